From an optimization exercise on the open Yosys and OpenROAD flow, aimed at small area, a short achievable clock period and few clock cycles per item; shortcuts taken in it are not production practice. At most, simulation tests tie the RTL to the original design; equivalence was not proved. The runs stand in the order in which they began. Some may have run side by side, so a run need not build on the results above it, and the first need not be the original design. Not every run is shown, and edits may drop behaviour that the tests do not exercise. Only the layout flow was run in runs 1 to 10, 12, 14, 15 and 18; the RTL was not checked for function there. Power and IR drop assume default switching activity.

File: flow/config.mk
export PLATFORM = sky130hd
export DESIGN_NAME = mtr_pulse
export DESIGN_NICKNAME = mtr_pulse
export VERILOG_FILES = /design/flow/design.v
export SDC_FILE = /design/flow/constraint.sdc
export NUM_CORES = 4
export LEC_CHECK = 0
export CAP_MARGIN = 20
export CORE_MARGIN = 2
export CORE_UTILIZATION = 40
export SLEW_MARGIN = 20
File: flow/constraint.sdc
create_clock -name core_clock -period 12.0 [get_ports {clk}]
set_input_delay 2.4000 -clock core_clock [delete_from_list [all_inputs] [get_ports {clk}]]
set_output_delay 2.4000 -clock core_clock [all_outputs]
set_load 0.01 [all_outputs]
File: flow/design.v
module mtr_pulse (
    input  wire        clk,
    input  wire        rst,
    input  wire        in_valid,
    output wire        in_ready,
    input  wire        in_op,         
    input  wire [47:0] in_de,         
    input  wire [39:0] in_ts,         
    input  wire [23:0] in_dt,         
    input  wire [31:0] in_const,      
    output wire        out_valid,
    input  wire        out_ready,
    output wire [39:0] out_start,     
    output wire        busy,
    output wire [63:0] resid,         
    output wire [31:0] count          
);
    localparam [39:0] PULSE_DELAY_US = 40'd25000;
    localparam [31:0] CONST_RESET    = 32'd1000;
    localparam integer QBITS = 25;    
    localparam [2:0] S_IDLE  = 3'd0;
    localparam [2:0] S_CHECK = 3'd1;
    localparam [2:0] S_MUL   = 3'd2;
    localparam [2:0] S_DIV   = 3'd3;
    localparam [2:0] S_OUT   = 3'd4;
    reg [2:0]  state_q;
    reg [63:0] a_q;           
    reg [63:0] k_q;           
    reg [31:0] count_q;
    reg [47:0] de_q;
    reg [39:0] ts_q;
    reg [23:0] dt_q;
    reg [72:0] num_q;         
    reg [49:0] rem_q;         
    reg [QBITS-1:0] quo_q;
    reg [4:0]  step_q;
    function [63:0] k_of(input [31:0] c);
        reg [31:0] c1;
        begin
            c1   = (c == 32'd0) ? 32'd1 : c;
            k_of = ({32'd0, c1} * 64'd3600) << 16;
        end
    endfunction
    wire accept = in_valid && in_ready;
    assign in_ready  = (state_q == S_IDLE);
    assign busy      = (state_q != S_IDLE);
    assign out_valid = (state_q == S_OUT);
    assign out_start = ts_q + {15'd0, quo_q} + PULSE_DELAY_US;
    assign resid     = a_q;
    assign count     = count_q;
    wire [47:0] frac_num = de_q - a_q[47:0];
    wire [71:0] prod     = frac_num * dt_q;
    wire [72:0] num_full = {prod, 1'b0} + {25'd0, de_q};
    wire [49:0] den      = {1'b0, de_q, 1'b0};
    wire [49:0] rem_shift = {rem_q[48:0], num_q[72]};
    wire        rem_ge    = (rem_shift >= den);
    always @(posedge clk) begin
        if (rst) begin
            state_q <= S_IDLE;
            a_q     <= 64'd0;
            k_q     <= k_of(CONST_RESET);
            count_q <= 32'd0;
            de_q    <= 48'd0;
            ts_q    <= 40'd0;
            dt_q    <= 24'd0;
            num_q   <= 73'd0;
            rem_q   <= 50'd0;
            quo_q   <= {QBITS{1'b0}};
            step_q  <= 5'd0;
        end else begin
            case (state_q)
                S_IDLE: begin
                    if (accept) begin
                        if (in_op) begin
                            k_q <= k_of(in_const);
                            a_q <= 64'd0;
                        end else begin
                            a_q     <= a_q + {16'd0, in_de};
                            de_q    <= in_de;
                            ts_q    <= in_ts;
                            dt_q    <= in_dt;
                            state_q <= S_CHECK;
                        end
                    end
                end
                S_CHECK: begin
                    if (a_q >= k_q) begin
                        a_q     <= a_q - k_q;
                        state_q <= S_MUL;
                    end else begin
                        state_q <= S_IDLE;
                    end
                end
                S_MUL: begin
                    num_q   <= num_full << (73 - QBITS);
                    rem_q   <= {1'b0, num_full[72:QBITS]};
                    quo_q   <= {QBITS{1'b0}};
                    step_q  <= 5'd0;
                    state_q <= S_DIV;
                end
                S_DIV: begin
                    rem_q  <= rem_ge ? (rem_shift - den) : rem_shift;
                    quo_q  <= {quo_q[QBITS-2:0], rem_ge};
                    num_q  <= num_q << 1;
                    step_q <= step_q + 5'd1;
                    if (step_q == QBITS - 1)
                        state_q <= S_OUT;
                end
                S_OUT: begin
                    if (out_ready) begin
                        count_q <= count_q + 32'd1;
                        state_q <= S_CHECK;
                    end
                end
                default: state_q <= S_IDLE;
            endcase
        end
    end
endmodule
File: flow/run.sh
#!/bin/bash
# synth_recipe.tcl (not shown) runs the flow's synth.tcl, then flattens the netlist and writes it again
# the make line also repeats each setting of config.mk as NAME=value (left out here)
make -C /OpenROAD-flow-scripts/flow DESIGN_CONFIG=/design/flow/config.mk WORK_HOME=/design/flow/orfs CLKGATE_MAP_FILE= SYNTH_SCRIPT=/design/flow/synth_recipe.tcl finish
==> results of run 1 <==
-- worst register-to-register path: cells and delay by family (launching register included) --
kind / cells / cell delay [ps]
simple gates: 12 / 2500
fa+ha+maj: 11 / 4540
flops: 1 / 330
compound gates: 15 / 2680
buf+inv: 8 / 840
xor+xnor: 3 / 650
-- worst max-delay path by stage --
stage	startpoint	end	slack, ps	cells after the start
6_report	de_q[0]	rem_q[33]	260	49
5_1_grt	de_q[0]	rem_q[33]	-80	49
4_1_cts	de_q[0]	rem_q[47]	-10	50
3_5_place_dp	de_q[0]	rem_q[36]	-660	47
3_3_place_gp	de_q[0]	rem_q[36]	-520	47
2_1_floorplan	a_q[1]	rem_q[47]	900	49
-- layer usage --
metal	track usage [%]	part of all wire [%]	routed length, µm	vias up
li1	-	-	-	28010
met1	34.77	45	100500	30080
met2	41.57	47	105900	1694
met3	2.973	5.5	12480	309
met4	7.101	3.0	6711	4
met5	0	0.012	26	-
-- layout make-up --
type,count,area [µm²]
antenna,14,35.03
clock buffer,60,1296
clock inverter,27,421.7
fill,17250,94540
inverter,1493,5604
multi-input combinational,6361,56780
sequential,355,7119
tap,2325,2909
timing repair buffer,587,5308
-- sequential cells by signal (all words and copies together), names as in the netlist --
signal   flops
a_q         64
rem_q       49
de_q        48
k_q         40
ts_q        40
count_q     32
num_q       25
quo_q       25
dt_q        24
step_q       5
state_q      3
-- Yosys cell counts (all sizes together), types with 18 or more instances --
cell type,number
a31oi,46
or3,33
o211ai,84
o22ai,18
o21ai,267
a21o,233
nor2b,77
nand3,119
nand2,1172
inv,1492
buf,26
a211oi,77
o31ai,29
dfxtp,355
a21oi,593
a21boi,20
o21a,34
nand2b,59
nand4,78
nor4,33
and2,608
o21bai,53
ha,590
nor2,309
nor3,80
a221oi,18
xnor2,214
clkbuf,436
xor2,158
a22oi,36
fa,1072
and3,47
-- logic make-up (layout without fill, tap and decap cells) --
| logic type | after synthesis | after routing |
|---|---|---|
| AOI/OAI and AO/OA | 1640 | 1640 |
| xor gates and xnor gates | 372 | 374 |
| adders and majority gates | 1662 | 1662 |
| buffers and inverters | 1955 | 2167 |
| DFF | 355 | 355 |
| muxes | 16 | 16 |
| other | 0 | 14 |
| and+or+nand+nor | 2669 | 2669 |
-- metrics by stage --
stage | area (µm²) | setup TNS (ps)
2_1_floorplan | 70130 | 0
3_3_place_gp | 76600 | -6734
3_5_place_dp | 76610 | -9076
4_1_cts | 78490 | -15.51
5_1_grt | 79470 | -307.8
6_report | 79470 | 0
-- timing repair --
item / in CTS / in global routing
pin swaps: 7 / 99
gates resized for setup: 16 / 159
setup endpoints to repair: 30 / 39
cloned: 0 / 3
setup buffers: 11 / 27
==> summary.md, run 1 <==
| Metric | Value |
|---|---|
| Unique masters post-synth | `101` |
| Initial DRT Pass Iterations | `5` |
| Post-Place Cells | `11080` |
| Worst Setup Slack post-DPL | `-663.5 ps` |
| Sort of element at the end of the critical path | `flop` |
| Fin util | `45.67%` |
| Kind of critical path | `flop to flop` |
| Simple-gate share of the synthesized area | `18.38%` |
| DRC violation count after routing | `0` |
| Proportion of synthesized area in mux cells | `0.2337%` |
| Combined buffer and inverter count along the critical path | `8` |
| Post-synthesis register bit count | `355` |
| Worst Tran Pin Value | `1128 ps` |
| Buffer depth of the longest clock path | `3` |
| Most used cells in the layout excluding fill and tap cells | `sky130_fd_sc_hd__inv_1 (1483), sky130_fd_sc_hd__nand2_1 (1169), sky130_fd_sc_hd__fa_1 (1062)` |
| Average footprint of a synthesized cell | `8.090 µm²` |
| Remaining global-route overflow | `0` |
| Adder and majority gate portion of the synthesized area | `41.13%` |
| Number of placement rows | `153` |
| Normalized max-slew margin | `24.10%` |
| Clock Skew | `77.24 ps` |
| GR Util All Layers | `25.22%` |
| Number of warnings reported in the yosys synthesis log | `1` |
| Total via count in the routed design | `60100` |
| Most used DFF post-synth | `sky130_fd_sc_hd__dfxtp_1` |
| Largest family of logic cells by synthesized area | `adder cells` |
| Skew-Pair Late Insertion Delay | `690 ps` |
| Compound-gate portion of the synthesized area | `14.96%` |
| Endpoint of the worst hold path | `k_q[32]` |
| Floorplan die height | `422.7 µm` |
| Endpoint of the worst register-to-register path | `rem_q[33]` |
| Gpl congestion | `0.9306` |
| Clock slew at reported path FFs | `60 ps` |
| Category of the worst setup path launch point | `flop` |
| Hold violation total from the final report | `0` |
| Die Span X | `422.7 µm` |
| Non-filler cells in the finished layout | `11220` |
| Top Family by Delay on Critical Path | `adder cells` |
| Number of hold buffers added after CTS | `0` |
| First-pass GRT wire length | `356.9 mm` |
| Count of port buffers added during placement | `287` |
| Post-synthesis to final-layout area growth | `13.32%` |
| Largest area contributor in the netlist | `sky130_fd_sc_hd__fa_1` |
| Time the final worst path needs with I/O delays and setup | `11740 ps` |
| Wirelength, routed | `225.5 mm` |
| Number of cells traversed by the worst hold path | `2` |
| Largest net degree at the start of global routing | `135` |
| Crit path max fanout | `6` |
| Maximum level of the CTS H-tree | `2` |
| Synthesized instance count | `8669` |
| Number of nets in the layout | `10660` |
| Vias in the first global route | `61780` |
| Delay contributed by the slowest stage of the critical path | `620 ps` |
| Buffer type at the clock tree root | `sky130_fd_sc_hd__clkbuf_16` |
| Launching point of the worst reg2reg path | `de_q[0]` |
| Remaining antenna violation count after routing | `0` |
| Final slew viol count | `0` |
| HPWL reported at the end of detailed placement | `184.9 mm` |
| Sequential fraction of the synthesis area | `10.13%` |
| Min-Delay Path Class | `flop to flop` |
| IO Pins | `288` |
| Fmax | `0.08519 GHz` |
| Full die area | `178700 µm²` |
| Clock tree from TritonCTS | `done` |
| DRT iter0 DRCs | `4047` |
| Post-synth EDFFs | `0` |
| Unrepaired setup endpoints after global routing | `yes` |
| Count of endpoints failing setup in the final report | `0` |
| Initial antenna violation count | `15` |
| Avg Vias per Cell | `5.356` |
| Data required time at the worst endpoint | `12480 ps` |
| Clk sink count | `355` |
| Most common cell after layout, fill and taps aside | `sky130_fd_sc_hd__inv_1` |
| Tcrit/Tclk final | `97.82%` |
| Max stage delay cell, worst path | `sky130_fd_sc_hd__fa_1` |
| Worst-case setup margin in the final layout | `261.0 ps` |
| Async SR Flop Fraction | `0%` |
| Average wire length per cell after detail routing | `20.10 µm` |
| Core area | `174000 µm²` |
| Most common cell on crit path | `sky130_fd_sc_hd__fa_1` |
| Starting density of the core | `40.30%` |
| Hold Worst Slack | `448.8 ps` |
| Worst EP arrival | `12220 ps` |
| Worst R2R Setup Slack | `260 ps` |
| Largest cells by area after synthesis | `sky130_fd_sc_hd__fa_1 (31%), sky130_fd_sc_hd__ha_1 (11%), sky130_fd_sc_hd__dfxtp_1 (10%)` |
| Startpoint of the tightest hold check path | `k_q[32]` |
| Outcome | `no timing/DRC/antenna violations` |
| TritonCTS buffer count | `48` |
| Syn Std Cell Area | `70130 µm²` |
| Fraction of layout instances using a drive strength above 1 | `6.980%` |
| # Max-Cap Violations | `0` |
| Area share of xor/xnor cells in the synthesized design | `4.667%` |
| Area share of the largest cell type after synthesis | `30.60%` |
| Number of cells traversed by the worst register-to-register path | `49` |
Power of run 1 is not shown: default switching activity piles up to over one toggle a cycle in this logic, so the estimate is an artifact.
==> inputs of run 2 (changes only) <==
==> flow/design.v (replaced) <==
module mtr_pulse (
    input  wire        clk,
    input  wire        rst,
    input  wire        in_valid,
    output wire        in_ready,
    input  wire        in_op,         
    input  wire [47:0] in_de,         
    input  wire [39:0] in_ts,         
    input  wire [23:0] in_dt,         
    input  wire [31:0] in_const,      
    output wire        out_valid,
    input  wire        out_ready,
    output wire [39:0] out_start,     
    output wire        busy,
    output wire [63:0] resid,         
    output wire [31:0] count          
);
    localparam [39:0] PULSE_DELAY_US = 40'd25000;
    localparam [39:0] KH_RESET       = 40'd225000;    
    reg        s1_valid;
    reg        s1_op;
    reg [47:0] s1_de;
    reg [39:0] s1_ts;
    reg [23:0] s1_dt;
    reg [31:0] s1_c;
    reg [60:0] a_q;           
    reg [39:0] kh_q;          
    reg [31:0] count_q;
    reg        rep_q;         
    reg        sl_valid;
    reg [47:0] sl_f;
    reg [47:0] sl_de;
    reg [23:0] sl_dt;
    reg [39:0] sl_tsp;        
    reg        dv_busy;
    reg        dv_fin;        
    reg [4:0]  dv_cnt;        
    reg [47:0] dv_f;
    reg [47:0] dv_de;
    reg [47:0] dv_r;
    reg [23:0] dv_x;          
    reg [39:0] dv_tsp;
    reg        o_valid;
    reg [39:0] o_start;
    wire dv_take    = sl_valid && (!dv_busy || (dv_fin && !o_valid));
    wire sl_space   = !sl_valid || dv_take;
    wire s1_leave   = s1_valid && !rep_q && (s1_op || sl_space);
    wire s1_free    = !s1_valid || s1_leave;
    assign in_ready  = s1_free;
    assign busy      = s1_valid || rep_q || sl_valid || dv_busy || o_valid;
    assign out_valid = o_valid;
    assign out_start = o_start;
    assign resid     = {3'd0, a_q};
    assign count     = count_q;
    wire [60:0] k_full = {1'b0, kh_q, 20'd0};
    wire [60:0] add_de = rep_q ? 61'd0 : {13'd0, s1_de};
    wire [60:0] sum_s  = a_q + add_de;
    wire [60:0] nk     = ~k_full;
    wire [60:0] cs_s   = a_q ^ add_de ^ nk;
    wire [60:0] cs_c   = (a_q & add_de) | (a_q & nk) | (add_de & nk);
    wire [61:0] sum_t  = {1'b0, cs_s} + {cs_c, 1'b1};
    wire        ge     = sum_t[61];    
    wire [60:0] a_next = ge ? sum_t[60:0] : sum_s;
    wire        big    = (kh_q[39:28] == 12'd0) && (s1_de[47:20] >= kh_q[27:0]);
    wire apply_e  = s1_leave && !s1_op;
    wire apply_c  = s1_leave && s1_op;
    wire rep_step = rep_q && sl_space;
    wire pulse    = ge && (apply_e || rep_step);
    wire [47:0] f_op   = rep_q ? sl_f : ~a_q[47:0];
    wire [47:0] f_next = {kh_q[27:0], 20'd0} + f_op + {47'd0, !rep_q};
    wire [31:0] c1     = (s1_c == 32'd0) ? 32'd1 : s1_c;
    wire [39:0] kh_new = {c1, 8'd0} - {3'd0, c1, 5'd0} + {8'd0, c1};
    wire        dv_b   = dv_x[23];
    wire [50:0] r2     = {2'b0, dv_r, 1'b0};
    wire [50:0] bf     = dv_b ? {3'b0, dv_f} : 51'd0;
    wire [50:0] t0     = r2 + bf;
    wire [50:0] nd1    = ~{3'b0, dv_de};
    wire [50:0] nd2    = ~{2'b0, dv_de, 1'b0};
    wire [50:0] c1s    = r2 ^ bf ^ nd1;
    wire [50:0] c1c    = (r2 & bf) | (r2 & nd1) | (bf & nd1);
    wire [50:0] t1     = c1s + {c1c[49:0], 1'b1};
    wire [50:0] c2s    = r2 ^ bf ^ nd2;
    wire [50:0] c2c    = (r2 & bf) | (r2 & nd2) | (bf & nd2);
    wire [50:0] t2     = c2s + {c2c[49:0], 1'b1};
    wire        ge2    = !t2[50];
    wire        ge1    = !t1[50];
    wire [47:0] r_next = ge2 ? t2[47:0] : ge1 ? t1[47:0] : t0[47:0];
    wire [22:0] xh     = dv_x[22:0] + {22'd0, ge2};
    wire [23:0] x_next = {xh, ge1 & !ge2};
    reg  [4:0]  lz;
    integer     i;
    always @(*) begin
        lz = 5'd24;
        for (i = 0; i < 24; i = i + 1)
            if (sl_dt[i]) lz = 5'd23 - i[4:0];
    end
    wire [23:0] dt_norm = sl_dt << lz;
    wire [48:0] rnd_d  = {dv_r, 1'b0} - {1'b0, dv_de};
    wire        rnd    = !rnd_d[48] ;
    wire [39:0] start  = dv_tsp + {16'd0, dv_x} + {39'd0, rnd};
    wire        fin_out = dv_busy && dv_fin && !o_valid;
    always @(posedge clk) begin
        if (rst) begin
            s1_valid <= 1'b0;
            a_q      <= 61'd0;
            kh_q     <= KH_RESET;
            count_q  <= 32'd0;
            rep_q    <= 1'b0;
            sl_valid <= 1'b0;
            dv_busy  <= 1'b0;
            dv_fin   <= 1'b0;
            o_valid  <= 1'b0;
        end else begin
            if (s1_free)
                s1_valid <= in_valid;
            if (apply_c)
                a_q <= 61'd0;
            else if (apply_e || rep_step)
                a_q <= a_next;
            if (apply_c)
                kh_q <= kh_new;
            if (rep_q) begin
                if (!ge) rep_q <= 1'b0;
            end else if (apply_e && ge && big)
                rep_q <= 1'b1;
            if (sl_space)
                sl_valid <= pulse;
            if (dv_take) begin
                dv_busy <= 1'b1;
                dv_fin  <= (lz == 5'd24);
            end else if (dv_busy && !dv_fin) begin
                dv_fin  <= (dv_cnt == 5'd1);
            end else if (fin_out) begin
                dv_busy <= 1'b0;
            end
            if (fin_out)
                o_valid <= 1'b1;
            else if (out_ready)
                o_valid <= 1'b0;
            if (o_valid && out_ready)
                count_q <= count_q + 32'd1;
        end
    end
    always @(posedge clk) begin
        if (s1_free) begin
            s1_op <= in_op;
            s1_de <= in_de;
            s1_ts <= in_ts;
            s1_dt <= in_dt;
            s1_c  <= in_const;
        end
        if (sl_space) begin
            sl_f <= f_next;
            if (!rep_q) begin
                sl_de  <= s1_de;
                sl_dt  <= s1_dt;
                sl_tsp <= s1_ts + PULSE_DELAY_US;
            end
        end
        if (dv_take) begin
            dv_f   <= sl_f;
            dv_de  <= sl_de;
            dv_r   <= 48'd0;
            dv_x   <= dt_norm;
            dv_cnt <= 5'd24 - lz;
            dv_tsp <= sl_tsp;
        end else if (dv_busy && !dv_fin) begin
            dv_r   <= r_next;
            dv_x   <= x_next;
            dv_cnt <= dv_cnt - 5'd1;
        end
        if (fin_out)
            o_start <= start;
    end
endmodule
==> summary.md, run 2 <==
| Metric | Value |
|---|---|
| Outcome | `no timing/DRC/antenna violations` |
| Remaining antenna violation count after routing | `0` |
| Core area | `131300 µm²` |
| Largest cells by area after synthesis | `sky130_fd_sc_hd__edfxtp_1 (29%), sky130_fd_sc_hd__ha_1 (11%), sky130_fd_sc_hd__dfxtp_1 (7.1%)` |
| Reg with most FFs | `a_q` |
| # Max-Cap Violations | `0` |
| Total setup buffers inserted after CTS | `0` |
| Worst Setup Slack post-DPL | `4891 ps` |
| Max stage delay cell, worst path | `sky130_fd_sc_hd__a31oi_1` |
| Normalized max-slew margin | `26.85%` |
| Top post-synthesis cells by count | `sky130_fd_sc_hd__inv_1 (746), sky130_fd_sc_hd__edfxtp_1 (510), sky130_fd_sc_hd__a21oi_1 (464), sky130_fd_sc_hd__ha_1 (463), sky130_fd_sc_hd__nand2_1 (454)` |
| Launching point of the worst reg2reg path | `dv_de[1]` |
| Standard cell area after detailed placement | `57410 µm²` |
| Largest area contributor in the netlist | `sky130_fd_sc_hd__edfxtp_1` |
| Post-synth EDFFs | `510` |
| Remaining global-route overflow | `0` |
| Syn Std Cell Area | `52850 µm²` |
| Met1 demand-to-capacity share in global routing | `34.99%` |
| Number of hold buffers added after CTS | `0` |
| Count of port buffers added during placement | `284` |
| Top-count cell post-synth | `sky130_fd_sc_hd__inv_1` |
| Category of the worst setup path launch point | `flop` |
| Unrepaired setup endpoints after global routing | `no` |
| Combined buffer and inverter count along the critical path | `2` |
| Hold violation total from the final report | `0` |
| Most common cell on crit path | `sky130_fd_sc_hd__o21a_1` |
| Avg Vias per Cell | `5.498` |
| Maximum level of the CTS H-tree | `3` |
| Worst-case setup margin in the final layout | `4851 ps` |
| Vias in the first global route | `40790` |
| Setup crit start | `dv_de[1]` |
| Most common cell after layout, fill and taps aside | `sky130_fd_sc_hd__inv_1` |
| Starting density of the core | `40.25%` |
| IO Pins | `288` |
| TritonCTS buffer count | `82` |
| Number of warnings reported in the yosys synthesis log | `1` |
| Crit path max fanout | `8` |
| Grt met2 use | `35.11%` |
| Full die area | `135000 µm²` |
| Summed negative setup slack over all endpoints | `0 ps` |
| Average wire length per cell after detail routing | `20.64 µm` |
| Data required time at the worst endpoint | `12480 ps` |
| First-pass GRT wire length | `245.7 mm` |
| Final slew viol count | `0` |
| Delay contributed by the slowest stage of the critical path | `760 ps` |
| Unique masters post-synth | `85` |
| Skew-Pair Late Insertion Delay | `730 ps` |
| Busiest layer in global routing | `met2` |
| Initial antenna violation count | `2` |
| Post_cts resized | `0` |
| Min-Delay Path Class | `flop to flop` |
| Sequential fraction of the synthesis area | `36.06%` |
| Async SR Flop Fraction | `0%` |
| Tcrit/Tclk final | `59.57%` |
| Total via count in the routed design | `42960` |
| Buffer depth of the longest clock path | `3` |
| Fmax | `0.1399 GHz` |
| Clock tree from TritonCTS | `done` |
| Time the final worst path needs with I/O delays and setup | `7149 ps` |
| Worst Tran Pin Value | `1097 ps` |
| Most used cells in the layout excluding fill and tap cells | `sky130_fd_sc_hd__inv_1 (744), sky130_fd_sc_hd__edfxtp_1 (510), sky130_fd_sc_hd__a21oi_1 (464)` |
| Largest net degree at the start of global routing | `84` |
| Clock slew at reported path FFs | `60 ps` |
| Floorplan die height | `367.5 µm` |
| Most used DFF post-synth | `sky130_fd_sc_hd__edfxtp_1` |
| Top Family by Delay on Critical Path | `compound AO/OA/AOI/OAI gates` |
| Synthesized instance count | `5789` |
| Average footprint of a synthesized cell | `9.129 µm²` |
| Post-synthesis to final-layout area growth | `14.01%` |
| Buffer type at the clock tree root | `sky130_fd_sc_hd__clkbuf_16` |
| Worst EP arrival | `7620 ps` |
| Post-synthesis register bit count | `697` |
| Fin util | `45.89%` |
| Wirelength, routed | `161.2 mm` |
| Max FFs per register | `61` |
| Area share of the largest cell type after synthesis | `28.98%` |
| Count of endpoints failing setup in the final report | `0` |
| Sort of element at the end of the critical path | `flop` |
| Die Span X | `367.5 µm` |
| DRT iter0 DRCs | `4180` |
| Number of placement rows | `133` |
| Clk sink count | `697` |
| Initial DRT Pass Iterations | `5` |
| Number of nets in the layout | `6753` |
| GRT met3 Usage | `3.215%` |
| Startpoint of the tightest hold check path | `sl_de[17]` |
| DRC violation count after routing | `0` |
| Gpl congestion | `0.9319` |
| HPWL reported at the end of detailed placement | `125.9 mm` |
| Fraction of layout instances using a drive strength above 1 | `3.698%` |
| Clock Skew | `64.09 ps` |
| GR Util All Layers | `23.34%` |
| Post-route standard cell area excluding fillers | `60250 µm²` |
| Kind of critical path | `flop to flop` |
-- run 2: cell type report --
type                            count  area [µm²]
Tap cell                         1755        2196
Clock inverter                     52       691.9
Fill cell                       12540       71050
Antenna cell                        1       2.502
Timing Repair Buffer              316        3078
Multi-Input combinational cell   4144       30270
Clock buffer                      101        2143
Inverter                          747        2809
Sequential cell                   697       19060
-- run 2: worst paths after layout --
check,to,slack [ps],depth (start not counted)
worst max-delay path,o_start[28],4850,29
worst min-delay path,dv_de[17],410,0
worst max register to register,o_start[28],4850,29
worst min register to register,dv_de[17],410,0
-- run 2: per-stage QoR --
stage,hold slack (ps),std cells
2_1_floorplan,400.3,5791
3_3_place_gp,400.7,7659
3_5_place_dp,404.5,7659
4_1_cts,404.4,7812
5_1_grt,407.1,7812
6_report,408.4,7813
-- run 2: kinds of logic (layout without fill, tap and decap cells) --
logic type                 Yosys count  count (layout)  share of synthesized area, %
AOI/OAI and AO/OA                 1588            1588                         19.16
xor gates and xnor gates           407             407                         6.745
adders and majority gates          616             616                         16.76
buffers and inverters              950            1216                         6.859
DFF                                697             697                         36.06
muxes                               56              56                         1.080
other                                1               4                      0.007096
and+or+nand+nor                   1474            1474                         13.33
-- run 2: worst register-to-register path: cells and delay by family (launching register included) --
family,cells,cell delay (ps)
compound gates,17,4230
flops,1,430
simple gates,5,790
fa+ha+maj,3,910
xor+xnor,2,370
buf+inv,2,150
-- run 2: metal layers --
metal / share of wire, % / vias up
met5: 0 / -
met4: 2.2 / 0
met3: 6.2 / 152
met2: 43 / 1314
met1: 49 / 20640
li1: - / 20860
Power of run 2 is not shown: the default activity estimate is doubtful for this run.
==> inputs of run 3 (changes only) <==
--- a/flow/design.v
+++ b/flow/design.v
@@ -33,3 +33,3 @@
     reg [23:0] sl_dt;
-    reg [39:0] sl_tsp;        
+    reg [39:0] sl_ts;
     reg        dv_busy;
@@ -41,6 +41,8 @@
     reg [23:0] dv_x;          
-    reg [39:0] dv_tsp;
+    reg [39:0] dv_ts;
+    reg        o_pend;        
+    reg        o_rnd;
     reg        o_valid;
     reg [39:0] o_start;
-    wire dv_take    = sl_valid && (!dv_busy || (dv_fin && !o_valid));
+    wire dv_take    = sl_valid && (!dv_busy || (dv_fin && !o_valid && !o_pend));
     wire sl_space   = !sl_valid || dv_take;
@@ -49,3 +51,3 @@
     assign in_ready  = s1_free;
-    assign busy      = s1_valid || rep_q || sl_valid || dv_busy || o_valid;
+    assign busy      = s1_valid || rep_q || sl_valid || dv_busy || o_pend || o_valid;
     assign out_valid = o_valid;
@@ -71,4 +73,9 @@
     wire [31:0] c1     = (s1_c == 32'd0) ? 32'd1 : s1_c;
-    wire [39:0] kh_new = {c1, 8'd0} - {3'd0, c1, 5'd0} + {8'd0, c1};
-    wire        dv_b   = dv_x[23];
+    wire [39:0] kc_a   = {c1, 8'd0};
+    wire [39:0] kc_b   = ~{3'd0, c1, 5'd0};
+    wire [39:0] kc_c   = {8'd0, c1};
+    wire [39:0] kc_s   = kc_a ^ kc_b ^ kc_c;
+    wire [39:0] kc_k   = (kc_a & kc_b) | (kc_a & kc_c) | (kc_b & kc_c);
+    wire [39:0] kh_new = kc_s + {kc_k[38:0], 1'b1};
+    wire        dv_b   = dv_x[23] && !dv_fin;    
     wire [50:0] r2     = {2'b0, dv_r, 1'b0};
@@ -97,6 +104,5 @@
     wire [23:0] dt_norm = sl_dt << lz;
-    wire [48:0] rnd_d  = {dv_r, 1'b0} - {1'b0, dv_de};
-    wire        rnd    = !rnd_d[48] ;
-    wire [39:0] start  = dv_tsp + {16'd0, dv_x} + {39'd0, rnd};
-    wire        fin_out = dv_busy && dv_fin && !o_valid;
+    wire        fin_out = dv_busy && dv_fin && !o_valid && !o_pend;
+    wire [39:0] start0  = dv_ts + {16'd0, dv_x};
+    wire [39:0] start1  = o_start + PULSE_DELAY_US + {39'd0, o_rnd};
     always @(posedge clk) begin
@@ -111,2 +117,3 @@
             dv_fin   <= 1'b0;
+            o_pend   <= 1'b0;
             o_valid  <= 1'b0;
@@ -135,3 +142,4 @@
             end
-            if (fin_out)
+            o_pend <= fin_out;
+            if (o_pend)
                 o_valid <= 1'b1;
@@ -156,3 +164,3 @@
                 sl_dt  <= s1_dt;
-                sl_tsp <= s1_ts + PULSE_DELAY_US;
+                sl_ts  <= s1_ts;
             end
@@ -165,3 +173,3 @@
             dv_cnt <= 5'd24 - lz;
-            dv_tsp <= sl_tsp;
+            dv_ts  <= sl_ts;
         end else if (dv_busy && !dv_fin) begin
@@ -171,4 +179,7 @@
         end
-        if (fin_out)
-            o_start <= start;
+        if (fin_out) begin
+            o_start <= start0;
+            o_rnd   <= ge1;
+        end else if (o_pend)
+            o_start <= start1;
     end
==> summary.md, run 3 <==
| Metric | Value |
|---|---|
| Outcome | `no timing/DRC/antenna violations` |
| Most used cells in the layout excluding fill and tap cells | `sky130_fd_sc_hd__inv_1 (695), sky130_fd_sc_hd__edfxtp_1 (511), sky130_fd_sc_hd__nand2_1 (486)` |
| Fraction of layout instances using a drive strength above 1 | `4.238%` |
| Largest area contributor in the netlist | `sky130_fd_sc_hd__edfxtp_1` |
| Average footprint of a synthesized cell | `9.250 µm²` |
| Wirelength, routed | `152.1 mm` |
| Largest net degree at the start of global routing | `90` |
| Clock slew at reported path FFs | `60 ps` |
| Post-synth EDFFs | `511` |
| Worst Tran Pin Value | `1079 ps` |
| Tcrit/Tclk final | `57.04%` |
| Endpoint of the worst hold path | `dv_ts[25]` |
| Avg Vias per Cell | `5.432` |
| Clk sink count | `699` |
| Number of warnings reported in the yosys synthesis log | `1` |
| Average wire length per cell after detail routing | `19.90 µm` |
| Number of nets in the layout | `6547` |
| Worst EP arrival | `7450 ps` |
| Largest cells by area after synthesis | `sky130_fd_sc_hd__edfxtp_1 (29%), sky130_fd_sc_hd__ha_1 (10%), sky130_fd_sc_hd__dfxtp_1 (7.2%)` |
| Async SR Flop Fraction | `0%` |
| Number of antenna repair diodes | `0` |
| Reg with most FFs | `a_q` |
| Number of hold buffers added after CTS | `0` |
| Area share of the largest cell type after synthesis | `29.48%` |
| Total via count in the routed design | `41500` |
| Hold violation total from the final report | `0` |
| Max FFs per register | `61` |
| Category of the worst setup path launch point | `flop` |
| Kind of critical path | `flop to flop` |
| Total setup buffers inserted after CTS | `0` |
| Crit path max fanout | `48` |
| Count of endpoints failing setup in the final report | `0` |
| Worst R2R Setup Slack | `5160 ps` |
| Final slew viol count | `0` |
| Data required time at the worst endpoint | `12600 ps` |
| Number of cells traversed by the worst hold path | `0` |
| Summed negative setup slack over all endpoints | `0 ps` |
| Most used DFF post-synth | `sky130_fd_sc_hd__edfxtp_1` |
| Clock Skew | `31.68 ps` |
| Total of fill cells in the finished design | `12390` |
| Normalized max-slew margin | `28.07%` |
| Gpl congestion | `0.9368` |
| IO Pins | `288` |
| Full die area | `133000 µm²` |
| Count of port buffers added during placement | `284` |
| Buffer depth of the longest clock path | `3` |
| Top post-synthesis cells by count | `sky130_fd_sc_hd__inv_1 (697), sky130_fd_sc_hd__edfxtp_1 (511), sky130_fd_sc_hd__nand2_1 (488), sky130_fd_sc_hd__a21oi_1 (446), sky130_fd_sc_hd__ha_1 (419)` |
| First-pass GRT wire length | `233.6 mm` |
| Post-synthesis register bit count | `699` |
| Maximum level of the CTS H-tree | `3` |
| DRC violation count after routing | `0` |
| Unique masters post-synth | `104` |
| Initial antenna violation count | `3` |
| Top-count cell post-synth | `sky130_fd_sc_hd__inv_1` |
| Skew-Pair Late Insertion Delay | `690 ps` |
| Launching point of the worst reg2reg path | `dv_x[23]` |
| Min-Delay Path Class | `flop to flop` |
| Sort of element at the end of the critical path | `flop` |
| Number of cells traversed by the worst register-to-register path | `20` |
| Floorplan die height | `364.7 µm` |
| Number of placement rows | `132` |
| Vias in the first global route | `40170` |
| TritonCTS buffer count | `85` |
| Sequential fraction of the synthesis area | `36.71%` |
| Core area | `129300 µm²` |
| Endpoint of the worst register-to-register path | `dv_r[31]` |
| Remaining antenna violation count after routing | `0` |
| Unrepaired setup endpoints after global routing | `no` |
| Clock tree from TritonCTS | `done` |
| Starting density of the core | `40.25%` |
| # Max-Cap Violations | `0` |
| Most common cell after layout, fill and taps aside | `sky130_fd_sc_hd__inv_1` |
| Post_cts resized | `0` |
| HPWL reported at the end of detailed placement | `117.4 mm` |
| Fmax | `0.1461 GHz` |
| Die Span X | `364.7 µm` |
| Post-synthesis to final-layout area growth | `14.34%` |
| Buffer type at the clock tree root | `sky130_fd_sc_hd__clkbuf_16` |
| Synthesized instance count | `5627` |
| GR Util All Layers | `22.49%` |
| Initial DRT Pass Iterations | `6` |
| Time the final worst path needs with I/O delays and setup | `6844 ps` |
| Syn Std Cell Area | `52050 µm²` |
| Startpoint of the tightest hold check path | `sl_ts[25]` |
| Remaining global-route overflow | `0` |
| DRT iter0 DRCs | `3009` |
run 3: cell types whose count changed after synthesis, moves of 24 or more:
cell,change
sky130_fd_sc_hd__nor2_1,-24
sky130_fd_sc_hd__ha_1,-44
sky130_fd_sc_hd__o221ai_1,+26
sky130_fd_sc_hd__inv_1,-49
sky130_fd_sc_hd__nand2_1,+34
sky130_fd_sc_hd__nor3_1,-38
sky130_fd_sc_hd__o21ai_0,-30
sky130_fd_sc_hd__xnor2_1,+26
sky130_fd_sc_hd__nand4_1,-25
run 3: worst max path at each step:
stage	start	endpoint	slack [ps]	cells past startpoint
CTS	dv_x[23]	dv_x[21]	5180	24
finish	dv_x[23]	dv_r[31]	5160	20
global placement	dv_x[23]	dv_x[21]	5340	24
global route	dv_x[23]	dv_r[24]	4650	21
detailed placement	dv_x[23]	dv_x[21]	5210	24
floorplan	o_valid	in_ready	1110	5
run 3: logic make-up after synthesis:
kind of cell | synth area share, %
AO/OA/AOI/OAI | 19.12
XOR/XNOR | 7.029
adder cells (fa/ha/maj) | 15.92
buffers and inverters | 6.685
flip-flops | 36.71
multiplexers | 1.452
other | 0.007204
AND/OR/NAND/NOR | 13.08
run 3: through the flow:
step	worst slack, ps	hold slack (ps)	cells	instance area (µm²)	util, %
finish	5156	407.0	7641	59520	46.02
floorplan	1112	400.3	5629	52060	-
CTS	5182	413.9	7641	59520	46.02
global placement	5336	401.3	7482	56610	43.78
global route	4650	418.1	7641	59520	46.02
detailed placement	5214	404.5	7482	56610	43.78
run 3: layout make-up:
cell class | count | area (µm²) | area share [%]
well taps | 1742 | 2180 | 3.662
multi-input cells | 4023 | 29590 | 49.72
clock buffers | 111 | 2337 | 3.927
repair buffers | 318 | 3093 | 5.197
flip-flops and latches | 699 | 19110 | 32.11
clock inverters | 48 | 570.5 | 0.9586
inverters | 700 | 2633 | 4.423
run 3: worst max-delay path, stage by stage, from the launching register on:
cell and delay, ps:
sky130_fd_sc_hd__edfxtp_1 410, sky130_fd_sc_hd__nor2b_4 160, sky130_fd_sc_hd__buf_4 530, sky130_fd_sc_hd__nand2_1 250
sky130_fd_sc_hd__fa_1 530, sky130_fd_sc_hd__inv_1 40, sky130_fd_sc_hd__ha_1 340, sky130_fd_sc_hd__a211o_1 300
sky130_fd_sc_hd__nor3b_1 430, sky130_fd_sc_hd__o21ai_1 240, sky130_fd_sc_hd__a31oi_1 430, sky130_fd_sc_hd__o21ai_1 230
sky130_fd_sc_hd__a2bb2oi_1 450, sky130_fd_sc_hd__o21ai_0 310, sky130_fd_sc_hd__a31oi_4 220, sky130_fd_sc_hd__buf_4 480
sky130_fd_sc_hd__inv_2 40, sky130_fd_sc_hd__buf_4 300, sky130_fd_sc_hd__nor2_1 650, sky130_fd_sc_hd__a22oi_1 220
sky130_fd_sc_hd__o221ai_1 130
run 3: metal layers:
metal / vias up / track usage (%) / routed length (µm)
li1: 20290 / - / -
met2: 1161 / 36.61 / 69800
met5: - / 0 / 13
met4: 2 / 7.333 / 4993
met3: 220 / 2.969 / 8128
met1: 19830 / 30.84 / 69130
Power of run 3 is not shown: the default activity estimate is doubtful for this run.
==> inputs of run 4 (changes only) <==
--- a/flow/design.v
+++ b/flow/design.v
@@ -19,8 +19,2 @@
     localparam [39:0] KH_RESET       = 40'd225000;    
-    reg        s1_valid;
-    reg        s1_op;
-    reg [47:0] s1_de;
-    reg [39:0] s1_ts;
-    reg [23:0] s1_dt;
-    reg [31:0] s1_c;
     reg [60:0] a_q;           
@@ -46,8 +40,7 @@
     reg [39:0] o_start;
-    wire dv_take    = sl_valid && (!dv_busy || (dv_fin && !o_valid && !o_pend));
-    wire sl_space   = !sl_valid || dv_take;
-    wire s1_leave   = s1_valid && !rep_q && (s1_op || sl_space);
-    wire s1_free    = !s1_valid || s1_leave;
-    assign in_ready  = s1_free;
-    assign busy      = s1_valid || rep_q || sl_valid || dv_busy || o_pend || o_valid;
+    wire fin_out  = dv_busy && dv_fin && !o_valid && !o_pend;
+    wire dv_take  = sl_valid && (!dv_busy || fin_out);
+    wire sl_space = !sl_valid || dv_take;
+    assign in_ready  = !rep_q && sl_space;
+    assign busy      = rep_q || sl_valid || dv_busy || o_pend || o_valid;
     assign out_valid = o_valid;
@@ -56,19 +49,17 @@
     assign count     = count_q;
-    wire [60:0] k_full = {1'b0, kh_q, 20'd0};
-    wire [60:0] add_de = rep_q ? 61'd0 : {13'd0, s1_de};
+    wire accept   = in_valid && in_ready;
+    wire acc_e    = accept && !in_op;
+    wire acc_c    = accept && in_op;
+    wire rep_step = rep_q && sl_space;
+    wire [61:0] amk    = {1'b0, a_q} - {2'b0, kh_q, 20'd0};    
+    wire [60:0] add_de = rep_q ? 61'd0 : {13'd0, in_de};
     wire [60:0] sum_s  = a_q + add_de;
-    wire [60:0] nk     = ~k_full;
-    wire [60:0] cs_s   = a_q ^ add_de ^ nk;
-    wire [60:0] cs_c   = (a_q & add_de) | (a_q & nk) | (add_de & nk);
-    wire [61:0] sum_t  = {1'b0, cs_s} + {cs_c, 1'b1};
-    wire        ge     = sum_t[61];    
+    wire [61:0] sum_t  = amk + {1'b0, add_de};
+    wire        ge     = !sum_t[61];                           
     wire [60:0] a_next = ge ? sum_t[60:0] : sum_s;
-    wire        big    = (kh_q[39:28] == 12'd0) && (s1_de[47:20] >= kh_q[27:0]);
-    wire apply_e  = s1_leave && !s1_op;
-    wire apply_c  = s1_leave && s1_op;
-    wire rep_step = rep_q && sl_space;
-    wire pulse    = ge && (apply_e || rep_step);
+    wire        pulse  = ge && (acc_e || rep_step);
+    wire        big    = (kh_q[39:28] == 12'd0) && (in_de[47:20] >= kh_q[27:0]);
     wire [47:0] f_op   = rep_q ? sl_f : ~a_q[47:0];
     wire [47:0] f_next = {kh_q[27:0], 20'd0} + f_op + {47'd0, !rep_q};
-    wire [31:0] c1     = (s1_c == 32'd0) ? 32'd1 : s1_c;
+    wire [31:0] c1     = (in_const == 32'd0) ? 32'd1 : in_const;
     wire [39:0] kc_a   = {c1, 8'd0};
@@ -104,3 +95,2 @@
     wire [23:0] dt_norm = sl_dt << lz;
-    wire        fin_out = dv_busy && dv_fin && !o_valid && !o_pend;
     wire [39:0] start0  = dv_ts + {16'd0, dv_x};
@@ -109,3 +99,2 @@
         if (rst) begin
-            s1_valid <= 1'b0;
             a_q      <= 61'd0;
@@ -120,9 +109,7 @@
         end else begin
-            if (s1_free)
-                s1_valid <= in_valid;
-            if (apply_c)
+            if (acc_c)
                 a_q <= 61'd0;
-            else if (apply_e || rep_step)
+            else if (acc_e || rep_step)
                 a_q <= a_next;
-            if (apply_c)
+            if (acc_c)
                 kh_q <= kh_new;
@@ -130,3 +117,3 @@
                 if (!ge) rep_q <= 1'b0;
-            end else if (apply_e && ge && big)
+            end else if (acc_e && ge && big)
                 rep_q <= 1'b1;
@@ -152,9 +139,2 @@
     always @(posedge clk) begin
-        if (s1_free) begin
-            s1_op <= in_op;
-            s1_de <= in_de;
-            s1_ts <= in_ts;
-            s1_dt <= in_dt;
-            s1_c  <= in_const;
-        end
         if (sl_space) begin
@@ -162,5 +142,5 @@
             if (!rep_q) begin
-                sl_de  <= s1_de;
-                sl_dt  <= s1_dt;
-                sl_ts  <= s1_ts;
+                sl_de <= in_de;
+                sl_dt <= in_dt;
+                sl_ts <= in_ts;
             end
==> summary.md, run 4 <==
| Metric | Value |
|---|---|
| Most used DFF post-synth | `sky130_fd_sc_hd__edfxtp_1` |
| Category of the worst setup path launch point | `flop` |
| Clock tree from TritonCTS | `done` |
| DRT iter0 DRCs | `2990` |
| Area share of the largest cell type after synthesis | `22.81%` |
| Most common cell after layout, fill and taps aside | `sky130_fd_sc_hd__inv_1` |
| Vias in the first global route | `39330` |
| Number of hold buffers added after CTS | `0` |
| Average footprint of a synthesized cell | `8.601 µm²` |
| Synthesized instance count | `5601` |
| Floorplan die height | `351.0 µm` |
| Starting density of the core | `40.26%` |
| Async SR Flop Fraction | `0%` |
| Most used cells in the layout excluding fill and tap cells | `sky130_fd_sc_hd__inv_1 (689), sky130_fd_sc_hd__nand2_1 (510), sky130_fd_sc_hd__a21oi_1 (461)` |
| Tcrit/Tclk final | `59.66%` |
| Fmax | `0.1397 GHz` |
| Number of nets in the layout | `6501` |
| Total via count in the routed design | `40780` |
| Outcome | `no timing/DRC/antenna violations` |
| Unique masters post-synth | `109` |
| Switching power summed over all nets | `6744 µW` |
| Count of endpoints failing setup in the final report | `0` |
| Hold violation total from the final report | `0` |
| Total of fill cells in the finished design | `11570` |
| Core area | `119700 µm²` |
| Overall power | `14050 µW` |
| Maximum level of the CTS H-tree | `3` |
| HPWL reported at the end of detailed placement | `115.0 mm` |
| Largest cells by area after synthesis | `sky130_fd_sc_hd__edfxtp_1 (23%), sky130_fd_sc_hd__ha_1 (11%), sky130_fd_sc_hd__dfxtp_1 (7.8%)` |
| Clock Skew | `49.02 ps` |
| Post-synthesis to final-layout area growth | `14.07%` |
| Syn Std Cell Area | `48180 µm²` |
| Post-synthesis register bit count | `553` |
| Unrepaired setup endpoints after global routing | `no` |
| Top-count cell post-synth | `sky130_fd_sc_hd__inv_1` |
| Initial antenna violation count | `11` |
| Pleak | `0.02380 µW` |
| Gpl congestion | `0.9642` |
| Largest area contributor in the netlist | `sky130_fd_sc_hd__edfxtp_1` |
| Sequential share of power | `20.6%` |
| Worst Tran Pin Value | `1104 ps` |
| Normalized max-slew margin | `25.73%` |
| Max FFs per register | `61` |
| Clock power frac | `15.7%` |
| Largest net degree at the start of global routing | `178` |
| Time the final worst path needs with I/O delays and setup | `7159 ps` |
| Total setup buffers inserted after CTS | `0` |
| Remaining antenna violation count after routing | `0` |
| Count of port buffers added during placement | `284` |
| Post-synth EDFFs | `366` |
| TritonCTS buffer count | `71` |
| Post_cts resized | `0` |
| Data required time at the worst endpoint | `12400 ps` |
| Summed negative setup slack over all endpoints | `0 ps` |
| First-pass GRT wire length | `226.7 mm` |
| Wirelength, routed | `147.3 mm` |
| Sequential fraction of the synthesis area | `30.58%` |
| Number of placement rows | `127` |
| Skew-Pair Late Insertion Delay | `670 ps` |
| Reg with most FFs | `a_q` |
| Final slew viol count | `0` |
| Internal power summed over all cells | `7303 µW` |
| Fraction of layout instances using a drive strength above 1 | `4.039%` |
| # Max-Cap Violations | `0` |
| Initial DRT Pass Iterations | `6` |
| Top post-synthesis cells by count | `sky130_fd_sc_hd__inv_1 (690), sky130_fd_sc_hd__nand2_1 (511), sky130_fd_sc_hd__a21oi_1 (462), sky130_fd_sc_hd__ha_1 (417), sky130_fd_sc_hd__nor2_1 (383)` |
| Full die area | `123200 µm²` |
| Min-Delay Path Class | `flop to flop` |
| Sort of element at the end of the critical path | `flop` |
| GR Util All Layers | `23.45%` |
| Clock slew at reported path FFs | `60 ps` |
| Cell breakdown of the critical path | `nor2b_4 -> buf_4 -> nand2_1 -> fa_1 -> inv_1 -> ha_1 -> a211oi_1 -> nand3_1 -> o22ai_1 -> o211ai_1 -> nor4b_1 -> o211a_1 -> o2111a_1 -> nor2_4 -> inv_2 -> ha_1 -> ha_1 -> and3_1 -> nand3_1 -> nor2_1 -> nand3_1 -> xnor2_1 -> a222oi_1 -> o211ai_1` |
| Die Span X | `351.0 µm` |
| Number of warnings reported in the yosys synthesis log | `1` |
| IO Pins | `288` |
| Delay contributed by the slowest stage of the critical path | `670 ps` |
| Max stage delay cell, worst path | `sky130_fd_sc_hd__nor2_4` |
| Clk sink count | `553` |
| Switching part of the total power | `48.01%` |
| Avg Vias per Cell | `5.464` |
| Buffer depth of the longest clock path | `3` |
| Buffer type at the clock tree root | `sky130_fd_sc_hd__clkbuf_16` |
| Kind of critical path | `flop to flop` |
| Ratio of total power to cell area | `255.6 nW/µm²` |
| Combinational fraction of design power | `63.7%` |
| VDD IR-drop max | `280.5 µV` |
| Remaining global-route overflow | `0` |
| Crit path max fanout | `42` |
| Average wire length per cell after detail routing | `19.74 µm` |
| DRC violation count after routing | `0` |
| Worst EP arrival | `7560 ps` |
run 4: final timing paths:
| check | depth (start not counted) | slack [ps] | startpoint | endpoint |
|---|---|---|---|---|
| worst max-delay path | 24 | 4840 | dv_x[23] | dv_x[17] |
| worst min-delay path | 0 | 390 | sl_de[24] | dv_de[24] |
| worst max register to register | 24 | 4840 | dv_x[23] | dv_x[17] |
| worst min register to register | 0 | 390 | sl_de[24] | dv_de[24] |
run 4: worst max-delay path: cells and delay by family (launching register included):
kind | cells | cell delay [ps]
simple gates | 9 | 2220
compound gates | 7 | 2110
fa+ha+maj | 4 | 1290
buf+inv | 3 | 580
flops | 1 | 570
xor+xnor | 1 | 90
run 4: metrics by stage:
stage          cell area [µm²]  worst slack, ps  hold slack [ps]  utilization, %  std cells
2_1_floorplan            48180             2819            400.3               -       5603
3_3_place_gp             52540             4468            401.6           43.91       7323
3_5_place_dp             52540             4324            404.5           43.91       7323
4_1_cts                  54940             4804            395.9           45.91       7455
5_1_grt                  54950             4361            413.9           45.92       7460
6_report                 54960             4841            394.7           45.93       7463
run 4: cell families after synthesis:
| logic type | count (synthesis) | synth area share, % |
|---|---|---|
| compound gates | 1572 | 21.23 |
| mux | 70 | 1.467 |
| simple gates | 1520 | 14.89 |
| buf+inv | 904 | 7.202 |
| flops | 553 | 30.58 |
| fa+ha+maj | 568 | 17.10 |
| other cells | 1 | 0.007784 |
| xor+xnor | 413 | 7.508 |
run 4: layout make-up:
cell class / instances / area (µm²) / area share [%]
multi-input cells: 4146 / 30070 / 54.72
flip-flops and latches: 553 / 14740 / 26.82
repair buffers: 318 / 3105 / 5.651
inverters: 694 / 2610 / 4.749
well taps: 1612 / 2017 / 3.670
clock buffers: 88 / 1923 / 3.499
clock inverters: 44 / 471.7 / 0.8583
diodes: 8 / 20.02 / 0.03643
run 4: power by group through the flow:
stage	sequential [µW]	combinational [µW]	clock [µW]
detailed placement	2920	8770	0
finish	2890	8950	2210
global route	2930	9930	2330
CTS	2890	8830	2270
global placement	2910	8700	0
floorplan	2770	6720	0
run 4: per-layer routing:
| metal | track usage (%) | up-vias | wire length [µm] |
|---|---|---|---|
| met2 | 36.65 | 1169 | 65120 |
| met5 | 0 | - | 12 |
| met4 | 7.603 | 2 | 4382 |
| met1 | 33.34 | 19320 | 68840 |
| met3 | 3.152 | 205 | 8924 |
| li1 | - | 20080 | - |
==> inputs of run 5 (changes only) <==
--- a/flow/config.mk
+++ b/flow/config.mk
@@ -7,2 +7,3 @@
 export LEC_CHECK = 0
+export ABC_CLOCK_PERIOD_IN_PS = 4000
 export CAP_MARGIN = 20
@@ -10,2 +11,3 @@
 export CORE_UTILIZATION = 40
+export SETUP_SLACK_MARGIN = 5
 export SLEW_MARGIN = 20
==> summary.md, run 5 <==
| Metric | Value |
|---|---|
| Ratio of total power to cell area | `255.0 nW/µm²` |
| Clock slew at reported path FFs | `60 ps` |
| Buffer type at the clock tree root | `sky130_fd_sc_hd__clkbuf_16` |
| Timing endpoint of the critical path | `a_q[59]` |
| Count of endpoints failing setup in the final report | `0` |
| Kind of critical path | `input pin to flop` |
| Gpl congestion | `0.9537` |
| Hold violation total from the final report | `0` |
| Most common cell after layout, fill and taps aside | `sky130_fd_sc_hd__inv_1` |
| # Max-Cap Violations | `0` |
| Maximum level of the CTS H-tree | `3` |
| First-pass GRT wire length | `224.4 mm` |
| Full die area | `123200 µm²` |
| Number of cells traversed by the worst hold path | `0` |
| Post-synthesis to final-layout area growth | `14.03%` |
| Number of warnings reported in the yosys synthesis log | `1` |
| Fraction of layout instances using a drive strength above 1 | `4.079%` |
| Post-route standard cell area excluding fillers | `54930 µm²` |
| IO Pins | `288` |
| Floorplan die height | `351.0 µm` |
| HPWL reported at the end of detailed placement | `114.5 mm` |
| Remaining global-route overflow | `0` |
| Wirelength, routed | `145.7 mm` |
| Area share of the largest cell type after synthesis | `22.81%` |
| Clock Skew | `32.88 ps` |
| Reg with most FFs | `a_q` |
| Outcome | `no timing/DRC/antenna violations` |
| Vias in the first global route | `39030` |
| Standard cell area after detailed placement | `52510 µm²` |
| Post-synth EDFFs | `366` |
| Die Span X | `351.0 µm` |
| Synthesized instance count | `5601` |
| Syn Std Cell Area | `48180 µm²` |
| VDD IR-drop max | `206.6 µV` |
| Time the final worst path needs with I/O delays and setup | `6713 ps` |
| Final slew viol count | `0` |
| Worst EP arrival | `7230 ps` |
| Data required time at the worst endpoint | `12520 ps` |
| Fmax | `0.1490 GHz` |
| Launching point of the worst reg2reg path | `dv_fin` |
| Switching part of the total power | `47.93%` |
| Non-filler cells in the finished layout | `7451` |
| GR Util All Layers | `23.16%` |
| Category of the worst setup path launch point | `input pin` |
| Clock power frac | `15.6%` |
| Tcrit/Tclk final | `55.94%` |
| Top post-synthesis cells by count | `sky130_fd_sc_hd__inv_1 (690), sky130_fd_sc_hd__nand2_1 (511), sky130_fd_sc_hd__a21oi_1 (462), sky130_fd_sc_hd__ha_1 (417), sky130_fd_sc_hd__nor2_1 (383)` |
| Initial DRT Pass Iterations | `6` |
| Most used DFF post-synth | `sky130_fd_sc_hd__edfxtp_1` |
| Average wire length per cell after detail routing | `19.56 µm` |
| Most used cells in the layout excluding fill and tap cells | `sky130_fd_sc_hd__inv_1 (689), sky130_fd_sc_hd__nand2_1 (510), sky130_fd_sc_hd__a21oi_1 (461)` |
| Pleak | `0.02380 µW` |
| Total of fill cells in the finished design | `11690` |
| Clk sink count | `553` |
| Core area | `119700 µm²` |
| Average footprint of a synthesized cell | `8.601 µm²` |
| Sequential fraction of the synthesis area | `30.58%` |
| Largest area contributor in the netlist | `sky130_fd_sc_hd__edfxtp_1` |
| Crit path max fanout | `76` |
| Largest net degree at the start of global routing | `81` |
| Avg Vias per Cell | `5.478` |
| Number of cells traversed by the worst register-to-register path | `26` |
| Count of port buffers added during placement | `284` |
| Initial antenna violation count | `6` |
| Post-Place Cells | `7320` |
| Unique masters post-synth | `109` |
| Top-count cell post-synth | `sky130_fd_sc_hd__inv_1` |
| TritonCTS buffer count | `69` |
| Number of nets in the layout | `6498` |
| Starting density of the core | `40.26%` |
| Sort of element at the end of the critical path | `flop` |
| Summed negative setup slack over all endpoints | `0 ps` |
| Unrepaired setup endpoints after global routing | `no` |
| Internal power summed over all cells | `7294 µW` |
| Number of placement rows | `127` |
| Remaining antenna violation count after routing | `0` |
| Min-Delay Path Class | `flop to flop` |
| Post-synthesis register bit count | `553` |
| Clock tree from TritonCTS | `done` |
| DRT iter0 DRCs | `3087` |
| Normalized max-slew margin | `25.13%` |
| Total via count in the routed design | `40810` |
| Largest cells by area after synthesis | `sky130_fd_sc_hd__edfxtp_1 (23%), sky130_fd_sc_hd__ha_1 (11%), sky130_fd_sc_hd__dfxtp_1 (7.8%)` |
| Switching power summed over all nets | `6713 µW` |
| Setup crit start | `in_de[8]` |
| Skew-Pair Late Insertion Delay | `660 ps` |
| Endpoint of the worst register-to-register path | `dv_x[17]` |
| Worst R2R Setup Slack | `5520 ps` |
| Max FFs per register | `61` |
| Buffer depth of the longest clock path | `3` |
| Sequential share of power | `20.6%` |
| Worst Tran Pin Value | `1113 ps` |
| Combinational fraction of design power | `63.8%` |
| DRC violation count after routing | `0` |
| Number of hold buffers added after CTS | `0` |
| Async SR Flop Fraction | `0%` |
run 5: cell types whose count changed in the layout (fill, tap and decap cells not counted), sizes merged:
cell and delta:
buf -1, clkbuf -9, clkinvlp -2, bufinv +2
inv -3, diode -4, clkinv +5
run 5: worst min-delay path by stage:
stage	from	to	slack (ps)
4_1_cts	sl_de[23]	dv_de[23]	390
3_3_place_gp	sl_de[30]	dv_de[30]	400
3_5_place_dp	sl_de[16]	dv_de[16]	400
6_report	sl_de[23]	dv_de[23]	400
5_1_grt	sl_de[23]	dv_de[23]	410
2_1_floorplan	sl_de[0]	dv_de[0]	400
run 5: power groups by stage:
stage | logic [µW] | clock network (µW) | registers (µW)
3_5_place_dp | 8750 | 0 | 2910
2_1_floorplan | 6720 | 0 | 2770
3_3_place_gp | 8680 | 0 | 2910
6_report | 8940 | 2190 | 2880
4_1_cts | 8820 | 2240 | 2880
5_1_grt | 9910 | 2300 | 2930
run 5: per-stage QoR:
stage | hold slack (ps) | utilization [%] | worst slack (ps) | power [µW]
2_1_floorplan | 400.3 | - | 5092 | 9487
3_3_place_gp | 400.9 | 43.88 | 4442 | 11590
3_5_place_dp | 404.5 | 43.88 | 4301 | 11660
4_1_cts | 389.9 | 45.88 | 5105 | 13930
5_1_grt | 405.1 | 45.91 | 4991 | 15140
6_report | 399.3 | 45.91 | 5287 | 14010
run 5: final cells by class:
cell class	instances	area [µm²]	share of cell area, %
antenna	4	10.01	0.01822
tap	1612	2017	3.672
timing repair buffer	317	3093	5.630
clock inverter	46	564.3	1.027
clock buffer	79	1805	3.287
multi-input combinational	4146	30090	54.77
inverter	694	2618	4.765
sequential	553	14740	26.83
run 5: what timing repair did:
action | CTS | global route
endpoints found under the setup margin | 17 | 8
resized for setup | 4 | 2
pin swaps | 0 | 1
setup buffers | 0 | 1
run 5: cells by family after synthesis:
logic type                 synth area share, %
other                                 0.007784
xor gates and xnor gates                 7.508
adders and majority gates                17.10
muxes                                    1.467
buffers and inverters                    7.202
AOI/OAI and AO/OA                        21.23
DFF                                      30.58
and+or+nand+nor                          14.89
run 5: per-layer routing:
layer / vias up / wire [µm] / track usage (%)
li1: 20080 / - / -
met1: 19340 / 68390 / 33.43
met2: 1217 / 64750 / 36.38
met3: 176 / 8744 / 2.607
met4: 2 / 3854 / 6.736
met5: - / 16 / 0
run 5: worst max-delay path, cell delays in order:
cell and delay [ps]:
sky130_fd_sc_hd__clkdlybuf4s50_1 490, sky130_fd_sc_hd__nand2b_1 190, sky130_fd_sc_hd__ha_1 410, sky130_fd_sc_hd__inv_1 80, sky130_fd_sc_hd__ha_1 390, sky130_fd_sc_hd__and4_1 260
sky130_fd_sc_hd__a32o_1 210, sky130_fd_sc_hd__a31oi_1 330, sky130_fd_sc_hd__a21oi_1 180, sky130_fd_sc_hd__o211ai_2 310, sky130_fd_sc_hd__a21boi_2 130, sky130_fd_sc_hd__o31a_1 340
sky130_fd_sc_hd__nor3_4 190, sky130_fd_sc_hd__buf_4 720, sky130_fd_sc_hd__nor2_1 270, sky130_fd_sc_hd__a32oi_1 230, sky130_fd_sc_hd__o31ai_1 90
==> inputs of run 6 (changes only) <==
--- a/flow/design.v
+++ b/flow/design.v
@@ -53,6 +53,12 @@
     wire rep_step = rep_q && sl_space;
-    wire [61:0] amk    = {1'b0, a_q} - {2'b0, kh_q, 20'd0};    
+    wire [41:0] amk_h;
+    wire        amk_co;
+    bk_add #(42) u_amk (.a({1'b0, a_q[60:20]}), .b(~{2'b0, kh_q}), .ci(1'b1), .s(amk_h), .co(amk_co));
+    wire [61:0] amk    = {amk_h, a_q[19:0]};
     wire [60:0] add_de = rep_q ? 61'd0 : {13'd0, in_de};
-    wire [60:0] sum_s  = a_q + add_de;
-    wire [61:0] sum_t  = amk + {1'b0, add_de};
+    wire [60:0] sum_s;
+    wire [61:0] sum_t;
+    wire        ss_co, st_co;
+    bk_add #(61) u_ss (.a(a_q), .b(add_de), .ci(1'b0), .s(sum_s), .co(ss_co));
+    bk_add #(62) u_st (.a(amk), .b({1'b0, add_de}), .ci(1'b0), .s(sum_t), .co(st_co));
     wire        ge     = !sum_t[61];                           
@@ -62,3 +68,8 @@
     wire [47:0] f_op   = rep_q ? sl_f : ~a_q[47:0];
-    wire [47:0] f_next = {kh_q[27:0], 20'd0} + f_op + {47'd0, !rep_q};
+    wire [27:0] f_hi;
+    wire        f_co;
+    wire [19:0] f_lo   = f_op[19:0] + {19'd0, !rep_q};      
+    wire        f_lc   = !rep_q && (a_q[19:0] == 20'd0);   
+    bk_add #(28) u_f (.a(kh_q[27:0]), .b(f_op[47:20]), .ci(f_lc), .s(f_hi), .co(f_co));
+    wire [47:0] f_next = {f_hi, f_lo};
     wire [31:0] c1     = (in_const == 32'd0) ? 32'd1 : in_const;
@@ -69,3 +80,5 @@
     wire [39:0] kc_k   = (kc_a & kc_b) | (kc_a & kc_c) | (kc_b & kc_c);
-    wire [39:0] kh_new = kc_s + {kc_k[38:0], 1'b1};
+    wire [39:0] kh_new;
+    wire        kh_co;
+    bk_add #(40) u_kh (.a(kc_s), .b({kc_k[38:0], 1'b0}), .ci(1'b1), .s(kh_new), .co(kh_co));
     wire        dv_b   = dv_x[23] && !dv_fin;    
@@ -73,3 +86,5 @@
     wire [50:0] bf     = dv_b ? {3'b0, dv_f} : 51'd0;
-    wire [50:0] t0     = r2 + bf;
+    wire [50:0] t0, t1, t2;
+    wire        t0_co, t1_co, t2_co;
+    bk_add #(51) u_t0 (.a(r2), .b(bf), .ci(1'b0), .s(t0), .co(t0_co));
     wire [50:0] nd1    = ~{3'b0, dv_de};
@@ -78,6 +93,6 @@
     wire [50:0] c1c    = (r2 & bf) | (r2 & nd1) | (bf & nd1);
-    wire [50:0] t1     = c1s + {c1c[49:0], 1'b1};
+    bk_add #(51) u_t1 (.a(c1s), .b({c1c[49:0], 1'b0}), .ci(1'b1), .s(t1), .co(t1_co));
     wire [50:0] c2s    = r2 ^ bf ^ nd2;
     wire [50:0] c2c    = (r2 & bf) | (r2 & nd2) | (bf & nd2);
-    wire [50:0] t2     = c2s + {c2c[49:0], 1'b1};
+    bk_add #(51) u_t2 (.a(c2s), .b({c2c[49:0], 1'b0}), .ci(1'b1), .s(t2), .co(t2_co));
     wire        ge2    = !t2[50];
@@ -95,4 +110,9 @@
     wire [23:0] dt_norm = sl_dt << lz;
-    wire [39:0] start0  = dv_ts + {16'd0, dv_x};
-    wire [39:0] start1  = o_start + PULSE_DELAY_US + {39'd0, o_rnd};
+    wire [39:0] start0, start1;
+    wire        st0_co, st1_co;
+    bk_add #(40) u_st0 (.a(dv_ts), .b({16'd0, dv_x}), .ci(1'b0), .s(start0), .co(st0_co));
+    bk_add #(40) u_st1 (.a(o_start), .b(PULSE_DELAY_US), .ci(o_rnd), .s(start1), .co(st1_co));
+    wire [31:0] count_inc;
+    wire        cnt_co;
+    bk_add #(32) u_cnt (.a(count_q), .b(32'd0), .ci(1'b1), .s(count_inc), .co(cnt_co));
     always @(posedge clk) begin
@@ -135,3 +155,3 @@
             if (o_valid && out_ready)
-                count_q <= count_q + 32'd1;
+                count_q <= count_inc;
         end
@@ -166 +186,44 @@
 endmodule
+module bk_add #(parameter integer W = 32) (
+    input  wire [W-1:0] a,
+    input  wire [W-1:0] b,
+    input  wire         ci,
+    output wire [W-1:0] s,
+    output wire         co
+);
+    localparam integer L = $clog2(W + 1);
+    wire [W:0] g0 = {a & b, ci};
+    wire [W:0] p0 = {a ^ b, 1'b0};
+    wire [W:0] g [0:2*L];
+    wire [W:0] p [0:2*L];
+    assign g[0] = g0;
+    assign p[0] = p0;
+    genvar lv, k;
+    generate
+        for (lv = 0; lv < L; lv = lv + 1) begin : up
+            for (k = 0; k <= W; k = k + 1) begin : n
+                if (((k + 1) % (2 << lv)) == 0) begin : c
+                    assign g[lv+1][k] = g[lv][k] | (p[lv][k] & g[lv][k - (1 << lv)]);
+                    assign p[lv+1][k] = p[lv][k] & p[lv][k - (1 << lv)];
+                end else begin : t
+                    assign g[lv+1][k] = g[lv][k];
+                    assign p[lv+1][k] = p[lv][k];
+                end
+            end
+        end
+        for (lv = L - 1; lv > 0; lv = lv - 1) begin : dn
+            for (k = 0; k <= W; k = k + 1) begin : n
+                if (((k + 1) % (1 << lv)) == ((1 << lv) >> 1) && k >= (1 << lv)) begin : c
+                    assign g[2*L-lv][k] = g[2*L-lv-1][k] | (p[2*L-lv-1][k] & g[2*L-lv-1][k - ((1 << lv) >> 1)]);
+                    assign p[2*L-lv][k] = p[2*L-lv-1][k] & p[2*L-lv-1][k - ((1 << lv) >> 1)];
+                end else begin : t
+                    assign g[2*L-lv][k] = g[2*L-lv-1][k];
+                    assign p[2*L-lv][k] = p[2*L-lv-1][k];
+                end
+            end
+        end
+    endgenerate
+    wire [W:0] cg = g[2*L-1];
+    assign s  = p0[W:1] ^ cg[W-1:0];
+    assign co = cg[W];
+endmodule
--- a/flow/config.mk
+++ b/flow/config.mk
@@ -7,3 +7,2 @@
 export LEC_CHECK = 0
-export ABC_CLOCK_PERIOD_IN_PS = 4000
 export CAP_MARGIN = 20
@@ -11,3 +10,2 @@
 export CORE_UTILIZATION = 40
-export SETUP_SLACK_MARGIN = 5
 export SLEW_MARGIN = 20
==> summary.md, run 6 <==
| Metric | Value |
|---|---|
| Final slew viol count | `0` |
| DRC violation count after routing | `0` |
| Kind of critical path | `flop to flop` |
| Post-synthesis register bit count | `553` |
| Normalized max-slew margin | `29.27%` |
| Count of endpoints failing setup in the final report | `0` |
| Startpoint of the tightest hold check path | `sl_de[10]` |
| Vias in the first global route | `32450` |
| Data required time at the worst endpoint | `12510 ps` |
| Overall power | `10110 µW` |
| Worst-case setup margin in the final layout | `4860 ps` |
| Die Span X | `331.3 µm` |
| Total setup buffers inserted after CTS | `0` |
| Maximum level of the CTS H-tree | `3` |
| Average wire length per cell after detail routing | `19.56 µm` |
| Sequential fraction of the synthesis area | `34.38%` |
| Setup crit start | `a_q[21]` |
| Avg Vias per Cell | `5.263` |
| Worst Tran Pin Value | `1060 ps` |
| Average footprint of a synthesized cell | `9.943 µm²` |
| Remaining global-route overflow | `0` |
| Largest cells by area after synthesis | `sky130_fd_sc_hd__edfxtp_1 (26%), sky130_fd_sc_hd__fa_1 (13%), sky130_fd_sc_hd__ha_1 (13%)` |
| Proportion of synthesized area in mux cells | `1.950%` |
| Initial DRT Pass Iterations | `5` |
| Total via count in the routed design | `31630` |
| Syn Std Cell Area | `42860 µm²` |
| GR Util All Layers | `21.54%` |
| Area share of xor/xnor cells in the synthesized design | `5.521%` |
| Most common cell on crit path | `sky130_fd_sc_hd__a21oi_1` |
| Pleak | `0.02259 µW` |
| Initial antenna violation count | `6` |
| Top Family by Delay on Critical Path | `compound AO/OA/AOI/OAI gates` |
| Most used cells in the layout excluding fill and tap cells | `sky130_fd_sc_hd__inv_1 (540), sky130_fd_sc_hd__ha_1 (442), sky130_fd_sc_hd__nand2_1 (392)` |
| Max FFs per register | `61` |
| Outcome | `no timing/DRC/antenna violations` |
| Skew-Pair Late Insertion Delay | `640 ps` |
| Unique masters post-synth | `88` |
| HPWL reported at the end of detailed placement | `90.77 mm` |
| Fmax | `0.1401 GHz` |
| Clock tree from TritonCTS | `done` |
| Most used DFF post-synth | `sky130_fd_sc_hd__edfxtp_1` |
| Max stage delay cell, worst path | `sky130_fd_sc_hd__buf_4` |
| Reg with most FFs | `a_q` |
| Combined buffer and inverter count along the critical path | `1` |
| Summed negative setup slack over all endpoints | `0 ps` |
| # Max-Cap Violations | `0` |
| Clock Skew | `18.04 ps` |
| Largest family of logic cells by synthesized area | `adder cells` |
| VDD IR-drop max | `140.7 µV` |
| Post_cts resized | `0` |
| Crit path max fanout | `67` |
| Synthesized instance count | `4310` |
| Unrepaired setup endpoints after global routing | `no` |
| Largest area contributor in the netlist | `sky130_fd_sc_hd__edfxtp_1` |
| First-pass GRT wire length | `186.7 mm` |
| Tcrit/Tclk final | `59.50%` |
| Category of the worst setup path launch point | `flop` |
| Fraction of layout instances using a drive strength above 1 | `4.300%` |
| IO Pins | `288` |
| Time the final worst path needs with I/O delays and setup | `7140 ps` |
| DRT iter0 DRCs | `1939` |
| Ratio of total power to cell area | `203.9 nW/µm²` |
| Most common cell after layout, fill and taps aside | `sky130_fd_sc_hd__inv_1` |
| Number of placement rows | `120` |
| Core area | `106600 µm²` |
| Top-count cell post-synth | `sky130_fd_sc_hd__inv_1` |
| Worst Setup Slack post-DPL | `4425 ps` |
| Hold Worst Slack | `416.4 ps` |
| Clock slew at reported path FFs | `60 ps` |
| Min-Delay Path Class | `flop to flop` |
| Buffer type at the clock tree root | `sky130_fd_sc_hd__clkbuf_16` |
| Count of port buffers added during placement | `284` |
| Number of warnings reported in the yosys synthesis log | `8` |
| Largest net degree at the start of global routing | `100` |
| Compound-gate portion of the synthesized area | `14.66%` |
| Number of hold buffers added after CTS | `0` |
| Area share of the largest cell type after synthesis | `25.65%` |
| Async SR Flop Fraction | `0%` |
| Simple-gate share of the synthesized area | `10.97%` |
| Remaining antenna violation count after routing | `0` |
| Buffer depth of the longest clock path | `3` |
| Post-synthesis to final-layout area growth | `15.66%` |
| Full die area | `109800 µm²` |
| Top post-synthesis cells by count | `sky130_fd_sc_hd__inv_1 (543), sky130_fd_sc_hd__ha_1 (442), sky130_fd_sc_hd__nand2_1 (392), sky130_fd_sc_hd__edfxtp_1 (366), sky130_fd_sc_hd__fa_1 (287)` |
| Worst EP arrival | `7640 ps` |
| Delay contributed by the slowest stage of the critical path | `700 ps` |
| Wirelength, routed | `117.5 mm` |
| Number of nets in the layout | `5426` |
| Clk sink count | `553` |
| Adder and majority gate portion of the synthesized area | `26.31%` |
| TritonCTS buffer count | `71` |
| Hold violation total from the final report | `0` |
| Sort of element at the end of the critical path | `flop` |
| Floorplan die height | `331.3 µm` |
| Post-synth EDFFs | `366` |
| Launching point of the worst reg2reg path | `a_q[21]` |
| Starting density of the core | `40.20%` |
| Gpl congestion | `0.8968` |
==> run 6: cell count changes after synthesis, moves of 59 or more <==
cell	before	now
sky130_fd_sc_hd__fa_1	151	287
sky130_fd_sc_hd__a21oi_1	462	234
sky130_fd_sc_hd__a211oi_1	134	56
sky130_fd_sc_hd__nand2b_1	98	39
sky130_fd_sc_hd__o21ai_0	292	214
sky130_fd_sc_hd__xnor2_1	262	120
sky130_fd_sc_hd__nand2_1	511	392
sky130_fd_sc_hd__inv_1	690	543
sky130_fd_sc_hd__nor2_1	383	231
sky130_fd_sc_hd__nand3_1	119	41
==> run 6: path summary, 6_finish.rpt <==
kind                             endpoint  depth (start not counted)  slack (ps)
worst max register to register    a_q[60]                         26        4860
worst min-delay path            dv_de[10]                          0         420
worst max-delay path              a_q[60]                         26        4860
worst min register to register  dv_de[10]                          0         420
==> run 6: where the power goes <==
part | internal (µW) | total, µW | switching [µW]
clock network | 1340 | 2250 | 901
logic | 2190 | 5170 | 2970
registers | 2390 | 2700 | 307
==> run 6: stage by stage <==
step,util (%),instances,instance area [µm²]
final,46.50,6009,49570
after global routing,46.50,6009,49570
after CTS,46.50,6008,49570
after detailed placement,44.22,5878,47140
after global placement,44.22,5878,47140
after floorplan,-,4312,42860
==> run 6: cells by family (layout without fill, tap and decap cells) <==
| kind of cell | Yosys count | in the layout |
|---|---|---|
| adders and majority gates | 729 | 729 |
| buffers and inverters | 696 | 989 |
| muxes | 80 | 80 |
| AOI/OAI and AO/OA | 978 | 978 |
| and+or+nand+nor | 1005 | 1005 |
| other | 1 | 4 |
| DFF | 553 | 553 |
| xor gates and xnor gates | 268 | 268 |
==> run 6: layout make-up <==
class                           instances  area (µm²)
Multi-Input combinational cell       3063       25540
Sequential cell                       553       14740
Tap cell                             1403        1755
Fill cell                           10120       57030
Timing Repair Buffer                  313        3058
Clock buffer                           84        1878
Clock inverter                         46       543.0
Inverter                              546        2056
Antenna cell                            1       2.502
==> run 6: per-layer routing <==
layer	vias to the layer above	part of all wire, %	global-route usage (%)
li1	15440	-	-
met1	15270	46	29.18
met2	748	47	35.90
met3	168	4.7	3.011
met4	0	3.0	6.189
met5	-	0	0
==> inputs of run 7 (changes only) <==
==> flow/flow/run.sh (new file) <==
#!/bin/bash
set -euo pipefail
bash standard.sh SETUP_SLACK_MARGIN=8.5 finish > standard_make.log 2>&1
==> flow/standard.sh (new file) <==
#!/bin/bash
# synth_recipe.tcl (not shown) runs the flow's synth.tcl, then flattens the netlist and writes it again
# the make line also repeats each setting of config.mk as NAME=value (left out here)
make -C /OpenROAD-flow-scripts/flow DESIGN_CONFIG=/design/flow/config.mk WORK_HOME=/design/flow/orfs CLKGATE_MAP_FILE= SYNTH_SCRIPT=/design/flow/synth_recipe.tcl "${@:-finish}"
removed: flow/run.sh
==> summary.md, run 7 <==
| Metric | Value |
|---|---|
| Min-Delay Path Class | `flop to flop` |
| Hold Worst Slack | `416.6 ps` |
| Normalized max-slew margin | `17.76%` |
| Initial antenna violation count | `6` |
| Most common cell after layout, fill and taps aside | `sky130_fd_sc_hd__inv_1` |
| DRC violation count after routing | `0` |
| Max FFs per register | `61` |
| Synthesized instance count | `4310` |
| Post-synth EDFFs | `366` |
| Most used cells in the layout excluding fill and tap cells | `sky130_fd_sc_hd__inv_1 (509), sky130_fd_sc_hd__ha_1 (384), sky130_fd_sc_hd__edfxtp_1 (366)` |
| Summed negative setup slack over all endpoints | `0 ps` |
| Final slew viol count | `0` |
| Worst Tran Pin Value | `1232 ps` |
| Gpl congestion | `0.8775` |
| Floorplan die height | `331.3 µm` |
| Tcrit/Tclk final | `48.91%` |
| Buffer type at the clock tree root | `sky130_fd_sc_hd__clkbuf_16` |
| Average footprint of a synthesized cell | `9.943 µm²` |
| Post-synthesis register bit count | `553` |
| Starting density of the core | `40.20%` |
| Number of hold buffers added after CTS | `0` |
| Initial DRT Pass Iterations | `6` |
| Vias in the first global route | `35730` |
| Launching point of the worst reg2reg path | `dv_x[23]` |
| Top post-synthesis cells by count | `sky130_fd_sc_hd__inv_1 (543), sky130_fd_sc_hd__ha_1 (442), sky130_fd_sc_hd__nand2_1 (392), sky130_fd_sc_hd__edfxtp_1 (366), sky130_fd_sc_hd__fa_1 (287)` |
| Count of port buffers added during placement | `284` |
| Avg Vias per Cell | `5.401` |
| Remaining global-route overflow | `0` |
| Clk sink count | `553` |
| Clock Skew | `34.69 ps` |
| Ratio of total power to cell area | `216.3 nW/µm²` |
| Sort of element at the end of the critical path | `flop` |
| Kind of critical path | `input pin to flop` |
| Skew-Pair Late Insertion Delay | `650 ps` |
| Number of warnings reported in the yosys synthesis log | `8` |
| Remaining antenna violation count after routing | `0` |
| Area share of the largest cell type after synthesis | `25.65%` |
| Async SR Flop Fraction | `0%` |
| Total via count in the routed design | `35430` |
| Largest area contributor in the netlist | `sky130_fd_sc_hd__edfxtp_1` |
| Pleak | `0.02687 µW` |
| Worst R2R Setup Slack | `6270 ps` |
| Time the final worst path needs with I/O delays and setup | `5869 ps` |
| Maximum level of the CTS H-tree | `3` |
| VDD IR-drop max | `192.2 µV` |
| Fmax | `0.1704 GHz` |
| Unrepaired setup endpoints after global routing | `yes` |
| TritonCTS buffer count | `70` |
| Number of cells traversed by the worst hold path | `0` |
| Largest net degree at the start of global routing | `97` |
| Category of the worst setup path launch point | `input pin` |
| Clock tree from TritonCTS | `done` |
| Die Span X | `331.3 µm` |
| Reg with most FFs | `a_q` |
| Buffer depth of the longest clock path | `3` |
| Clock slew at reported path FFs | `60 ps` |
| # Max-Cap Violations | `0` |
| Worst EP arrival | `6430 ps` |
| Core area | `106600 µm²` |
| Crit path max fanout | `4` |
| DRT iter0 DRCs | `2450` |
| Sequential fraction of the synthesis area | `34.38%` |
| Fraction of layout instances using a drive strength above 1 | `30.81%` |
| Hold violation total from the final report | `0` |
| Wirelength, routed | `141.3 mm` |
| Number of cells traversed by the worst register-to-register path | `26` |
| Number of nets in the layout | `5975` |
| Startpoint of the tightest hold check path | `sl_ts[16]` |
| Full die area | `109800 µm²` |
| Unique masters post-synth | `88` |
| HPWL reported at the end of detailed placement | `91.68 mm` |
| Outcome | `no timing/DRC/antenna violations` |
| Count of endpoints failing setup in the final report | `0` |
| Top-count cell post-synth | `sky130_fd_sc_hd__inv_1` |
| Most used DFF post-synth | `sky130_fd_sc_hd__edfxtp_1` |
| Setup crit start | `in_const[20]` |
| Largest cells by area after synthesis | `sky130_fd_sc_hd__edfxtp_1 (26%), sky130_fd_sc_hd__fa_1 (13%), sky130_fd_sc_hd__ha_1 (13%)` |
| Post-synthesis to final-layout area growth | `37.87%` |
| Syn Std Cell Area | `42860 µm²` |
| Average wire length per cell after detail routing | `21.54 µm` |
| Data required time at the worst endpoint | `12560 ps` |
| IO Pins | `288` |
| Number of placement rows | `120` |
| GR Util All Layers | `24.60%` |
| First-pass GRT wire length | `209.8 mm` |
run 7: area by class of cell:
type	count	area, µm²
Inverter	546	2121
Tap cell	1403	1755
Timing Repair inverter	2	46.29
Multi-Input combinational cell	3065	28960
Sequential cell	553	15040
Antenna cell	2	5.005
Fill cell	8938	47520
Timing Repair Buffer	859	8777
Clock buffer	83	1886
Clock inverter	46	499.2
run 7: kinds of logic after synthesis:
kind of cell | Yosys count | synth area share (%)
other | 1 | 0.008750
DFF | 553 | 34.38
adders and majority gates | 729 | 26.31
and+or+nand+nor | 1005 | 10.97
muxes | 80 | 1.950
AOI/OAI and AO/OA | 978 | 14.66
buffers and inverters | 696 | 6.198
xor gates and xnor gates | 268 | 5.521
run 7: path summary, 6_finish.rpt:
path          endpoint
min reg2reg  dv_ts[16]
min          dv_ts[16]
max reg2reg   dv_x[23]
max           kh_q[33]
run 7: what timing repair did:
| action | 4_1_cts | 5_1_grt |
|---|---|---|
| pin swaps | 242 | 268 |
| cloned | 24 | 8 |
| setup buffers | 383 | 134 |
| endpoints found under the setup margin | 451 | 359 |
| gates resized for setup | 1478 | 439 |
run 7: worst max-delay path, stage by stage:
cell and delay (ps):
sky130_fd_sc_hd__buf_4 140, sky130_fd_sc_hd__nor4_4 280, sky130_fd_sc_hd__nand4_1 180, sky130_fd_sc_hd__o21bai_2 230, sky130_fd_sc_hd__fa_1 490, sky130_fd_sc_hd__ha_4 260, sky130_fd_sc_hd__a211oi_4 230, sky130_fd_sc_hd__nand2b_1 100
sky130_fd_sc_hd__o21ai_2 220, sky130_fd_sc_hd__nand4_1 260, sky130_fd_sc_hd__a31oi_4 310, sky130_fd_sc_hd__o21ai_4 90, sky130_fd_sc_hd__a21oi_4 200, sky130_fd_sc_hd__o21ai_2 90, sky130_fd_sc_hd__a21o_1 170, sky130_fd_sc_hd__a21oi_2 120
sky130_fd_sc_hd__fa_1 430, sky130_fd_sc_hd__a211oi_2 210
run 7: stage by stage:
step	total power [µW]	cells	util, %	instance area (µm²)	worst slack, ps
2_1_floorplan	6828	4312	-	43840	6209
3_3_place_gp	8040	5879	44.89	47850	4300
3_5_place_dp	8108	5879	44.89	47850	4237
4_1_cts	11800	6415	52.67	56150	6096
5_1_grt	13620	6558	55.42	59080	5959
6_report	12780	6559	55.43	59090	6131
run 7: layer usage:
| layer | vias up | share of wire (%) | track usage, % |
|---|---|---|---|
| met5 | - | 0.018 | 0 |
| met1 | 17420 | 42 | 31.68 |
| li1 | 16550 | - | - |
| met3 | 272 | 5.7 | 3.794 |
| met2 | 1177 | 48 | 41.94 |
| met4 | 4 | 3.9 | 8.754 |
run 7: report_power, final:
part | switching [µW] | leakage [µW] | internal, µW
Combinational | 4120 | 0.0206 | 3750
Sequential | 295 | 0.00516 | 2390
Clock | 911 | 0.00116 | 1310
Total | 5320 | 0.0269 | 7460
==> inputs of run 8 (changes only) <==
--- a/flow/design.v
+++ b/flow/design.v
@@ -74,3 +74,3 @@
     wire [47:0] f_next = {f_hi, f_lo};
-    wire [31:0] c1     = (in_const == 32'd0) ? 32'd1 : in_const;
+    wire [31:0] c1     = {in_const[31:1], in_const[0] | (in_const[31:1] == 31'd0)};
     wire [39:0] kc_a   = {c1, 8'd0};
@@ -110,2 +110,3 @@
     wire [23:0] dt_norm = sl_dt << lz;
+    wire        f_eq    = (sl_f == sl_de);
     wire [39:0] start0, start1;
@@ -143,3 +144,3 @@
                 dv_busy <= 1'b1;
-                dv_fin  <= (lz == 5'd24);
+                dv_fin  <= (lz >= 5'd23);
             end else if (dv_busy && !dv_fin) begin
@@ -170,5 +171,5 @@
             dv_de  <= sl_de;
-            dv_r   <= 48'd0;
-            dv_x   <= dt_norm;
-            dv_cnt <= 5'd24 - lz;
+            dv_r   <= (lz == 5'd24 || f_eq) ? 48'd0 : sl_f;
+            dv_x   <= {dt_norm[22:0], f_eq && (lz != 5'd24)};
+            dv_cnt <= 5'd23 - lz;
             dv_ts  <= sl_ts;
==> summary.md, run 8 <==
| Metric | Value |
|---|---|
| Combinational fraction of design power | `61.8%` |
| Internal power summed over all cells | `7631 µW` |
| Worst-case setup margin in the final layout | `5788 ps` |
| IO Pins | `288` |
| Number of placement rows | `121` |
| Buffer type at the clock tree root | `sky130_fd_sc_hd__clkbuf_16` |
| Worst R2R Setup Slack | `6010 ps` |
| Switching part of the total power | `42.58%` |
| Time the final worst path needs with I/O delays and setup | `6212 ps` |
| Post-synthesis register bit count | `553` |
| Unrepaired setup endpoints after global routing | `yes` |
| GR Util All Layers | `25.82%` |
| Clk sink count | `553` |
| Worst EP arrival | `6780 ps` |
| Sort of element at the end of the critical path | `flop` |
| HPWL reported at the end of detailed placement | `100.2 mm` |
| Top-count cell post-synth | `sky130_fd_sc_hd__inv_1` |
| Die Span X | `335.9 µm` |
| Category of the worst setup path launch point | `input pin` |
| Average footprint of a synthesized cell | `9.985 µm²` |
| Data required time at the worst endpoint | `12570 ps` |
| Timing endpoint of the critical path | `kh_q[37]` |
| Full die area | `112800 µm²` |
| Initial DRT Pass Iterations | `6` |
| Hold violation total from the final report | `0` |
| TritonCTS buffer count | `69` |
| Syn Std Cell Area | `44050 µm²` |
| Post-synthesis to final-layout area growth | `37.30%` |
| # Max-Cap Violations | `0` |
| Max FFs per register | `61` |
| Min-Delay Path Class | `flop to flop` |
| Fin util | `55.49%` |
| Total via count in the routed design | `36290` |
| Tcrit/Tclk final | `51.77%` |
| Starting density of the core | `40.41%` |
| Reg with most FFs | `a_q` |
| Worst Setup Slack post-DPL | `4086 ps` |
| Largest cells by area after synthesis | `sky130_fd_sc_hd__edfxtp_1 (28%), sky130_fd_sc_hd__fa_1 (13%), sky130_fd_sc_hd__ha_1 (13%)` |
| Async SR Flop Fraction | `0%` |
| Ratio of total power to cell area | `219.7 nW/µm²` |
| Core area | `109000 µm²` |
| Sequential fraction of the synthesis area | `34.54%` |
| Initial antenna violation count | `11` |
| Summed negative setup slack over all endpoints | `0 ps` |
| Largest net degree at the start of global routing | `136` |
| Clock tree from TritonCTS | `done` |
| Clock slew at reported path FFs | `60 ps` |
| Most used DFF post-synth | `sky130_fd_sc_hd__edfxtp_1` |
| Number of cells traversed by the worst register-to-register path | `29` |
| Sequential share of power | `21.6%` |
| Count of port buffers added during placement | `284` |
| Remaining antenna violation count after routing | `0` |
| Kind of critical path | `input pin to flop` |
| Unique masters post-synth | `84` |
| Floorplan die height | `335.9 µm` |
| VDD IR-drop max | `179.1 µV` |
| Endpoint of the worst register-to-register path | `dv_x[22]` |
| Largest area contributor in the netlist | `sky130_fd_sc_hd__edfxtp_1` |
| Hold Worst Slack | `417.2 ps` |
| Area share of the largest cell type after synthesis | `28.22%` |
| Remaining global-route overflow | `0` |
| Total of fill cells in the finished design | `9175` |
| DRT iter0 DRCs | `2431` |
| Fmax | `0.1610 GHz` |
| Number of nets in the layout | `6074` |
| Switching power summed over all nets | `5659 µW` |
| Crit path max fanout | `3` |
| Number of warnings reported in the yosys synthesis log | `8` |
| Number of hold buffers added after CTS | `0` |
| Setup crit start | `in_const[1]` |
| Gpl congestion | `0.9101` |
| Wirelength, routed | `150.0 mm` |
| Vias in the first global route | `36650` |
| Skew-Pair Late Insertion Delay | `670 ps` |
| Buffer depth of the longest clock path | `3` |
| Synthesized instance count | `4412` |
| Launching point of the worst reg2reg path | `dv_x[23]` |
| Fraction of layout instances using a drive strength above 1 | `29.81%` |
| Normalized max-slew margin | `22.84%` |
| DRC violation count after routing | `0` |
| Most common cell after layout, fill and taps aside | `sky130_fd_sc_hd__inv_1` |
| Most used cells in the layout excluding fill and tap cells | `sky130_fd_sc_hd__inv_1 (499), sky130_fd_sc_hd__edfxtp_1 (414), sky130_fd_sc_hd__nand2_1 (387)` |
| First-pass GRT wire length | `221.9 mm` |
| Top post-synthesis cells by count | `sky130_fd_sc_hd__inv_1 (531), sky130_fd_sc_hd__nand2_1 (453), sky130_fd_sc_hd__ha_1 (452), sky130_fd_sc_hd__edfxtp_1 (414), sky130_fd_sc_hd__fa_1 (287)` |
| Clock Skew | `41.59 ps` |
| Post-synth EDFFs | `414` |
| Count of endpoints failing setup in the final report | `0` |
| Outcome | `no timing/DRC/antenna violations` |
| Maximum level of the CTS H-tree | `3` |
| Avg Vias per Cell | `5.449` |
| Worst Tran Pin Value | `1156 ps` |
| Average wire length per cell after detail routing | `22.52 µm` |
| Clock power frac | `16.6%` |
| Final slew viol count | `0` |
| Pleak | `0.02690 µW` |
-- run 8: cell types whose count changed after synthesis, sizes merged, moves of 27 or more --
| cell | change |
|---|---|
| nand2 | +61 |
| nor3 | +57 |
| dfxtp | -48 |
| edfxtp | +48 |
| o22ai | -43 |
| xor2 | +40 |
| clkbuf | -33 |
| nor2 | -27 |
| o211ai | +27 |
-- run 8: kinds of logic after synthesis --
logic type	synth area share (%)
flops	34.54
other cells	0.008512
compound gates	13.98
mux	1.758
simple gates	11.83
buf+inv	5.740
fa+ha+maj	25.88
xor+xnor	6.263
-- run 8: repair_timing --
action / 4_1_cts / 5_1_grt
endpoints found under the setup margin: 447 / 352
pin swaps: 295 / 251
resized for setup: 1565 / 342
cloned: 26 / 5
setup buffers: 374 / 108
-- run 8: critical path: stages --
cell and delay [ps]:
sky130_fd_sc_hd__buf_8 100, sky130_fd_sc_hd__clkinvlp_4 80, sky130_fd_sc_hd__ha_4 120, sky130_fd_sc_hd__nor4b_4 200, sky130_fd_sc_hd__nand3_2 140, sky130_fd_sc_hd__nor2_2 140, sky130_fd_sc_hd__nor2_2 60, sky130_fd_sc_hd__inv_2 70
sky130_fd_sc_hd__fa_2 460, sky130_fd_sc_hd__ha_4 240, sky130_fd_sc_hd__a211o_1 320, sky130_fd_sc_hd__a21oi_2 130, sky130_fd_sc_hd__o21ai_1 80, sky130_fd_sc_hd__o21bai_4 200, sky130_fd_sc_hd__a21bo_2 200, sky130_fd_sc_hd__a21o_1 190
sky130_fd_sc_hd__a21oi_4 200, sky130_fd_sc_hd__buf_6 130, sky130_fd_sc_hd__o21ai_4 60, sky130_fd_sc_hd__a31oi_4 170, sky130_fd_sc_hd__o21bai_2 100, sky130_fd_sc_hd__a21oi_2 140, sky130_fd_sc_hd__nor2_1 80, sky130_fd_sc_hd__nor2_2 100
sky130_fd_sc_hd__fa_2 450, sky130_fd_sc_hd__a211oi_2 210
-- run 8: power by group through the flow --
stage | registers (µW) | logic (µW) | clock network (µW)
2_1_floorplan | 2790 | 4520 | 0
3_3_place_gp | 2920 | 5830 | 0
3_5_place_dp | 2920 | 5900 | 0
4_1_cts | 2870 | 7620 | 2240
5_1_grt | 2910 | 8940 | 2310
6_report | 2880 | 8210 | 2200
-- run 8: metal layers --
layer | global-route usage (%) | wire [µm] | vias up
met5 | 0 | 80 | -
met4 | 9.961 | 6539 | 12
met3 | 4.931 | 9627 | 327
met2 | 43.79 | 72150 | 1106
met1 | 32.49 | 61570 | 17900
li1 | - | - | 16950
-- run 8: how the worst min path moves through the flow --
stage               from  depth (start not counted)  slack [ps]        end
2_1_floorplan   sl_ts[0]                          0         400   dv_ts[0]
3_3_place_gp    sl_ts[2]                          0         400   dv_ts[2]
3_5_place_dp   sl_ts[16]                          0         400  dv_ts[16]
4_1_cts         sl_ts[7]                          0         420   dv_ts[7]
5_1_grt        sl_ts[28]                          0         430  dv_ts[28]
6_report        sl_ts[7]                          0         420   dv_ts[7]
-- run 8: stage by stage --
step	cell area, µm²	total power, µW	cells
2_1_floorplan	45470	7317	4414
3_3_place_gp	49600	8750	6016
3_5_place_dp	49600	8824	6016
4_1_cts	58200	12730	6544
5_1_grt	60480	14160	6658
6_report	60480	13290	6660
-- run 8: final cells by class --
type / count / area (µm²) / share of cell area, %
Inverter: 535 / 2061 / 3.407
Multi-Input combinational cell: 3204 / 30320 / 50.13
Tap cell: 1414 / 1769 / 2.925
Clock inverter: 50 / 623.1 / 1.030
Timing Repair Buffer: 823 / 8428 / 13.93
Sequential cell: 553 / 15510 / 25.65
Clock buffer: 78 / 1760 / 2.911
Antenna cell: 3 / 7.507 / 0.01241
==> inputs of run 9 (changes only) <==
--- a/flow/design.v
+++ b/flow/design.v
@@ -19,2 +19,8 @@
     localparam [39:0] KH_RESET       = 40'd225000;    
+    reg        s1_valid;
+    reg        s1_op;
+    reg [47:0] s1_de;
+    reg [39:0] s1_ts;
+    reg [23:0] s1_dt;
+    reg [31:0] s1_c;
     reg [60:0] a_q;           
@@ -43,4 +49,6 @@
     wire sl_space = !sl_valid || dv_take;
-    assign in_ready  = !rep_q && sl_space;
-    assign busy      = rep_q || sl_valid || dv_busy || o_pend || o_valid;
+    wire s1_leave = s1_valid && !rep_q && (s1_op || sl_space);
+    wire s1_free  = !s1_valid || s1_leave;
+    assign in_ready  = s1_free;
+    assign busy      = s1_valid || rep_q || sl_valid || dv_busy || o_pend || o_valid;
     assign out_valid = o_valid;
@@ -49,11 +57,9 @@
     assign count     = count_q;
-    wire accept   = in_valid && in_ready;
-    wire acc_e    = accept && !in_op;
-    wire acc_c    = accept && in_op;
+    wire acc_e    = s1_leave && !s1_op;
+    wire acc_c    = s1_leave && s1_op;
     wire rep_step = rep_q && sl_space;
-    wire [41:0] amk_h;
-    wire        amk_co;
-    bk_add #(42) u_amk (.a({1'b0, a_q[60:20]}), .b(~{2'b0, kh_q}), .ci(1'b1), .s(amk_h), .co(amk_co));
-    wire [61:0] amk    = {amk_h, a_q[19:0]};
-    wire [60:0] add_de = rep_q ? 61'd0 : {13'd0, in_de};
+    wire [60:0] add_de = rep_q ? 61'd0 : {13'd0, s1_de};
+    wire [60:0] nk     = ~{1'b0, kh_q, 20'd0};
+    wire [60:0] cs_s   = a_q ^ add_de ^ nk;
+    wire [60:0] cs_c   = (a_q & add_de) | (a_q & nk) | (add_de & nk);
     wire [60:0] sum_s;
@@ -62,7 +68,7 @@
     bk_add #(61) u_ss (.a(a_q), .b(add_de), .ci(1'b0), .s(sum_s), .co(ss_co));
-    bk_add #(62) u_st (.a(amk), .b({1'b0, add_de}), .ci(1'b0), .s(sum_t), .co(st_co));
-    wire        ge     = !sum_t[61];                           
+    bk_add #(62) u_st (.a({1'b0, cs_s}), .b({cs_c, 1'b0}), .ci(1'b1), .s(sum_t), .co(st_co));
+    wire        ge     = sum_t[61];                            
     wire [60:0] a_next = ge ? sum_t[60:0] : sum_s;
     wire        pulse  = ge && (acc_e || rep_step);
-    wire        big    = (kh_q[39:28] == 12'd0) && (in_de[47:20] >= kh_q[27:0]);
+    wire        big    = (kh_q[39:28] == 12'd0) && (s1_de[47:20] >= kh_q[27:0]);
     wire [47:0] f_op   = rep_q ? sl_f : ~a_q[47:0];
@@ -74,3 +80,3 @@
     wire [47:0] f_next = {f_hi, f_lo};
-    wire [31:0] c1     = {in_const[31:1], in_const[0] | (in_const[31:1] == 31'd0)};
+    wire [31:0] c1     = {s1_c[31:1], s1_c[0] | (s1_c[31:1] == 31'd0)};
     wire [39:0] kc_a   = {c1, 8'd0};
@@ -120,2 +126,3 @@
         if (rst) begin
+            s1_valid <= 1'b0;
             a_q      <= 61'd0;
@@ -130,2 +137,4 @@
         end else begin
+            if (s1_free)
+                s1_valid <= in_valid;
             if (acc_c)
@@ -160,2 +169,9 @@
     always @(posedge clk) begin
+        if (s1_free) begin
+            s1_op <= in_op;
+            s1_de <= in_de;
+            s1_ts <= in_ts;
+            s1_dt <= in_dt;
+            s1_c  <= in_const;
+        end
         if (sl_space) begin
@@ -163,5 +179,5 @@
             if (!rep_q) begin
-                sl_de <= in_de;
-                sl_dt <= in_dt;
-                sl_ts <= in_ts;
+                sl_de <= s1_de;
+                sl_dt <= s1_dt;
+                sl_ts <= s1_ts;
             end
==> summary.md, run 9 <==
| Metric | Value |
|---|---|
| Post-synthesis register bit count | `699` |
| Sort of element at the end of the critical path | `flop` |
| Data required time at the worst endpoint | `12420 ps` |
| Fraction of layout instances using a drive strength above 1 | `23.93%` |
| Starting density of the core | `40.31%` |
| Final slew viol count | `0` |
| Clock tree from TritonCTS | `done` |
| Number of antenna repair diodes | `0` |
| Clock Skew | `43.67 ps` |
| Gpl congestion | `0.8884` |
| Average wire length per cell after detail routing | `22.32 µm` |
| Initial antenna violation count | `2` |
| GR Util All Layers | `24.49%` |
| Initial DRT Pass Iterations | `30` |
| Count of port buffers added during placement | `284` |
| Die Span X | `357.2 µm` |
| Most used cells in the layout excluding fill and tap cells | `sky130_fd_sc_hd__inv_1 (663), sky130_fd_sc_hd__edfxtp_1 (559), sky130_fd_sc_hd__ha_1 (400)` |
| Hold violation total from the final report | `0` |
| Reg with most FFs | `a_q` |
| Kind of critical path | `flop to flop` |
| Delay contributed by the slowest stage of the critical path | `490 ps` |
| # Max-Cap Violations | `0` |
| Buffer type at the clock tree root | `sky130_fd_sc_hd__clkbuf_16` |
| Total number of cells along the worst setup path | `27` |
| First-pass GRT wire length | `237.0 mm` |
| Remaining global-route overflow | `0` |
| Async SR Flop Fraction | `0%` |
| Worst Tran Pin Value | `1072 ps` |
| Fmax | `0.1774 GHz` |
| DRC violation count after routing | `0` |
| Top Family by Delay on Critical Path | `compound AO/OA/AOI/OAI gates` |
| Launching point of the worst reg2reg path | `dv_x[23]` |
| Crit path max fanout | `5` |
| Largest cells by area after synthesis | `sky130_fd_sc_hd__edfxtp_1 (34%), sky130_fd_sc_hd__fa_1 (12%), sky130_fd_sc_hd__ha_1 (12%)` |
| Buffer depth of the longest clock path | `3` |
| Post-synthesis to final-layout area growth | `30.73%` |
| DRT iter0 DRCs | `2981` |
| Most common cell on crit path | `sky130_fd_sc_hd__ha_4` |
| Syn Std Cell Area | `49900 µm²` |
| Sequential fraction of the synthesis area | `39.26%` |
| Clock slew at reported path FFs | `60 ps` |
| Top post-synthesis cells by count | `sky130_fd_sc_hd__inv_1 (687), sky130_fd_sc_hd__edfxtp_1 (559), sky130_fd_sc_hd__ha_1 (470), sky130_fd_sc_hd__nand2_1 (436), sky130_fd_sc_hd__fa_1 (311)` |
| Clk sink count | `699` |
| Number of hold buffers added after CTS | `0` |
| Unrepaired setup endpoints after global routing | `yes` |
| Unique masters post-synth | `89` |
| TritonCTS buffer count | `85` |
| IO Pins | `288` |
| Most used DFF post-synth | `sky130_fd_sc_hd__edfxtp_1` |
| Outcome | `no timing/DRC/antenna violations` |
| Count of endpoints failing setup in the final report | `0` |
| Summed negative setup slack over all endpoints | `0 ps` |
| Avg Vias per Cell | `5.410` |
| Wirelength, routed | `158.6 mm` |
| Number of nets in the layout | `6329` |
| Hold Worst Slack | `410.2 ps` |
| Maximum level of the CTS H-tree | `3` |
| Remaining antenna violation count after routing | `0` |
| Full die area | `127600 µm²` |
| Normalized max-slew margin | `28.31%` |
| Largest area contributor in the netlist | `sky130_fd_sc_hd__edfxtp_1` |
| Most common cell after layout, fill and taps aside | `sky130_fd_sc_hd__inv_1` |
| Vias in the first global route | `38980` |
| Category of the worst setup path launch point | `flop` |
| Worst EP arrival | `6060 ps` |
| Min-Delay Path Class | `flop to flop` |
| Pleak | `0.02830 µW` |
| HPWL reported at the end of detailed placement | `104.2 mm` |
| Floorplan die height | `357.2 µm` |
| Timing endpoint of the critical path | `dv_x[21]` |
| Average footprint of a synthesized cell | `10.52 µm²` |
| Largest net degree at the start of global routing | `113` |
| Setup crit start | `dv_x[23]` |
| Number of warnings reported in the yosys synthesis log | `7` |
| Endpoint of the worst register-to-register path | `dv_x[21]` |
| Combined buffer and inverter count along the critical path | `4` |
| Time the final worst path needs with I/O delays and setup | `5637 ps` |
| Post-synth EDFFs | `559` |
| Number of cells traversed by the worst register-to-register path | `27` |
| Worst R2R Setup Slack | `6360 ps` |
| VDD IR-drop max | `130.5 µV` |
| Max stage delay cell, worst path | `sky130_fd_sc_hd__fa_1` |
| Core area | `123800 µm²` |
| Synthesized instance count | `4745` |
| Max FFs per register | `61` |
| Skew-Pair Late Insertion Delay | `710 ps` |
| Total of fill cells in the finished design | `10580` |
| Total via count in the routed design | `38450` |
| Top-count cell post-synth | `sky130_fd_sc_hd__inv_1` |
| Tcrit/Tclk final | `46.97%` |
| Number of placement rows | `129` |
| Area share of the largest cell type after synthesis | `33.64%` |
| Ratio of total power to cell area | `196.4 nW/µm²` |
run 9: stage by stage:
| stage | instances | total power [µW] | setup WS (ps) | area [µm²] | utilization [%] |
|---|---|---|---|---|---|
| after floorplan | 4747 | 6626 | 6155 | 49980 | - |
| after global placement | 6556 | 7919 | 5257 | 54580 | 44.09 |
| after detailed placement | 6556 | 7992 | 5168 | 54590 | 44.09 |
| after CTS | 7030 | 12390 | 6452 | 63560 | 51.34 |
| after global routing | 7107 | 13550 | 6160 | 65230 | 52.69 |
| final | 7107 | 12810 | 6363 | 65230 | 52.69 |
run 9: cell type report:
cell class / instances / area, µm² / share of cell area [%]
multi-input cells: 3218 / 30200 / 46.30
inverters: 690 / 2597 / 3.982
well taps: 1637 / 2048 / 3.140
repair buffers: 705 / 7567 / 11.60
flip-flops and latches: 699 / 19870 / 30.45
clock inverters: 62 / 764.5 / 1.172
clock buffers: 96 / 2188 / 3.355
run 9: cells by family after synthesis:
family / Yosys count / synth area share [%]
and+or+nand+nor: 1107 / 10.44
AOI/OAI and AO/OA: 938 / 12.54
buffers and inverters: 832 / 6.394
adders and majority gates: 781 / 24.26
DFF: 699 / 39.26
xor gates and xnor gates: 306 / 5.371
muxes: 81 / 1.728
other: 1 / 0.007516
run 9: how the worst min path moves through the flow:
stage / startpoint / cells after the start / slack [ps] / end
after CTS: sl_ts[16] / 0 / 400 / dv_ts[16]
after detailed placement: sl_ts[7] / 0 / 400 / dv_ts[7]
after floorplan: sl_ts[0] / 0 / 400 / dv_ts[0]
final: sl_ts[16] / 0 / 410 / dv_ts[16]
after global placement: s1_ts[2] / 0 / 400 / sl_ts[2]
after global routing: sl_ts[16] / 0 / 420 / dv_ts[16]
run 9: repair_timing:
item | 4_1_cts | 5_1_grt
gates resized for setup | 1325 | 243
endpoints found under the setup margin | 494 | 335
cloned | 42 | 1
setup buffers | 274 | 76
pin swaps | 202 | 162
run 9: report_power, final:
group | switching (µW) | leakage [µW] | internal, µW
sequential | 388 | 0.00673 | 3040
combinational | 3470 | 0.0201 | 3150
clock | 1130 | 0.00142 | 1630
total | 4990 | 0.0283 | 7820
run 9: layer usage:
layer / global-route usage, % / share of wire (%)
met1: 31.38 / 41
met2: 41.28 / 48
met3: 3.949 / 6.4
met4: 9.891 / 4.7
met5: 0 / 0
==> inputs of run 10 (changes only) <==
--- a/flow/design.v
+++ b/flow/design.v
@@ -22,5 +22,4 @@
     reg [47:0] s1_de;
-    reg [39:0] s1_ts;
+    reg [39:0] s1_ts;         
     reg [23:0] s1_dt;
-    reg [31:0] s1_c;
     reg [60:0] a_q;           
@@ -80,3 +79,3 @@
     wire [47:0] f_next = {f_hi, f_lo};
-    wire [31:0] c1     = {s1_c[31:1], s1_c[0] | (s1_c[31:1] == 31'd0)};
+    wire [31:0] c1     = {s1_ts[31:1], s1_ts[0] | (s1_ts[31:1] == 31'd0)};
     wire [39:0] kc_a   = {c1, 8'd0};
@@ -106,3 +105,4 @@
     wire [47:0] r_next = ge2 ? t2[47:0] : ge1 ? t1[47:0] : t0[47:0];
-    wire [22:0] xh     = dv_x[22:0] + {22'd0, ge2};
+    wire [22:0] x_inc  = dv_x[22:0] + 23'd1;                  
+    wire [22:0] xh     = ge2 ? x_inc : dv_x[22:0];
     wire [23:0] x_next = {xh, ge1 & !ge2};
@@ -172,5 +172,4 @@
             s1_de <= in_de;
-            s1_ts <= in_ts;
+            s1_ts <= in_op ? {8'd0, in_const} : in_ts;
             s1_dt <= in_dt;
-            s1_c  <= in_const;
         end
==> flow/flow/run.sh (replaced) <==
#!/bin/bash
set -euo pipefail
bash standard.sh SETUP_SLACK_MARGIN=7.5 finish > standard_make.log 2>&1
==> summary.md, run 10 <==
| Metric | Value |
|---|---|
| Outcome | `no timing/DRC/antenna violations` |
| Syn Std Cell Area | `49270 µm²` |
| Largest net degree at the start of global routing | `115` |
| Hold Worst Slack | `395.6 ps` |
| Wirelength, routed | `155.6 mm` |
| Number of nets in the layout | `6148` |
| Unique masters post-synth | `80` |
| HPWL reported at the end of detailed placement | `107.5 mm` |
| Avg Vias per Cell | `5.379` |
| Kind of critical path | `flop to flop` |
| Clock Skew | `49.96 ps` |
| Endpoint of the worst register-to-register path | `dv_x[5]` |
| Total via count in the routed design | `37160` |
| Time the final worst path needs with I/O delays and setup | `4866 ps` |
| Clock tree from TritonCTS | `done` |
| Fmax | `0.2055 GHz` |
| Worst EP arrival | `5230 ps` |
| Buffer depth of the longest clock path | `3` |
| Sequential fraction of the synthesis area | `37.80%` |
| GR Util All Layers | `23.98%` |
| Clk sink count | `667` |
| Summed negative setup slack over all endpoints | `0 ps` |
| Setup crit start | `dv_x[23]` |
| Worst R2R Setup Slack | `7130 ps` |
| Min-Delay Path Class | `flop to flop` |
| Number of cells traversed by the worst register-to-register path | `23` |
| Unrepaired setup endpoints after global routing | `yes` |
| Vias in the first global route | `37450` |
| DRT iter0 DRCs | `2671` |
| Gpl congestion | `0.8978` |
| DRC violation count after routing | `0` |
| Clock slew at reported path FFs | `60 ps` |
| Remaining antenna violation count after routing | `0` |
| Max FFs per register | `61` |
| Initial DRT Pass Iterations | `5` |
| Top post-synthesis cells by count | `sky130_fd_sc_hd__inv_1 (713), sky130_fd_sc_hd__edfxtp_1 (527), sky130_fd_sc_hd__ha_1 (469), sky130_fd_sc_hd__nand2_1 (332), sky130_fd_sc_hd__fa_1 (311)` |
| Post-synthesis to final-layout area growth | `26.30%` |
| # Max-Cap Violations | `0` |
| Reg with most FFs | `a_q` |
| Non-filler cells in the finished layout | `6909` |
| Post-synthesis register bit count | `667` |
| Number of placement rows | `128` |
| Average wire length per cell after detail routing | `22.53 µm` |
| Die Span X | `355.0 µm` |
| Pleak | `0.02715 µW` |
| Crit path max fanout | `6` |
| Hold violation total from the final report | `0` |
| Top-count cell post-synth | `sky130_fd_sc_hd__inv_1` |
| Async SR Flop Fraction | `0%` |
| Floorplan die height | `355.0 µm` |
| Count of endpoints failing setup in the final report | `0` |
| Full die area | `126000 µm²` |
| Buffer type at the clock tree root | `sky130_fd_sc_hd__clkbuf_16` |
| Count of port buffers added during placement | `284` |
| Most used cells in the layout excluding fill and tap cells | `sky130_fd_sc_hd__inv_1 (689), sky130_fd_sc_hd__edfxtp_1 (527), sky130_fd_sc_hd__ha_1 (426)` |
| Average footprint of a synthesized cell | `10.44 µm²` |
| Post-Place Cells | `6528` |
| Largest area contributor in the netlist | `sky130_fd_sc_hd__edfxtp_1` |
| TritonCTS buffer count | `81` |
| Area share of the largest cell type after synthesis | `32.12%` |
| First-pass GRT wire length | `228.1 mm` |
| Synthesized instance count | `4721` |
| Total of fill cells in the finished design | `10770` |
| Post-synth EDFFs | `527` |
| VDD IR-drop max | `125.6 µV` |
| Ratio of total power to cell area | `222.8 nW/µm²` |
| Skew-Pair Late Insertion Delay | `700 ps` |
| Remaining global-route overflow | `0` |
| Largest cells by area after synthesis | `sky130_fd_sc_hd__edfxtp_1 (32%), sky130_fd_sc_hd__fa_1 (13%), sky130_fd_sc_hd__ha_1 (12%)` |
| IO Pins | `288` |
| Most common cell after layout, fill and taps aside | `sky130_fd_sc_hd__inv_1` |
| Most used DFF post-synth | `sky130_fd_sc_hd__edfxtp_1` |
| Timing endpoint of the critical path | `dv_x[5]` |
| Launching point of the worst reg2reg path | `dv_x[23]` |
| Normalized max-slew margin | `22.77%` |
| Category of the worst setup path launch point | `flop` |
| Maximum level of the CTS H-tree | `3` |
| Worst Tran Pin Value | `1158 ps` |
| Number of warnings reported in the yosys synthesis log | `7` |
| Final slew viol count | `0` |
| Fraction of layout instances using a drive strength above 1 | `15.64%` |
| Number of hold buffers added after CTS | `0` |
| Starting density of the core | `40.38%` |
| Data required time at the worst endpoint | `12370 ps` |
| Sort of element at the end of the critical path | `flop` |
| Tcrit/Tclk final | `40.55%` |
| Core area | `122000 µm²` |
| Initial antenna violation count | `0` |
==> run 10: cell count changes after synthesis, sizes merged, moves of 20 or more <==
cell,previous run,this run
mux2i,49,96
nor3,46,71
a32o,21,1
a21o,136,188
nand2,436,332
edfxtp,559,527
nand2b,91,71
inv,688,713
a211oi,75,49
==> run 10: metrics by stage <==
| step | power [µW] | cell area (µm²) | setup WS, ps | utilization, % |
|---|---|---|---|---|
| 2_1_floorplan | 7353 | 49450 | 5985 | - |
| 3_3_place_gp | 8942 | 54080 | 6110 | 44.31 |
| 3_5_place_dp | 9021 | 54080 | 6024 | 44.31 |
| 4_1_cts | 13140 | 60410 | 7147 | 49.50 |
| 5_1_grt | 14690 | 62230 | 6945 | 50.99 |
| 6_report | 13870 | 62230 | 7134 | 51.00 |
==> run 10: final cells by class <==
cell class | count | area (µm²) | area share, %
multi-input combinational | 3209 | 29940 | 48.12
sequential | 667 | 18650 | 29.97
timing repair buffer | 546 | 6058 | 9.735
inverter | 714 | 2690 | 4.323
clock buffer | 90 | 2102 | 3.378
tap | 1625 | 2033 | 3.267
clock inverter | 57 | 754.5 | 1.212
antenna | 1 | 2.502 | 0.004021
==> run 10: timing repair <==
item / CTS / global route
gates cloned: 29 / 9
setup buffers: 118 / 77
pin swaps: 141 / 156
setup endpoints to repair: 187 / 162
resized for setup: 394 / 211
==> run 10: power by group <==
group / leakage, µW / switching (µW) / internal, µW / total, µW
Combinational: 0.0194 / 4170 / 3580 / 7750
Sequential: 0.00635 / 469 / 2990 / 3460
Clock: 0.00137 / 1080 / 1580 / 2660
==> run 10: cell families (layout without fill, tap and decap cells) <==
kind of cell	count (synthesis)	count (layout)	share of synthesized area [%]
simple gates	1007	1008	9.715
compound gates	977	977	13.09
buf+inv	848	1407	6.539
fa+ha+maj	780	780	24.54
flops	667	667	37.80
xor+xnor	305	305	5.437
mux	136	136	2.864
other cells	1	4	0.007610
==> run 10: worst max-delay path, stage by stage, from the launching register on <==
cell and delay (ps):
sky130_fd_sc_hd__edfxtp_1 340, sky130_fd_sc_hd__nor2b_4 220, sky130_fd_sc_hd__buf_6 130, sky130_fd_sc_hd__buf_12 130
sky130_fd_sc_hd__buf_16 170, sky130_fd_sc_hd__nand2_8 60, sky130_fd_sc_hd__fa_2 570, sky130_fd_sc_hd__inv_2 60
sky130_fd_sc_hd__ha_4 260, sky130_fd_sc_hd__nand4_1 90, sky130_fd_sc_hd__o31a_1 370, sky130_fd_sc_hd__a2111oi_4 290
sky130_fd_sc_hd__buf_4 200, sky130_fd_sc_hd__o211ai_4 100, sky130_fd_sc_hd__buf_6 140, sky130_fd_sc_hd__a21oi_4 180
sky130_fd_sc_hd__o211ai_4 140, sky130_fd_sc_hd__buf_8 180, sky130_fd_sc_hd__buf_12 130, sky130_fd_sc_hd__buf_16 130
sky130_fd_sc_hd__buf_4 140, sky130_fd_sc_hd__a211oi_2 200, sky130_fd_sc_hd__xnor2_1 160, sky130_fd_sc_hd__o22ai_1 110
==> run 10: worst min-delay path by stage <==
stage,slack (ps),start,cells past startpoint,to
4_1_cts,400,sl_ts[0],0,dv_ts[0]
6_report,400,sl_ts[0],0,dv_ts[0]
3_3_place_gp,400,sl_ts[4],0,dv_ts[4]
3_5_place_dp,400,sl_ts[0],0,dv_ts[0]
2_1_floorplan,400,sl_ts[0],0,dv_ts[0]
5_1_grt,420,sl_ts[24],0,dv_ts[24]
==> run 10: metal layers <==
| layer | global-route usage (%) | part of all wire [%] | up-vias |
|---|---|---|---|
| li1 | - | - | 17400 |
| met1 | 30.85 | 42 | 18300 |
| met2 | 38.65 | 46 | 1184 |
| met3 | 5.395 | 7.1 | 285 |
| met4 | 10.63 | 5.0 | 0 |
| met5 | 0 | 0 | - |
==> inputs of run 11 (changes only) <==
--- a/flow/design.v
+++ b/flow/design.v
@@ -209,3 +209,11 @@
 );
-    localparam integer L = $clog2(W + 1);
+    function integer lg2;              
+        input integer n;
+        integer m;
+        begin
+            lg2 = 0;
+            for (m = n - 1; m > 0; m = m >> 1) lg2 = lg2 + 1;
+        end
+    endfunction
+    localparam integer L = lg2(W + 1);
     wire [W:0] g0 = {a & b, ci};
==> summary.md, run 11 <==
| Metric | Value |
|---|---|
| Cell breakdown of the critical path | `nor2b_4 -> buf_6 -> buf_12 -> buf_16 -> nand2_8 -> fa_2 -> inv_2 -> ha_4 -> nand4_1 -> o31a_1 -> a2111oi_4 -> buf_4 -> o211ai_4 -> buf_6 -> a21oi_4 -> o211ai_4 -> buf_8 -> buf_12 -> buf_16 -> buf_4 -> a211oi_2 -> xnor2_1 -> o22ai_1` |
| Fin util | `51.00%` |
| IO Pins | `288` |
| Kind of critical path | `flop to flop` |
| Clk sink count | `667` |
| Maximum level of the CTS H-tree | `3` |
| Hold violation total from the final report | `0` |
| Fraction of layout instances using a drive strength above 1 | `15.64%` |
| Final slew viol count | `0` |
| TritonCTS buffer count | `81` |
| Most used DFF post-synth | `sky130_fd_sc_hd__edfxtp_1` |
| Time the final worst path needs with I/O delays and setup | `4866 ps` |
| Top-count cell post-synth | `sky130_fd_sc_hd__inv_1` |
| Post-route standard cell area excluding fillers | `62230 µm²` |
| Clock slew at reported path FFs | `60 ps` |
| # Max-Cap Violations | `0` |
| Async SR Flop Fraction | `0%` |
| Ratio of total power to cell area | `222.8 nW/µm²` |
| Largest net degree at the start of global routing | `115` |
| Reg with most FFs | `a_q` |
| Total of fill cells in the finished design | `10770` |
| Post-synthesis register bit count | `667` |
| Remaining antenna violation count after routing | `0` |
| Total via count in the routed design | `37160` |
| Unique masters post-synth | `80` |
| Area share of the largest cell type after synthesis | `32.12%` |
| Buffer depth of the longest clock path | `3` |
| Average footprint of a synthesized cell | `10.44 µm²` |
| Unrepaired setup endpoints after global routing | `yes` |
| Category of the worst setup path launch point | `flop` |
| Worst-case setup margin in the final layout | `7134 ps` |
| Fmax | `0.2055 GHz` |
| Top post-synthesis cells by count | `sky130_fd_sc_hd__inv_1 (713), sky130_fd_sc_hd__edfxtp_1 (527), sky130_fd_sc_hd__ha_1 (469), sky130_fd_sc_hd__nand2_1 (332), sky130_fd_sc_hd__fa_1 (311)` |
| Max stage delay cell, worst path | `sky130_fd_sc_hd__fa_2` |
| Clock tree from TritonCTS | `done` |
| Remaining global-route overflow | `0` |
| VDD IR-drop max | `125.6 µV` |
| Pleak | `0.02715 µW` |
| Syn Std Cell Area | `49270 µm²` |
| Post-synth EDFFs | `527` |
| Post-synthesis to final-layout area growth | `26.30%` |
| Full die area | `126000 µm²` |
| Top Family by Delay on Critical Path | `buffers and inverters` |
| Most common cell after layout, fill and taps aside | `sky130_fd_sc_hd__inv_1` |
| Data required time at the worst endpoint | `12370 ps` |
| Count of endpoints failing setup in the final report | `0` |
| Gpl congestion | `0.8978` |
| Vias in the first global route | `37450` |
| Core area | `122000 µm²` |
| Largest cells by area after synthesis | `sky130_fd_sc_hd__edfxtp_1 (32%), sky130_fd_sc_hd__fa_1 (13%), sky130_fd_sc_hd__ha_1 (12%)` |
| DRC violation count after routing | `0` |
| Number of warnings reported in the yosys synthesis log | `7` |
| Summed negative setup slack over all endpoints | `0 ps` |
| Count of port buffers added during placement | `284` |
| Max FFs per register | `61` |
| Buffer type at the clock tree root | `sky130_fd_sc_hd__clkbuf_16` |
| Initial DRT Pass Iterations | `5` |
| Min-Delay Path Class | `flop to flop` |
| Number of hold buffers added after CTS | `0` |
| Synthesized instance count | `4721` |
| Combined buffer and inverter count along the critical path | `10` |
| Sort of element at the end of the critical path | `flop` |
| Die Span X | `355.0 µm` |
| Average wire length per cell after detail routing | `22.53 µm` |
| GR Util All Layers | `23.98%` |
| Initial antenna violation count | `0` |
| Sequential fraction of the synthesis area | `37.80%` |
| Standard cell area after detailed placement | `54080 µm²` |
| Skew-Pair Late Insertion Delay | `700 ps` |
| Outcome | `no timing/DRC/antenna violations` |
| Worst Tran Pin Value | `1158 ps` |
| Largest area contributor in the netlist | `sky130_fd_sc_hd__edfxtp_1` |
| HPWL reported at the end of detailed placement | `107.5 mm` |
| Tcrit/Tclk final | `40.55%` |
| Number of placement rows | `128` |
| Worst EP arrival | `5230 ps` |
| Avg Vias per Cell | `5.379` |
| Clock Skew | `49.96 ps` |
| DRT iter0 DRCs | `2671` |
| Delay contributed by the slowest stage of the critical path | `570 ps` |
| First-pass GRT wire length | `228.1 mm` |
| Worst Setup Slack post-DPL | `6024 ps` |
| Most used cells in the layout excluding fill and tap cells | `sky130_fd_sc_hd__inv_1 (689), sky130_fd_sc_hd__edfxtp_1 (527), sky130_fd_sc_hd__ha_1 (426)` |
| Floorplan die height | `355.0 µm` |
| Crit path max fanout | `6` |
| Normalized max-slew margin | `22.77%` |
| Wirelength, routed | `155.6 mm` |
| Starting density of the core | `40.38%` |
| Number of nets in the layout | `6148` |
==> run 11: cell counts after synthesis <==
Identical to the previous run, type by type.
==> run 11: cell families (layout without fill, tap and decap cells) <==
logic type	Yosys count	count (layout)	synth area share, %
AO/OA/AOI/OAI	977	977	13.09
XOR/XNOR	305	305	5.437
adder cells (fa/ha/maj)	780	780	24.54
buffers and inverters	848	1407	6.539
flip-flops	667	667	37.80
multiplexers	136	136	2.864
other	1	4	0.007610
AND/OR/NAND/NOR	1007	1008	9.715
==> run 11: area by class of cell <==
class / count / area [µm²] / area share (%)
multi-input cells: 3209 / 29940 / 48.12
flip-flops and latches: 667 / 18650 / 29.97
repair buffers: 546 / 6058 / 9.735
inverters: 714 / 2690 / 4.323
clock buffers: 90 / 2102 / 3.378
well taps: 1625 / 2033 / 3.267
clock inverters: 57 / 754.5 / 1.212
diodes: 1 / 2.502 / 0.004021
==> run 11: metrics by stage <==
stage                     total power (µW)  std cells  hold slack (ps)
after floorplan                       7353       4723            400.3
after detailed placement              9021       6528            404.5
after global routing                 14690       6908            419.5
after CTS                            13140       6822            398.2
after global placement                8942       6528            400.5
final                                13870       6909            395.6
==> run 11: worst paths after layout <==
| kind | startpoint | end | slack (ps) | depth (start not counted) |
|---|---|---|---|---|
| worst max-delay path | dv_x[23] | dv_x[5] | 7130 | 23 |
| worst min-delay path | sl_ts[0] | dv_ts[0] | 400 | 0 |
| worst max register to register | dv_x[23] | dv_x[5] | 7130 | 23 |
| worst min register to register | sl_ts[0] | dv_ts[0] | 400 | 0 |
==> run 11: layer usage <==
layer,GRT usage (%),up-vias,part of all wire (%)
li1,-,17400,-
met1,30.85,18300,42
met2,38.65,1184,46
met3,5.395,285,7.1
met4,10.63,0,5.0
met5,0,-,0
==> run 11: what timing repair did <==
item	4_1_cts	5_1_grt
setup buffers	118	77
resized for setup	394	211
cloned	29	9
pin swaps	141	156
hold endpoints to repair	0	0
setup endpoints to repair	187	162
==> run 11: report_power, final <==
part           leakage [µW]  internal [µW]  switching (µW)
clock network       0.00137           1580            1080
registers           0.00635           2990             469
logic                0.0194           3580            4170
total                0.0271           8150            5720
==> run 11: worst register-to-register path, stage by stage (launching register included) <==
cell and delay (ps):
sky130_fd_sc_hd__edfxtp_1 340, sky130_fd_sc_hd__nor2b_4 220, sky130_fd_sc_hd__buf_6 130, sky130_fd_sc_hd__buf_12 130
sky130_fd_sc_hd__buf_16 170, sky130_fd_sc_hd__nand2_8 70, sky130_fd_sc_hd__fa_2 570, sky130_fd_sc_hd__inv_2 60
sky130_fd_sc_hd__ha_4 260, sky130_fd_sc_hd__nand4_1 90, sky130_fd_sc_hd__o31a_1 370, sky130_fd_sc_hd__a2111oi_4 300
sky130_fd_sc_hd__buf_4 200, sky130_fd_sc_hd__o211ai_4 100, sky130_fd_sc_hd__buf_6 140, sky130_fd_sc_hd__a21oi_4 180
sky130_fd_sc_hd__o211ai_4 150, sky130_fd_sc_hd__buf_8 180, sky130_fd_sc_hd__buf_12 130, sky130_fd_sc_hd__buf_16 130
sky130_fd_sc_hd__buf_4 140, sky130_fd_sc_hd__a211oi_2 200, sky130_fd_sc_hd__xnor2_1 160, sky130_fd_sc_hd__o22ai_1 110
Testbench counts for the RTL of run 11, summed over its fixed seeds: cycles 27,111, increments 19,380.
==> inputs of run 12 (changes only) <==
--- a/flow/design.v
+++ b/flow/design.v
@@ -19,7 +19,2 @@
     localparam [39:0] KH_RESET       = 40'd225000;    
-    reg        s1_valid;
-    reg        s1_op;
-    reg [47:0] s1_de;
-    reg [39:0] s1_ts;         
-    reg [23:0] s1_dt;
     reg [60:0] a_q;           
@@ -28,2 +23,3 @@
     reg        rep_q;         
+    reg        kpend_q;       
     reg        sl_valid;
@@ -48,6 +44,4 @@
     wire sl_space = !sl_valid || dv_take;
-    wire s1_leave = s1_valid && !rep_q && (s1_op || sl_space);
-    wire s1_free  = !s1_valid || s1_leave;
-    assign in_ready  = s1_free;
-    assign busy      = s1_valid || rep_q || sl_valid || dv_busy || o_pend || o_valid;
+    assign in_ready  = !rep_q && !kpend_q && sl_space;
+    assign busy      = rep_q || kpend_q || sl_valid || dv_busy || o_pend || o_valid;
     assign out_valid = o_valid;
@@ -56,9 +50,11 @@
     assign count     = count_q;
-    wire acc_e    = s1_leave && !s1_op;
-    wire acc_c    = s1_leave && s1_op;
+    wire accept   = in_valid && in_ready;
+    wire acc_e    = accept && !in_op;
+    wire acc_c    = accept && in_op;
     wire rep_step = rep_q && sl_space;
-    wire [60:0] add_de = rep_q ? 61'd0 : {13'd0, s1_de};
-    wire [60:0] nk     = ~{1'b0, kh_q, 20'd0};
-    wire [60:0] cs_s   = a_q ^ add_de ^ nk;
-    wire [60:0] cs_c   = (a_q & add_de) | (a_q & nk) | (add_de & nk);
+    wire [41:0] amk_h;
+    wire        amk_co;
+    bk_add #(42) u_amk (.a({1'b0, a_q[60:20]}), .b(~{2'b0, kh_q}), .ci(1'b1), .s(amk_h), .co(amk_co));
+    wire [61:0] amk    = {amk_h, a_q[19:0]};
+    wire [60:0] add_de = rep_q ? 61'd0 : {13'd0, in_de};
     wire [60:0] sum_s;
@@ -67,7 +63,7 @@
     bk_add #(61) u_ss (.a(a_q), .b(add_de), .ci(1'b0), .s(sum_s), .co(ss_co));
-    bk_add #(62) u_st (.a({1'b0, cs_s}), .b({cs_c, 1'b0}), .ci(1'b1), .s(sum_t), .co(st_co));
-    wire        ge     = sum_t[61];                            
+    bk_add #(62) u_st (.a(amk), .b({1'b0, add_de}), .ci(1'b0), .s(sum_t), .co(st_co));
+    wire        ge     = !sum_t[61];                           
     wire [60:0] a_next = ge ? sum_t[60:0] : sum_s;
     wire        pulse  = ge && (acc_e || rep_step);
-    wire        big    = (kh_q[39:28] == 12'd0) && (s1_de[47:20] >= kh_q[27:0]);
+    wire        big    = (kh_q[39:28] == 12'd0) && (in_de[47:20] >= kh_q[27:0]);
     wire [47:0] f_op   = rep_q ? sl_f : ~a_q[47:0];
@@ -79,3 +75,3 @@
     wire [47:0] f_next = {f_hi, f_lo};
-    wire [31:0] c1     = {s1_ts[31:1], s1_ts[0] | (s1_ts[31:1] == 31'd0)};
+    wire [31:0] c1     = kh_q[31:0];
     wire [39:0] kc_a   = {c1, 8'd0};
@@ -126,3 +122,2 @@
         if (rst) begin
-            s1_valid <= 1'b0;
             a_q      <= 61'd0;
@@ -131,2 +126,3 @@
             rep_q    <= 1'b0;
+            kpend_q  <= 1'b0;
             sl_valid <= 1'b0;
@@ -137,4 +133,2 @@
         end else begin
-            if (s1_free)
-                s1_valid <= in_valid;
             if (acc_c)
@@ -144,3 +138,6 @@
             if (acc_c)
+                kh_q <= {8'd0, in_const[31:1], in_const[0] | (in_const[31:1] == 31'd0)};
+            else if (kpend_q)
                 kh_q <= kh_new;
+            kpend_q <= acc_c;
             if (rep_q) begin
@@ -169,8 +166,2 @@
     always @(posedge clk) begin
-        if (s1_free) begin
-            s1_op <= in_op;
-            s1_de <= in_de;
-            s1_ts <= in_op ? {8'd0, in_const} : in_ts;
-            s1_dt <= in_dt;
-        end
         if (sl_space) begin
@@ -178,5 +169,5 @@
             if (!rep_q) begin
-                sl_de <= s1_de;
-                sl_dt <= s1_dt;
-                sl_ts <= s1_ts;
+                sl_de <= in_de;
+                sl_dt <= in_dt;
+                sl_ts <= in_ts;
             end
==> summary.md, run 12 <==
| Metric | Value |
|---|---|
| Outcome | `no timing/DRC/antenna violations` |
| Number of cells traversed by the worst hold path | `0` |
| Number of warnings reported in the yosys synthesis log | `8` |
| Count of port buffers added during placement | `284` |
| Async SR Flop Fraction | `0%` |
| Total of fill cells in the finished design | `9312` |
| Buffer type at the clock tree root | `sky130_fd_sc_hd__clkbuf_16` |
| Most used cells in the layout excluding fill and tap cells | `sky130_fd_sc_hd__inv_1 (466), sky130_fd_sc_hd__edfxtp_1 (414), sky130_fd_sc_hd__ha_1 (389)` |
| Endpoint of the worst hold path | `dv_ts[27]` |
| Most used DFF post-synth | `sky130_fd_sc_hd__edfxtp_1` |
| Die Span X | `337.0 µm` |
| Wirelength, routed | `155.1 mm` |
| Worst Tran Pin Value | `1156 ps` |
| Average footprint of a synthesized cell | `10.06 µm²` |
| Average wire length per cell after detail routing | `23.38 µm` |
| Full die area | `113600 µm²` |
| Maximum level of the CTS H-tree | `3` |
| HPWL reported at the end of detailed placement | `99.96 mm` |
| Data required time at the worst endpoint | `12580 ps` |
| Clk sink count | `554` |
| Fmax | `0.1724 GHz` |
| DRC violation count after routing | `0` |
| Min-Delay Path Class | `flop to flop` |
| Max stage delay cell, worst path | `sky130_fd_sc_hd__ha_4` |
| Delay contributed by the slowest stage of the critical path | `300 ps` |
| Grt met2 use | `45.63%` |
| Unique masters post-synth | `97` |
| Time the final worst path needs with I/O delays and setup | `5800 ps` |
| Largest area contributor in the netlist | `sky130_fd_sc_hd__edfxtp_1` |
| Worst Setup Slack post-DPL | `4877 ps` |
| GR Util All Layers | `26.50%` |
| Initial antenna violation count | `8` |
| Count of endpoints failing setup in the final report | `0` |
| Syn Std Cell Area | `44350 µm²` |
| Cell breakdown of the critical path | `clkdlybuf4s15_1 -> nor2b_4 -> ha_4 -> a21o_1 -> nand3_2 -> o2bb2ai_4 -> o2111ai_4 -> buf_6 -> o211ai_4 -> a31oi_4 -> a221oi_2 -> buf_4 -> o21ai_4 -> and2_4 -> and3_4 -> nand3_4 -> nor3_2 -> ha_2 -> xnor2_2 -> nand2_1 -> nor2_1 -> mux2i_1 -> a21o_1 -> a21oi_1` |
| Crit path max fanout | `4` |
| Sort of element at the end of the critical path | `flop` |
| Avg Vias per Cell | `5.536` |
| Floorplan die height | `337.0 µm` |
| Synthesized instance count | `4408` |
| Final slew viol count | `0` |
| Number of nets in the layout | `5963` |
| Max FFs per register | `61` |
| Largest cells by area after synthesis | `sky130_fd_sc_hd__edfxtp_1 (28%), sky130_fd_sc_hd__fa_1 (13%), sky130_fd_sc_hd__ha_1 (13%)` |
| Gpl congestion | `0.9154` |
| Kind of critical path | `input pin to flop` |
| Top-count cell post-synth | `sky130_fd_sc_hd__inv_1` |
| First-pass GRT wire length | `227.5 mm` |
| Launching point of the worst reg2reg path | `kh_q[4]` |
| Normalized max-slew margin | `22.87%` |
| Sequential fraction of the synthesis area | `34.35%` |
| Post-route standard cell area excluding fillers | `59250 µm²` |
| Category of the worst setup path launch point | `input pin` |
| # Max-Cap Violations | `0` |
| Number of placement rows | `122` |
| Vias in the first global route | `37430` |
| Summed negative setup slack over all endpoints | `0 ps` |
| Tcrit/Tclk final | `48.33%` |
| Worst EP arrival | `6380 ps` |
| Most common cell after layout, fill and taps aside | `sky130_fd_sc_hd__inv_1` |
| GRT met3 Usage | `4.475%` |
| Area share of the largest cell type after synthesis | `28.03%` |
| Core area | `110400 µm²` |
| Fraction of layout instances using a drive strength above 1 | `22.08%` |
| Post-synthesis register bit count | `554` |
| Skew-Pair Late Insertion Delay | `660 ps` |
| Clock slew at reported path FFs | `60 ps` |
| Unrepaired setup endpoints after global routing | `yes` |
| Top post-synthesis cells by count | `sky130_fd_sc_hd__inv_1 (499), sky130_fd_sc_hd__ha_1 (449), sky130_fd_sc_hd__edfxtp_1 (414), sky130_fd_sc_hd__nand2_1 (412), sky130_fd_sc_hd__fa_1 (287)` |
| Buffer depth of the longest clock path | `3` |
| Post-synth EDFFs | `414` |
| Remaining antenna violation count after routing | `0` |
| Reg with most FFs | `a_q` |
| Busiest layer in global routing | `met2` |
| Most common cell on crit path | `sky130_fd_sc_hd__a21o_1` |
| TritonCTS buffer count | `72` |
| Hold violation total from the final report | `0` |
| Remaining global-route overflow | `0` |
| DRT iter0 DRCs | `2550` |
| Post-synthesis to final-layout area growth | `33.59%` |
| Total via count in the routed design | `36710` |
| Startpoint of the tightest hold check path | `sl_ts[27]` |
| Largest net degree at the start of global routing | `80` |
| Worst R2R Setup Slack | `6310 ps` |
| Standard cell area after detailed placement | `49000 µm²` |
| Hold Worst Slack | `416.6 ps` |
| IO Pins | `288` |
| Starting density of the core | `40.19%` |
| Met1 demand-to-capacity share in global routing | `31.45%` |
| Number of cells traversed by the worst register-to-register path | `29` |
| Endpoint of the worst register-to-register path | `a_q[48]` |
| Worst-case setup margin in the final layout | `6200 ps` |
| Clock Skew | `42.58 ps` |
| Clock tree from TritonCTS | `done` |
| Initial DRT Pass Iterations | `6` |
run 12: cell type report:
type                       instances  area, µm²  area share [%]
antenna                            7      17.52         0.02957
clock buffer                      88       1986           3.351
clock inverter                    45      506.7          0.8553
inverter                         501       1922           3.244
multi-input combinational       3235      29900           50.46
sequential                       554      15290           25.81
tap                             1488       1862           3.142
timing repair buffer             714       7764           13.10
run 12: per-layer routing:
metal	vias up	share of wire, %
met4	2	6.4
met3	464	6.7
met5	-	0.0097
met2	1458	48
met1	17930	39
li1	16870	-
run 12: worst max-delay path by stage:
| stage | slack (ps) | endpoint | from | cells after the start |
|---|---|---|---|---|
| after floorplan | 6230 | a_q[46] | in_de[10] | 17 |
| after global placement | 4860 | a_q[60] | in_de[16] | 22 |
| after detailed placement | 4880 | a_q[56] | in_de[16] | 15 |
| after CTS | 6440 | a_q[60] | kh_q[6] | 29 |
| after global routing | 6100 | a_q[60] | kh_q[4] | 29 |
| final | 6200 | a_q[60] | in_de[8] | 24 |
run 12: logic make-up after synthesis:
logic type	count (synthesis)	share of synthesized area, %
other	1	0.008455
buffers and inverters	629	5.507
AO/OA/AOI/OAI	979	14.41
multiplexers	84	1.913
AND/OR/NAND/NOR	1112	12.01
adder cells (fa/ha/maj)	736	25.62
XOR/XNOR	313	6.181
flip-flops	554	34.35
run 12: what timing repair did:
action	CTS	global route
setup buffers	296	57
pin swaps	193	139
gates cloned	42	3
endpoints found under the setup margin	152	150
hold buffers	0	0
gates resized for setup	759	242
run 12: per-stage QoR:
| step | util [%] | cells |
|---|---|---|
| 3_5_place_dp | 44.40 | 6093 |
| 4_1_cts | 52.20 | 6564 |
| 2_1_floorplan | - | 4410 |
| 3_3_place_gp | 44.39 | 6093 |
| 6_report | 53.68 | 6632 |
| 5_1_grt | 53.68 | 6631 |
run 12: critical path: cells and delay by family:
kind | cells | cell delay, ps
AO/OA/AOI/OAI | 9 | 1530
AND/OR/NAND/NOR | 8 | 1190
buffers and inverters | 3 | 530
adder cells (fa/ha/maj) | 2 | 510
XOR/XNOR | 1 | 100
multiplexers | 1 | 100
Power of run 12 is not shown: the default activity estimate is doubtful for this run.
==> inputs of run 13 (changes only) <==
==> flow/design.v: back to that of run 11 <==
==> flow/flow/run.sh (replaced) <==
#!/bin/bash
set -euo pipefail
bash standard.sh SETUP_SLACK_MARGIN=6.5 finish > standard_make.log 2>&1
==> summary.md, run 13 <==
| Metric | Value |
|---|---|
| Outcome | `no timing/DRC/antenna violations` |
| Average wire length per cell after detail routing | `21.30 µm` |
| Die Span X | `355.0 µm` |
| IO Pins | `288` |
| Fin util | `46.80%` |
| Area share of the largest cell type after synthesis | `32.12%` |
| Grt met2 use | `36.76%` |
| Most common cell after layout, fill and taps aside | `sky130_fd_sc_hd__inv_1` |
| Number of antenna repair diodes | `0` |
| Unrepaired setup endpoints after global routing | `no` |
| Starting density of the core | `40.38%` |
| Initial DRT Pass Iterations | `7` |
| Normalized max-slew margin | `24.43%` |
| Fraction of layout instances using a drive strength above 1 | `5.837%` |
| Fmax | `0.1873 GHz` |
| Top-count cell post-synth | `sky130_fd_sc_hd__inv_1` |
| Vias in the first global route | `35670` |
| Count of port buffers added during placement | `284` |
| Post-synthesis to final-layout area growth | `15.91%` |
| Sort of element at the end of the critical path | `flop` |
| Core area | `122000 µm²` |
| Post-synthesis register bit count | `667` |
| Unique masters post-synth | `80` |
| Count of endpoints failing setup in the final report | `0` |
| Reg with most FFs | `a_q` |
| Crit path max fanout | `24` |
| Synthesized instance count | `4721` |
| Top post-synthesis cells by count | `sky130_fd_sc_hd__inv_1 (713), sky130_fd_sc_hd__edfxtp_1 (527), sky130_fd_sc_hd__ha_1 (469), sky130_fd_sc_hd__nand2_1 (332), sky130_fd_sc_hd__fa_1 (311)` |
| Tcrit/Tclk final | `44.49%` |
| Worst-case setup margin in the final layout | `6662 ps` |
| Number of placement rows | `128` |
| Remaining global-route overflow | `0` |
| Async SR Flop Fraction | `0%` |
| Number of warnings reported in the yosys synthesis log | `7` |
| Buffer depth of the longest clock path | `3` |
| Initial antenna violation count | `2` |
| Met1 demand-to-capacity share in global routing | `30.02%` |
| Post-synth EDFFs | `527` |
| Register Area | `18640 µm²` |
| Number of nets in the layout | `5935` |
| Skew-Pair Late Insertion Delay | `670 ps` |
| Remaining antenna violation count after routing | `0` |
| Clk sink count | `667` |
| Syn Std Cell Area | `49270 µm²` |
| Gpl congestion | `0.8997` |
| Hold violation total from the final report | `0` |
| GR Util All Layers | `22.50%` |
| Clock slew at reported path FFs | `70 ps` |
| Max FFs per register | `61` |
| TritonCTS buffer count | `79` |
| Largest cells by area after synthesis | `sky130_fd_sc_hd__edfxtp_1 (32%), sky130_fd_sc_hd__fa_1 (13%), sky130_fd_sc_hd__ha_1 (12%)` |
| Category of the worst setup path launch point | `flop` |
| Sequential fraction of the synthesis area | `37.80%` |
| Pleak | `0.02533 µW` |
| HPWL reported at the end of detailed placement | `108.7 mm` |
| Data required time at the worst endpoint | `12390 ps` |
| Average footprint of a synthesized cell | `10.44 µm²` |
| # Max-Cap Violations | `0` |
| Floorplan die height | `355.0 µm` |
| Clock Skew | `47.83 ps` |
| Worst Setup Slack post-DPL | `5377 ps` |
| Final slew viol count | `0` |
| Multi-input gate area | `27740 µm²` |
| Ratio of total power to cell area | `204.6 nW/µm²` |
| DRC violation count after routing | `0` |
| Full die area | `126000 µm²` |
| Worst Tran Pin Value | `1131 ps` |
| First-pass GRT wire length | `216.6 mm` |
| Avg Vias per Cell | `5.321` |
| Clock tree from TritonCTS | `done` |
| Kind of critical path | `flop to flop` |
| Worst EP arrival | `5730 ps` |
| Wirelength, routed | `142.6 mm` |
| Total of fill cells in the finished design | `11360` |
| Min-Delay Path Class | `flop to flop` |
| Largest net degree at the start of global routing | `92` |
| Total via count in the routed design | `35630` |
| Busiest layer in global routing | `met2` |
| VDD IR-drop max | `156.3 µV` |
| DRT iter0 DRCs | `2836` |
| Buffer type at the clock tree root | `sky130_fd_sc_hd__clkbuf_16` |
| Most used cells in the layout excluding fill and tap cells | `sky130_fd_sc_hd__inv_1 (712), sky130_fd_sc_hd__edfxtp_1 (527), sky130_fd_sc_hd__ha_1 (469)` |
| GRT met3 Usage | `4.210%` |
| Most used DFF post-synth | `sky130_fd_sc_hd__edfxtp_1` |
| Summed negative setup slack over all endpoints | `0 ps` |
| Time the final worst path needs with I/O delays and setup | `5338 ps` |
| Maximum level of the CTS H-tree | `3` |
| Largest area contributor in the netlist | `sky130_fd_sc_hd__edfxtp_1` |
| Overall power | `11690 µW` |
run 13: layout make-up:
cell class	instances	area share (%)
clock buffers	100	3.670
repair buffers	333	5.928
inverters	714	4.701
flip-flops and latches	667	32.63
multi-input cells	3211	48.57
clock inverters	46	0.9398
well taps	1625	3.560
run 13: kinds of logic (layout without fill, tap and decap cells):
kind of cell | Yosys count | count (layout) | synth area share, %
AOI/OAI and AO/OA | 977 | 978 | 13.09
and+or+nand+nor | 1007 | 1009 | 9.715
muxes | 136 | 136 | 2.864
adders and majority gates | 780 | 780 | 24.54
DFF | 667 | 667 | 37.80
other | 1 | 3 | 0.007610
buffers and inverters | 848 | 1193 | 6.539
xor gates and xnor gates | 305 | 305 | 5.437
run 13: path summary, 6_finish.rpt:
check,start,to,slack [ps],cells after the start
setup reg to reg,dv_fin,dv_r[46],6660,19
setup / recovery,dv_fin,dv_r[46],6660,19
hold reg to reg,sl_ts[3],dv_ts[3],410,0
hold / removal,sl_ts[3],dv_ts[3],410,0
run 13: repair_timing:
action | 4_1_cts | 5_1_grt
setup endpoints to repair | 144 | 103
hold buffers | 0 | 0
gates cloned | 5 | 2
pin swaps | 5 | 4
hold endpoints to repair | 0 | 0
setup buffers | 5 | 10
resized for setup | 30 | 26
run 13: per-layer routing:
layer  wire length, µm  vias to the layer above
li1                  -                    16950
met1             62380                    17520
met2             66140                      957
met3              9209                      207
met4              4903                        0
met5                 0                        -
run 13: metrics by stage:
stage / instance area [µm²] / hold slack [ps] / instances
after global routing: 57110 / 418.3 / 6696
after floorplan: 49300 / 400.3 / 4723
after CTS: 56910 / 413.6 / 6684
after detailed placement: 54000 / 404.5 / 6528
final: 57110 / 410.6 / 6696
after global placement: 54000 / 401.1 / 6528
run 13: report_power, final:
part / total (µW) / leakage [µW] / switching, µW / internal (µW)
Sequential: 3430 / 0.00634 / 442 / 2990
Combinational: 5770 / 0.0177 / 3320 / 2450
Clock: 2490 / 0.00127 / 1060 / 1430
run 13: worst max-delay path, cell delays in order (launching register included):
cell and delay [ps]:
sky130_fd_sc_hd__dfxtp_1 400, sky130_fd_sc_hd__nor2b_4 180, sky130_fd_sc_hd__buf_12 200, sky130_fd_sc_hd__nand2_1 150, sky130_fd_sc_hd__fa_1 500, sky130_fd_sc_hd__inv_1 70
sky130_fd_sc_hd__ha_1 290, sky130_fd_sc_hd__a21o_1 180, sky130_fd_sc_hd__a21o_1 260, sky130_fd_sc_hd__a2111oi_4 430, sky130_fd_sc_hd__o32a_1 360, sky130_fd_sc_hd__a21oi_1 210
sky130_fd_sc_hd__or2_4 320, sky130_fd_sc_hd__a211o_1 330, sky130_fd_sc_hd__a21o_1 200, sky130_fd_sc_hd__a21o_1 180, sky130_fd_sc_hd__fa_1 370, sky130_fd_sc_hd__xor2_1 150
sky130_fd_sc_hd__a21oi_1 170, sky130_fd_sc_hd__o21ai_0 100
Testbench counts for the RTL of run 13, summed over its fixed seeds: cycles 27,111, increments 19,380.
==> inputs of run 14 (changes only) <==
--- a/flow/design.v
+++ b/flow/design.v
@@ -29,3 +29,3 @@
     reg        sl_valid;
-    reg [47:0] sl_f;
+    reg [47:0] sl_h;
     reg [47:0] sl_de;
@@ -59,3 +59,3 @@
     wire rep_step = rep_q && sl_space;
-    wire [60:0] add_de = rep_q ? 61'd0 : {13'd0, s1_de};
+    wire [60:0] add_de = {13'd0, s1_de};
     wire [60:0] nk     = ~{1'b0, kh_q, 20'd0};
@@ -69,13 +69,11 @@
     wire        ge     = sum_t[61];                            
-    wire [60:0] a_next = ge ? sum_t[60:0] : sum_s;
-    wire        pulse  = ge && (acc_e || rep_step);
+    wire [41:0] amk_h;
+    wire        amk_co;
+    bk_add #(42) u_amk (.a({1'b0, a_q[60:20]}), .b(~{2'b0, kh_q}), .ci(1'b1), .s(amk_h), .co(amk_co));
+    wire        ge_rep = !amk_h[41];
+    wire [60:0] a_next = rep_q ? {amk_h[40:0], a_q[19:0]} : ge ? sum_t[60:0] : sum_s;
+    wire        pulse  = rep_q ? (ge_rep && sl_space) : (ge && acc_e);
     wire        big    = (kh_q[39:28] == 12'd0) && (s1_de[47:20] >= kh_q[27:0]);
-    wire [47:0] f_op   = rep_q ? sl_f : ~a_q[47:0];
-    wire [27:0] f_hi;
-    wire        f_co;
-    wire [19:0] f_lo   = f_op[19:0] + {19'd0, !rep_q};      
-    wire        f_lc   = !rep_q && (a_q[19:0] == 20'd0);   
-    bk_add #(28) u_f (.a(kh_q[27:0]), .b(f_op[47:20]), .ci(f_lc), .s(f_hi), .co(f_co));
-    wire [47:0] f_next = {f_hi, f_lo};
-    wire [31:0] c1     = {s1_ts[31:1], s1_ts[0] | (s1_ts[31:1] == 31'd0)};
+    wire [31:0] c1     = s1_ts[31:0];
+    wire        c_zero = (c1 == 32'd0);                        
     wire [39:0] kc_a   = {c1, 8'd0};
@@ -87,3 +85,5 @@
     wire        kh_co;
-    bk_add #(40) u_kh (.a(kc_s), .b({kc_k[38:0], 1'b0}), .ci(1'b1), .s(kh_new), .co(kh_co));
+    wire [39:0] kh_mul;
+    bk_add #(40) u_kh (.a(kc_s), .b({kc_k[38:0], 1'b0}), .ci(1'b1), .s(kh_mul), .co(kh_co));
+    assign kh_new = c_zero ? 40'd225 : kh_mul;
     wire        dv_b   = dv_x[23] && !dv_fin;    
@@ -116,3 +116,6 @@
     wire [23:0] dt_norm = sl_dt << lz;
-    wire        f_eq    = (sl_f == sl_de);
+    wire        f_eq    = (sl_h == 48'd0);                    
+    wire [47:0] f_take;
+    wire        ft_co;
+    bk_add #(48) u_ft (.a(sl_de), .b(~sl_h), .ci(1'b1), .s(f_take), .co(ft_co));
     wire [39:0] start0, start1;
@@ -141,3 +144,3 @@
                 a_q <= 61'd0;
-            else if (acc_e || rep_step)
+            else if (acc_e || (rep_step && ge_rep))
                 a_q <= a_next;
@@ -146,3 +149,3 @@
             if (rep_q) begin
-                if (!ge) rep_q <= 1'b0;
+                if (!ge_rep) rep_q <= 1'b0;
             end else if (acc_e && ge && big)
@@ -176,3 +179,3 @@
         if (sl_space) begin
-            sl_f <= f_next;
+            sl_h <= a_next[47:0];
             if (!rep_q) begin
@@ -184,5 +187,5 @@
         if (dv_take) begin
-            dv_f   <= sl_f;
+            dv_f   <= f_take;
             dv_de  <= sl_de;
-            dv_r   <= (lz == 5'd24 || f_eq) ? 48'd0 : sl_f;
+            dv_r   <= (lz == 5'd24 || f_eq) ? 48'd0 : f_take;
             dv_x   <= {dt_norm[22:0], f_eq && (lz != 5'd24)};
==> flow/flow/run.sh (replaced) <==
#!/bin/bash
set -euo pipefail
bash standard.sh SETUP_SLACK_MARGIN=7.5 finish > standard_make.log 2>&1
==> summary.md, run 14 <==
| Metric | Value |
|---|---|
| Outcome | `no timing/DRC/antenna violations` |
| Number of warnings reported in the yosys synthesis log | `8` |
| Async SR Flop Fraction | `0%` |
| TritonCTS buffer count | `82` |
| Most used cells in the layout excluding fill and tap cells | `sky130_fd_sc_hd__inv_1 (743), sky130_fd_sc_hd__edfxtp_1 (527), sky130_fd_sc_hd__ha_1 (460)` |
| Full die area | `133100 µm²` |
| Post-synthesis register bit count | `667` |
| Hold violation total from the final report | `0` |
| Summed negative setup slack over all endpoints | `0 ps` |
| Clk sink count | `667` |
| Top post-synthesis cells by count | `sky130_fd_sc_hd__inv_1 (772), sky130_fd_sc_hd__edfxtp_1 (527), sky130_fd_sc_hd__ha_1 (516), sky130_fd_sc_hd__nand2_1 (420), sky130_fd_sc_hd__fa_1 (346)` |
| Fmax | `0.2051 GHz` |
| Switching part of the total power | `40.85%` |
| Crit path max fanout | `5` |
| Buffer type at the clock tree root | `sky130_fd_sc_hd__clkbuf_16` |
| Most common cell on crit path | `sky130_fd_sc_hd__a21o_1` |
| Average wire length per cell after detail routing | `22.32 µm` |
| DRT iter0 DRCs | `3538` |
| GR Util All Layers | `24.32%` |
| Sort of element at the end of the critical path | `flop` |
| Wirelength, routed | `165.2 mm` |
| Sequential fraction of the synthesis area | `35.76%` |
| Largest area contributor in the netlist | `sky130_fd_sc_hd__edfxtp_1` |
| Most used DFF post-synth | `sky130_fd_sc_hd__edfxtp_1` |
| Synthesized instance count | `5099` |
| Combinational fraction of design power | `51.5%` |
| Most common cell after layout, fill and taps aside | `sky130_fd_sc_hd__inv_1` |
| Largest net degree at the start of global routing | `96` |
| First-pass GRT wire length | `244.8 mm` |
| Worst R2R Setup Slack | `7120 ps` |
| Max stage delay cell, worst path | `sky130_fd_sc_hd__or4_4` |
| Reg with most FFs | `a_q` |
| Worst Tran Pin Value | `1133 ps` |
| IO Pins | `288` |
| Data required time at the worst endpoint | `12450 ps` |
| Post-synthesis to final-layout area growth | `24.83%` |
| Clock slew at reported path FFs | `60 ps` |
| Average footprint of a synthesized cell | `10.22 µm²` |
| Post-synth EDFFs | `527` |
| Skew-Pair Late Insertion Delay | `700 ps` |
| Unique masters post-synth | `89` |
| Clock power frac | `21.7%` |
| Ratio of total power to cell area | `182.9 nW/µm²` |
| Post-route standard cell area excluding fillers | `65020 µm²` |
| Cell breakdown of the critical path | `nor2b_4 -> buf_12 -> buf_12 -> buf_6 -> and2_2 -> fa_2 -> ha_4 -> nand4_1 -> or3_4 -> or4_4 -> a211oi_4 -> buf_6 -> o21ai_1 -> nand2_1 -> a21o_1 -> a21o_1 -> fa_2 -> mux2i_1 -> a21oi_1 -> a21o_1` |
| Category of the worst setup path launch point | `flop` |
| Time the final worst path needs with I/O delays and setup | `4877 ps` |
| Number of cells traversed by the worst hold path | `0` |
| Sequential share of power | `26.8%` |
| Clock tree from TritonCTS | `done` |
| # Max-Cap Violations | `0` |
| Avg Vias per Cell | `5.516` |
| Initial DRT Pass Iterations | `5` |
| VDD IR-drop max | `168.8 µV` |
| Top-count cell post-synth | `sky130_fd_sc_hd__inv_1` |
| Endpoint of the worst register-to-register path | `dv_r[45]` |
| Floorplan die height | `364.9 µm` |
| Min-Delay Path Class | `flop to flop` |
| Internal power summed over all cells | `7034 µW` |
| Delay contributed by the slowest stage of the critical path | `550 ps` |
| Syn Std Cell Area | `52090 µm²` |
| Remaining global-route overflow | `0` |
| Unrepaired setup endpoints after global routing | `yes` |
| Gpl congestion | `0.9246` |
| Startpoint of the tightest hold check path | `sl_ts[2]` |
| Buffer depth of the longest clock path | `3` |
| Pleak | `0.02851 µW` |
| Launching point of the worst reg2reg path | `dv_x[23]` |
| Die Span X | `364.9 µm` |
| Core area | `129300 µm²` |
| Number of cells traversed by the worst register-to-register path | `20` |
| Count of port buffers added during placement | `284` |
| HPWL reported at the end of detailed placement | `116.2 mm` |
| Worst EP arrival | `5320 ps` |
| DRC violation count after routing | `0` |
| Number of hold buffers added after CTS | `0` |
| Maximum level of the CTS H-tree | `3` |
| Starting density of the core | `40.28%` |
| Count of endpoints failing setup in the final report | `0` |
| Tcrit/Tclk final | `40.64%` |
| Final slew viol count | `0` |
| Kind of critical path | `flop to flop` |
| Fraction of layout instances using a drive strength above 1 | `16.63%` |
| Initial antenna violation count | `6` |
| Endpoint of the worst hold path | `dv_ts[2]` |
| Combined buffer and inverter count along the critical path | `4` |
| Number of placement rows | `132` |
| Total via count in the routed design | `40840` |
| Normalized max-slew margin | `24.50%` |
| Standard cell area after detailed placement | `56930 µm²` |
| Vias in the first global route | `40140` |
| Remaining antenna violation count after routing | `0` |
| Largest cells by area after synthesis | `sky130_fd_sc_hd__edfxtp_1 (30%), sky130_fd_sc_hd__fa_1 (13%), sky130_fd_sc_hd__ha_1 (12%)` |
| Area share of the largest cell type after synthesis | `30.38%` |
| Clock Skew | `39.05 ps` |
| Switching power summed over all nets | `4857 µW` |
| Max FFs per register | `61` |
| Top Family by Delay on Critical Path | `simple AND/OR/NAND/NOR gates` |
| Number of nets in the layout | `6605` |
[run 14: cell count changes after synthesis, moves of 26 or more]
cell and change:
sky130_fd_sc_hd__o21ai_1 +30, sky130_fd_sc_hd__nand2_1 +88, sky130_fd_sc_hd__inv_1 +59, sky130_fd_sc_hd__a21oi_1 +62, sky130_fd_sc_hd__ha_1 +47, sky130_fd_sc_hd__o22ai_1 +39
sky130_fd_sc_hd__o21ai_0 +28, sky130_fd_sc_hd__xor2_1 +66, sky130_fd_sc_hd__xnor2_1 -94, sky130_fd_sc_hd__fa_1 +35, sky130_fd_sc_hd__nand2b_1 -34, sky130_fd_sc_hd__mux2i_1 -26
[run 14: timing repair]
action,4_1_cts,5_1_grt
cloned,24,2
resized for setup,396,290
setup endpoints to repair,157,148
pin swaps,118,178
setup buffers,119,95
[run 14: cell families after synthesis]
logic type | synth area share (%)
multiplexers | 2.340
flip-flops | 35.76
XOR/XNOR | 4.641
adder cells (fa/ha/maj) | 25.69
AND/OR/NAND/NOR | 9.169
buffers and inverters | 6.810
other | 0.007199
AO/OA/AOI/OAI | 15.58
[run 14: final cells by class]
class	instances	area [µm²]
clock inverter	42	569.3
timing repair buffer	565	5814
inverter	774	2915
sequential	667	18720
multi-input combinational	3504	32630
tap	1742	2180
clock buffer	107	2186
antenna	2	5.005
fill	11540	64300
[run 14: worst max path at each step]
stage	from	end	slack [ps]	depth (start not counted)
finish	dv_x[23]	dv_r[45]	7120	20
global route	dv_x[23]	dv_r[32]	6960	25
CTS	dv_x[23]	dv_r[45]	7170	20
detailed placement	dv_x[23]	dv_r[11]	5890	18
global placement	dv_x[23]	dv_r[7]	5970	18
floorplan	dv_busy	in_ready	5970	5
[run 14: power by group through the flow]
stage / Combinational (µW) / Clock, µW / Sequential, µW
after CTS: 5560 / 2630 / 3180
after global placement: 4820 / 0 / 3230
final: 6120 / 2590 / 3190
after global routing: 6650 / 2710 / 3210
after floorplan: 3430 / 0 / 3130
after detailed placement: 4890 / 0 / 3230
[run 14: per-layer routing]
metal | vias up | GRT usage (%) | wire length (µm)
met5 | - | 0 | 27
met4 | 4 | 8.840 | 6069
met3 | 272 | 4.626 | 12560
met2 | 1365 | 38.63 | 76100
met1 | 20310 | 33.01 | 70460
li1 | 18890 | - | -
[run 14: through the flow]
step                hold WS [ps]  util [%]  std cells  worst slack (ps)  power [µW]
CTS                        415.3     48.66       7304              7167       11380
detailed placement         404.5     44.03       7012              5895        8125
finish                     414.8     50.28       7403              7123       11890
floorplan                  400.3         -       5101              5972        6559
global route               419.3     50.28       7401              6965       12580
global placement           401.4     44.03       7012              5973        8045
==> inputs of run 15 (changes only) <==
==> flow/flow/run.sh (replaced) <==
#!/bin/bash
set -euo pipefail
bash standard.sh SETUP_SLACK_MARGIN=7.0 finish > standard_make.log 2>&1
==> summary.md, run 15 <==
| Metric | Value |
|---|---|
| Skew-Pair Late Insertion Delay | `710 ps` |
| Synthesized instance count | `5099` |
| IO Pins | `288` |
| DRC violation count after routing | `0` |
| GR Util All Layers | `22.99%` |
| Post-Place Cells | `7011` |
| Post-synthesis to final-layout area growth | `17.75%` |
| Pleak | `0.02721 µW` |
| Post-synthesis register bit count | `667` |
| Largest cells by area after synthesis | `sky130_fd_sc_hd__edfxtp_1 (30%), sky130_fd_sc_hd__fa_1 (13%), sky130_fd_sc_hd__ha_1 (12%)` |
| Top-count cell post-synth | `sky130_fd_sc_hd__inv_1` |
| Average footprint of a synthesized cell | `10.22 µm²` |
| Buffer type at the clock tree root | `sky130_fd_sc_hd__clkbuf_16` |
| Avg Vias per Cell | `5.443` |
| Worst EP arrival | `5410 ps` |
| First-pass GRT wire length | `233.6 mm` |
| Ratio of total power to cell area | `179.5 nW/µm²` |
| Die Span X | `364.9 µm` |
| Crit path max fanout | `8` |
| Category of the worst setup path launch point | `flop` |
| Number of antenna repair diodes | `0` |
| Max FFs per register | `61` |
| DRT iter0 DRCs | `3285` |
| Clock slew at reported path FFs | `60 ps` |
| Tcrit/Tclk final | `41.45%` |
| Full die area | `133100 µm²` |
| Fraction of layout instances using a drive strength above 1 | `8.542%` |
| Number of hold buffers added after CTS | `0` |
| Average wire length per cell after detail routing | `21.44 µm` |
| Data required time at the worst endpoint | `12430 ps` |
| Buffer depth of the longest clock path | `3` |
| Largest area contributor in the netlist | `sky130_fd_sc_hd__edfxtp_1` |
| Count of endpoints failing setup in the final report | `0` |
| Most used cells in the layout excluding fill and tap cells | `sky130_fd_sc_hd__inv_1 (769), sky130_fd_sc_hd__edfxtp_1 (527), sky130_fd_sc_hd__ha_1 (503)` |
| Kind of critical path | `flop to flop` |
| Starting density of the core | `40.28%` |
| Remaining global-route overflow | `0` |
| Number of nets in the layout | `6443` |
| Floorplan die height | `364.9 µm` |
| Total via count in the routed design | `39430` |
| Fmax | `0.2010 GHz` |
| Most used DFF post-synth | `sky130_fd_sc_hd__edfxtp_1` |
| Worst Tran Pin Value | `1047 ps` |
| Number of warnings reported in the yosys synthesis log | `8` |
| Async SR Flop Fraction | `0%` |
| # Max-Cap Violations | `0` |
| Most common cell after layout, fill and taps aside | `sky130_fd_sc_hd__inv_1` |
| Final slew viol count | `0` |
| Area share of the largest cell type after synthesis | `30.38%` |
| Maximum level of the CTS H-tree | `3` |
| Top post-synthesis cells by count | `sky130_fd_sc_hd__inv_1 (772), sky130_fd_sc_hd__edfxtp_1 (527), sky130_fd_sc_hd__ha_1 (516), sky130_fd_sc_hd__nand2_1 (420), sky130_fd_sc_hd__fa_1 (346)` |
| HPWL reported at the end of detailed placement | `115.8 mm` |
| Number of placement rows | `132` |
| Clock Skew | `44.17 ps` |
| TritonCTS buffer count | `83` |
| Fin util | `47.43%` |
| Vias in the first global route | `39090` |
| Unique masters post-synth | `89` |
| Non-filler cells in the finished layout | `7244` |
| Post-synth EDFFs | `527` |
| Gpl congestion | `0.8972` |
| Remaining antenna violation count after routing | `0` |
| Sort of element at the end of the critical path | `flop` |
| Unrepaired setup endpoints after global routing | `yes` |
| Outcome | `no timing/DRC/antenna violations` |
| Initial antenna violation count | `4` |
| Syn Std Cell Area | `52090 µm²` |
| Initial DRT Pass Iterations | `6` |
| Wirelength, routed | `155.3 mm` |
| Count of port buffers added during placement | `284` |
| Overall power | `11010 µW` |
| Largest net degree at the start of global routing | `83` |
| Reg with most FFs | `a_q` |
| VDD IR-drop max | `132.7 µV` |
| Normalized max-slew margin | `29.94%` |
| Clock tree from TritonCTS | `done` |
| Core area | `129300 µm²` |
| Clk sink count | `667` |
| Hold violation total from the final report | `0` |
| Time the final worst path needs with I/O delays and setup | `4974 ps` |
| Min-Delay Path Class | `flop to flop` |
| Sequential fraction of the synthesis area | `35.76%` |
| Summed negative setup slack over all endpoints | `0 ps` |
==> run 15: cell types whose count changed in the layout (fill, tap and decap cells not counted), moves of 29 or more <==
cell	change
sky130_fd_sc_hd__a21oi_1	+59
sky130_fd_sc_hd__a21oi_2	-47
sky130_fd_sc_hd__buf_4	-105
sky130_fd_sc_hd__buf_6	-29
sky130_fd_sc_hd__ha_1	+43
sky130_fd_sc_hd__ha_4	-42
sky130_fd_sc_hd__o21ai_0	+38
==> run 15: repair_timing <==
item                                    in CTS  in global routing
endpoints found under the setup margin      96                 88
setup buffers                               18                 51
gates cloned                                 6                  3
pin swaps                                   24                 58
resized for setup                           91                107
==> run 15: worst max-delay path, cell delays in order (launching register included) <==
cell                        delay [ps]
sky130_fd_sc_hd__edfxtp_1          420
sky130_fd_sc_hd__nor2b_4           160
sky130_fd_sc_hd__buf_12            150
sky130_fd_sc_hd__clkbuf_16         170
sky130_fd_sc_hd__and2_4            180
sky130_fd_sc_hd__fa_1              550
sky130_fd_sc_hd__ha_1              250
sky130_fd_sc_hd__nand4_1           140
sky130_fd_sc_hd__buf_4             140
sky130_fd_sc_hd__buf_4              90
sky130_fd_sc_hd__buf_4              90
sky130_fd_sc_hd__buf_4              90
sky130_fd_sc_hd__buf_4             100
sky130_fd_sc_hd__inv_1              40
sky130_fd_sc_hd__a211oi_2          180
sky130_fd_sc_hd__o22ai_2           150
sky130_fd_sc_hd__and2_4            220
sky130_fd_sc_hd__o211ai_4          220
sky130_fd_sc_hd__a21oi_2           100
sky130_fd_sc_hd__nor4_4            310
sky130_fd_sc_hd__buf_6             200
sky130_fd_sc_hd__buf_12            160
sky130_fd_sc_hd__mux2i_4           240
sky130_fd_sc_hd__mux2i_1            90
sky130_fd_sc_hd__a22o_1            220
==> run 15: final timing paths <==
kind	from	slack [ps]	to	depth (start not counted)
max	dv_x[23]	7030	dv_r[19]	24
min	sl_ts[1]	400	dv_ts[1]	0
max reg2reg	dv_x[23]	7030	dv_r[19]	24
min reg2reg	sl_ts[1]	400	dv_ts[1]	0
==> run 15: final cells by class <==
type                       count  area (µm²)
clock inverter                52       595.6
clock buffer                 103        2202
sequential                   667       18660
tap                         1742        2180
multi-input combinational   3503       30760
timing repair buffer         403        4026
inverter                     774        2913
fill                       11940       67980
==> run 15: per-stage QoR <==
stage | setup slack, ps | cell area, µm² | hold slack, ps
5_1_grt | 6856 | 61340 | 387.4
2_1_floorplan | 5428 | 52120 | 400.3
6_report | 7026 | 61340 | 399.1
3_3_place_gp | 6080 | 56910 | 400.9
3_5_place_dp | 6024 | 56910 | 404.5
4_1_cts | 6900 | 60420 | 392.1
==> run 15: cell families after synthesis <==
logic type	after synthesis	synth area share (%)
buffers and inverters	931	6.810
muxes	113	2.340
xor gates and xnor gates	276	4.641
and+or+nand+nor	1019	9.169
AOI/OAI and AO/OA	1230	15.58
other	1	0.007199
adders and majority gates	862	25.69
DFF	667	35.76
==> run 15: report_power, final <==
part / total (µW) / internal [µW] / switching [µW]
clock: 2610 / 1510 / 1090
combinational: 5190 / 2090 / 3110
sequential: 3210 / 2930 / 278
total: 11000 / 6530 / 4480
==> run 15: metal layers <==
layer / global-route usage (%) / vias to the layer above / wire, µm
li1: - / 18560 / -
met1: 31.69 / 19460 / 68840
met2: 36.75 / 1191 / 71670
met3: 4.294 / 218 / 10880
met4: 6.757 / 0 / 3927
met5: 0 / - / 0
==> inputs of run 16 (changes only) <==
==> flow/design.v: back to that of run 11 <==
==> summary.md, run 16 <==
| Metric | Value |
|---|---|
| Outcome | `no timing/DRC/antenna violations` |
| Maximum level of the CTS H-tree | `3` |
| Top post-synthesis cells by count | `sky130_fd_sc_hd__inv_1 (713), sky130_fd_sc_hd__edfxtp_1 (527), sky130_fd_sc_hd__ha_1 (469), sky130_fd_sc_hd__nand2_1 (332), sky130_fd_sc_hd__fa_1 (311)` |
| GR Util All Layers | `23.10%` |
| DRC violation count after routing | `0` |
| IO Pins | `288` |
| Hold violation total from the final report | `0` |
| Time the final worst path needs with I/O delays and setup | `4912 ps` |
| Initial antenna violation count | `2` |
| DRT iter0 DRCs | `2420` |
| Tcrit/Tclk final | `40.93%` |
| Gpl congestion | `0.9008` |
| Remaining antenna violation count after routing | `0` |
| Setup crit start | `dv_x[23]` |
| Most used cells in the layout excluding fill and tap cells | `sky130_fd_sc_hd__inv_1 (705), sky130_fd_sc_hd__edfxtp_1 (527), sky130_fd_sc_hd__ha_1 (465)` |
| Post-synth EDFFs | `527` |
| Sequential fraction of the synthesis area | `37.80%` |
| Count of port buffers added during placement | `284` |
| Average footprint of a synthesized cell | `10.44 µm²` |
| Max FFs per register | `61` |
| Number of hold buffers added after CTS | `0` |
| Wirelength, routed | `146.1 mm` |
| Unique masters post-synth | `80` |
| Count of endpoints failing setup in the final report | `0` |
| Hold Worst Slack | `415.7 ps` |
| Normalized max-slew margin | `27.56%` |
| Summed negative setup slack over all endpoints | `0 ps` |
| Post-synthesis register bit count | `667` |
| Floorplan die height | `355.0 µm` |
| First-pass GRT wire length | `221.8 mm` |
| Syn Std Cell Area | `49270 µm²` |
| Clock Skew | `21.04 ps` |
| Largest net degree at the start of global routing | `92` |
| Fraction of layout instances using a drive strength above 1 | `8.242%` |
| Number of placement rows | `128` |
| Fmax | `0.2036 GHz` |
| Largest cells by area after synthesis | `sky130_fd_sc_hd__edfxtp_1 (32%), sky130_fd_sc_hd__fa_1 (13%), sky130_fd_sc_hd__ha_1 (12%)` |
| Final slew viol count | `0` |
| Initial DRT Pass Iterations | `6` |
| Die Span X | `355.0 µm` |
| Number of nets in the layout | `5982` |
| Total of fill cells in the finished design | `11270` |
| Delay contributed by the slowest stage of the critical path | `530 ps` |
| Unrepaired setup endpoints after global routing | `yes` |
| Skew-Pair Late Insertion Delay | `660 ps` |
| Vias in the first global route | `36580` |
| Avg Vias per Cell | `5.302` |
| Multi-input gate area | `28110 µm²` |
| Pleak | `0.02582 µW` |
| Clock slew at reported path FFs | `60 ps` |
| Number of cells traversed by the worst register-to-register path | `20` |
| Remaining global-route overflow | `0` |
| Total number of cells along the worst setup path | `20` |
| VDD IR-drop max | `144.8 µV` |
| Data required time at the worst endpoint | `12380 ps` |
| Ratio of total power to cell area | `207.7 nW/µm²` |
| Worst Tran Pin Value | `1087 ps` |
| # Max-Cap Violations | `0` |
| Number of warnings reported in the yosys synthesis log | `7` |
| Async SR Flop Fraction | `0%` |
| Most used DFF post-synth | `sky130_fd_sc_hd__edfxtp_1` |
| Clock tree from TritonCTS | `done` |
| Largest area contributor in the netlist | `sky130_fd_sc_hd__edfxtp_1` |
| Average wire length per cell after detail routing | `21.65 µm` |
| Startpoint of the tightest hold check path | `sl_ts[13]` |
| Post-synthesis to final-layout area growth | `18.27%` |
| Starting density of the core | `40.38%` |
| Total via count in the routed design | `35760` |
| Kind of critical path | `flop to flop` |
| Reg with most FFs | `a_q` |
| Core area | `122000 µm²` |
| Buffer type at the clock tree root | `sky130_fd_sc_hd__clkbuf_16` |
| Combined buffer and inverter count along the critical path | `3` |
| HPWL reported at the end of detailed placement | `108.7 mm` |
| Worst EP arrival | `5290 ps` |
| Sort of element at the end of the critical path | `flop` |
| Synthesized instance count | `4721` |
| Top Family by Delay on Critical Path | `compound AO/OA/AOI/OAI gates` |
| Clk sink count | `667` |
| Number of antenna repair diodes | `0` |
| Most common cell on crit path | `sky130_fd_sc_hd__a21o_1` |
| Crit path max fanout | `6` |
| TritonCTS buffer count | `81` |
| Top-count cell post-synth | `sky130_fd_sc_hd__inv_1` |
| Category of the worst setup path launch point | `flop` |
| Buffer depth of the longest clock path | `3` |
| Launching point of the worst reg2reg path | `dv_x[23]` |
| Area share of the largest cell type after synthesis | `32.12%` |
| Max stage delay cell, worst path | `sky130_fd_sc_hd__fa_1` |
| Cell breakdown of the critical path | `nor2b_4 -> buf_12 -> nand2_8 -> fa_1 -> inv_2 -> ha_4 -> a21o_1 -> a21o_4 -> a2111oi_4 -> buf_4 -> o32a_1 -> a21oi_4 -> or2_4 -> a211o_1 -> a21o_1 -> a21o_1 -> fa_2 -> xor2_2 -> a21oi_2 -> o21ai_1` |
| Full die area | `126000 µm²` |
| Min-Delay Path Class | `flop to flop` |
| Number of cells traversed by the worst hold path | `0` |
| Most common cell after layout, fill and taps aside | `sky130_fd_sc_hd__inv_1` |
| Register Area | `18640 µm²` |
[run 16: cell types whose count changed after synthesis, moves of 21 or more]
cell	change
sky130_fd_sc_hd__o21ai_1	-30
sky130_fd_sc_hd__o21ai_0	-28
sky130_fd_sc_hd__nand2b_1	+34
sky130_fd_sc_hd__mux2i_1	+26
sky130_fd_sc_hd__o221ai_1	-21
sky130_fd_sc_hd__a21oi_1	-62
sky130_fd_sc_hd__xnor2_1	+94
sky130_fd_sc_hd__fa_1	-35
sky130_fd_sc_hd__o22ai_1	-39
sky130_fd_sc_hd__ha_1	-47
sky130_fd_sc_hd__nand2_1	-88
sky130_fd_sc_hd__xor2_1	-66
sky130_fd_sc_hd__inv_1	-59
[run 16: path summary, 6_finish.rpt]
| path | slack, ps | endpoint |
|---|---|---|
| setup reg to reg | 7090 | dv_r[46] |
| setup / recovery | 7090 | dv_r[46] |
| hold / removal | 420 | dv_ts[13] |
| hold reg to reg | 420 | dv_ts[13] |
[run 16: per-layer routing]
metal	up-vias	routed length, µm	global-route usage [%]
li1	17070	-	-
met1	17590	63250	30.45
met2	900	68490	38.17
met3	202	9115	4.277
met4	2	5192	7.856
met5	-	11	0
[run 16: logic make-up (layout without fill, tap and decap cells)]
group	count (synthesis)	count (layout)	share of synthesized area, %
flops	667	667	37.80
buf+inv	848	1245	6.539
xor+xnor	305	305	5.437
simple gates	1007	1007	9.715
other cells	1	3	0.007610
compound gates	977	977	13.09
mux	136	136	2.864
fa+ha+maj	780	780	24.54
[run 16: stage by stage]
| step | worst slack [ps] | power [µW] | instance area, µm² | cells | utilization, % |
|---|---|---|---|---|---|
| final | 7088 | 12100 | 58280 | 6745 | 47.76 |
| after floorplan | 5985 | 7334 | 49310 | 4723 | - |
| after global routing | 6911 | 12980 | 58280 | 6745 | 47.76 |
| after CTS | 6932 | 11860 | 57540 | 6706 | 47.15 |
| after detailed placement | 5604 | 9044 | 54000 | 6528 | 44.25 |
| after global placement | 5726 | 8974 | 54000 | 6528 | 44.25 |
[run 16: area by class of cell]
class | count | share of cell area (%)
clock buffers | 95 | 3.658
clock inverters | 55 | 1.024
inverters | 714 | 4.612
well taps | 1625 | 3.489
repair buffers | 381 | 7.005
flip-flops and latches | 667 | 31.98
multi-input cells | 3208 | 48.23
[run 16: worst register-to-register path, cell delays in order, from the launching register on]
cell	delay, ps
sky130_fd_sc_hd__edfxtp_1	340
sky130_fd_sc_hd__nor2b_4	220
sky130_fd_sc_hd__buf_12	160
sky130_fd_sc_hd__nand2_8	70
sky130_fd_sc_hd__fa_1	530
sky130_fd_sc_hd__inv_2	60
sky130_fd_sc_hd__ha_4	200
sky130_fd_sc_hd__a21o_1	170
sky130_fd_sc_hd__a21o_4	250
sky130_fd_sc_hd__a2111oi_4	330
sky130_fd_sc_hd__buf_4	190
sky130_fd_sc_hd__o32a_1	320
sky130_fd_sc_hd__a21oi_4	120
sky130_fd_sc_hd__or2_4	260
sky130_fd_sc_hd__a211o_1	340
sky130_fd_sc_hd__a21o_1	170
sky130_fd_sc_hd__a21o_1	170
sky130_fd_sc_hd__fa_2	370
sky130_fd_sc_hd__xor2_2	160
sky130_fd_sc_hd__a21oi_2	120
sky130_fd_sc_hd__o21ai_1	70
[run 16: timing repair]
action / 4_1_cts / 5_1_grt
endpoints found under the setup margin: 162 / 140
setup buffers: 17 / 36
resized for setup: 80 / 94
gates cloned: 11 / 3
pin swaps: 11 / 39
[run 16: where the power goes]
part | switching, µW | leakage [µW] | total, µW | internal [µW]
sequential | 439 | 0.00634 | 3430 | 2990
clock | 1060 | 0.00131 | 2550 | 1480
combinational | 3490 | 0.0182 | 6130 | 2640
Testbench counts for the RTL of run 16, summed over its fixed seeds: cycles 27,111, increments 19,380.
==> inputs of run 17 (changes only) <==
==> flow/flow/run.sh (replaced) <==
#!/bin/bash
set -euo pipefail
bash standard.sh SETUP_SLACK_MARGIN=7.0 CORE_UTILIZATION=60 finish > standard_make.log 2>&1
==> summary.md, run 17 <==
| Metric | Value |
|---|---|
| Average footprint of a synthesized cell | `10.44 µm²` |
| Fraction of layout instances using a drive strength above 1 | `7.269%` |
| Most used cells in the layout excluding fill and tap cells | `sky130_fd_sc_hd__inv_1 (707), sky130_fd_sc_hd__edfxtp_1 (527), sky130_fd_sc_hd__ha_1 (467)` |
| # Max-Cap Violations | `0` |
| Clock Skew | `39.00 ps` |
| Delay contributed by the slowest stage of the critical path | `480 ps` |
| Core area | `81720 µm²` |
| Worst R2R Setup Slack | `7040 ps` |
| Count of endpoints failing setup in the final report | `0` |
| Most used DFF post-synth | `sky130_fd_sc_hd__edfxtp_1` |
| Internal power summed over all cells | `6923 µW` |
| Full die area | `84430 µm²` |
| Number of cells traversed by the worst hold path | `0` |
| Overall power | `11780 µW` |
| Average wire length per cell after detail routing | `22.09 µm` |
| GRT met3 Usage | `5.254%` |
| Floorplan die height | `290.6 µm` |
| Async SR Flop Fraction | `0%` |
| Maximum level of the CTS H-tree | `3` |
| Starting density of the core | `60.30%` |
| Ratio of total power to cell area | `206.6 nW/µm²` |
| Met1 demand-to-capacity share in global routing | `45.89%` |
| Remaining global-route overflow | `0` |
| Category of the worst setup path launch point | `flop` |
| Initial DRT Pass Iterations | `5` |
| HPWL reported at the end of detailed placement | `101.3 mm` |
| Number of cells traversed by the worst register-to-register path | `20` |
| Unique masters post-synth | `80` |
| Skew-Pair Late Insertion Delay | `640 ps` |
| Area share of the largest cell type after synthesis | `32.12%` |
| Buffer depth of the longest clock path | `3` |
| Tcrit/Tclk final | `41.29%` |
| Multi-input gate area | `28010 µm²` |
| Final slew viol count | `0` |
| Post-synthesis register bit count | `667` |
| Wirelength, routed | `136.1 mm` |
| Clock tree from TritonCTS | `done` |
| Largest area contributor in the netlist | `sky130_fd_sc_hd__edfxtp_1` |
| Kind of critical path | `flop to flop` |
| Time the final worst path needs with I/O delays and setup | `4955 ps` |
| Combined buffer and inverter count along the critical path | `3` |
| Worst Tran Pin Value | `1040 ps` |
| Register Area | `18640 µm²` |
| Endpoint of the worst hold path | `dv_ts[1]` |
| Synthesized instance count | `4721` |
| Endpoint of the worst register-to-register path | `dv_r[46]` |
| Top-count cell post-synth | `sky130_fd_sc_hd__inv_1` |
| Clock slew at reported path FFs | `60 ps` |
| Number of warnings reported in the yosys synthesis log | `7` |
| Normalized max-slew margin | `30.64%` |
| Clock power frac | `20.0%` |
| Remaining antenna violation count after routing | `0` |
| Grt met2 use | `50.79%` |
| Die Span X | `290.6 µm` |
| Clk sink count | `667` |
| Launching point of the worst reg2reg path | `dv_x[23]` |
| Fmax | `0.2018 GHz` |
| Initial antenna violation count | `1` |
| Busiest layer in global routing | `met2` |
| Hold violation total from the final report | `0` |
| Vias in the first global route | `35820` |
| Data required time at the worst endpoint | `12350 ps` |
| Sequential fraction of the synthesis area | `37.80%` |
| Number of hold buffers added after CTS | `0` |
| Pleak | `0.02554 µW` |
| TritonCTS buffer count | `75` |
| DRC violation count after routing | `0` |
| Gpl congestion | `0.9142` |
| Hold Worst Slack | `410.4 ps` |
| VDD IR-drop max | `129.0 µV` |
| Max FFs per register | `61` |
| Number of placement rows | `105` |
| Sort of element at the end of the critical path | `flop` |
| Most common cell on crit path | `sky130_fd_sc_hd__a21o_1` |
| GR Util All Layers | `32.28%` |
| Largest cells by area after synthesis | `sky130_fd_sc_hd__edfxtp_1 (32%), sky130_fd_sc_hd__fa_1 (13%), sky130_fd_sc_hd__ha_1 (12%)` |
| Cell breakdown of the critical path | `nor2b_4 -> buf_12 -> nand2_2 -> fa_1 -> inv_1 -> ha_1 -> a21o_1 -> a21o_4 -> a2111oi_4 -> o32a_1 -> buf_4 -> a21oi_2 -> or2_4 -> a211o_1 -> a21o_1 -> a21o_1 -> fa_1 -> xor2_1 -> a21oi_2 -> o21ai_0` |
| Summed negative setup slack over all endpoints | `0 ps` |
| Buffer type at the clock tree root | `sky130_fd_sc_hd__clkbuf_16` |
| Combinational fraction of design power | `50.9%` |
| Unrepaired setup endpoints after global routing | `yes` |
| Post-synth EDFFs | `527` |
| IO Pins | `288` |
| Most common cell after layout, fill and taps aside | `sky130_fd_sc_hd__inv_1` |
| Largest net degree at the start of global routing | `97` |
| Outcome | `no timing/DRC/antenna violations` |
| Syn Std Cell Area | `49270 µm²` |
| Switching part of the total power | `41.21%` |
| Switching power summed over all nets | `4852 µW` |
| Total of fill cells in the finished design | `6326` |
| Crit path max fanout | `5` |
| Top Family by Delay on Critical Path | `compound AO/OA/AOI/OAI gates` |
| Startpoint of the tightest hold check path | `sl_ts[1]` |
| Total via count in the routed design | `36040` |
| Worst EP arrival | `5300 ps` |
| Sequential share of power | `29.2%` |
| Count of port buffers added during placement | `284` |
| Min-Delay Path Class | `flop to flop` |
| Number of nets in the layout | `5961` |
| Avg Vias per Cell | `5.851` |
| First-pass GRT wire length | `209.7 mm` |
| Top post-synthesis cells by count | `sky130_fd_sc_hd__inv_1 (713), sky130_fd_sc_hd__edfxtp_1 (527), sky130_fd_sc_hd__ha_1 (469), sky130_fd_sc_hd__nand2_1 (332), sky130_fd_sc_hd__fa_1 (311)` |
| Number of antenna repair diodes | `0` |
| DRT iter0 DRCs | `2985` |
| Max stage delay cell, worst path | `sky130_fd_sc_hd__fa_1` |
| Post-synthesis to final-layout area growth | `15.65%` |
| Reg with most FFs | `a_q` |
-- run 17: final cells by class --
cell class,instances,area share [%]
inverter,714,4.712
clock inverter,36,0.6807
sequential,667,32.71
tap,1070,2.349
clock buffer,99,3.671
multi-input combinational,3209,49.16
timing repair buffer,365,6.723
-- run 17: worst reg2reg max path: stages, from the launching register on --
cell	delay, ps
sky130_fd_sc_hd__edfxtp_1	350
sky130_fd_sc_hd__nor2b_4	220
sky130_fd_sc_hd__buf_12	150
sky130_fd_sc_hd__nand2_2	80
sky130_fd_sc_hd__fa_1	480
sky130_fd_sc_hd__inv_1	70
sky130_fd_sc_hd__ha_1	300
sky130_fd_sc_hd__a21o_1	170
sky130_fd_sc_hd__a21o_4	230
sky130_fd_sc_hd__a2111oi_4	410
sky130_fd_sc_hd__o32a_1	230
sky130_fd_sc_hd__buf_4	150
sky130_fd_sc_hd__a21oi_2	100
sky130_fd_sc_hd__or2_4	270
sky130_fd_sc_hd__a211o_1	340
sky130_fd_sc_hd__a21o_1	190
sky130_fd_sc_hd__a21o_1	180
sky130_fd_sc_hd__fa_1	370
sky130_fd_sc_hd__xor2_1	160
sky130_fd_sc_hd__a21oi_2	150
sky130_fd_sc_hd__o21ai_0	90
-- run 17: metal layers --
layer | part of all wire [%] | up-vias | wire [µm]
met5 | 0.0081 | - | 11
met4 | 3.4 | 2 | 4593
met3 | 8.3 | 217 | 11310
met2 | 45 | 1233 | 61750
met1 | 43 | 17580 | 58390
li1 | - | 17010 | -
-- run 17: cells by family after synthesis --
group	Yosys count	synth area share, %
other	1	0.007610
AO/OA/AOI/OAI	977	13.09
multiplexers	136	2.864
flip-flops	667	37.80
adder cells (fa/ha/maj)	780	24.54
buffers and inverters	848	6.539
XOR/XNOR	305	5.437
AND/OR/NAND/NOR	1007	9.715
-- run 17: power groups by stage --
stage	Combinational (µW)	Clock (µW)	Sequential, µW
2_1_floorplan	4060	0	3270
3_3_place_gp	5410	0	3460
3_5_place_dp	5500	0	3460
4_1_cts	5750	2380	3410
5_1_grt	6660	2470	3470
6_report	5990	2350	3430
-- run 17: worst max-delay path by stage --
stage                     slack (ps)       end     start  cells past startpoint
after floorplan                 5980  in_ready   dv_busy                      5
final                           7040  dv_r[46]  dv_x[23]                     20
after global placement          5790   a_q[49]     rep_q                     16
after global routing            6810    a_q[2]     rep_q                     17
after CTS                       6960   a_q[49]     rep_q                     19
after detailed placement        5640   a_q[49]     rep_q                     16
-- run 17: what timing repair did --
action                     4_1_cts  5_1_grt
pin swaps                       10       18
cloned                           8        4
setup endpoints to repair      162      140
resized for setup               72       72
setup buffers                   19       20
-- run 17: per-stage QoR --
stage	cells	instance area [µm²]	worst slack [ps]	util (%)
3_5_place_dp	5974	53300	5643	65.22
4_1_cts	6136	56450	6961	69.08
3_3_place_gp	5974	53300	5792	65.22
6_report	6160	56980	7045	69.74
5_1_grt	6160	56980	6811	69.74
2_1_floorplan	4723	49310	5985	-
==> inputs of run 18 (changes only) <==
--- a/flow/design.v
+++ b/flow/design.v
@@ -29,3 +29,3 @@
     reg        sl_valid;
-    reg [47:0] sl_f;
+    reg [47:0] sl_h;
     reg [47:0] sl_de;
@@ -36,3 +36,5 @@
     reg [4:0]  dv_cnt;        
-    reg [47:0] dv_f;
+    reg [47:0] dv_f;          
+    reg [47:0] dv_h;          
+    reg [48:0] dv_hd;         
     reg [47:0] dv_de;
@@ -59,3 +61,3 @@
     wire rep_step = rep_q && sl_space;
-    wire [60:0] add_de = rep_q ? 61'd0 : {13'd0, s1_de};
+    wire [60:0] add_de = {13'd0, s1_de};
     wire [60:0] nk     = ~{1'b0, kh_q, 20'd0};
@@ -69,13 +71,11 @@
     wire        ge     = sum_t[61];                            
-    wire [60:0] a_next = ge ? sum_t[60:0] : sum_s;
-    wire        pulse  = ge && (acc_e || rep_step);
+    wire [41:0] amk_h;
+    wire        amk_co;
+    bk_add #(42) u_amk (.a({1'b0, a_q[60:20]}), .b(~{2'b0, kh_q}), .ci(1'b1), .s(amk_h), .co(amk_co));
+    wire        ge_rep = !amk_h[41];
+    wire [60:0] a_next = rep_q ? {amk_h[40:0], a_q[19:0]} : ge ? sum_t[60:0] : sum_s;
+    wire        pulse  = rep_q ? (ge_rep && sl_space) : (ge && acc_e);
     wire        big    = (kh_q[39:28] == 12'd0) && (s1_de[47:20] >= kh_q[27:0]);
-    wire [47:0] f_op   = rep_q ? sl_f : ~a_q[47:0];
-    wire [27:0] f_hi;
-    wire        f_co;
-    wire [19:0] f_lo   = f_op[19:0] + {19'd0, !rep_q};      
-    wire        f_lc   = !rep_q && (a_q[19:0] == 20'd0);   
-    bk_add #(28) u_f (.a(kh_q[27:0]), .b(f_op[47:20]), .ci(f_lc), .s(f_hi), .co(f_co));
-    wire [47:0] f_next = {f_hi, f_lo};
-    wire [31:0] c1     = {s1_ts[31:1], s1_ts[0] | (s1_ts[31:1] == 31'd0)};
+    wire [31:0] c1     = s1_ts[31:0];
+    wire        c_zero = (c1 == 32'd0);                        
     wire [39:0] kc_a   = {c1, 8'd0};
@@ -87,3 +87,5 @@
     wire        kh_co;
-    bk_add #(40) u_kh (.a(kc_s), .b({kc_k[38:0], 1'b0}), .ci(1'b1), .s(kh_new), .co(kh_co));
+    wire [39:0] kh_mul;
+    bk_add #(40) u_kh (.a(kc_s), .b({kc_k[38:0], 1'b0}), .ci(1'b1), .s(kh_mul), .co(kh_co));
+    assign kh_new = c_zero ? 40'd225 : kh_mul;
     wire        dv_b   = dv_x[23] && !dv_fin;    
@@ -94,10 +96,6 @@
     bk_add #(51) u_t0 (.a(r2), .b(bf), .ci(1'b0), .s(t0), .co(t0_co));
-    wire [50:0] nd1    = ~{3'b0, dv_de};
-    wire [50:0] nd2    = ~{2'b0, dv_de, 1'b0};
-    wire [50:0] c1s    = r2 ^ bf ^ nd1;
-    wire [50:0] c1c    = (r2 & bf) | (r2 & nd1) | (bf & nd1);
-    bk_add #(51) u_t1 (.a(c1s), .b({c1c[49:0], 1'b0}), .ci(1'b1), .s(t1), .co(t1_co));
-    wire [50:0] c2s    = r2 ^ bf ^ nd2;
-    wire [50:0] c2c    = (r2 & bf) | (r2 & nd2) | (bf & nd2);
-    bk_add #(51) u_t2 (.a(c2s), .b({c2c[49:0], 1'b0}), .ci(1'b1), .s(t2), .co(t2_co));
+    wire [50:0] nd1    = ~(dv_b ? {3'b0, dv_h}  : {3'b0, dv_de});
+    wire [50:0] nd2    = ~(dv_b ? {2'b0, dv_hd} : {2'b0, dv_de, 1'b0});
+    bk_add #(51) u_t1 (.a(r2), .b(nd1), .ci(1'b1), .s(t1), .co(t1_co));
+    bk_add #(51) u_t2 (.a(r2), .b(nd2), .ci(1'b1), .s(t2), .co(t2_co));
     wire        ge2    = !t2[50];
@@ -116,3 +114,9 @@
     wire [23:0] dt_norm = sl_dt << lz;
-    wire        f_eq    = (sl_f == sl_de);
+    wire        f_eq    = (sl_h == 48'd0);                    
+    wire [47:0] f_take;
+    wire        ft_co;
+    bk_add #(48) u_ft (.a(sl_de), .b(~sl_h), .ci(1'b1), .s(f_take), .co(ft_co));
+    wire [47:0] hd_take;
+    wire        hd_co;
+    bk_add #(48) u_hd (.a(sl_de), .b(sl_h), .ci(1'b0), .s(hd_take), .co(hd_co));
     wire [39:0] start0, start1;
@@ -141,3 +145,3 @@
                 a_q <= 61'd0;
-            else if (acc_e || rep_step)
+            else if (acc_e || (rep_step && ge_rep))
                 a_q <= a_next;
@@ -146,3 +150,3 @@
             if (rep_q) begin
-                if (!ge) rep_q <= 1'b0;
+                if (!ge_rep) rep_q <= 1'b0;
             end else if (acc_e && ge && big)
@@ -176,3 +180,3 @@
         if (sl_space) begin
-            sl_f <= f_next;
+            sl_h <= a_next[47:0];
             if (!rep_q) begin
@@ -184,5 +188,7 @@
         if (dv_take) begin
-            dv_f   <= sl_f;
+            dv_f   <= f_take;
+            dv_h   <= sl_h;
+            dv_hd  <= {hd_co, hd_take};
             dv_de  <= sl_de;
-            dv_r   <= (lz == 5'd24 || f_eq) ? 48'd0 : sl_f;
+            dv_r   <= (lz == 5'd24 || f_eq) ? 48'd0 : f_take;
             dv_x   <= {dt_norm[22:0], f_eq && (lz != 5'd24)};
==> flow/flow/run.sh (replaced) <==
#!/bin/bash
set -euo pipefail
bash standard.sh SETUP_SLACK_MARGIN=7.5 CORE_UTILIZATION=60 finish > standard_make.log 2>&1
==> summary.md, run 18 <==
| Metric | Value |
|---|---|
| Outcome | `no timing/DRC/antenna violations` |
| Switching part of the total power | `37.32%` |
| Category of the worst setup path launch point | `flop` |
| Full die area | `92650 µm²` |
| Average footprint of a synthesized cell | `10.56 µm²` |
| Internal power summed over all cells | `7234 µW` |
| Largest net degree at the start of global routing | `99` |
| Normalized max-slew margin | `27.01%` |
| VDD IR-drop max | `135.3 µV` |
| IO Pins | `288` |
| Wirelength, routed | `159.0 mm` |
| Floorplan die height | `304.4 µm` |
| Avg Vias per Cell | `6.006` |
| Buffer type at the clock tree root | `sky130_fd_sc_hd__clkbuf_16` |
| Unrepaired setup endpoints after global routing | `yes` |
| Clock tree from TritonCTS | `done` |
| Fmax | `0.2066 GHz` |
| Top post-synthesis cells by count | `sky130_fd_sc_hd__edfxtp_1 (623), sky130_fd_sc_hd__inv_1 (593), sky130_fd_sc_hd__ha_1 (560), sky130_fd_sc_hd__a21oi_1 (397), sky130_fd_sc_hd__nand2_1 (396)` |
| Kind of critical path | `flop to flop` |
| Final slew viol count | `0` |
| Top-count cell post-synth | `sky130_fd_sc_hd__edfxtp_1` |
| Total via count in the routed design | `40920` |
| Worst Tran Pin Value | `1078 ps` |
| Time the final worst path needs with I/O delays and setup | `4840 ps` |
| Grt met2 use | `52.08%` |
| Core area | `89740 µm²` |
| Skew-Pair Late Insertion Delay | `680 ps` |
| GR Util All Layers | `33.67%` |
| Clk sink count | `763` |
| Initial DRT Pass Iterations | `5` |
| Count of port buffers added during placement | `284` |
| Post-synth EDFFs | `623` |
| Standard cell area after detailed placement | `58210 µm²` |
| Starting density of the core | `60.33%` |
| Post-synthesis register bit count | `763` |
| Largest area contributor in the netlist | `sky130_fd_sc_hd__edfxtp_1` |
| # Max-Cap Violations | `0` |
| Sequential fraction of the synthesis area | `39.73%` |
| Crit path max fanout | `6` |
| Number of placement rows | `110` |
| Clock slew at reported path FFs | `60 ps` |
| Synthesized instance count | `5128` |
| Unique masters post-synth | `95` |
| Min-Delay Path Class | `flop to flop` |
| Number of hold buffers added after CTS | `0` |
| Async SR Flop Fraction | `0%` |
| Clock Skew | `30.49 ps` |
| GRT met3 Usage | `6.428%` |
| Busiest layer in global routing | `met2` |
| Count of endpoints failing setup in the final report | `0` |
| DRT iter0 DRCs | `4201` |
| Vias in the first global route | `40270` |
| Switching power summed over all nets | `4307 µW` |
| Gpl congestion | `0.9337` |
| Most used DFF post-synth | `sky130_fd_sc_hd__edfxtp_1` |
| TritonCTS buffer count | `88` |
| Maximum level of the CTS H-tree | `3` |
| Sort of element at the end of the critical path | `flop` |
| Initial antenna violation count | `7` |
| Post-route standard cell area excluding fillers | `64740 µm²` |
| Ratio of total power to cell area | `178.3 nW/µm²` |
| Remaining antenna violation count after routing | `0` |
| Average wire length per cell after detail routing | `23.34 µm` |
| Largest cells by area after synthesis | `sky130_fd_sc_hd__edfxtp_1 (35%), sky130_fd_sc_hd__ha_1 (13%), sky130_fd_sc_hd__fa_1 (10%)` |
| Most common cell after layout, fill and taps aside | `sky130_fd_sc_hd__edfxtp_1` |
| Die Span X | `304.4 µm` |
| Sequential share of power | `32.4%` |
| Pleak | `0.02772 µW` |
| Hold violation total from the final report | `0` |
| Most used cells in the layout excluding fill and tap cells | `sky130_fd_sc_hd__edfxtp_1 (623), sky130_fd_sc_hd__inv_1 (577), sky130_fd_sc_hd__ha_1 (544)` |
| HPWL reported at the end of detailed placement | `111.6 mm` |
| Number of nets in the layout | `6547` |
| Summed negative setup slack over all endpoints | `0 ps` |
| Clock power frac | `24.7%` |
| Area share of the largest cell type after synthesis | `34.55%` |
| Remaining global-route overflow | `0` |
| Worst EP arrival | `5240 ps` |
| DRC violation count after routing | `0` |
| Post-synthesis to final-layout area growth | `19.57%` |
| Buffer depth of the longest clock path | `3` |
| First-pass GRT wire length | `239.4 mm` |
| Combinational fraction of design power | `42.9%` |
| Max FFs per register | `61` |
| Reg with most FFs | `a_q` |
| Tcrit/Tclk final | `40.34%` |
| Data required time at the worst endpoint | `12400 ps` |
| Number of warnings reported in the yosys synthesis log | `8` |
| Met1 demand-to-capacity share in global routing | `48.07%` |
| Fraction of layout instances using a drive strength above 1 | `11.93%` |
| Syn Std Cell Area | `54140 µm²` |
-- run 18: changes by cell type in the layout (fill, tap and decap cells not counted), sizes merged, moves of 71 or more --
cell / previous run / this run
xnor2: 204 / 130
a21oi: 249 / 398
edfxtp: 527 / 623
nor2b: 33 / 104
ha: 469 / 560
buf: 73 / 200
inv: 717 / 593
-- run 18: path summary, 6_finish.rpt --
check / from / end / slack (ps) / cells after the start
min: sl_ts[13] / dv_ts[13] / 410 / 0
min reg2reg: sl_ts[13] / dv_ts[13] / 410 / 0
max reg2reg: dv_x[23] / dv_r[46] / 7160 / 22
max: dv_x[23] / dv_r[46] / 7160 / 22
-- run 18: metal layers --
| metal | part of all wire (%) | wire (µm) |
|---|---|---|
| met4 | 3.5 | 5583 |
| met1 | 43 | 68180 |
| met3 | 8.4 | 13390 |
| met5 | 0.0082 | 13 |
| met2 | 45 | 71860 |
-- run 18: critical path: stages, from the launching register on --
cell                        delay [ps]
sky130_fd_sc_hd__edfxtp_1          480
sky130_fd_sc_hd__nor2b_4           320
sky130_fd_sc_hd__buf_6             150
sky130_fd_sc_hd__buf_16            120
sky130_fd_sc_hd__nor2b_4            40
sky130_fd_sc_hd__a21oi_2           130
sky130_fd_sc_hd__ha_1              260
sky130_fd_sc_hd__and4_1            210
sky130_fd_sc_hd__and3_1            190
sky130_fd_sc_hd__a221o_1           420
sky130_fd_sc_hd__o2111ai_4         340
sky130_fd_sc_hd__o211ai_1          260
sky130_fd_sc_hd__a31oi_4           220
sky130_fd_sc_hd__buf_12            140
sky130_fd_sc_hd__nor3_4             50
sky130_fd_sc_hd__a21boi_2          220
sky130_fd_sc_hd__o21bai_1          130
sky130_fd_sc_hd__a21oi_2           160
sky130_fd_sc_hd__fa_2              210
sky130_fd_sc_hd__xor2_1            150
sky130_fd_sc_hd__nor2_1             60
sky130_fd_sc_hd__a21oi_1           130
sky130_fd_sc_hd__o221ai_1          160
-- run 18: logic make-up (layout without fill, tap and decap cells) --
family,count (synthesis),count (layout),synth area share (%)
xor+xnor,291,291,4.708
compound gates,1135,1135,13.39
flops,763,763,39.73
mux,152,152,2.893
simple gates,1197,1200,10.66
fa+ha+maj,837,837,23.18
buf+inv,752,1254,5.426
other cells,1,5,0.006926
-- run 18: per-stage QoR --
stage               util [%]  std cells  power [µW]  worst slack [ps]  hold WS, ps
global route           72.14       6812       12140              6946        415.7
detailed placement     64.87       6475        7852              5192        404.5
global placement       64.87       6475        7771              5312        400.8
finish                 72.14       6813       11540              7160        406.3
floorplan                  -       5130        6567              5844        400.3
CTS                    70.47       6746       11130              7187        407.8
-- run 18: cell type report --
class                      count  area, µm²
timing repair buffer         496       5248
clock buffer                 120       2512
inverter                     594       2247
sequential                   763      21560
tap                         1176       1471
antenna                        2      5.005
fill                        6598      25000
multi-input combinational   3618      31170
clock inverter                44      521.8
-- run 18: power groups by stage --
stage | logic [µW] | registers (µW) | clock network (µW)
after floorplan | 2960 | 3610 | 0
after global placement | 3970 | 3800 | 0
after detailed placement | 4040 | 3810 | 0
after CTS | 4520 | 3730 | 2870
after global routing | 5400 | 3770 | 2980
final | 4950 | 3740 | 2850
-- run 18: timing repair --
action,in CTS,in global routing
resized for setup,196,209
setup buffers,90,55
pin swaps,69,89
endpoints found under the setup margin,198,172
gates cloned,17,10
==> inputs of run 19 (changes only) <==
--- a/flow/design.v
+++ b/flow/design.v
@@ -29,3 +29,3 @@
     reg        sl_valid;
-    reg [47:0] sl_h;
+    reg [47:0] sl_f;
     reg [47:0] sl_de;
@@ -36,5 +36,4 @@
     reg [4:0]  dv_cnt;        
-    reg [47:0] dv_f;          
-    reg [47:0] dv_h;          
-    reg [48:0] dv_hd;         
+    reg        dv_b;          
+    reg [47:0] dv_f;
     reg [47:0] dv_de;
@@ -61,3 +60,3 @@
     wire rep_step = rep_q && sl_space;
-    wire [60:0] add_de = {13'd0, s1_de};
+    wire [60:0] add_de = rep_q ? 61'd0 : {13'd0, s1_de};
     wire [60:0] nk     = ~{1'b0, kh_q, 20'd0};
@@ -71,11 +70,13 @@
     wire        ge     = sum_t[61];                            
-    wire [41:0] amk_h;
-    wire        amk_co;
-    bk_add #(42) u_amk (.a({1'b0, a_q[60:20]}), .b(~{2'b0, kh_q}), .ci(1'b1), .s(amk_h), .co(amk_co));
-    wire        ge_rep = !amk_h[41];
-    wire [60:0] a_next = rep_q ? {amk_h[40:0], a_q[19:0]} : ge ? sum_t[60:0] : sum_s;
-    wire        pulse  = rep_q ? (ge_rep && sl_space) : (ge && acc_e);
+    wire [60:0] a_next = ge ? sum_t[60:0] : sum_s;
+    wire        pulse  = ge && (acc_e || rep_step);
     wire        big    = (kh_q[39:28] == 12'd0) && (s1_de[47:20] >= kh_q[27:0]);
-    wire [31:0] c1     = s1_ts[31:0];
-    wire        c_zero = (c1 == 32'd0);                        
+    wire [47:0] f_op   = rep_q ? sl_f : ~a_q[47:0];
+    wire [27:0] f_hi;
+    wire        f_co;
+    wire [19:0] f_lo   = f_op[19:0] + {19'd0, !rep_q};      
+    wire        f_lc   = !rep_q && (a_q[19:0] == 20'd0);   
+    bk_add #(28) u_f (.a(kh_q[27:0]), .b(f_op[47:20]), .ci(f_lc), .s(f_hi), .co(f_co));
+    wire [47:0] f_next = {f_hi, f_lo};
+    wire [31:0] c1     = {s1_ts[31:1], s1_ts[0] | (s1_ts[31:1] == 31'd0)};
     wire [39:0] kc_a   = {c1, 8'd0};
@@ -87,6 +88,3 @@
     wire        kh_co;
-    wire [39:0] kh_mul;
-    bk_add #(40) u_kh (.a(kc_s), .b({kc_k[38:0], 1'b0}), .ci(1'b1), .s(kh_mul), .co(kh_co));
-    assign kh_new = c_zero ? 40'd225 : kh_mul;
-    wire        dv_b   = dv_x[23] && !dv_fin;    
+    bk_add #(40) u_kh (.a(kc_s), .b({kc_k[38:0], 1'b0}), .ci(1'b1), .s(kh_new), .co(kh_co));
     wire [50:0] r2     = {2'b0, dv_r, 1'b0};
@@ -96,6 +94,10 @@
     bk_add #(51) u_t0 (.a(r2), .b(bf), .ci(1'b0), .s(t0), .co(t0_co));
-    wire [50:0] nd1    = ~(dv_b ? {3'b0, dv_h}  : {3'b0, dv_de});
-    wire [50:0] nd2    = ~(dv_b ? {2'b0, dv_hd} : {2'b0, dv_de, 1'b0});
-    bk_add #(51) u_t1 (.a(r2), .b(nd1), .ci(1'b1), .s(t1), .co(t1_co));
-    bk_add #(51) u_t2 (.a(r2), .b(nd2), .ci(1'b1), .s(t2), .co(t2_co));
+    wire [50:0] nd1    = ~{3'b0, dv_de};
+    wire [50:0] nd2    = ~{2'b0, dv_de, 1'b0};
+    wire [50:0] c1s    = r2 ^ bf ^ nd1;
+    wire [50:0] c1c    = (r2 & bf) | (r2 & nd1) | (bf & nd1);
+    bk_add #(51) u_t1 (.a(c1s), .b({c1c[49:0], 1'b0}), .ci(1'b1), .s(t1), .co(t1_co));
+    wire [50:0] c2s    = r2 ^ bf ^ nd2;
+    wire [50:0] c2c    = (r2 & bf) | (r2 & nd2) | (bf & nd2);
+    bk_add #(51) u_t2 (.a(c2s), .b({c2c[49:0], 1'b0}), .ci(1'b1), .s(t2), .co(t2_co));
     wire        ge2    = !t2[50];
@@ -114,9 +116,3 @@
     wire [23:0] dt_norm = sl_dt << lz;
-    wire        f_eq    = (sl_h == 48'd0);                    
-    wire [47:0] f_take;
-    wire        ft_co;
-    bk_add #(48) u_ft (.a(sl_de), .b(~sl_h), .ci(1'b1), .s(f_take), .co(ft_co));
-    wire [47:0] hd_take;
-    wire        hd_co;
-    bk_add #(48) u_hd (.a(sl_de), .b(sl_h), .ci(1'b0), .s(hd_take), .co(hd_co));
+    wire        f_eq    = (sl_f == sl_de);
     wire [39:0] start0, start1;
@@ -145,3 +141,3 @@
                 a_q <= 61'd0;
-            else if (acc_e || (rep_step && ge_rep))
+            else if (acc_e || rep_step)
                 a_q <= a_next;
@@ -150,3 +146,3 @@
             if (rep_q) begin
-                if (!ge_rep) rep_q <= 1'b0;
+                if (!ge) rep_q <= 1'b0;
             end else if (acc_e && ge && big)
@@ -180,3 +176,3 @@
         if (sl_space) begin
-            sl_h <= a_next[47:0];
+            sl_f <= f_next;
             if (!rep_q) begin
@@ -188,9 +184,8 @@
         if (dv_take) begin
-            dv_f   <= f_take;
-            dv_h   <= sl_h;
-            dv_hd  <= {hd_co, hd_take};
+            dv_f   <= sl_f;
             dv_de  <= sl_de;
-            dv_r   <= (lz == 5'd24 || f_eq) ? 48'd0 : f_take;
+            dv_r   <= (lz == 5'd24 || f_eq) ? 48'd0 : sl_f;
             dv_x   <= {dt_norm[22:0], f_eq && (lz != 5'd24)};
             dv_cnt <= 5'd23 - lz;
+            dv_b   <= dt_norm[22] && (lz < 5'd23);
             dv_ts  <= sl_ts;
@@ -200,2 +195,3 @@
             dv_cnt <= dv_cnt - 5'd1;
+            dv_b   <= dv_x[22] && (dv_cnt != 5'd1);
         end
==> flow/flow/run.sh (replaced) <==
#!/bin/bash
set -euo pipefail
bash standard.sh SETUP_SLACK_MARGIN=7.0 CORE_UTILIZATION=60 finish > standard_make.log 2>&1
==> summary.md, run 19 <==
| Metric | Value |
|---|---|
| Fraction of layout instances using a drive strength above 1 | `7.581%` |
| Number of nets in the layout | `5995` |
| Average wire length per cell after detail routing | `21.60 µm` |
| Top post-synthesis cells by count | `sky130_fd_sc_hd__inv_1 (702), sky130_fd_sc_hd__edfxtp_1 (528), sky130_fd_sc_hd__ha_1 (469), sky130_fd_sc_hd__nand2_1 (422), sky130_fd_sc_hd__fa_1 (311)` |
| GR Util All Layers | `31.52%` |
| Clk sink count | `668` |
| Worst EP arrival | `2520 ps` |
| Number of placement rows | `104` |
| Max FFs per register | `61` |
| Async SR Flop Fraction | `0%` |
| TritonCTS buffer count | `78` |
| Skew-Pair Late Insertion Delay | `640 ps` |
| Number of cells traversed by the worst register-to-register path | `21` |
| Buffer type at the clock tree root | `sky130_fd_sc_hd__clkbuf_16` |
| Core area | `80810 µm²` |
| Average footprint of a synthesized cell | `10.36 µm²` |
| Fmax | `0.2031 GHz` |
| Initial antenna violation count | `1` |
| Clock slew at reported path FFs | `60 ps` |
| Worst Setup Slack post-DPL | `6057 ps` |
| Timing endpoint of the critical path | `in_ready` |
| Most common cell after layout, fill and taps aside | `sky130_fd_sc_hd__inv_1` |
| Unrepaired setup endpoints after global routing | `no` |
| Setup crit start | `dv_busy` |
| Total via count in the routed design | `35900` |
| Largest area contributor in the netlist | `sky130_fd_sc_hd__edfxtp_1` |
| Normalized max-slew margin | `28.17%` |
| Crit path max fanout | `3` |
| Max stage delay cell, worst path | `sky130_fd_sc_hd__clkdlybuf4s50_1` |
| Post-synth EDFFs | `528` |
| DRC violation count after routing | `0` |
| Wirelength, routed | `133.8 mm` |
| Worst R2R Setup Slack | `7150 ps` |
| Count of endpoints failing setup in the final report | `0` |
| Die Span X | `290.2 µm` |
| Remaining global-route overflow | `0` |
| Buffer depth of the longest clock path | `3` |
| Largest cells by area after synthesis | `sky130_fd_sc_hd__edfxtp_1 (32%), sky130_fd_sc_hd__fa_1 (13%), sky130_fd_sc_hd__ha_1 (12%)` |
| Hold Worst Slack | `413.4 ps` |
| Clock tree from TritonCTS | `done` |
| Total of fill cells in the finished design | `6148` |
| Tcrit/Tclk final | `41.03%` |
| Sort of element at the end of the critical path | `output port` |
| Compound-gate portion of the synthesized area | `12.25%` |
| Area share of xor/xnor cells in the synthesized design | `5.436%` |
| Pleak | `0.02576 µW` |
| Kind of critical path | `flop to output port` |
| Launching point of the worst reg2reg path | `dv_b` |
| Largest family of logic cells by synthesized area | `adder cells` |
| Remaining antenna violation count after routing | `0` |
| Min-Delay Path Class | `flop to flop` |
| Worst-case setup margin in the final layout | `7077 ps` |
| Area share of the largest cell type after synthesis | `32.26%` |
| Starting density of the core | `60.82%` |
| Full die area | `84210 µm²` |
| Standard cell area after detailed placement | `53130 µm²` |
| Most used cells in the layout excluding fill and tap cells | `sky130_fd_sc_hd__inv_1 (695), sky130_fd_sc_hd__edfxtp_1 (528), sky130_fd_sc_hd__ha_1 (465)` |
| Vias in the first global route | `35510` |
| Delay contributed by the slowest stage of the critical path | `530 ps` |
| Floorplan die height | `290.2 µm` |
| Maximum level of the CTS H-tree | `3` |
| Adder and majority gate portion of the synthesized area | `24.61%` |
| Post-synthesis to final-layout area growth | `15.87%` |
| Final slew viol count | `0` |
| Gpl congestion | `0.9182` |
| Proportion of synthesized area in mux cells | `3.114%` |
| Initial DRT Pass Iterations | `5` |
| # Max-Cap Violations | `0` |
| HPWL reported at the end of detailed placement | `99.96 mm` |
| Post-synthesis register bit count | `668` |
| Simple-gate share of the synthesized area | `10.14%` |
| Count of port buffers added during placement | `284` |
| Data required time at the worst endpoint | `9600 ps` |
| Top-count cell post-synth | `sky130_fd_sc_hd__inv_1` |
| Outcome | `no timing/DRC/antenna violations` |
| Post-route standard cell area excluding fillers | `56940 µm²` |
| Cell breakdown of the critical path | `nand2_1 -> or3_4 -> nand3_4 -> nor2_4 -> o21ai_4 -> buf_12 -> clkdlybuf4s50_1` |
| Overall power | `12790 µW` |
| DRT iter0 DRCs | `2866` |
| Summed negative setup slack over all endpoints | `0 ps` |
| Reg with most FFs | `a_q` |
| Most used DFF post-synth | `sky130_fd_sc_hd__edfxtp_1` |
| Number of hold buffers added after CTS | `0` |
| Time the final worst path needs with I/O delays and setup | `4923 ps` |
| Hold violation total from the final report | `0` |
| Category of the worst setup path launch point | `flop` |
| Avg Vias per Cell | `5.797` |
| Clock Skew | `22.55 ps` |
| Unique masters post-synth | `84` |
| Ratio of total power to cell area | `224.5 nW/µm²` |
| First-pass GRT wire length | `205.4 mm` |
| Sequential fraction of the synthesis area | `37.97%` |
| VDD IR-drop max | `212.3 µV` |
| Synthesized instance count | `4742` |
| Number of warnings reported in the yosys synthesis log | `7` |
| Syn Std Cell Area | `49140 µm²` |
| Largest net degree at the start of global routing | `83` |
| Worst Tran Pin Value | `1077 ps` |
| Endpoint of the worst register-to-register path | `dv_r[46]` |
| IO Pins | `288` |
## run 19: cell types whose count changed after synthesis, moves of 36 or more
cell / delta
sky130_fd_sc_hd__o21ai_0: +38
sky130_fd_sc_hd__nor2_1: -75
sky130_fd_sc_hd__nor2b_1: -69
sky130_fd_sc_hd__and2_1: -46
sky130_fd_sc_hd__edfxtp_1: -95
sky130_fd_sc_hd__ha_1: -91
sky130_fd_sc_hd__a21oi_1: -151
sky130_fd_sc_hd__nand2b_1: +38
sky130_fd_sc_hd__o21ai_1: +43
sky130_fd_sc_hd__inv_1: +109
sky130_fd_sc_hd__a211oi_1: +39
sky130_fd_sc_hd__xor2_1: +36
## run 19: how the worst min path moves through the flow
| stage | startpoint | to | slack [ps] | depth (start not counted) |
|---|---|---|---|---|
| final | sl_ts[27] | dv_ts[27] | 410 | 0 |
| after global routing | sl_ts[31] | dv_ts[31] | 420 | 0 |
| after CTS | sl_ts[31] | dv_ts[31] | 410 | 0 |
| after detailed placement | sl_ts[14] | dv_ts[14] | 400 | 0 |
| after global placement | s1_ts[35] | sl_ts[35] | 400 | 0 |
| after floorplan | sl_ts[0] | dv_ts[0] | 400 | 0 |
## run 19: kinds of logic after synthesis
logic type               after synthesis
adder cells (fa/ha/maj)              780
AO/OA/AOI/OAI                        951
XOR/XNOR                             305
multiplexers                         148
buffers and inverters                835
flip-flops                           668
AND/OR/NAND/NOR                     1054
other                                  1
## run 19: area by class of cell
cell class                      count  area [µm²]  area share [%]
Inverter                          702        2643           4.641
Tap cell                         1060        1326           2.329
Clock inverter                     50       661.9           1.162
Clock buffer                       95        2176           3.821
Multi-Input combinational cell   3243       27770           48.77
Antenna cell                        1       2.502        0.004394
Timing Repair Buffer              373        3697           6.493
Sequential cell                   668       18670           32.78
## run 19: where the power goes
part	switching, µW	internal (µW)
logic	3800	2790
registers	504	3060
clock network	1020	1600
total	5330	7460
## run 19: per-stage QoR
stage | instances | util [%]
final | 6192 | 70.47
after global routing | 6192 | 70.47
after CTS | 6144 | 69.63
after detailed placement | 5985 | 65.75
after global placement | 5985 | 65.75
after floorplan | 4744 | -
## run 19: what timing repair did
item | in CTS | in global routing
endpoints found under the setup margin | 123 | 130
pin swaps | 2 | 25
cloned | 4 | 4
endpoints found under the hold margin | 0 | 0
gates resized for setup | 42 | 63
setup buffers | 10 | 42
## run 19: worst max-delay path: cells and delay by family (launching register included)
| kind | cells | cell delay, ps |
|---|---|---|
| AOI/OAI and AO/OA | 1 | 160 |
| DFF | 1 | 380 |
| buffers and inverters | 2 | 670 |
| and+or+nand+nor | 4 | 680 |
## run 19: layer usage
layer	GRT usage [%]	routed length (µm)	up-vias	share of wire [%]
li1	-	-	16970	-
met1	45.99	58910	17430	44
met2	49.20	60080	1313	45
met3	5.353	11240	186	8.4
met4	7.736	3543	0	2.6
met5	0	0	-	0
Testbench counts for the RTL of run 19, summed over its fixed seeds: cycles 27,111, increments 19,380.
==> inputs of run 20 (changes only) <==
==> flow/flow/run.sh (replaced) <==
#!/bin/bash
set -euo pipefail
bash standard.sh SETUP_SLACK_MARGIN=7.25 CORE_UTILIZATION=60 finish > standard_make.log 2>&1
==> summary.md, run 20 <==
| Metric | Value |
|---|---|
| DRC violation count after routing | `0` |
| Unrepaired setup endpoints after global routing | `yes` |
| Compound-gate portion of the synthesized area | `12.25%` |
| Proportion of synthesized area in mux cells | `3.114%` |
| GR Util All Layers | `31.86%` |
| Post-route standard cell area excluding fillers | `57860 µm²` |
| Category of the worst setup path launch point | `flop` |
| Sort of element at the end of the critical path | `flop` |
| Synthesized instance count | `4742` |
| Gpl congestion | `0.9137` |
| Most used cells in the layout excluding fill and tap cells | `sky130_fd_sc_hd__inv_1 (691), sky130_fd_sc_hd__edfxtp_1 (528), sky130_fd_sc_hd__ha_1 (447)` |
| Internal power summed over all cells | `7749 µW` |
| Reg with most FFs | `a_q` |
| Clock tree from TritonCTS | `done` |
| Largest net degree at the start of global routing | `74` |
| Switching power summed over all nets | `5551 µW` |
| Number of warnings reported in the yosys synthesis log | `7` |
| Remaining global-route overflow | `0` |
| Total of fill cells in the finished design | `6038` |
| Kind of critical path | `flop to flop` |
| Normalized max-slew margin | `29.08%` |
| Initial DRT Pass Iterations | `6` |
| Largest cells by area after synthesis | `sky130_fd_sc_hd__edfxtp_1 (32%), sky130_fd_sc_hd__fa_1 (13%), sky130_fd_sc_hd__ha_1 (12%)` |
| Total via count in the routed design | `36150` |
| Average wire length per cell after detail routing | `21.74 µm` |
| Buffer type at the clock tree root | `sky130_fd_sc_hd__clkbuf_16` |
| Largest area contributor in the netlist | `sky130_fd_sc_hd__edfxtp_1` |
| Starting density of the core | `60.82%` |
| Clock Skew | `37.48 ps` |
| Min-Delay Path Class | `flop to flop` |
| Standard cell area after detailed placement | `53250 µm²` |
| Core area | `80810 µm²` |
| Initial antenna violation count | `6` |
| Fraction of layout instances using a drive strength above 1 | `9.990%` |
| Sequential share of power | `26.8%` |
| DRT iter0 DRCs | `3006` |
| Async SR Flop Fraction | `0%` |
| Remaining antenna violation count after routing | `0` |
| Worst Tran Pin Value | `1064 ps` |
| Floorplan die height | `290.2 µm` |
| Post-synthesis to final-layout area growth | `17.73%` |
| Clock power frac | `18.0%` |
| Switching part of the total power | `41.74%` |
| Worst Setup Slack post-DPL | `5611 ps` |
| Max FFs per register | `61` |
| Worst-case setup margin in the final layout | `7238 ps` |
| Clock slew at reported path FFs | `60 ps` |
| Time the final worst path needs with I/O delays and setup | `4762 ps` |
| Number of nets in the layout | `6032` |
| Crit path max fanout | `18` |
| Outcome | `no timing/DRC/antenna violations` |
| HPWL reported at the end of detailed placement | `99.43 mm` |
| Count of endpoints failing setup in the final report | `0` |
| Hold violation total from the final report | `0` |
| Fin util | `71.60%` |
| Hold Worst Slack | `404.9 ps` |
| Die Span X | `290.2 µm` |
| Unique masters post-synth | `84` |
| Average footprint of a synthesized cell | `10.36 µm²` |
| Final slew viol count | `0` |
| Pleak | `0.02598 µW` |
| Top-count cell post-synth | `sky130_fd_sc_hd__inv_1` |
| Skew-Pair Late Insertion Delay | `640 ps` |
| Number of hold buffers added after CTS | `0` |
| First-pass GRT wire length | `207.4 mm` |
| Adder and majority gate portion of the synthesized area | `24.61%` |
| Area share of xor/xnor cells in the synthesized design | `5.436%` |
| Simple-gate share of the synthesized area | `10.14%` |
| Count of port buffers added during placement | `284` |
| Post-synthesis register bit count | `668` |
| Number of placement rows | `104` |
| Post-synth EDFFs | `528` |
| VDD IR-drop max | `209.7 µV` |
| Ratio of total power to cell area | `229.9 nW/µm²` |
| Syn Std Cell Area | `49140 µm²` |
| Combinational fraction of design power | `55.2%` |
| # Max-Cap Violations | `0` |
| Tcrit/Tclk final | `39.68%` |
| Top post-synthesis cells by count | `sky130_fd_sc_hd__inv_1 (702), sky130_fd_sc_hd__edfxtp_1 (528), sky130_fd_sc_hd__ha_1 (469), sky130_fd_sc_hd__nand2_1 (422), sky130_fd_sc_hd__fa_1 (311)` |
| Summed negative setup slack over all endpoints | `0 ps` |
| Area share of the largest cell type after synthesis | `32.26%` |
| Most common cell after layout, fill and taps aside | `sky130_fd_sc_hd__inv_1` |
| Maximum level of the CTS H-tree | `3` |
| Vias in the first global route | `35700` |
| Wirelength, routed | `135.4 mm` |
| Register Area | `18670 µm²` |
| Fmax | `0.2100 GHz` |
| Data required time at the worst endpoint | `12350 ps` |
| Multi-input gate area | `28400 µm²` |
| IO Pins | `288` |
| Buffer depth of the longest clock path | `3` |
| Most used DFF post-synth | `sky130_fd_sc_hd__edfxtp_1` |
| TritonCTS buffer count | `76` |
| Largest family of logic cells by synthesized area | `adder cells` |
| Avg Vias per Cell | `5.805` |
| Full die area | `84210 µm²` |
| Clk sink count | `668` |
| Sequential fraction of the synthesis area | `37.97%` |
| Worst EP arrival | `5110 ps` |
run 20: cell type report:
type	count	share of cell area, %
timing repair buffer	412	7.348
multi-input combinational	3243	49.09
sequential	668	32.26
inverter	702	4.567
antenna	3	0.01298
tap	1060	2.292
clock buffer	94	3.583
clock inverter	46	0.8412
run 20: timing repair:
action | 4_1_cts | 5_1_grt
setup buffers | 35 | 47
pin swaps | 19 | 61
resized for setup | 106 | 153
cloned | 8 | 6
setup endpoints to repair | 163 | 146
run 20: worst paths after layout:
| kind | start | end | cells past startpoint | slack, ps |
|---|---|---|---|---|
| max | dv_b | dv_r[24] | 19 | 7240 |
| min | sl_ts[18] | dv_ts[18] | 0 | 400 |
| max reg2reg | dv_b | dv_r[24] | 19 | 7240 |
| min reg2reg | sl_ts[18] | dv_ts[18] | 0 | 400 |
run 20: logic make-up (layout without fill, tap and decap cells):
kind of cell	Yosys count	after routing
xor gates and xnor gates	305	305
and+or+nand+nor	1054	1056
AOI/OAI and AO/OA	951	951
other	1	6
DFF	668	668
buffers and inverters	835	1254
muxes	148	148
adders and majority gates	780	780
run 20: metal layers:
metal	share of wire, %	global-route usage, %	vias up	wire (µm)
li1	-	-	17050	-
met1	44	46.15	17690	59330
met2	45	49.68	1205	61500
met4	2.9	9.184	0	3923
met5	0	0	-	0
met3	7.8	5.223	210	10610
run 20: worst max-delay path: stages (launching register included):
cell	delay (ps)
sky130_fd_sc_hd__edfxtp_1	340
sky130_fd_sc_hd__buf_6	190
sky130_fd_sc_hd__buf_8	150
sky130_fd_sc_hd__buf_16	150
sky130_fd_sc_hd__nand2_2	90
sky130_fd_sc_hd__fa_1	500
sky130_fd_sc_hd__inv_2	50
sky130_fd_sc_hd__ha_2	310
sky130_fd_sc_hd__nand4_1	200
sky130_fd_sc_hd__buf_4	240
sky130_fd_sc_hd__nor4_2	330
sky130_fd_sc_hd__o21a_4	220
sky130_fd_sc_hd__o21ai_4	90
sky130_fd_sc_hd__buf_6	140
sky130_fd_sc_hd__a211oi_4	290
sky130_fd_sc_hd__o32ai_4	150
sky130_fd_sc_hd__buf_6	170
sky130_fd_sc_hd__bufbuf_16	300
sky130_fd_sc_hd__a211oi_1	380
sky130_fd_sc_hd__o21ai_0	160
run 20: power by group through the flow:
stage	Sequential, µW	Clock (µW)	Combinational, µW
finish	3560	2400	7340
global route	3600	2520	8170
CTS	3540	2430	6660
detailed placement	3580	0	6180
global placement	3570	0	6080
floorplan	3360	0	4680
run 20: metrics by stage:
step	power [µW]	std cells
2_1_floorplan	8039	4744
3_3_place_gp	9658	5988
3_5_place_dp	9759	5988
4_1_cts	12630	6171
5_1_grt	14280	6228
6_report	13300	6228
==> inputs of run 21 (changes only) <==
==> flow/flow/run.sh (replaced) <==
#!/bin/bash
set -euo pipefail
bash standard.sh SETUP_SLACK_MARGIN=7.5 CORE_UTILIZATION=60 finish > standard_make.log 2>&1
==> summary.md, run 21 <==
| Metric | Value |
|---|---|
| Average footprint of a synthesized cell | `10.36 µm²` |
| Skew-Pair Late Insertion Delay | `660 ps` |
| Multi-input gate area | `29140 µm²` |
| Top Family by Delay on Critical Path | `buffers and inverters` |
| Remaining global-route overflow | `0` |
| Largest area contributor in the netlist | `sky130_fd_sc_hd__edfxtp_1` |
| Clock Skew | `35.46 ps` |
| Category of the worst setup path launch point | `flop` |
| Largest cells by area after synthesis | `sky130_fd_sc_hd__edfxtp_1 (32%), sky130_fd_sc_hd__fa_1 (13%), sky130_fd_sc_hd__ha_1 (12%)` |
| Data required time at the worst endpoint | `12390 ps` |
| DRC violation count after routing | `0` |
| Average wire length per cell after detail routing | `22.56 µm` |
| Top post-synthesis cells by count | `sky130_fd_sc_hd__inv_1 (702), sky130_fd_sc_hd__edfxtp_1 (528), sky130_fd_sc_hd__ha_1 (469), sky130_fd_sc_hd__nand2_1 (422), sky130_fd_sc_hd__fa_1 (311)` |
| Final slew viol count | `0` |
| Hold Worst Slack | `413.0 ps` |
| TritonCTS buffer count | `77` |
| Largest net degree at the start of global routing | `82` |
| Switching power summed over all nets | `6106 µW` |
| Ratio of total power to cell area | `242.1 nW/µm²` |
| Count of port buffers added during placement | `284` |
| Syn Std Cell Area | `49140 µm²` |
| Outcome | `no timing/DRC/antenna violations` |
| Post-synthesis to final-layout area growth | `21.20%` |
| Number of hold buffers added after CTS | `0` |
| Gpl congestion | `0.9296` |
| Post-synth EDFFs | `528` |
| HPWL reported at the end of detailed placement | `100.1 mm` |
| Fmax | `0.2094 GHz` |
| Register Area | `18680 µm²` |
| Sort of element at the end of the critical path | `flop` |
| Die Span X | `290.2 µm` |
| Internal power summed over all cells | `8313 µW` |
| Most used DFF post-synth | `sky130_fd_sc_hd__edfxtp_1` |
| Non-filler cells in the finished layout | `6296` |
| Post-Place Cells | `5983` |
| Clock power frac | `17.7%` |
| Sequential fraction of the synthesis area | `37.97%` |
| Most common cell after layout, fill and taps aside | `sky130_fd_sc_hd__inv_1` |
| Pleak | `0.02660 µW` |
| VDD IR-drop max | `204.8 µV` |
| Full die area | `84210 µm²` |
| Floorplan die height | `290.2 µm` |
| Hold violation total from the final report | `0` |
| Crit path max fanout | `7` |
| Vias in the first global route | `36400` |
| Delay contributed by the slowest stage of the critical path | `490 ps` |
| Total of fill cells in the finished design | `5702` |
| Core area | `80810 µm²` |
| Starting density of the core | `60.82%` |
| Buffer depth of the longest clock path | `3` |
| Total via count in the routed design | `37090` |
| Top-count cell post-synth | `sky130_fd_sc_hd__inv_1` |
| Most common cell on crit path | `sky130_fd_sc_hd__buf_6` |
| Kind of critical path | `flop to flop` |
| Count of endpoints failing setup in the final report | `0` |
| Summed negative setup slack over all endpoints | `0 ps` |
| Area share of the largest cell type after synthesis | `32.26%` |
| Avg Vias per Cell | `5.892` |
| Worst Tran Pin Value | `1055 ps` |
| Tcrit/Tclk final | `39.81%` |
| Remaining antenna violation count after routing | `0` |
| IO Pins | `288` |
| First-pass GRT wire length | `212.5 mm` |
| Initial DRT Pass Iterations | `6` |
| Combinational fraction of design power | `57.6%` |
| Number of placement rows | `104` |
| Unique masters post-synth | `84` |
| Buffer type at the clock tree root | `sky130_fd_sc_hd__clkbuf_16` |
| Worst EP arrival | `5160 ps` |
| Unrepaired setup endpoints after global routing | `yes` |
| Fraction of layout instances using a drive strength above 1 | `13.46%` |
| Synthesized instance count | `4742` |
| Maximum level of the CTS H-tree | `3` |
| Most used cells in the layout excluding fill and tap cells | `sky130_fd_sc_hd__inv_1 (679), sky130_fd_sc_hd__edfxtp_1 (528), sky130_fd_sc_hd__ha_1 (429)` |
| Post-synthesis register bit count | `668` |
| Clk sink count | `668` |
| Combined buffer and inverter count along the critical path | `9` |
| # Max-Cap Violations | `0` |
| Clock slew at reported path FFs | `60 ps` |
| DRT iter0 DRCs | `3255` |
| Async SR Flop Fraction | `0%` |
| GR Util All Layers | `32.73%` |
| Initial antenna violation count | `2` |
| Number of warnings reported in the yosys synthesis log | `7` |
| Reg with most FFs | `a_q` |
| Time the final worst path needs with I/O delays and setup | `4777 ps` |
| Number of nets in the layout | `6096` |
| Clock tree from TritonCTS | `done` |
| Wirelength, routed | `142.0 mm` |
| Cell breakdown of the critical path | `buf_12 -> buf_16 -> buf_6 -> nand2_4 -> fa_1 -> inv_2 -> ha_4 -> nand4_1 -> nor3_2 -> o211a_1 -> buf_6 -> o21a_1 -> o21ai_4 -> buf_6 -> a211oi_4 -> o32ai_4 -> buf_12 -> buf_6 -> buf_16 -> mux2i_1 -> nand2_1 -> o21ai_1 -> o21ai_1` |
| Sequential share of power | `24.7%` |
| Min-Delay Path Class | `flop to flop` |
| Max FFs per register | `61` |
| Switching part of the total power | `42.35%` |
| Max stage delay cell, worst path | `sky130_fd_sc_hd__fa_1` |
| Normalized max-slew margin | `29.64%` |
-- run 21: cell counts after synthesis --
No cell type changed its count.
-- run 21: cell families after synthesis --
logic type | synth area share (%)
AND/OR/NAND/NOR | 10.14
AO/OA/AOI/OAI | 12.25
buffers and inverters | 6.477
adder cells (fa/ha/maj) | 24.61
flip-flops | 37.97
XOR/XNOR | 5.436
multiplexers | 3.114
other | 0.007631
-- run 21: power groups by stage --
stage	clock [µW]	combinational [µW]	sequential (µW)
finish	2550	8310	3570
floorplan	0	4730	3360
detailed placement	0	6210	3580
global placement	0	6120	3570
global route	2660	9070	3600
CTS	2570	7380	3540
-- run 21: per-layer routing --
layer	vias to the layer above	GRT usage [%]	wire length (µm)
li1	17170	-	-
met1	18190	46.96	60510
met2	1487	51.45	64290
met3	245	5.369	12430
met4	0	9.578	4800
met5	-	0	0
-- run 21: stage by stage --
step	utilization [%]	area, µm²	total power (µW)	setup slack (ps)
floorplan	-	49450	8087	6231
global placement	65.93	53280	9691	6019
detailed placement	65.93	53280	9791	5885
CTS	71.91	58110	13490	7310
global route	73.70	59550	15320	7100
finish	73.71	59560	14420	7223
-- run 21: timing repair --
| action | 4_1_cts | 5_1_grt |
|---|---|---|
| endpoints found under the setup margin | 175 | 138 |
| resized for setup | 263 | 186 |
| gates cloned | 16 | 7 |
| setup buffers | 86 | 54 |
| pin swaps | 95 | 126 |
-- run 21: area by class of cell --
type / count / area share [%]
diodes: 4 / 0.01681
clock buffers: 95 / 3.559
clock inverters: 49 / 1.069
inverters: 702 / 4.437
multi-input cells: 3245 / 48.93
flip-flops and latches: 668 / 31.36
well taps: 1060 / 2.227
repair buffers: 473 / 8.409
-- run 21: path summary, 6_finish.rpt --
kind	startpoint	to	slack (ps)	cells past startpoint
min	sl_ts[21]	dv_ts[21]	410	0
max reg2reg	dv_b	dv_r[29]	7220	23
max	dv_b	dv_r[29]	7220	23
min reg2reg	sl_ts[21]	dv_ts[21]	410	0

what the ideal ports hide:
The flow's constraints put no driver on any port. The routed layouts listed below were extracted and timed again, unchanged, in two steps. Step 1 sets driving cells, clkbuf_16 on the clock port and buf_2 on the other inputs (assumed; they add their load-dependent delay and slew). Step 2 times the ports against the registers' clock, not the clock port: input delays grow and output delays shrink by t, the midpoint of the rising clock arrivals with the driver on. Three values: ideal, step 1, step 2; two values: the first two.
run | t, ns | slack for setup (ns) | hold slack, ns | pins driven straight from the clock port
run 1 | 0.734 | 0.261 / 0.261 / 0.261 | 0.449 / 0.449 / 0.449 | 1
run 2 | 0.778 | 4.851 / 4.851 / 4.851 | 0.408 / 0.408 / 0.408 | 1
run 3 | 0.748 | 5.156 / 5.156 / 5.156 | 0.407 / 0.407 / 0.407 | 1
run 4 | 0.722 | 4.841 / 4.841 / 4.176 | 0.395 / 0.395 / 0.395 | 1
run 5 | 0.718 | 5.287 / 5.324 / 4.606 | 0.399 / 0.399 / 0.399 | 1
run 6 | 0.702 | 4.860 / 4.860 / 4.382 | 0.416 / 0.416 / 0.416 | 1
run 7 | 0.705 | 6.131 / 6.166 / 5.462 | 0.417 / 0.417 / 0.417 | 1
run 8 | 0.730 | 5.788 / 5.808 / 5.078 | 0.417 / 0.417 / 0.417 | 1
run 9 | 0.764 | 6.363 / 6.363 / 6.363 | 0.410 / 0.410 / 0.410 | 1
run 10 | 0.745 | 7.134 / 7.134 / 7.134 | 0.396 / 0.396 / 0.396 | 1
run 11 | 0.745 | 7.134 / 7.134 / 7.134 | 0.396 / 0.396 / 0.396 | 1
run 12 | 0.710 | 6.200 / 6.246 / 5.535 | 0.417 / 0.417 / 0.417 | 1
run 13 | 0.722 | 6.662 / 6.626 / 6.662 | 0.411 / 0.411 / 0.411 | 1
run 14 | 0.756 | 7.123 / 7.123 / 7.044 | 0.415 / 0.415 / 0.415 | 1
run 15 | 0.766 | 7.026 / 7.018 / 7.026 | 0.399 / 0.399 / 0.399 | 1
run 16 | 0.732 | 7.088 / 7.088 / 7.088 | 0.416 / 0.416 / 0.416 | 1
run 17 | 0.689 | 7.045 / 7.045 / 6.957 | 0.410 / 0.410 / 0.410 | 1
run 18 | 0.740 | 7.160 / 7.160 / 7.160 | 0.406 / 0.406 / 0.406 | 1
run 19 | 0.696 | 7.077 / 7.007 / 7.119 | 0.413 / 0.413 / 0.413 | 1
run 20 | 0.697 | 7.238 / 7.221 / 6.931 | 0.405 / 0.405 / 0.405 | 1
run 21 | 0.713 | 7.223 / 7.223 / 7.223 | 0.413 / 0.413 / 0.413 | 1
After both steps setup and hold are still met in every run listed. The setup slack of run 8, which loses most, moves by +0.020 ns with the drivers and by -0.710 ns with both steps.
